This design comes from an exercise in tuning for small area on the open sky130 flow, not from production work.
At most, simulation tests tie the RTL to the original design; equivalence was not proved.
Runs are listed by start time; runs that overlapped did not see each other's results, and the first one shown may already differ from the original design.
Some runs may be left out. An edit can pass the tests and still lose a function that they never use.
For runs 3 to 5, only the layout was checked, not whether the RTL still works.
Power and IR drop assume default switching activity.

==> design/flow/constraint.sdc <==
create_clock -name core_clock -period 8.0 [get_ports {clk}]
set_input_delay 1.6000 -clock core_clock [delete_from_list [all_inputs] [get_ports {clk}]]
set_output_delay 1.6000 -clock core_clock [all_outputs]
set_load 0.01 [all_outputs]
==> design/flow/design.v <==
module irsar_dec8b10b (
    input  wire [9:0] code,
    input  wire       rd_in,       
    output reg        code_err,
    output reg        is_k285,
    output reg        is_k277,
    output reg        is_k237,
    output wire [7:0] data,        
    output wire       rd_out       
);
    wire [5:0] s6 = code[9:4];     
    wire [3:0] s4 = code[3:0];     
    reg [4:0] x;           
    reg       ok6_neg;     
    reg       ok6_pos;     
    reg       k28_pfx;     
    always @* begin
        x = 5'd0; ok6_neg = 1'b0; ok6_pos = 1'b0; k28_pfx = 1'b0;
        case (s6)
            6'b100111: begin x = 5'd0;  ok6_neg = 1'b1; end
            6'b011000: begin x = 5'd0;  ok6_pos = 1'b1; end
            6'b011101: begin x = 5'd1;  ok6_neg = 1'b1; end
            6'b100010: begin x = 5'd1;  ok6_pos = 1'b1; end
            6'b101101: begin x = 5'd2;  ok6_neg = 1'b1; end
            6'b010010: begin x = 5'd2;  ok6_pos = 1'b1; end
            6'b110001: begin x = 5'd3;  ok6_neg = 1'b1; ok6_pos = 1'b1; end
            6'b110101: begin x = 5'd4;  ok6_neg = 1'b1; end
            6'b001010: begin x = 5'd4;  ok6_pos = 1'b1; end
            6'b101001: begin x = 5'd5;  ok6_neg = 1'b1; ok6_pos = 1'b1; end
            6'b011001: begin x = 5'd6;  ok6_neg = 1'b1; ok6_pos = 1'b1; end
            6'b111000: begin x = 5'd7;  ok6_neg = 1'b1; end
            6'b000111: begin x = 5'd7;  ok6_pos = 1'b1; end
            6'b111001: begin x = 5'd8;  ok6_neg = 1'b1; end
            6'b000110: begin x = 5'd8;  ok6_pos = 1'b1; end
            6'b100101: begin x = 5'd9;  ok6_neg = 1'b1; ok6_pos = 1'b1; end
            6'b010101: begin x = 5'd10; ok6_neg = 1'b1; ok6_pos = 1'b1; end
            6'b110100: begin x = 5'd11; ok6_neg = 1'b1; ok6_pos = 1'b1; end
            6'b001101: begin x = 5'd12; ok6_neg = 1'b1; ok6_pos = 1'b1; end
            6'b101100: begin x = 5'd13; ok6_neg = 1'b1; ok6_pos = 1'b1; end
            6'b011100: begin x = 5'd14; ok6_neg = 1'b1; ok6_pos = 1'b1; end
            6'b010111: begin x = 5'd15; ok6_neg = 1'b1; end
            6'b101000: begin x = 5'd15; ok6_pos = 1'b1; end
            6'b011011: begin x = 5'd16; ok6_neg = 1'b1; end
            6'b100100: begin x = 5'd16; ok6_pos = 1'b1; end
            6'b100011: begin x = 5'd17; ok6_neg = 1'b1; ok6_pos = 1'b1; end
            6'b010011: begin x = 5'd18; ok6_neg = 1'b1; ok6_pos = 1'b1; end
            6'b110010: begin x = 5'd19; ok6_neg = 1'b1; ok6_pos = 1'b1; end
            6'b001011: begin x = 5'd20; ok6_neg = 1'b1; ok6_pos = 1'b1; end
            6'b101010: begin x = 5'd21; ok6_neg = 1'b1; ok6_pos = 1'b1; end
            6'b011010: begin x = 5'd22; ok6_neg = 1'b1; ok6_pos = 1'b1; end
            6'b111010: begin x = 5'd23; ok6_neg = 1'b1; end
            6'b000101: begin x = 5'd23; ok6_pos = 1'b1; end
            6'b110011: begin x = 5'd24; ok6_neg = 1'b1; end
            6'b001100: begin x = 5'd24; ok6_pos = 1'b1; end
            6'b100110: begin x = 5'd25; ok6_neg = 1'b1; ok6_pos = 1'b1; end
            6'b010110: begin x = 5'd26; ok6_neg = 1'b1; ok6_pos = 1'b1; end
            6'b110110: begin x = 5'd27; ok6_neg = 1'b1; end
            6'b001001: begin x = 5'd27; ok6_pos = 1'b1; end
            6'b001110: begin x = 5'd28; ok6_neg = 1'b1; ok6_pos = 1'b1; end
            6'b101110: begin x = 5'd29; ok6_neg = 1'b1; end
            6'b010001: begin x = 5'd29; ok6_pos = 1'b1; end
            6'b011110: begin x = 5'd30; ok6_neg = 1'b1; end
            6'b100001: begin x = 5'd30; ok6_pos = 1'b1; end
            6'b101011: begin x = 5'd31; ok6_neg = 1'b1; end
            6'b010100: begin x = 5'd31; ok6_pos = 1'b1; end
            6'b001111: begin x = 5'd28; ok6_neg = 1'b1; k28_pfx = 1'b1; end
            6'b110000: begin x = 5'd28; ok6_pos = 1'b1; k28_pfx = 1'b1; end
            default:   ;
        endcase
    end
    wire [2:0] ones6 = {2'b00, s6[0]} + {2'b00, s6[1]} + {2'b00, s6[2]} +
                       {2'b00, s6[3]} + {2'b00, s6[4]} + {2'b00, s6[5]};
    wire [2:0] ones4 = {2'b00, s4[0]} + {2'b00, s4[1]} + {2'b00, s4[2]} + {2'b00, s4[3]};
    wire rd6 = (ones6 > 3'd3)      ? 1'b1 :
               (ones6 < 3'd3)      ? 1'b0 :
               (s6 == 6'b000111)   ? 1'b1 :
               (s6 == 6'b111000)   ? 1'b0 : rd_in;
    assign rd_out = (ones4 > 3'd2)     ? 1'b1 :
                    (ones4 < 3'd2)     ? 1'b0 :
                    (s4 == 4'b0011)    ? 1'b1 :
                    (s4 == 4'b1100)    ? 1'b0 : rd6;
    reg [2:0] y;           
    reg       ok4;         
    reg       alt7;        
    always @* begin
        y = 3'd0; ok4 = 1'b0; alt7 = 1'b0;
        if (!rd6) begin
            case (s4)
                4'b1011: begin y = 3'd0; ok4 = 1'b1; end
                4'b1001: begin y = 3'd1; ok4 = 1'b1; end
                4'b0101: begin y = 3'd2; ok4 = 1'b1; end
                4'b1100: begin y = 3'd3; ok4 = 1'b1; end
                4'b1101: begin y = 3'd4; ok4 = 1'b1; end
                4'b1010: begin y = 3'd5; ok4 = 1'b1; end
                4'b0110: begin y = 3'd6; ok4 = 1'b1; end
                4'b1110: begin y = 3'd7; ok4 = 1'b1; end
                4'b0111: begin y = 3'd7; ok4 = 1'b1; alt7 = 1'b1; end
                default: ;
            endcase
        end else begin
            case (s4)
                4'b0100: begin y = 3'd0; ok4 = 1'b1; end
                4'b1001: begin y = 3'd1; ok4 = 1'b1; end
                4'b0101: begin y = 3'd2; ok4 = 1'b1; end
                4'b0011: begin y = 3'd3; ok4 = 1'b1; end
                4'b0010: begin y = 3'd4; ok4 = 1'b1; end
                4'b1010: begin y = 3'd5; ok4 = 1'b1; end
                4'b0110: begin y = 3'd6; ok4 = 1'b1; end
                4'b0001: begin y = 3'd7; ok4 = 1'b1; end
                4'b1000: begin y = 3'd7; ok4 = 1'b1; alt7 = 1'b1; end
                default: ;
            endcase
        end
    end
    wire needs_alt = rd6 ? (x == 5'd11 || x == 5'd13 || x == 5'd14)
                         : (x == 5'd17 || x == 5'd18 || x == 5'd20);
    wire ok6 = rd_in ? ok6_pos : ok6_neg;
    always @* begin
        is_k285 = 1'b0; is_k277 = 1'b0; is_k237 = 1'b0; code_err = 1'b0;
        if (!ok6 || !ok4) begin
            code_err = 1'b1;
        end else if (k28_pfx) begin
            if ((rd6 && s4 == 4'b1010) || (!rd6 && s4 == 4'b0101))
                is_k285 = 1'b1;
            else
                code_err = 1'b1;
        end else if (y == 3'd7 && alt7 && !needs_alt) begin
            if (x == 5'd27)      is_k277 = 1'b1;
            else if (x == 5'd23) is_k237 = 1'b1;
            else                 code_err = 1'b1;
        end else if (y == 3'd7 && !alt7 && needs_alt) begin
            code_err = 1'b1;
        end
    end
    assign data = {y, x};
endmodule
module irsar_link_rx (
    input  wire        clk,
    input  wire        rst,           
    input  wire        sym_valid,
    input  wire [9:0]  sym,           
    output reg         pay_valid,
    output reg  [7:0]  pay_data,
    output reg  [6:0]  pay_index,
    output reg         hdr_valid,
    output reg  [7:0]  hdr_opc,
    output reg  [7:0]  hdr_hop,
    output reg  [2:0]  hdr_tag,
    output reg         hdr_rsp,
    output reg         hdr_late,
    output reg         hdr_lin,
    output reg  [6:0]  hdr_len,
    output reg         frm_done,
    output reg         frm_ok,
    output reg  [2:0]  frm_err,
    output reg  [15:0] frm_crc,
    output wire        in_frame,
    output reg         rd_pos,
    output reg  [15:0] cnt_ok,
    output reg  [15:0] cnt_rej,
    output reg  [15:0] cnt_cerr
);
    localparam [2:0] ERR_NONE = 3'd0,
                     ERR_CODE = 3'd1,
                     ERR_LEN  = 3'd2,
                     ERR_K    = 3'd3,
                     ERR_CRC  = 3'd4,
                     ERR_SOF  = 3'd5;
    localparam [2:0] S_HUNT  = 3'd0,    
                     S_ARMED = 3'd1,    
                     S_HDR   = 3'd2,
                     S_PAY   = 3'd3,
                     S_CRC1  = 3'd4,
                     S_CRC2  = 3'd5;
    localparam [15:0] CRC_POLY = 16'hBAAD;
    localparam [6:0]  MAX_LEN  = 7'd96;
    wire       c_err, c_k285, c_k277, c_k237, rd_next;
    wire [7:0] c_data;
    irsar_dec8b10b u_dec (
        .code     (sym),
        .rd_in    (rd_pos),
        .code_err (c_err),
        .is_k285  (c_k285),
        .is_k277  (c_k277),
        .is_k237  (c_k237),
        .data     (c_data),
        .rd_out   (rd_next)
    );
    wire c_k = c_k285 | c_k277 | c_k237;
    reg [2:0]  state;
    reg [1:0]  hdr_cnt;
    reg [6:0]  pay_cnt;
    reg [6:0]  len_q;
    reg [15:0] crc;
    reg [7:0]  crc_hi;
    reg [7:0]  hdr0, hdr1, hdr2;
    assign in_frame = (state == S_HDR) || (state == S_PAY) ||
                      (state == S_CRC1) || (state == S_CRC2);
    reg [15:0] crc_next;
    integer i;
    always @* begin
        crc_next = crc ^ {c_data, 8'h00};
        for (i = 0; i < 8; i = i + 1)
            crc_next = crc_next[15] ? ((crc_next << 1) ^ CRC_POLY) : (crc_next << 1);
    end
    wire [15:0] crc_rx = {crc_hi, c_data};
    always @(posedge clk) begin
        if (rst) begin
            state     <= S_HUNT;
            rd_pos    <= 1'b0;
            hdr_cnt   <= 2'd0;
            pay_cnt   <= 7'd0;
            len_q     <= 7'd0;
            crc       <= 16'hFFFF;
            crc_hi    <= 8'h00;
            hdr0      <= 8'h00;
            hdr1      <= 8'h00;
            hdr2      <= 8'h00;
            pay_valid <= 1'b0;
            pay_data  <= 8'h00;
            pay_index <= 7'd0;
            hdr_valid <= 1'b0;
            hdr_opc   <= 8'h00;
            hdr_hop   <= 8'h00;
            hdr_tag   <= 3'd0;
            hdr_rsp   <= 1'b0;
            hdr_late  <= 1'b0;
            hdr_lin   <= 1'b0;
            hdr_len   <= 7'd0;
            frm_done  <= 1'b0;
            frm_ok    <= 1'b0;
            frm_err   <= ERR_NONE;
            frm_crc   <= 16'h0000;
            cnt_ok    <= 16'h0000;
            cnt_rej   <= 16'h0000;
            cnt_cerr  <= 16'h0000;
        end else begin
            pay_valid <= 1'b0;
            hdr_valid <= 1'b0;
            frm_done  <= 1'b0;
            if (sym_valid) begin
                rd_pos <= rd_next;
                if (c_err && cnt_cerr != 16'hFFFF)
                    cnt_cerr <= cnt_cerr + 16'd1;
                case (state)
                    S_HUNT, S_ARMED: begin
                        if (c_k285) begin
                            state <= S_ARMED;
                        end else if (c_k277) begin
                            if (state == S_ARMED) begin
                                state   <= S_HDR;
                                hdr_cnt <= 2'd0;
                                crc     <= 16'hFFFF;
                            end else begin
                                state    <= S_HUNT;
                                frm_done <= 1'b1;
                                frm_ok   <= 1'b0;
                                frm_err  <= ERR_SOF;
                                if (cnt_rej != 16'hFFFF) cnt_rej <= cnt_rej + 16'd1;
                            end
                        end else if (c_k237) begin
                            state <= state;    
                        end else begin
                            state <= S_HUNT;   
                        end
                    end
                    default: begin             
                        if (c_err || c_k) begin
                            state    <= c_k285 ? S_ARMED : S_HUNT;
                            frm_done <= 1'b1;
                            frm_ok   <= 1'b0;
                            frm_err  <= c_err ? ERR_CODE : ERR_K;
                            if (cnt_rej != 16'hFFFF) cnt_rej <= cnt_rej + 16'd1;
                        end else begin
                            case (state)
                                S_HDR: begin
                                    crc     <= crc_next;
                                    hdr_cnt <= hdr_cnt + 2'd1;
                                    case (hdr_cnt)
                                        2'd0: hdr0 <= c_data;
                                        2'd1: hdr1 <= c_data;
                                        2'd2: hdr2 <= c_data;
                                        default: begin
                                            if (c_data > {1'b0, MAX_LEN}) begin
                                                state    <= S_HUNT;
                                                frm_done <= 1'b1;
                                                frm_ok   <= 1'b0;
                                                frm_err  <= ERR_LEN;
                                                if (cnt_rej != 16'hFFFF) cnt_rej <= cnt_rej + 16'd1;
                                            end else begin
                                                len_q     <= c_data[6:0];
                                                pay_cnt   <= 7'd0;
                                                state     <= (c_data == 8'd0) ? S_CRC1 : S_PAY;
                                                hdr_valid <= 1'b1;
                                                hdr_opc   <= hdr0;
                                                hdr_hop   <= hdr1;
                                                hdr_tag   <= hdr2[7:5];
                                                hdr_rsp   <= hdr2[4];
                                                hdr_late  <= hdr2[3];
                                                hdr_lin   <= hdr2[2];
                                                hdr_len   <= c_data[6:0];
                                            end
                                        end
                                    endcase
                                end
                                S_PAY: begin
                                    crc       <= crc_next;
                                    pay_valid <= 1'b1;
                                    pay_data  <= c_data;
                                    pay_index <= pay_cnt;
                                    pay_cnt   <= pay_cnt + 7'd1;
                                    if (pay_cnt + 7'd1 == len_q)
                                        state <= S_CRC1;
                                end
                                S_CRC1: begin
                                    crc_hi <= c_data;
                                    state  <= S_CRC2;
                                end
                                default: begin     
                                    state    <= S_HUNT;
                                    frm_done <= 1'b1;
                                    frm_crc  <= crc_rx;
                                    if (crc_rx == crc) begin
                                        frm_ok  <= 1'b1;
                                        frm_err <= ERR_NONE;
                                        if (cnt_ok != 16'hFFFF) cnt_ok <= cnt_ok + 16'd1;
                                    end else begin
                                        frm_ok  <= 1'b0;
                                        frm_err <= ERR_CRC;
                                        if (cnt_rej != 16'hFFFF) cnt_rej <= cnt_rej + 16'd1;
                                    end
                                end
                            endcase
                        end
                    end
                endcase
            end
        end
    end
endmodule
==> design/flow/config.mk <==
export PLATFORM = sky130hd
export DESIGN_NAME = irsar_link_rx
export DESIGN_NICKNAME = irsar_link_rx
export VERILOG_FILES = /design/flow/design.v
export SDC_FILE = /design/flow/constraint.sdc
export NUM_CORES = 4
export LEC_CHECK = 0
export CAP_MARGIN = 20
export CORE_MARGIN = 2
export CORE_UTILIZATION = 40
export SLEW_MARGIN = 20
==> design/flow/run.sh <==
#!/bin/bash
# synth_recipe.tcl (not shown) runs the flow's synth.tcl, then flattens the netlist and writes it again
# the make line also repeats each setting of config.mk as NAME=value (left out here)
make -C /OpenROAD-flow-scripts/flow DESIGN_CONFIG=/design/flow/config.mk WORK_HOME=/design/flow/orfs CLKGATE_MAP_FILE= SYNTH_SCRIPT=/design/flow/synth_recipe.tcl finish
==> impl_results.md, run 1 <==
- Reg-to-Reg Start: rd_pos
- Fin crit share: 88.8%
- DP Wirelength: 17.9 mm
- Critical Path Fanout Max: 11
- Top cells by area, synth: dfxtp_1 37%, nand2_1 5.9%, mux2i_1 5.6%
- Die width: 158 um
- Total gr overflow: 0
- Reg clk slew, reported paths: 0.07 ns
- Area occupied by multi-input gates: 5570 sq um
- CTS Hold Buffers Added: 0
- Share of the synthesized area in the top cell type: 36.6%
- P per Cell Area: 175 nW/um^2
- RR Endpoint: cnt_rej[15]
- Die area: 25000 sq um
- Post-CTS sizing: 0
- Most numerous cell in the Yosys netlist: dfxtp_1
- Initial Util: 40.7%
- Site Rows: 56
- Worst-Skew Late Latency: 0.43 ns
- # IOs: 130
- Register area share after synthesis: 36.6%
- EDFF count, synth: 0
- Maximum vdd drop: 132 uV
- Antenna Nets Post-Route: 0
- Wirelength per Cell: 16.0 um
- Syn Std Cell Area: 9510 sq um
- Hold Fails Final Rpt: 0
- Lkg Pwr: 0.00428 uW
- Slew Limit Headroom: 29.5%
- Buffers on Ports: 129
- Synth warn: 2
- Largest net degree at the start of global routing: 108
- Main synth FF type: dfxtp_1
- Worst setup EP type: flip-flop
- Final setup viols: 0
- Total GRT Usage: 20.4%
- Clock buffer depth: 2
- Final GP Congestion: 0.896
- Least-Margin Pin Slew: 1.06 ns
- Fin crit period: 7.10 ns
- Clock Skews: 0.0105 ns
- WL final: 25.2 mm
- Crit Path Category: in -> reg
- Flops & latches, synth: 174
- Hold crit path type: reg -> reg
- Final setup TNS: 0 ns
- Async SR Flop Fraction: 0%
- Worst path arrival time: 7.42 ns
- Worst Hold Slack: 0.453 ns
- Number of setup buffers added after CTS: 0
- Crit. Startpoint: sym[4]
- N_diodes: 0
- First-pass GRT wire length: 40.8 mm
- Max Fclk: 141 MHz
- H-tree Lvls: 4
- Share of cells above drive strength 1: 7.37%
- Status: finished clean
- Unrepaired setup endpoints after global routing: false
- Root Driver: clkbuf_16
- # fillers: 2330
- Antenna violations before repair: 0
- Register Area: 3480 sq um
- TritonCTS clock tree: built
- Top post-synthesis cells by count: 174 x dfxtp_1, 150 x nand2_1, 115 x nor2_1, 97 x a21oi_1, 59 x xnor2_1
- Worst r2r path cells: 11
- Post-synth top area cell: dfxtp_1
- Vias in the first global route: 7648
- Vias after detailed routing: 8300
- DRC errors left: 0
- Count of unique library cells instantiated by Yosys: 91
- Number of max-cap violations: 0
- Via/cell ratio: 5.29
- Worst EP required: 8.32 ns
- Core area: 23400 sq um
- Area growth from synthesis to layout: 21.8%
- Total CTS buffers: 17
- CP Launch Type: input port
- Nets: 1278
- Sink Count: 174
- Syn_area_per_cell: 8.39 sq um
- DR pass1 iterations: 5
- Initial DRC Count: 551
- Die height: 158 um
- R2R Setup Slk: 4.12 ns
- Final max-slew violation count: 0
- Cells after synthesis: 1134
- Crit path capture: cnt_rej[15]
[cells in the final DEF, fill, tap and decap left out, drive strengths merged, types with 5 or more instances in the layout]
cell           synthesis  final
a211oi                 7      7
a21oi                100    100
a311oi                 5      5
a31oi                  6      6
and2                  10     10
and3                  18     18
buf                   25     16
clkbuf                33     20
clkdlybuf4s50          0    128
dfxtp                174    174
ha                    24     24
inv                   37     43
mux2i                 53     53
nand2                150    150
nand2b                16     16
nand3                 41     41
nand3b                 5      5
nand4                  8      8
nor2                 117    117
nor2b                  9      9
nor3                  30     30
nor4                  11     11
o211ai                 8      8
o21a                   8      8
o21ai                 35     35
o22a                  17     17
o22ai                  6      6
o31ai                  6      6
or3                   12     12
or4                    6      6
xnor2                 59     59
xor2                  36     36
[final cells by class]
type,count,share of cell area [%]
timing repair buffer,144,12.2
tap,319,3.45
clock inverter,11,1.11
clock buffer,20,3.86
sequential,174,30.1
multi-input combinational,862,48.1
inverter,38,1.23
[per-stage QoR]
step	power [uW]	cells	cell area, sq um	utilization [%]	setup slack [ns]
5_1_grt	2120	1568	11600	49.5	0.454
6_report	2030	1568	11600	49.5	0.899
4_1_cts	2050	1567	11600	49.4	0.979
2_1_floorplan	1150	1134	9510	-	2.03
3_5_place_dp	1220	1536	11000	47.0	0.527
3_3_place_gp	1220	1536	11000	47.0	0.701
[critical path: stages]
cell and delay [ns]:
clkdlybuf4s50_1 0.58, inv_1 0.13, ha_1 0.39, inv_1 0.14
fa_1 0.44, fa_1 0.36, inv_1 0.07, fa_1 0.40
nand2b_1 0.07, a21oi_1 0.06, a21oi_2 0.51, mux2i_1 0.17
or3_1 0.48, nor4_2 0.40, o211ai_1 0.29, or2_0 0.49
nor4_4 0.45, a311oi_1 0.17, a41o_1 0.22
[state kept, by name, indices dropped and copies added, names as in the netlist, 2 cells and up]
register / flops
hdr_tag: 3
frm_crc: 16
hdr_len: 7
hdr0: 8
hdr1: 8
hdr_cnt: 2
frm_err: 3
cnt_cerr: 16
crc_hi: 8
hdr_opc: 8
pay_index: 7
hdr2: 6
hdr_hop: 8
cnt_rej: 16
state: 3
cnt_ok: 16
pay_cnt: 7
crc: 16
pay_data: 8
[kinds of logic (layout without fill, tap and decap cells)]
group                      after synthesis  after routing  synth area share (%)
AOI/OAI and AO/OA                      229            229                  16.0
xor gates and xnor gates                95             95                  8.75
adders and majority gates               29             29                  4.12
buffers and inverters                   98            213                  4.91
DFF                                    174            174                  36.6
muxes                                   57             57                  6.05
and+or+nand+nor                        452            452                  23.6
[routing by layer]
| layer | vias up | GRT usage (%) | share of wire (%) |
|---|---|---|---|
| met5 | - | 0 | 0 |
| met4 | 0 | 4.93 | 0.86 |
| met3 | 13 | 3.28 | 4.3 |
| met2 | 199 | 32.9 | 46 |
| met1 | 3927 | 28.5 | 49 |
| li1 | 4161 | - | - |
[worst min-delay path by stage]
stage                       start    endpoint  slack [ns]  cells past startpoint
after floorplan           hdr1[0]  hdr_hop[0]        0.43                      2
after global placement    hdr2[2]     hdr_lin        0.44                      2
after detailed placement  hdr1[3]  hdr_hop[3]        0.45                      2
after CTS                 hdr1[3]  hdr_hop[3]        0.46                      2
after global routing      hdr1[3]  hdr_hop[3]        0.46                      2
final                     hdr1[3]  hdr_hop[3]        0.45                      2
[power by group]
group	leakage (uW)	internal, uW	switching, uW
combinational	0.00260	130	204
sequential	0.00140	870	4.48
clock	0.000279	448	376
total	0.00428	1450	584
==> run 2: changes to the inputs <==
==> design/flow/design.v (replaced) <==
module irsar_dec8b10b (
    input  wire [9:0] code,
    input  wire       rd_in,       
    output reg        code_err,
    output reg        is_k285,
    output reg        is_k277,
    output reg        is_k237,
    output wire [7:0] data,        
    output wire       rd_out       
);
    wire [5:0] s6 = code[9:4];     
    wire [3:0] s4 = code[3:0];     
    reg [4:0] x;           
    reg       ok6_neg;     
    reg       ok6_pos;     
    reg       k28_pfx;     
    always @* begin
        x = 5'd0; ok6_neg = 1'b0; ok6_pos = 1'b0; k28_pfx = 1'b0;
        case (s6)
            6'b100111: begin x = 5'd0;  ok6_neg = 1'b1; end
            6'b011000: begin x = 5'd0;  ok6_pos = 1'b1; end
            6'b011101: begin x = 5'd1;  ok6_neg = 1'b1; end
            6'b100010: begin x = 5'd1;  ok6_pos = 1'b1; end
            6'b101101: begin x = 5'd2;  ok6_neg = 1'b1; end
            6'b010010: begin x = 5'd2;  ok6_pos = 1'b1; end
            6'b110001: begin x = 5'd3;  ok6_neg = 1'b1; ok6_pos = 1'b1; end
            6'b110101: begin x = 5'd4;  ok6_neg = 1'b1; end
            6'b001010: begin x = 5'd4;  ok6_pos = 1'b1; end
            6'b101001: begin x = 5'd5;  ok6_neg = 1'b1; ok6_pos = 1'b1; end
            6'b011001: begin x = 5'd6;  ok6_neg = 1'b1; ok6_pos = 1'b1; end
            6'b111000: begin x = 5'd7;  ok6_neg = 1'b1; end
            6'b000111: begin x = 5'd7;  ok6_pos = 1'b1; end
            6'b111001: begin x = 5'd8;  ok6_neg = 1'b1; end
            6'b000110: begin x = 5'd8;  ok6_pos = 1'b1; end
            6'b100101: begin x = 5'd9;  ok6_neg = 1'b1; ok6_pos = 1'b1; end
            6'b010101: begin x = 5'd10; ok6_neg = 1'b1; ok6_pos = 1'b1; end
            6'b110100: begin x = 5'd11; ok6_neg = 1'b1; ok6_pos = 1'b1; end
            6'b001101: begin x = 5'd12; ok6_neg = 1'b1; ok6_pos = 1'b1; end
            6'b101100: begin x = 5'd13; ok6_neg = 1'b1; ok6_pos = 1'b1; end
            6'b011100: begin x = 5'd14; ok6_neg = 1'b1; ok6_pos = 1'b1; end
            6'b010111: begin x = 5'd15; ok6_neg = 1'b1; end
            6'b101000: begin x = 5'd15; ok6_pos = 1'b1; end
            6'b011011: begin x = 5'd16; ok6_neg = 1'b1; end
            6'b100100: begin x = 5'd16; ok6_pos = 1'b1; end
            6'b100011: begin x = 5'd17; ok6_neg = 1'b1; ok6_pos = 1'b1; end
            6'b010011: begin x = 5'd18; ok6_neg = 1'b1; ok6_pos = 1'b1; end
            6'b110010: begin x = 5'd19; ok6_neg = 1'b1; ok6_pos = 1'b1; end
            6'b001011: begin x = 5'd20; ok6_neg = 1'b1; ok6_pos = 1'b1; end
            6'b101010: begin x = 5'd21; ok6_neg = 1'b1; ok6_pos = 1'b1; end
            6'b011010: begin x = 5'd22; ok6_neg = 1'b1; ok6_pos = 1'b1; end
            6'b111010: begin x = 5'd23; ok6_neg = 1'b1; end
            6'b000101: begin x = 5'd23; ok6_pos = 1'b1; end
            6'b110011: begin x = 5'd24; ok6_neg = 1'b1; end
            6'b001100: begin x = 5'd24; ok6_pos = 1'b1; end
            6'b100110: begin x = 5'd25; ok6_neg = 1'b1; ok6_pos = 1'b1; end
            6'b010110: begin x = 5'd26; ok6_neg = 1'b1; ok6_pos = 1'b1; end
            6'b110110: begin x = 5'd27; ok6_neg = 1'b1; end
            6'b001001: begin x = 5'd27; ok6_pos = 1'b1; end
            6'b001110: begin x = 5'd28; ok6_neg = 1'b1; ok6_pos = 1'b1; end
            6'b101110: begin x = 5'd29; ok6_neg = 1'b1; end
            6'b010001: begin x = 5'd29; ok6_pos = 1'b1; end
            6'b011110: begin x = 5'd30; ok6_neg = 1'b1; end
            6'b100001: begin x = 5'd30; ok6_pos = 1'b1; end
            6'b101011: begin x = 5'd31; ok6_neg = 1'b1; end
            6'b010100: begin x = 5'd31; ok6_pos = 1'b1; end
            6'b001111: begin x = 5'd28; ok6_neg = 1'b1; k28_pfx = 1'b1; end
            6'b110000: begin x = 5'd28; ok6_pos = 1'b1; k28_pfx = 1'b1; end
            default:   ;
        endcase
    end
    wire [2:0] ones6 = {2'b00, s6[0]} + {2'b00, s6[1]} + {2'b00, s6[2]} +
                       {2'b00, s6[3]} + {2'b00, s6[4]} + {2'b00, s6[5]};
    wire [2:0] ones4 = {2'b00, s4[0]} + {2'b00, s4[1]} + {2'b00, s4[2]} + {2'b00, s4[3]};
    wire rd6 = (ones6 > 3'd3)      ? 1'b1 :
               (ones6 < 3'd3)      ? 1'b0 :
               (s6 == 6'b000111)   ? 1'b1 :
               (s6 == 6'b111000)   ? 1'b0 : rd_in;
    assign rd_out = (ones4 > 3'd2)     ? 1'b1 :
                    (ones4 < 3'd2)     ? 1'b0 :
                    (s4 == 4'b0011)    ? 1'b1 :
                    (s4 == 4'b1100)    ? 1'b0 : rd6;
    reg [2:0] y;           
    reg       ok4;         
    reg       alt7;        
    always @* begin
        y = 3'd0; ok4 = 1'b0; alt7 = 1'b0;
        if (!rd6) begin
            case (s4)
                4'b1011: begin y = 3'd0; ok4 = 1'b1; end
                4'b1001: begin y = 3'd1; ok4 = 1'b1; end
                4'b0101: begin y = 3'd2; ok4 = 1'b1; end
                4'b1100: begin y = 3'd3; ok4 = 1'b1; end
                4'b1101: begin y = 3'd4; ok4 = 1'b1; end
                4'b1010: begin y = 3'd5; ok4 = 1'b1; end
                4'b0110: begin y = 3'd6; ok4 = 1'b1; end
                4'b1110: begin y = 3'd7; ok4 = 1'b1; end
                4'b0111: begin y = 3'd7; ok4 = 1'b1; alt7 = 1'b1; end
                default: ;
            endcase
        end else begin
            case (s4)
                4'b0100: begin y = 3'd0; ok4 = 1'b1; end
                4'b1001: begin y = 3'd1; ok4 = 1'b1; end
                4'b0101: begin y = 3'd2; ok4 = 1'b1; end
                4'b0011: begin y = 3'd3; ok4 = 1'b1; end
                4'b0010: begin y = 3'd4; ok4 = 1'b1; end
                4'b1010: begin y = 3'd5; ok4 = 1'b1; end
                4'b0110: begin y = 3'd6; ok4 = 1'b1; end
                4'b0001: begin y = 3'd7; ok4 = 1'b1; end
                4'b1000: begin y = 3'd7; ok4 = 1'b1; alt7 = 1'b1; end
                default: ;
            endcase
        end
    end
    wire needs_alt = rd6 ? (x == 5'd11 || x == 5'd13 || x == 5'd14)
                         : (x == 5'd17 || x == 5'd18 || x == 5'd20);
    wire ok6 = rd_in ? ok6_pos : ok6_neg;
    always @* begin
        is_k285 = 1'b0; is_k277 = 1'b0; is_k237 = 1'b0; code_err = 1'b0;
        if (!ok6 || !ok4) begin
            code_err = 1'b1;
        end else if (k28_pfx) begin
            if ((rd6 && s4 == 4'b1010) || (!rd6 && s4 == 4'b0101))
                is_k285 = 1'b1;
            else
                code_err = 1'b1;
        end else if (y == 3'd7 && alt7 && !needs_alt) begin
            if (x == 5'd27)      is_k277 = 1'b1;
            else if (x == 5'd23) is_k237 = 1'b1;
            else                 code_err = 1'b1;
        end else if (y == 3'd7 && !alt7 && needs_alt) begin
            code_err = 1'b1;
        end
    end
    assign data = {y, x};
endmodule
module irsar_link_rx (
    input  wire        clk,
    input  wire        rst,           
    input  wire        sym_valid,
    input  wire [9:0]  sym,           
    output reg         pay_valid,
    output wire [7:0]  pay_data,
    output reg  [6:0]  pay_index,
    output reg         hdr_valid,
    output wire [7:0]  hdr_opc,
    output wire [7:0]  hdr_hop,
    output wire [2:0]  hdr_tag,
    output wire        hdr_rsp,
    output wire        hdr_late,
    output wire        hdr_lin,
    output reg  [6:0]  hdr_len,
    output reg         frm_done,
    output wire        frm_ok,
    output reg  [2:0]  frm_err,
    output wire [15:0] frm_crc,
    output reg         in_frame,
    output reg         rd_pos,
    output reg  [15:0] cnt_ok,
    output reg  [15:0] cnt_rej,
    output reg  [15:0] cnt_cerr
);
    localparam [15:0] CRC_POLY = 16'hBAAD;
    wire       c_err, c_k285, c_k277, c_k237, rd_next;
    wire [7:0] c_data;
    irsar_dec8b10b u_dec (
        .code     (sym),
        .rd_in    (rd_pos),
        .code_err (c_err),
        .is_k285  (c_k285),
        .is_k277  (c_k277),
        .is_k237  (c_k237),
        .data     (c_data),
        .rd_out   (rd_next)
    );
    wire c_k   = c_k285 | c_k277 | c_k237;
    wire c_dat = !c_err && !c_k;
    reg [2:0]  st;
    reg [15:0] crc;
    reg [7:0]  b2, b1, b0;
    assign hdr_opc  = b2;
    assign hdr_hop  = b1;
    assign hdr_tag  = b0[7:5];
    assign hdr_rsp  = b0[4];
    assign hdr_late = b0[3];
    assign hdr_lin  = b0[2];
    assign pay_data = b0;
    assign frm_crc  = {b1, b0};
    assign frm_ok   = (frm_err == 3'd0);
    reg [15:0] crc_next;
    integer i;
    always @* begin
        crc_next = crc ^ {c_data, 8'h00};
        for (i = 0; i < 8; i = i + 1)
            crc_next = crc_next[15] ? ((crc_next << 1) ^ CRC_POLY) : (crc_next << 1);
    end
    wire [6:0] idx_inc  = pay_index + 7'd1;
    wire       len_bad  = c_data > 8'd96;
    wire       s_hdr3   = (st == 3'd3);
    wire       s_pay    = (st == 3'd4);
    wire       s_crc2   = (st == 3'd5);
    wire       pay_last = (idx_inc == hdr_len);    
    wire       crc_good = (crc_next == 16'h0000);
    wire res    = in_frame ? (!c_dat || (s_hdr3 && len_bad) || s_crc2)
                           : (c_k277 && !st[0]);
    wire res_ok = in_frame && c_dat && s_crc2 && crc_good;
    reg       in_frame_n;
    reg [2:0] st_n;
    always @* begin
        in_frame_n = in_frame;
        st_n       = st;
        if (!in_frame) begin
            if (c_k277) begin
                in_frame_n = st[0];            
                st_n       = 3'd0;
            end else if (!c_k237) begin
                st_n[0] = c_k285;
            end
        end else if (res) begin
            in_frame_n = 1'b0;
            st_n       = {2'b00, c_k285};
        end else if (s_pay && !pay_last) begin
            st_n = 3'd4;
        end else begin
            st_n = st + 3'd1;
        end
    end
    always @(posedge clk) begin
        if (rst) begin
            in_frame  <= 1'b0;
            st[0]     <= 1'b0;
            rd_pos    <= 1'b0;
            pay_valid <= 1'b0;
            hdr_valid <= 1'b0;
            frm_done  <= 1'b0;
            cnt_ok    <= 16'h0000;
            cnt_rej   <= 16'h0000;
            cnt_cerr  <= 16'h0000;
        end else begin
            pay_valid <= sym_valid && in_frame && c_dat && s_pay && !pay_last;
            hdr_valid <= sym_valid && in_frame && c_dat && s_hdr3 && !len_bad;
            frm_done  <= sym_valid && res;
            if (sym_valid) begin
                rd_pos   <= rd_next;
                in_frame <= in_frame_n;
                st[0]    <= st_n[0];
                if (c_err && cnt_cerr != 16'hFFFF)
                    cnt_cerr <= cnt_cerr + 16'd1;
                if (res && res_ok && cnt_ok != 16'hFFFF)
                    cnt_ok <= cnt_ok + 16'd1;
                if (res && !res_ok && cnt_rej != 16'hFFFF)
                    cnt_rej <= cnt_rej + 16'd1;
            end
        end
    end
    always @(posedge clk) begin
        frm_err[0] <= !in_frame || !c_dat;
        frm_err[1] <= in_frame && !c_err && (c_k || s_hdr3);
        frm_err[2] <= !in_frame || (c_dat && st[2] && !crc_good);
        if (sym_valid)
            st[2:1] <= st_n[2:1];
        if (!in_frame)
            crc <= 16'hFFFF;
        else if (sym_valid)
            crc <= crc_next;
        if (!in_frame)
            pay_index <= 7'h7F;
        else if (sym_valid && s_pay)
            pay_index <= idx_inc;
        if (sym_valid && s_hdr3)
            hdr_len <= c_data[6:0];
        if (sym_valid && !s_hdr3) begin
            b2 <= b1;
            b1 <= b0;
            b0 <= c_data;
        end
    end
endmodule
==> impl_results.md, run 2 <==
- Status: finished clean
- Final worst setup slack: 0.720 ns
- Core area: 18700 sq um
- Area occupied by multi-input gates: 4550 sq um
- Hold crit path type: reg -> reg
- Number of max-cap violations: 0
- Final max-slew violation count: 0
- Register area share after synthesis: 33.9%
- Reg clk slew, reported paths: 0.06 ns
- Async SR Flop Fraction: 0%
- Flops & latches, synth: 113
- Slew Limit Headroom: 52.3%
- Clock Skews: 0.0157 ns
- CTS Hold Buffers Added: 0
- Syn Std Cell Area: 7640 sq um
- Fin crit share: 91.0%
- Nets: 1024
- Total GRT Usage: 19.4%
- Worst setup EP type: flip-flop
- R2R Setup Slk: 3.96 ns
- Cells after synthesis: 884
- Total CTS buffers: 17
- Vias in the first global route: 6154
- Antenna violations before repair: 0
- Sink Count: 113
- Most frequent cells in the layout: 128 x clkdlybuf4s50_1, 80 x dfxtp_1, 78 x nand2_1
- Placed insts: 1201
- Compound-Gate Fraction of Synth Area: 19.3%
- Post-CTS sizing: 0
- Pre-CTS setup slack: 0.299 ns
- Adder-cell share of the synthesized area: 4.49%
- Post-synthesis mux area share: 4.28%
- Initial Util: 40.8%
- Die height: 142 um
- DP Wirelength: 14.1 mm
- Register Area: 2590 sq um
- Worst-Skew Late Latency: 0.42 ns
- Largest net degree at the start of global routing: 71
- Max Fclk: 137 MHz
- N_diodes: 0
- Top cells by area, synth: dfxtp_1 21%, edfxtp_1 13%, xnor2_1 4.2%
- DRC errors left: 0
- Number of setup buffers added after CTS: 0
- Least-Margin Pin Slew: 0.716 ns
- Most numerous cell in the Yosys netlist: dfxtp_1
- Antenna Nets Post-Route: 0
- Fin crit period: 7.28 ns
- Final setup viols: 0
- Die width: 142 um
- Vias after detailed routing: 6719
- Count of unique library cells instantiated by Yosys: 85
- DP Area: 9010 sq um
- Simple-Gate Fraction of Synth Area: 23.8%
- Finished Core Util: 51.4%
- # fillers: 1752
- Synth warn: 2
- Maximum vdd drop: 129 uV
- Layout Cells excl Fill: 1233
- # IOs: 130
- Share of cells above drive strength 1: 9.51%
- Post-synth top area cell: dfxtp_1
- Xor/xnor cell area share of the yosys netlist: 7.44%
- Final setup TNS: 0 ns
- Die area: 20200 sq um
- Main combinational cell family by area after synthesis: simple AND/OR/NAND/NOR gates
- Hold Fails Final Rpt: 0
- Critical Path Fanout Max: 30
- P per Cell Area: 217 nW/um^2
- Buffers on Ports: 129
- Total gr overflow: 0
- Initial DRC Count: 411
- First-pass GRT wire length: 31.5 mm
- EDFF count, synth: 33
- Via/cell ratio: 5.45
- Clock buffer depth: 2
- H-tree Lvls: 4
- Syn_area_per_cell: 8.64 sq um
- Unrepaired setup endpoints after global routing: false
- WL final: 19.4 mm
- Crit Path Category: in -> reg
- Commonest non-fill, non-tap cell in the layout: clkdlybuf4s50_1
- Root Driver: clkbuf_16
- CP Launch Type: input port
- TritonCTS clock tree: built
- Wirelength per Cell: 15.7 um
- Area growth from synthesis to layout: 25.7%
- Design area: 9610 sq um
- Main synth FF type: dfxtp_1
- Lkg Pwr: 0.00369 uW
- Site Rows: 50
- Top post-synthesis cells by count: 80 x dfxtp_1, 78 x nand2_1, 66 x nor2_1, 46 x a21oi_1, 46 x o21ai_0
- Final GP Congestion: 0.854
- Worst path arrival time: 7.56 ns
- DR pass1 iterations: 5
- Share of the synthesized area in the top cell type: 21.0%
- Worst EP required: 8.28 ns
==> run 2: changes by cell type in the layout (fill, tap and decap cells not counted), sizes merged, moves of 17 or more <==
cell    previous run  this run
nor2             117        66
xor2              36        15
nor3              30        12
o22a              17         0
edfxtp             0        33
dfxtp            174        80
xnor2             59        39
a21oi            100        46
nand2            150        79
mux2i             53        15
==> run 2: worst max-delay path, cell delays in order <==
cell	delay [ns]
clkdlybuf4s50_1	0.48
inv_1	0.07
ha_1	0.31
inv_1	0.14
fa_1	0.45
fa_1	0.37
inv_1	0.07
fa_1	0.39
nor2b_1	0.19
a31o_2	0.29
or3_4	0.39
and3b_1	0.22
or2_1	0.27
xnor3_2	0.50
xnor2_4	0.30
mux2_4	0.35
a2bb2oi_4	0.18
o41ai_4	0.38
buf_4	0.32
mux2i_1	0.21
nor2_1	0.05
==> run 2: final cells by class <==
type                       count  share of cell area (%)
clock buffer                  21                    5.03
clock inverter                11                    1.11
inverter                      40                    1.56
multi-input combinational    666                    47.4
sequential                   113                    27.0
tap                          234                    3.05
timing repair buffer         148                    14.9
==> run 2: through the flow <==
step	hold WS, ns	power, uW
after detailed placement	0.468	1340
after global placement	0.460	1340
after CTS	0.479	2100
after floorplan	0.444	1180
after global routing	0.502	2200
final	0.471	2090
==> run 2: cells by family (layout without fill, tap and decap cells) <==
| logic type | count (synthesis) | after routing |
|---|---|---|
| and+or+nand+nor | 343 | 343 |
| AOI/OAI and AO/OA | 212 | 212 |
| DFF | 113 | 113 |
| buffers and inverters | 105 | 220 |
| xor gates and xnor gates | 57 | 57 |
| muxes | 29 | 29 |
| adders and majority gates | 25 | 25 |
==> run 2: metal layers <==
layer	track usage, %	vias to the layer above	share of wire (%)
met5	0	-	0
met4	5.00	0	1.3
met3	4.17	25	4.6
met2	31.3	161	46
met1	26.5	3155	48
li1	-	3378	-
==> run 2: report_power, final <==
group,internal (uW),switching [uW],total [uW]
combinational,312,376,689
sequential,620,22.3,642
clock,490,266,756
total,1420,665,2090
==> run 2: worst paths after layout <==
| kind | from | to | cells past startpoint |
|---|---|---|---|
| max | sym[4] | cnt_rej[1] | 21 |
| min | b1[1] | b2[1] | 0 |
| max reg2reg | rd_pos | cnt_rej[1] | 12 |
| min reg2reg | b1[1] | b2[1] | 0 |
==> run 3: changes to the inputs <==
==> design/flow/design.v (replaced) <==
module irsar_dec8b10b (
    input  wire [9:0] code,
    input  wire       rd_in,       
    output wire       code_err,
    output wire       is_k,        
    output wire       is_k285,
    output wire       is_k277,
    output wire [7:0] data,        
    output wire       rd_out       
);
    wire [5:0] s6 = code[9:4];     
    wire [3:0] s4 = code[3:0];     
    reg pos6, neg6;
    always @* begin
        case (s6)
            6'b000111: pos6 = 1'd1;
            6'b001111: pos6 = 1'd1;
            6'b010111: pos6 = 1'd1;
            6'b011011: pos6 = 1'd1;
            6'b011101: pos6 = 1'd1;
            6'b011110: pos6 = 1'd1;
            6'b011111: pos6 = 1'd1;
            6'b100111: pos6 = 1'd1;
            6'b101011: pos6 = 1'd1;
            6'b101101: pos6 = 1'd1;
            6'b101110: pos6 = 1'd1;
            6'b101111: pos6 = 1'd1;
            6'b110011: pos6 = 1'd1;
            6'b110101: pos6 = 1'd1;
            6'b110110: pos6 = 1'd1;
            6'b110111: pos6 = 1'd1;
            6'b111001: pos6 = 1'd1;
            6'b111010: pos6 = 1'd1;
            6'b111011: pos6 = 1'd1;
            6'b111100: pos6 = 1'd1;
            6'b111101: pos6 = 1'd1;
            6'b111110: pos6 = 1'd1;
            6'b111111: pos6 = 1'd1;
            default: pos6 = 1'd0;
        endcase
    end
    always @* begin
        case (s6)
            6'b000000: neg6 = 1'd1;
            6'b000001: neg6 = 1'd1;
            6'b000010: neg6 = 1'd1;
            6'b000011: neg6 = 1'd1;
            6'b000100: neg6 = 1'd1;
            6'b000101: neg6 = 1'd1;
            6'b000110: neg6 = 1'd1;
            6'b001000: neg6 = 1'd1;
            6'b001001: neg6 = 1'd1;
            6'b001010: neg6 = 1'd1;
            6'b001100: neg6 = 1'd1;
            6'b010000: neg6 = 1'd1;
            6'b010001: neg6 = 1'd1;
            6'b010010: neg6 = 1'd1;
            6'b010100: neg6 = 1'd1;
            6'b011000: neg6 = 1'd1;
            6'b100000: neg6 = 1'd1;
            6'b100001: neg6 = 1'd1;
            6'b100010: neg6 = 1'd1;
            6'b100100: neg6 = 1'd1;
            6'b101000: neg6 = 1'd1;
            6'b110000: neg6 = 1'd1;
            6'b111000: neg6 = 1'd1;
            default: neg6 = 1'd0;
        endcase
    end
    wire rd6 = pos6 || (rd_in && !neg6);
    wire pos4 = (s4 == 4'b0111 || s4 == 4'b1011 || s4 == 4'b1101 || s4 == 4'b1110 || s4 == 4'b1111 || s4 == 4'b0011);
    wire neg4 = (s4 == 4'b1000 || s4 == 4'b0100 || s4 == 4'b0010 || s4 == 4'b0001 || s4 == 4'b0000 || s4 == 4'b1100);
    assign rd_out = pos4 || (rd6 && !neg4);
    reg [4:0] x;
    reg [2:0] y;
    always @* begin
        case (s6)
            6'b000000: x = 5'd0;
            6'b000001: x = 5'd0;
            6'b000010: x = 5'd16;
            6'b000011: x = 5'd16;
            6'b000100: x = 5'd8;
            6'b000101: x = 5'd23;
            6'b000110: x = 5'd8;
            6'b000111: x = 5'd7;
            6'b001000: x = 5'd4;
            6'b001001: x = 5'd27;
            6'b001010: x = 5'd4;
            6'b001011: x = 5'd20;
            6'b001100: x = 5'd24;
            6'b001101: x = 5'd12;
            6'b001110: x = 5'd28;
            6'b001111: x = 5'd28;
            6'b010000: x = 5'd2;
            6'b010001: x = 5'd29;
            6'b010010: x = 5'd2;
            6'b010011: x = 5'd18;
            6'b010100: x = 5'd31;
            6'b010101: x = 5'd10;
            6'b010110: x = 5'd26;
            6'b010111: x = 5'd15;
            6'b011000: x = 5'd0;
            6'b011001: x = 5'd6;
            6'b011010: x = 5'd22;
            6'b011011: x = 5'd16;
            6'b011100: x = 5'd14;
            6'b011101: x = 5'd1;
            6'b011110: x = 5'd30;
            6'b011111: x = 5'd30;
            6'b100000: x = 5'd1;
            6'b100001: x = 5'd30;
            6'b100010: x = 5'd1;
            6'b100011: x = 5'd17;
            6'b100100: x = 5'd16;
            6'b100101: x = 5'd9;
            6'b100110: x = 5'd25;
            6'b100111: x = 5'd0;
            6'b101000: x = 5'd15;
            6'b101001: x = 5'd5;
            6'b101010: x = 5'd21;
            6'b101011: x = 5'd31;
            6'b101100: x = 5'd13;
            6'b101101: x = 5'd2;
            6'b101110: x = 5'd29;
            6'b101111: x = 5'd29;
            6'b110000: x = 5'd3;
            6'b110001: x = 5'd3;
            6'b110010: x = 5'd19;
            6'b110011: x = 5'd24;
            6'b110100: x = 5'd11;
            6'b110101: x = 5'd4;
            6'b110110: x = 5'd27;
            6'b110111: x = 5'd27;
            6'b111000: x = 5'd7;
            6'b111001: x = 5'd8;
            6'b111010: x = 5'd23;
            6'b111011: x = 5'd23;
            6'b111100: x = 5'd15;
            6'b111101: x = 5'd15;
            6'b111110: x = 5'd31;
            6'b111111: x = 5'd31;
            default: x = 5'd0;
        endcase
    end
    always @* begin
        case (s4)
            4'b0000: y = 3'd7;
            4'b0001: y = 3'd7;
            4'b0010: y = 3'd4;
            4'b0011: y = 3'd3;
            4'b0100: y = 3'd0;
            4'b0101: y = 3'd2;
            4'b0110: y = 3'd6;
            4'b0111: y = 3'd7;
            4'b1000: y = 3'd7;
            4'b1001: y = 3'd1;
            4'b1010: y = 3'd5;
            4'b1011: y = 3'd0;
            4'b1100: y = 3'd3;
            4'b1101: y = 3'd4;
            4'b1110: y = 3'd7;
            4'b1111: y = 3'd7;
            default: y = 3'd0;
        endcase
    end
    reg v6n, v6p;
    always @* begin
        case (s6)
            6'b001011: v6n = 1'd1;
            6'b001101: v6n = 1'd1;
            6'b001110: v6n = 1'd1;
            6'b001111: v6n = 1'd1;
            6'b010011: v6n = 1'd1;
            6'b010101: v6n = 1'd1;
            6'b010110: v6n = 1'd1;
            6'b010111: v6n = 1'd1;
            6'b011001: v6n = 1'd1;
            6'b011010: v6n = 1'd1;
            6'b011011: v6n = 1'd1;
            6'b011100: v6n = 1'd1;
            6'b011101: v6n = 1'd1;
            6'b011110: v6n = 1'd1;
            6'b100011: v6n = 1'd1;
            6'b100101: v6n = 1'd1;
            6'b100110: v6n = 1'd1;
            6'b100111: v6n = 1'd1;
            6'b101001: v6n = 1'd1;
            6'b101010: v6n = 1'd1;
            6'b101011: v6n = 1'd1;
            6'b101100: v6n = 1'd1;
            6'b101101: v6n = 1'd1;
            6'b101110: v6n = 1'd1;
            6'b110001: v6n = 1'd1;
            6'b110010: v6n = 1'd1;
            6'b110011: v6n = 1'd1;
            6'b110100: v6n = 1'd1;
            6'b110101: v6n = 1'd1;
            6'b110110: v6n = 1'd1;
            6'b111000: v6n = 1'd1;
            6'b111001: v6n = 1'd1;
            6'b111010: v6n = 1'd1;
            default: v6n = 1'd0;
        endcase
    end
    always @* begin
        case (s6)
            6'b000101: v6p = 1'd1;
            6'b000110: v6p = 1'd1;
            6'b000111: v6p = 1'd1;
            6'b001001: v6p = 1'd1;
            6'b001010: v6p = 1'd1;
            6'b001011: v6p = 1'd1;
            6'b001100: v6p = 1'd1;
            6'b001101: v6p = 1'd1;
            6'b001110: v6p = 1'd1;
            6'b010001: v6p = 1'd1;
            6'b010010: v6p = 1'd1;
            6'b010011: v6p = 1'd1;
            6'b010100: v6p = 1'd1;
            6'b010101: v6p = 1'd1;
            6'b010110: v6p = 1'd1;
            6'b011000: v6p = 1'd1;
            6'b011001: v6p = 1'd1;
            6'b011010: v6p = 1'd1;
            6'b011100: v6p = 1'd1;
            6'b100001: v6p = 1'd1;
            6'b100010: v6p = 1'd1;
            6'b100011: v6p = 1'd1;
            6'b100100: v6p = 1'd1;
            6'b100101: v6p = 1'd1;
            6'b100110: v6p = 1'd1;
            6'b101000: v6p = 1'd1;
            6'b101001: v6p = 1'd1;
            6'b101010: v6p = 1'd1;
            6'b101100: v6p = 1'd1;
            6'b110000: v6p = 1'd1;
            6'b110001: v6p = 1'd1;
            6'b110010: v6p = 1'd1;
            6'b110100: v6p = 1'd1;
            default: v6p = 1'd0;
        endcase
    end
    wire ok6 = rd_in ? v6p : v6n;
    wire ok4 = rd6 ? (s4 == 4'b0100 || s4 == 4'b1001 || s4 == 4'b0101 || s4 == 4'b0011 ||
                      s4 == 4'b0010 || s4 == 4'b1010 || s4 == 4'b0110 || s4 == 4'b0001 || s4 == 4'b1000)
                   : (s4 == 4'b1011 || s4 == 4'b1001 || s4 == 4'b0101 || s4 == 4'b1100 ||
                      s4 == 4'b1101 || s4 == 4'b1010 || s4 == 4'b0110 || s4 == 4'b1110 || s4 == 4'b0111);
    wire p7 = rd6 ? (s4 == 4'b0001) : (s4 == 4'b1110);    
    wire a7 = rd6 ? (s4 == 4'b1000) : (s4 == 4'b0111);    
    wire needs = rd6 ? (s6 == 6'b110100 || s6 == 6'b101100 || s6 == 6'b011100)
                     : (s6 == 6'b100011 || s6 == 6'b010011 || s6 == 6'b001011);
    wire k28 = (s6[3] == s6[2]) && (s6[2] == s6[1]) && (s6[1] == s6[0]);    
    wire kx  = (s6 == 6'b111010 || s6 == 6'b000101 || s6 == 6'b110110 || s6 == 6'b001001);  
    assign code_err = !ok6 || !ok4 || (k28 && s4 != (rd6 ? 4'b1010 : 4'b0101)) ||
                      (p7 && needs) || (a7 && !needs && !kx);
    assign is_k285 = !code_err && k28;
    assign is_k    = !code_err && (k28 || (a7 && kx));
    assign is_k277 = !code_err && a7 && kx && !x[2];
    assign data = {y, x};
endmodule
module irsar_link_rx (
    input  wire        clk,
    input  wire        rst,           
    input  wire        sym_valid,
    input  wire [9:0]  sym,           
    output reg         pay_valid,
    output wire [7:0]  pay_data,
    output reg  [6:0]  pay_index,
    output reg         hdr_valid,
    output wire [7:0]  hdr_opc,
    output wire [7:0]  hdr_hop,
    output wire [2:0]  hdr_tag,
    output wire        hdr_rsp,
    output wire        hdr_late,
    output wire        hdr_lin,
    output reg  [6:0]  hdr_len,
    output reg         frm_done,
    output wire        frm_ok,
    output reg  [2:0]  frm_err,
    output wire [15:0] frm_crc,
    output reg         in_frame,
    output reg         rd_pos,
    output wire [15:0] cnt_ok,
    output wire [15:0] cnt_rej,
    output wire [15:0] cnt_cerr
);
    localparam [15:0] CRC_POLY = 16'hBAAD;
    wire       c_err, c_k, c_k285, c_k277, rd_next;
    wire [7:0] c_data;
    irsar_dec8b10b u_dec (
        .code     (sym),
        .rd_in    (rd_pos),
        .code_err (c_err),
        .is_k     (c_k),
        .is_k285  (c_k285),
        .is_k277  (c_k277),
        .data     (c_data),
        .rd_out   (rd_next)
    );
    wire c_k237 = c_k && !c_k285 && !c_k277;
    wire c_dat  = !c_err && !c_k;
    reg [2:0]  st;
    reg [15:0] crc;
    reg [7:0]  b2, b1, b0;
    assign hdr_opc  = b2;
    assign hdr_hop  = b1;
    assign hdr_tag  = b0[7:5];
    assign hdr_rsp  = b0[4];
    assign hdr_late = b0[3];
    assign hdr_lin  = b0[2];
    assign pay_data = b0;
    assign frm_crc  = {b1, b0};
    assign frm_ok   = (frm_err == 3'd0);
    reg [15:0] crc_next;
    integer i;
    always @* begin
        crc_next = crc ^ {c_data, 8'h00};
        for (i = 0; i < 8; i = i + 1)
            crc_next = crc_next[15] ? ((crc_next << 1) ^ CRC_POLY) : (crc_next << 1);
    end
    wire [6:0] idx_inc  = pay_index + 7'd1;
    wire       len_bad  = c_data > 8'd96;
    wire       s_hdr3   = (st == 3'd3);
    wire       s_pay    = (st == 3'd4);
    wire       s_crc2   = (st == 3'd5);
    wire       pay_last = (idx_inc == hdr_len);    
    wire       crc_good = (crc_next == 16'h0000);
    wire res    = in_frame ? (!c_dat || (s_hdr3 && len_bad) || s_crc2)
                           : (c_k277 && !st[0]);
    wire res_ok = in_frame && c_dat && s_crc2 && crc_good;
    irsar_satcnt u_cnt_ok   (.clk(clk), .rst(rst), .inc(sym_valid && res && res_ok),  .q(cnt_ok));
    irsar_satcnt u_cnt_rej  (.clk(clk), .rst(rst), .inc(sym_valid && res && !res_ok), .q(cnt_rej));
    irsar_satcnt u_cnt_cerr (.clk(clk), .rst(rst), .inc(sym_valid && c_err),          .q(cnt_cerr));
    reg       in_frame_n;
    reg [2:0] st_n;
    always @* begin
        in_frame_n = in_frame;
        st_n       = st;
        if (!in_frame) begin
            if (c_k277) begin
                in_frame_n = st[0];            
                st_n       = 3'd0;
            end else if (!c_k237) begin
                st_n[0] = c_k285;
            end
        end else if (res) begin
            in_frame_n = 1'b0;
            st_n       = {2'b00, c_k285};
        end else if (s_pay && !pay_last) begin
            st_n = 3'd4;
        end else begin
            st_n = st + 3'd1;
        end
    end
    always @(posedge clk) begin
        if (rst) begin
            in_frame  <= 1'b0;
            st[0]     <= 1'b0;
            rd_pos    <= 1'b0;
            pay_valid <= 1'b0;
            hdr_valid <= 1'b0;
            frm_done  <= 1'b0;
        end else begin
            pay_valid <= sym_valid && in_frame && c_dat && s_pay && !pay_last;
            hdr_valid <= sym_valid && in_frame && c_dat && s_hdr3 && !len_bad;
            frm_done  <= sym_valid && res;
            if (sym_valid) begin
                rd_pos   <= rd_next;
                in_frame <= in_frame_n;
                st[0]    <= st_n[0];
            end
        end
    end
    always @(posedge clk) begin
        frm_err[0] <= !in_frame || !c_dat;
        frm_err[1] <= in_frame && !c_err && (c_k || s_hdr3);
        frm_err[2] <= !in_frame || (c_dat && st[2] && !crc_good);
        if (sym_valid)
            st[2:1] <= st_n[2:1];
        if (!in_frame)
            crc <= 16'hFFFF;
        else if (sym_valid)
            crc <= crc_next;
        if (!in_frame)
            pay_index <= 7'h7F;
        else if (sym_valid && s_pay)
            pay_index <= idx_inc;
        if (sym_valid && s_hdr3)
            hdr_len <= c_data[6:0];
        if (sym_valid && !s_hdr3) begin
            b2 <= b1;
            b1 <= b0;
            b0 <= c_data;
        end
    end
endmodule
module irsar_satcnt (
    input  wire        clk,
    input  wire        rst,
    input  wire        inc,
    output reg  [15:0] q
);
    reg [16:0] t;       
    reg [15:0] n;
    integer k;
    always @* begin
        t[0] = inc;
        for (k = 0; k < 16; k = k + 1)
            t[k+1] = t[k] & q[k];
        for (k = 0; k < 16; k = k + 1)
            n[k] = (q[k] ^ t[k]) | t[16];     
    end
    always @(posedge clk)
        if (rst) q <= 16'h0000;
        else     q <= n;
endmodule
==> design/flow/flow/run.sh (new file) <==
#!/bin/bash
# Layout flow: the standard ORFS flow, with the port buffers made of the smallest
# buffer cell (an output port drives only its fixed 0.01 pF load).
set -euo pipefail
cat >> config.mk <<'CFG'
export BUFFER_PORTS_ARGS = -buffer_cell sky130_fd_sc_hd__buf_1
CFG
bash standard.sh > standard_flow.log 2>&1
==> design/flow/standard.sh (new file) <==
#!/bin/bash
# synth_recipe.tcl (not shown) runs the flow's synth.tcl, then flattens the netlist and writes it again
# the make line also repeats each setting of config.mk as NAME=value (left out here)
make -C /OpenROAD-flow-scripts/flow DESIGN_CONFIG=/design/flow/config.mk WORK_HOME=/design/flow/orfs CLKGATE_MAP_FILE= SYNTH_SCRIPT=/design/flow/synth_recipe.tcl "${@:-finish}"
--- a/design/flow/config.mk
+++ b/design/flow/config.mk
@@ -9,3 +9,4 @@
 export CORE_MARGIN = 2
 export CORE_UTILIZATION = 40
 export SLEW_MARGIN = 20
+export BUFFER_PORTS_ARGS = -buffer_cell sky130_fd_sc_hd__buf_1
removed: design/flow/run.sh
==> impl_results.md, run 3 <==
- Syn_area_per_cell: 9.40 sq um
- Total GRT Usage: 17.3%
- Top post-synthesis cells by count: 127 x nor2_1, 80 x dfxtp_1, 62 x ha_1, 48 x nand2_1, 39 x xnor2_1
- Largest net degree at the start of global routing: 54
- Crit. Startpoint: sym[6]
- H-tree Lvls: 4
- Worst-Skew Late Latency: 0.41 ns
- RR Endpoint: u_cnt_rej.q[2]
- Nets: 920
- Reg clk slew, reported paths: 0.05 ns
- Die area: 17600 sq um
- Area growth from synthesis to layout: 21.2%
- Fin crit share: 95.1%
- Most frequent cells in the layout: 128 x buf_1, 126 x nor2_1, 80 x dfxtp_1
- Status: finished clean
- Die width: 133 um
- Slew Limit Headroom: 56.5%
- Critical hold path startpoint: b1[7]
- Initial Util: 40.5%
- R2R Setup Slk: 2.18 ns
- Async SR Flop Fraction: 0%
- Most numerous cell in the Yosys netlist: nor2_1
- Total CTS buffers: 17
- Crit path capture: u_cnt_rej.q[2]
- Most frequent CP cell: ha_1
- WL final: 15.0 mm
- Final max-slew violation count: 0
- WP depth: 30
- Worst setup EP type: flip-flop
- Hold crit path type: reg -> reg
- First-pass GRT wire length: 24.2 mm
- Wirelength per Cell: 13.9 um
- Final worst setup slack: 0.394 ns
- Vias after detailed routing: 5242
- Total power: 2000 uW
- Total gr overflow: 0
- # fillers: 1593
- Clock Skews: 0.00753 ns
- Buffers on Ports: 129
- Count of unique library cells instantiated by Yosys: 67
- Max Fclk: 131 MHz
- Share of the synthesized area in the top cell type: 24.1%
- DR pass1 iterations: 4
- Worst EP required: 8.27 ns
- Number of setup buffers added after CTS: 0
- Share of cells above drive strength 1: 11.6%
- DRC errors left: 0
- P per Cell Area: 249 nW/um^2
- Final GP Congestion: 0.861
- TritonCTS clock tree: built
- Die height: 133 um
- CP max stage delay: 0.45 ns
- Lkg Pwr: 0.00343 uW
- Worst path top cell family by delay: adder cells
- Fin crit period: 7.61 ns
- Crit Path Category: in -> reg
- DP Wirelength: 11.3 mm
- Flops & latches, synth: 113
- Cells after synthesis: 706
- # IOs: 130
- Critical path's slowest cell: xnor3_1
- WP buf/inv: 3
- Initial DRC Count: 297
- Top cells by area, synth: dfxtp_1 24%, edfxtp_1 15%, ha_1 12%
- Sink Count: 113
- N_diodes: 0
- Least-Margin Pin Slew: 0.652 ns
- Clock buffer depth: 2
- Maximum vdd drop: 134 uV
- Antenna violations before repair: 0
- Post-synth top area cell: dfxtp_1
- Final setup viols: 0
- Core area: 16400 sq um
- Critical Path Fanout Max: 15
- Number of max-cap violations: 0
- Worst r2r path cells: 27
- Site Rows: 47
- Register area share after synthesis: 39.1%
- Synth warn: 3
- Main synth FF type: dfxtp_1
- Vias in the first global route: 4840
- Syn Std Cell Area: 6640 sq um
- Reg-to-Reg Start: crc[13]
- Root Driver: clkbuf_16
- CP Launch Type: input port
- Hold Fails Final Rpt: 0
- EDFF count, synth: 33
- Pre-CTS setup slack: -0.0447 ns
- Commonest non-fill, non-tap cell in the layout: buf_1
- Antenna Nets Post-Route: 0
- Worst path arrival time: 7.88 ns
- Via/cell ratio: 4.87
run 3: changes by cell type after synthesis, moves of 9 or more:
cell,change
a211oi_1,-9
a21oi_1,-30
a31o_2,-9
and3_1,-16
ha_1,+41
inv_1,-23
nand2_1,-30
nand2b_1,-13
nand3_1,-22
nor2_1,+61
o21ai_0,-13
run 3: kinds of logic (layout without fill, tap and decap cells):
family / count (synthesis) / count (layout) / synth area share, %
fa+ha+maj: 64 / 64 / 12.0
simple gates: 265 / 265 / 18.3
xor+xnor: 69 / 69 / 11.2
mux: 12 / 12 / 1.87
compound gates: 107 / 107 / 11.3
buf+inv: 76 / 226 / 6.28
flops: 113 / 113 / 39.1
run 3: power by group:
group	switching, uW	internal [uW]
clock	241	492
sequential	20.3	619
combinational	315	314
run 3: layout make-up:
cell class,count,area (sq um),share of cell area [%]
multi-input cells,517,3650,45.4
repair buffers,179,873,10.9
inverters,17,63.8,0.793
flip-flops and latches,113,2590,32.2
well taps,220,275,3.42
clock inverters,4,45.0,0.560
clock buffers,26,542,6.73
run 3: per-layer routing:
| metal | track usage, % | vias up | wire (um) |
|---|---|---|---|
| li1 | - | 2708 | - |
| met2 | 27.7 | 109 | 7090 |
| met5 | 0 | - | 0 |
| met1 | 22.3 | 2412 | 7010 |
| met3 | 5.29 | 13 | 696 |
| met4 | 5.50 | 0 | 198 |
run 3: repair_timing:
action,CTS,global route
hold buffers,0,0
hold endpoints to repair,0,0
endpoints found under the setup margin,0,15
resized for setup,0,4
run 3: worst min-delay path by stage:
stage               endpoint  cells past startpoint
global route           b2[1]                      0
CTS                    b2[7]                      0
floorplan            crc[10]                      2
detailed placement     b2[7]                      0
finish                 b2[7]                      0
global placement       b2[7]                      0
run 3: metrics by stage:
| step | setup TNS (ns) | utilization (%) | cell area [sq um] | hold slack, ns | cells |
|---|---|---|---|---|---|
| 4_1_cts | 0 | 48.9 | 8030 | 0.469 | 1076 |
| 3_5_place_dp | -0.518 | 45.4 | 7440 | 0.458 | 1046 |
| 2_1_floorplan | 0 | - | 6640 | 0.463 | 706 |
| 3_3_place_gp | 0 | 45.3 | 7440 | 0.456 | 1046 |
| 6_report | 0 | 49.0 | 8050 | 0.473 | 1076 |
| 5_1_grt | -0.000425 | 49.0 | 8050 | 0.481 | 1076 |
==> run 4: changes to the inputs <==
==> design/flow/flow/run.sh (replaced) <==
#!/bin/bash
# Layout flow: the standard ORFS flow (standard.sh) with three changes that only make
# the layout smaller:
#  - synthesis is the standard flow's own script with an area-oriented ABC mapping script (area.abc)
#    in place of ORFS's delay-oriented one; registers come out as in the standard synthesis
#  - the port buffers are the smallest buffer cell (each output drives a fixed 0.01 pF)
#  - extra ORFS settings from extra.mk, if present
set -euo pipefail
here=$(pwd)
export AREA_ABC_SCRIPT=$here/flow/area.abc
export FLOW_SYNTH_TCL=$here/synth_recipe.tcl
cat >> config.mk <<'CFG'
export BUFFER_PORTS_ARGS = -buffer_cell sky130_fd_sc_hd__buf_1
CFG
if [[ -f flow/extra.mk ]]; then cat flow/extra.mk >> config.mk; fi
bash standard.sh SYNTH_SCRIPT=$here/flow/area_synth.tcl finish > standard_flow.log 2>&1
==> design/flow/flow/area.abc (new file) <==
strash
dch -f
map -a
mfs2
strash
dch -f
map -a
mfs2
strash
&get -n
&st
&dch -f
&nf -a -R 1000
&put
topo
==> design/flow/flow/area_synth.tcl (new file) <==
# The standard flow's synthesis (synth_recipe.tcl) with an area-oriented ABC script in place of ORFS's
# delay-oriented one; everything else, registers included, is as the standard synthesis makes it
proc abc {args} {
  set i [lsearch -exact $args -script]
  if {$i >= 0} { lset args [expr {$i + 1}] $::env(AREA_ABC_SCRIPT) }
  yosys abc {*}$args
}
source $::env(FLOW_SYNTH_TCL)
==> impl_results.md, run 4 <==
- Adder-cell share of the synthesized area: 13.5%
- Share of the synthesized area in the top cell type: 27.9%
- Cells after synthesis: 603
- Most frequent CP cell: ha_1
- Number of max-cap violations: 0
- Syn Std Cell Area: 5730 sq um
- Total GRT Usage: 18.0%
- Final GP Congestion: 0.933
- Core area: 13900 sq um
- Fin crit share: 95.0%
- Top post-synthesis cells by count: 140 x nor2_1, 80 x dfxtp_1, 62 x ha_1, 45 x nand2_1, 35 x xnor2_1
- Status: finished clean
- Post-synth top area cell: dfxtp_1
- Maximum vdd drop: 146 uV
- Final setup viols: 0
- Compound-Gate Fraction of Synth Area: 10.7%
- Count of unique library cells instantiated by Yosys: 44
- Site Rows: 43
- Main combinational cell family by area after synthesis: simple AND/OR/NAND/NOR gates
- Most numerous cell in the Yosys netlist: nor2_1
- # IOs: 130
- TritonCTS clock tree: built
- WL final: 14.1 mm
- Critical Path Fanout Max: 8
- DRC errors left: 0
- Worst path top cell family by delay: adder cells
- DP Wirelength: 10.4 mm
- Top cells by area, synth: dfxtp_1 28%, edfxtp_1 17%, ha_1 14%
- Synth warn: 3
- Max Fclk: 132 MHz
- Slew Limit Headroom: 27.7%
- # fillers: 1243
- Area growth from synthesis to layout: 33.7%
- CP max stage delay: 0.29 ns
- Simple-Gate Fraction of Synth Area: 17.4%
- Antenna violations before repair: 0
- Crit Path Category: in -> reg
- Total gr overflow: 0
- Largest net degree at the start of global routing: 55
- Antenna Nets Post-Route: 0
- Die height: 124 um
- Lkg Pwr: 0.00324 uW
- Vias after detailed routing: 5007
- WP buf/inv: 5
- Nets: 891
- Flops & latches, synth: 113
- Syn_area_per_cell: 9.51 sq um
- Final setup TNS: 0 ns
- DP Area: 6910 sq um
- Xor/xnor cell area share of the yosys netlist: 9.17%
- Post-synthesis mux area share: 0.196%
- Clock Skews: 0.00674 ns
- Worst-Skew Late Latency: 0.41 ns
- Worst path arrival time: 7.84 ns
- Clock buffer depth: 2
- Initial DRC Count: 259
- Async SR Flop Fraction: 0%
- CP Launch Type: input port
- Fin crit period: 7.60 ns
- Reg clk slew, reported paths: 0.05 ns
- EDFF count, synth: 33
- H-tree Lvls: 4
- Wirelength per Cell: 14.0 um
- First-pass GRT wire length: 21.6 mm
- Commonest non-fill, non-tap cell in the layout: nor2_1
- Most frequent cells in the layout: 139 x nor2_1, 128 x buf_1, 85 x buf_4
- Design area: 7660 sq um
- Main synth FF type: dfxtp_1
- Final max-slew violation count: 0
- Initial Util: 41.1%
- Total CTS buffers: 17
- DR pass1 iterations: 5
- Buffers on Ports: 129
- Sink Count: 113
- Hold crit path type: reg -> reg
- Die width: 124 um
- Die area: 15300 sq um
- Least-Margin Pin Slew: 1.08 ns
- Via/cell ratio: 4.96
- N_diodes: 0
- Vias in the first global route: 4645
- P per Cell Area: 236 nW/um^2
- Share of cells above drive strength 1: 17.4%
- Root Driver: clkbuf_16
- Worst setup EP type: flip-flop
- Critical path's slowest cell: xnor2_2
- Worst EP required: 8.24 ns
- Register area share after synthesis: 45.2%
- Hold Fails Final Rpt: 0
run 4: cell count changes in the layout (fill, tap and decap cells not counted), sizes merged, moves of 11 or more:
| cell | before | now |
|---|---|---|
| nor2 | 127 | 140 |
| a21oi | 16 | 29 |
| or3 | 12 | 1 |
| inv | 17 | 3 |
| buf | 178 | 215 |
| o21ai | 35 | 21 |
| clkinv | 3 | 16 |
run 4: logic make-up after synthesis:
logic type,count (synthesis)
adders and majority gates,62
and+or+nand+nor,236
buffers and inverters,35
DFF,113
AOI/OAI and AO/OA,96
muxes,1
xor gates and xnor gates,60
run 4: cell type report:
class	count	area (sq um)	area share, %
clock buffer	20	437	5.70
clock inverter	12	93.8	1.22
inverter	13	52.6	0.686
multi-input combinational	455	3120	40.7
sequential	113	2590	33.8
tap	180	225	2.94
timing repair buffer	216	1150	15.0
run 4: metal layers:
metal	global-route usage (%)	up-vias	routed length [um]
met3	4.12	29	793
met2	30.6	153	6840
met4	7.24	0	321
met1	21.9	2309	6160
met5	0	-	0
li1	-	2516	-
run 4: timing repair:
item	in CTS	in global routing
setup buffers	0	4
resized for setup	0	40
endpoints found under the setup margin	0	43
hold buffers	0	0
run 4: report_power, final:
group          switching (uW)  internal [uW]  leakage (uW)
clock network             250            420      0.000246
logic                     246            276       0.00203
registers                9.33            607      0.000967
total                     505           1300       0.00324
run 4: metrics by stage:
stage	hold slack [ns]	instances	setup WS, ns	total power, uW	utilization [%]
finish	0.465	1009	0.402	1810	55.0
global route	0.498	1009	-0.0566	1890	55.0
CTS	0.472	1005	0.0570	1770	53.4
detailed placement	0.464	973	-0.366	1090	49.6
global placement	0.457	973	-0.198	1090	49.6
floorplan	0.467	603	0.0334	867	-
run 4: worst register-to-register path: cells and delay by family, from the launching register on:
family,cells,cell delay (ns)
adders and majority gates,15,2.73
buffers and inverters,4,0.66
xor gates and xnor gates,7,1.38
and+or+nand+nor,7,0.80
DFF,1,0.33
run 4: worst paths after layout:
path / slack [ns] / from / endpoint / cells past startpoint
max: 0.40 / sym[4] / u_cnt_rej.q[7] / 37
min: 0.47 / b1[0] / b2[0] / 0
max reg2reg: 1.94 / crc[14] / u_cnt_rej.q[7] / 33
min reg2reg: 0.47 / b1[0] / b2[0] / 0
==> run 5: changes to the inputs <==
==> design/flow/flow/extra.mk (new file) <==
export CTS_ARGS = -sink_clustering_enable -repair_clock_nets -buf_list sky130_fd_sc_hd__clkbuf_4 -sink_clustering_size 24 -sink_clustering_max_diameter 60
--- a/design/flow/config.mk
+++ b/design/flow/config.mk
@@ -8,5 +8,7 @@
 export CAP_MARGIN = 20
 export CORE_MARGIN = 2
 export CORE_UTILIZATION = 40
+export GPL_TIMING_DRIVEN = 0
 export SLEW_MARGIN = 20
 export BUFFER_PORTS_ARGS = -buffer_cell sky130_fd_sc_hd__buf_1
+export CTS_ARGS = -sink_clustering_enable -repair_clock_nets -buf_list sky130_fd_sc_hd__clkbuf_4 -sink_clustering_size 24 -sink_clustering_max_diameter 60
==> impl_results.md, run 5 <==
- Status: finished clean
- RR Endpoint: u_cnt_rej.q[10]
- Clock power frac: 31.4%
- Seq pwr share: 39.9%
- R2R Setup Slk: 1.72 ns
- CP max stage delay: 0.35 ns
- Max Fclk: 129 MHz
- Number of max-cap violations: 0
- Pre-CTS setup slack: -1.81 ns
- Count of unique library cells instantiated by Yosys: 44
- Total power: 1540 uW
- Worst r2r path cells: 31
- Share of cells above drive strength 1: 16.2%
- Internal power consumption: 1060 uW
- Sink Count: 113
- Syn Std Cell Area: 5730 sq um
- Most frequent CP cell: ha_1
- WP buf/inv: 3
- Crit Path Category: in -> reg
- Most numerous cell in the Yosys netlist: nor2_1
- WP depth: 34
- Flops & latches, synth: 113
- Final setup TNS: 0 ns
- Worst path arrival time: 8.17 ns
- Final setup viols: 0
- Initial Util: 41.1%
- Syn_area_per_cell: 9.51 sq um
- Clock Skews: 0.0133 ns
- Cells after synthesis: 603
- Antenna violations before repair: 1
- H-tree Lvls: 4
- Die area: 15300 sq um
- First-pass GRT wire length: 21.1 mm
- WL final: 13.4 mm
- DR pass1 iterations: 6
- Unrepaired setup endpoints after global routing: true
- Fin crit share: 96.9%
- Worst setup EP type: flip-flop
- DP Wirelength: 9.63 mm
- Worst path top cell family by delay: adder cells
- Vias in the first global route: 4511
- Slew Limit Headroom: 48.4%
- Finished Core Util: 52.2%
- Fin crit period: 7.75 ns
- Most frequent cells in the layout: 137 x nor2_1, 120 x buf_1, 80 x dfxtp_1
- Main synth FF type: dfxtp_1
- Worst-Skew Late Latency: 0.53 ns
- Largest net degree at the start of global routing: 44
- Commonest non-fill, non-tap cell in the layout: nor2_1
- CP Launch Type: input port
- EDFF count, synth: 33
- Root Driver: clkbuf_4
- Reg-to-Reg Start: crc[14]
- Worst EP required: 8.42 ns
- Reg clk slew, reported paths: 0.12 ns
- Async SR Flop Fraction: 0%
- Hold depth: 0
- Hold crit path type: reg -> reg
- Lkg Pwr: 0.00302 uW
- Combinational Power Share: 28.7%
- Antenna Nets Post-Route: 0
- # IOs: 130
- Vias after detailed routing: 4887
- Critical Path Fanout Max: 15
- Least-Margin Pin Slew: 0.773 ns
- DRC errors left: 0
- Share of the synthesized area in the top cell type: 27.9%
- Maximum vdd drop: 122 uV
- Hold worst-path end: b2[3]
- Critical hold path startpoint: b1[3]
- TritonCTS clock tree: built
- Top post-synthesis cells by count: 140 x nor2_1, 80 x dfxtp_1, 62 x ha_1, 45 x nand2_1, 35 x xnor2_1
- P per Cell Area: 212 nW/um^2
- Post-synth top area cell: dfxtp_1
- Crit. Startpoint: sym[3]
- Buffers on Ports: 129
- Critical path's slowest cell: nor2b_1
- Hold Fails Final Rpt: 0
- Initial DRC Count: 324
- Die height: 124 um
- Total gr overflow: 0
- Final GP Congestion: 0.904
- Clock buffer depth: 2
- Total CTS buffers: 17
- Final worst setup slack: 0.246 ns
- Via/cell ratio: 5.05
- Core area: 13900 sq um
- Switching power: 483 uW
- Synth warn: 3
- Worst Hold Slack: 0.477 ns
- Register area share after synthesis: 45.2%
- Nets: 848
- Sw Share: 31.4%
- Final max-slew violation count: 0
- Top cells by area, synth: dfxtp_1 28%, edfxtp_1 17%, ha_1 14%
- Wirelength per Cell: 13.9 um
- Die width: 124 um
- Site Rows: 43
- Total GRT Usage: 17.6%
- Area growth from synthesis to layout: 26.8%
-- run 5: metal layers --
layer,up-vias,global-route usage (%),wire (um)
met5,-,0,0
met1,2291,21.7,5720
met4,0,6.39,165
met3,14,5.13,928
li1,2425,-,-
met2,157,29.4,6580
-- run 5: timing repair --
action	CTS	global route
hold buffers	0	0
setup buffers	8	12
endpoints found under the setup margin	47	33
pin swaps	4	10
gates cloned	0	0
gates resized for setup	28	36
-- run 5: worst max-delay path by stage --
stage	to	slack, ns
final	u_cnt_rej.q[10]	0.25
after global routing	u_cnt_rej.q[8]	-0.08
after CTS	u_cnt_rej.q[10]	0.008
after detailed placement	u_cnt_rej.q[10]	-1.81
after global placement	u_cnt_rej.q[4]	-1.75
after floorplan	u_cnt_rej.q[0]	0.03
-- run 5: power groups by stage --
stage,combinational (uW),sequential [uW],clock (uW)
2_1_floorplan,234,633,0
3_5_place_dp,319,628,0
6_report,442,615,484
3_3_place_gp,310,628,0
4_1_cts,384,615,498
5_1_grt,475,617,526
-- run 5: cell families (layout without fill, tap and decap cells) --
kind of cell,count (synthesis),count (layout),synth area share [%]
AOI/OAI and AO/OA,96,96,10.7
buffers and inverters,35,218,3.73
DFF,113,113,45.2
xor gates and xnor gates,60,60,9.17
muxes,1,1,0.196
and+or+nand+nor,236,236,17.4
adders and majority gates,62,62,13.5
other,0,1,0
-- run 5: cell type report --
class	instances	area (sq um)
Inverter	13	55.1
Fill cell	1303	6670
Sequential cell	113	2590
Antenna cell	1	2.50
Timing Repair Buffer	151	679
Multi-Input combinational cell	455	3210
Clock inverter	15	210
Buffer	22	165
Tap cell	180	225
Clock buffer	17	128
-- run 5: per-stage QoR --
| step | area, sq um | cells |
|---|---|---|
| floorplan | 5740 | 603 |
| global placement | 6450 | 912 |
| detailed placement | 6480 | 914 |
| CTS | 7030 | 954 |
| global route | 7270 | 967 |
| finish | 7270 | 967 |
==> run 6: changes to the inputs <==
--- a/design/flow/design.v
+++ b/design/flow/design.v
@@ -263,10 +263,10 @@
     input  wire        rst,           
     input  wire        sym_valid,
     input  wire [9:0]  sym,           
-    output reg         pay_valid,
+    output wire        pay_valid,
     output wire [7:0]  pay_data,
     output reg  [6:0]  pay_index,
-    output reg         hdr_valid,
+    output wire        hdr_valid,
     output wire [7:0]  hdr_opc,
     output wire [7:0]  hdr_hop,
     output wire [2:0]  hdr_tag,
@@ -274,9 +274,9 @@
     output wire        hdr_late,
     output wire        hdr_lin,
     output reg  [6:0]  hdr_len,
-    output reg         frm_done,
+    output wire        frm_done,
     output wire        frm_ok,
-    output reg  [2:0]  frm_err,
+    output wire [2:0]  frm_err,
     output wire [15:0] frm_crc,
     output reg         in_frame,
     output reg         rd_pos,
@@ -300,17 +300,22 @@
     wire c_k237 = c_k && !c_k285 && !c_k277;
     wire c_dat  = !c_err && !c_k;
     reg [2:0]  st;
+    reg        last_v;        
     reg [15:0] crc;
     reg [7:0]  b2, b1, b0;
-    assign hdr_opc  = b2;
-    assign hdr_hop  = b1;
-    assign hdr_tag  = b0[7:5];
-    assign hdr_rsp  = b0[4];
-    assign hdr_late = b0[3];
-    assign hdr_lin  = b0[2];
-    assign pay_data = b0;
-    assign frm_crc  = {b1, b0};
-    assign frm_ok   = (frm_err == 3'd0);
+    assign hdr_opc   = b2;
+    assign hdr_hop   = b1;
+    assign hdr_tag   = b0[7:5];
+    assign hdr_rsp   = b0[4];
+    assign hdr_late  = b0[3];
+    assign hdr_lin   = b0[2];
+    assign pay_data  = b0;
+    assign frm_crc   = {b1, b0};
+    assign frm_err   = hdr_len[2:0];
+    assign frm_ok    = (frm_err == 3'd0);
+    assign pay_valid = last_v && in_frame && (st == 3'd6);
+    assign hdr_valid = last_v && in_frame && (st == 3'd4);
+    assign frm_done  = last_v && !in_frame && st[1];
     reg [15:0] crc_next;
     integer i;
     always @* begin
@@ -318,16 +323,28 @@
         for (i = 0; i < 8; i = i + 1)
             crc_next = crc_next[15] ? ((crc_next << 1) ^ CRC_POLY) : (crc_next << 1);
     end
-    wire [6:0] idx_inc  = pay_index + 7'd1;
-    wire       len_bad  = c_data > 8'd96;
+    reg  [6:0] idx_inc;
+    reg  [7:0] idx_cy;
+    integer j;
+    always @* begin
+        idx_cy[0] = 1'b1;
+        for (j = 0; j < 7; j = j + 1) begin
+            idx_inc[j]  = pay_index[j] ^ idx_cy[j];
+            idx_cy[j+1] = pay_index[j] & idx_cy[j];
+        end
+    end
+    wire       len_bad  = c_data[7] || (c_data[6] && c_data[5] && (c_data[4:0] != 5'd0));    
     wire       s_hdr3   = (st == 3'd3);
-    wire       s_pay    = (st == 3'd4);
+    wire       s_pay    = st[2] && !st[0];              
     wire       s_crc2   = (st == 3'd5);
-    wire       pay_last = (idx_inc == hdr_len);    
-    wire       crc_good = (crc_next == 16'h0000);
+    wire       pay_last = (idx_inc == hdr_len);         
+    wire       crc_good = (crc[7:0] == 8'h00) && (c_data == crc[15:8]);
     wire res    = in_frame ? (!c_dat || (s_hdr3 && len_bad) || s_crc2)
                            : (c_k277 && !st[0]);
     wire res_ok = in_frame && c_dat && s_crc2 && crc_good;
+    wire [2:0] res_code = {!in_frame || (c_dat && st[2] && !crc_good),
+                           in_frame && !c_err && (c_k || s_hdr3),
+                           !in_frame || !c_dat};
     irsar_satcnt u_cnt_ok   (.clk(clk), .rst(rst), .inc(sym_valid && res && res_ok),  .q(cnt_ok));
     irsar_satcnt u_cnt_rej  (.clk(clk), .rst(rst), .inc(sym_valid && res && !res_ok), .q(cnt_rej));
     irsar_satcnt u_cnt_cerr (.clk(clk), .rst(rst), .inc(sym_valid && c_err),          .q(cnt_cerr));
@@ -337,33 +354,30 @@
         in_frame_n = in_frame;
         st_n       = st;
         if (!in_frame) begin
+            st_n[1] = res;
             if (c_k277) begin
                 in_frame_n = st[0];            
-                st_n       = 3'd0;
+                st_n       = {1'b0, !st[0], 1'b0};
             end else if (!c_k237) begin
                 st_n[0] = c_k285;
             end
         end else if (res) begin
             in_frame_n = 1'b0;
-            st_n       = {2'b00, c_k285};
-        end else if (s_pay && !pay_last) begin
-            st_n = 3'd4;
+            st_n       = {2'b01, c_k285};
+        end else if (s_pay) begin
+            st_n = pay_last ? 3'd5 : 3'd6;
         end else begin
             st_n = st + 3'd1;
         end
     end
     always @(posedge clk) begin
         if (rst) begin
-            in_frame  <= 1'b0;
-            st[0]     <= 1'b0;
-            rd_pos    <= 1'b0;
-            pay_valid <= 1'b0;
-            hdr_valid <= 1'b0;
-            frm_done  <= 1'b0;
+            in_frame <= 1'b0;
+            st[0]    <= 1'b0;
+            rd_pos   <= 1'b0;
+            last_v   <= 1'b0;
         end else begin
-            pay_valid <= sym_valid && in_frame && c_dat && s_pay && !pay_last;
-            hdr_valid <= sym_valid && in_frame && c_dat && s_hdr3 && !len_bad;
-            frm_done  <= sym_valid && res;
+            last_v <= sym_valid;
             if (sym_valid) begin
                 rd_pos   <= rd_next;
                 in_frame <= in_frame_n;
@@ -372,9 +386,6 @@
         end
     end
     always @(posedge clk) begin
-        frm_err[0] <= !in_frame || !c_dat;
-        frm_err[1] <= in_frame && !c_err && (c_k || s_hdr3);
-        frm_err[2] <= !in_frame || (c_dat && st[2] && !crc_good);
         if (sym_valid)
             st[2:1] <= st_n[2:1];
         if (!in_frame)
@@ -385,8 +396,12 @@
             pay_index <= 7'h7F;
         else if (sym_valid && s_pay)
             pay_index <= idx_inc;
+        if (sym_valid && res)
+            hdr_len[2:0] <= res_code;
+        else if (sym_valid && s_hdr3)
+            hdr_len[2:0] <= c_data[2:0];
         if (sym_valid && s_hdr3)
-            hdr_len <= c_data[6:0];
+            hdr_len[6:3] <= c_data[6:3];
         if (sym_valid && !s_hdr3) begin
             b2 <= b1;
             b1 <= b0;
@@ -400,12 +415,16 @@
     input  wire        inc,
     output reg  [15:0] q
 );
+    wire       lo_ones = &q[7:0];
     reg [16:0] t;       
     reg [15:0] n;
     integer k;
     always @* begin
         t[0] = inc;
-        for (k = 0; k < 16; k = k + 1)
+        for (k = 0; k < 8; k = k + 1)
+            t[k+1] = t[k] & q[k];
+        t[8] = inc & lo_ones;
+        for (k = 8; k < 16; k = k + 1)
             t[k+1] = t[k] & q[k];
         for (k = 0; k < 16; k = k + 1)
             n[k] = (q[k] ^ t[k]) | t[16];     
==> design/flow/flow/extra.mk (replaced) <==
export CTS_ARGS = -sink_clustering_enable -repair_clock_nets -dont_use_dummy_load -buf_list sky130_fd_sc_hd__clkbuf_8 -sink_clustering_size 24 -sink_clustering_max_diameter 60
export REMOVE_ABC_BUFFERS = 1
--- a/design/flow/config.mk
+++ b/design/flow/config.mk
@@ -11,4 +11,5 @@
 export GPL_TIMING_DRIVEN = 0
 export SLEW_MARGIN = 20
 export BUFFER_PORTS_ARGS = -buffer_cell sky130_fd_sc_hd__buf_1
-export CTS_ARGS = -sink_clustering_enable -repair_clock_nets -buf_list sky130_fd_sc_hd__clkbuf_4 -sink_clustering_size 24 -sink_clustering_max_diameter 60
+export CTS_ARGS = -sink_clustering_enable -repair_clock_nets -dont_use_dummy_load -buf_list sky130_fd_sc_hd__clkbuf_8 -sink_clustering_size 24 -sink_clustering_max_diameter 60
+export REMOVE_ABC_BUFFERS = 1
==> impl_results.md, run 6 <==
- TritonCTS clock tree: built
- P per Cell Area: 174 nW/um^2
- Root Driver: clkbuf_8
- CP Launch Type: input port
- Final max-slew violation count: 0
- Top cells by area, synth: dfxtp_1 26%, edfxtp_1 17%, ha_1 14%
- Crit Path Category: in -> reg
- Die width: 125 um
- Site Rows: 44
- First-pass GRT wire length: 20.6 mm
- Initial Util: 40.6%
- Area growth from synthesis to layout: 11.8%
- Critical Path Fanout Max: 15
- Final setup viols: 0
- Worst Hold Slack: 0.477 ns
- Worst path arrival time: 7.44 ns
- Unrepaired setup endpoints after global routing: false
- Wirelength per Cell: 13.6 um
- Critical path's slowest cell: nor2_1
- Synth warn: 3
- # fillers: 1418
- Commonest non-fill, non-tap cell in the layout: nor2_1
- EDFF count, synth: 33
- Die area: 15600 sq um
- Sink Count: 108
- DRC errors left: 0
- Finished Core Util: 45.4%
- Total gr overflow: 0
- Maximum vdd drop: 89.7 uV
- Nets: 818
- Slew Limit Headroom: 34.4%
- Total GRT Usage: 15.8%
- Final GP Congestion: 0.896
- WL final: 12.6 mm
- Vias after detailed routing: 4764
- Main synth FF type: dfxtp_1
- Die height: 125 um
- Count of unique library cells instantiated by Yosys: 47
- Syn Std Cell Area: 5850 sq um
- Lkg Pwr: 0.00266 uW
- Reg clk slew, reported paths: 0.10 ns
- H-tree Lvls: 3
- Antenna Nets Post-Route: 0
- Reg-to-Reg Start: rd_pos
- Initial DRC Count: 323
- Max Fclk: 140 MHz
- Core area: 14400 sq um
- Crit. Startpoint: sym[4]
- Worst-Skew Late Latency: 0.37 ns
- Status: finished clean
- Clock Skews: 0.0301 ns
- Post-synth top area cell: dfxtp_1
- Most frequent cells in the layout: 129 x nor2_1, 126 x buf_1, 74 x dfxtp_1
- Total CTS buffers: 9
- Fin crit period: 7.16 ns
- Area occupied by multi-input gates: 3080 sq um
- N_diodes: 0
- DP Wirelength: 9.57 mm
- Via/cell ratio: 5.17
- CP max stage delay: 0.49 ns
- Number of max-cap violations: 0
- Worst EP required: 8.28 ns
- Least-Margin Pin Slew: 0.978 ns
- Syn_area_per_cell: 9.39 sq um
- Register Area: 2490 sq um
- CTS Hold Buffers Added: 0
- Antenna violations before repair: 0
- Hold Fails Final Rpt: 0
- # IOs: 130
- Design area: 6540 sq um
- DR pass1 iterations: 5
- Top post-synthesis cells by count: 130 x nor2_1, 75 x dfxtp_1, 65 x ha_1, 57 x nand2_1, 33 x edfxtp_1
- Critical hold path startpoint: b0[1]
- Cells after synthesis: 623
- Fin crit share: 89.5%
- Vias in the first global route: 4359
- Hold crit path type: reg -> reg
- Worst setup EP type: flip-flop
- Async SR Flop Fraction: 0%
- Most numerous cell in the Yosys netlist: nor2_1
- Clock buffer depth: 2
- Largest net degree at the start of global routing: 40
- Share of the synthesized area in the top cell type: 25.7%
- Buffers on Ports: 129
- Share of cells above drive strength 1: 2.17%
- DP Area: 6420 sq um
- Most frequent CP cell: ha_1
- Flops & latches, synth: 108
- Register area share after synthesis: 42.6%
[run 6: path summary, 6_finish.rpt]
kind                                  endpoint  slack [ns]  depth (start not counted)
worst max register to register  u_cnt_rej.q[7]        3.16                         22
worst max-delay path            u_cnt_rej.q[7]        0.84                         30
worst min register to register           b1[1]        0.48                          0
worst min-delay path                     b1[1]        0.48                          0
[run 6: what timing repair did]
action | CTS | global route
resized for setup | 0 | 6
setup endpoints to repair | 0 | 30
setup buffers | 0 | 0
[run 6: kinds of logic after synthesis]
logic type | after synthesis | synth area share, %
XOR/XNOR | 55 | 8.96
adder cells (fa/ha/maj) | 65 | 13.9
flip-flops | 108 | 42.6
buffers and inverters | 49 | 4.75
AND/OR/NAND/NOR | 239 | 17.4
AO/OA/AOI/OAI | 103 | 11.7
multiplexers | 4 | 0.706
[run 6: worst max-delay path: cells and delay by family]
kind / cells / cell delay [ns]
buf+inv: 2 / 0.48
fa+ha+maj: 8 / 1.37
compound gates: 11 / 1.79
simple gates: 9 / 2.21
[run 6: per-stage QoR]
step           TNS, ns  total power (uW)  setup slack, ns  cells
5_1_grt              0              1200            0.146    922
3_3_place_gp         0               884           0.0240    911
3_5_place_dp     -2.61               890           -0.144    913
6_report             0              1140            0.837    922
4_1_cts              0              1150            0.230    922
2_1_floorplan        0               818             1.68    598
[run 6: power by group]
| group | internal, uW | switching [uW] |
|---|---|---|
| sequential | 579 | 8.74 |
| combinational | 122 | 167 |
| clock | 102 | 157 |
[run 6: area by class of cell]
type / count / area share (%)
clock buffer: 9 / 1.89
inverter: 24 / 1.38
multi-input combinational: 466 / 47.1
sequential: 108 / 38.1
tap: 184 / 3.52
timing repair buffer: 131 / 7.99
[run 6: routing by layer]
layer	track usage, %	vias to the layer above	wire length (um)
li1	-	2394	-
met2	25.6	133	5880
met1	21.8	2225	5820
met3	2.27	12	658
met4	4.97	0	204
met5	0	-	0
==> run 7: changes to the inputs <==
==> design/flow/flow/area.abc (replaced) <==
strash
&get -n
&st
&dch -f
&nf -a -R 1000
&put
mfs2
strash
&get -n
&st
&dch -f
&nf -a -R 1000
&put
mfs2
strash
&get -n
&st
&dch -f
&nf -a -R 1000
&put
mfs2
strash
&get -n
&st
&dch -f
&nf -a -R 1000
&put
mfs2
strash
&get -n
&st
&dch -f
&nf -a -R 1000
&put
mfs2
strash
&get -n
&st
&dch -f
&nf -a -R 1000
&put
mfs2
strash
&get -n
&st
&dch -f
&nf -a -R 1000
&put
mfs2
strash
&get -n
&st
&dch -f
&nf -a -R 1000
&put
mfs2
strash
&get -n
&st
&dch -f
&nf -a -R 1000
&put
mfs2
strash
&get -n
&st
&dch -f
&nf -a -R 1000
&put
mfs2
strash
&get -n
&st
&dch -f
&nf -a -R 1000
&put
mfs2
strash
&get -n
&st
&dch -f
&nf -a -R 1000
&put
mfs2
strash
&get -n
&st
&dch -f
&nf -a -R 1000
&put
mfs2
strash
&get -n
&st
&dch -f
&nf -a -R 1000
&put
mfs2
strash
&get -n
&st
&dch -f
&nf -a -R 1000
&put
mfs2
strash
&get -n
&st
&dch -f
&nf -a -R 1000
&put
mfs2
strash
&get -n
&st
&dch -f
&nf -a -R 1000
&put
mfs2
strash
&get -n
&st
&dch -f
&nf -a -R 1000
&put
mfs2
strash
&get -n
&st
&dch -f
&nf -a -R 1000
&put
mfs2
strash
&get -n
&st
&dch -f
&nf -a -R 1000
&put
mfs2
strash
&get -n
&st
&dch -f
&nf -a -R 1000
&put
mfs2
strash
&get -n
&st
&dch -f
&nf -a -R 1000
&put
mfs2
strash
&get -n
&st
&dch -f
&nf -a -R 1000
&put
mfs2
strash
&get -n
&st
&dch -f
&nf -a -R 1000
&put
mfs2
strash
&get -n
&st
&dch -f
&nf -a -R 1000
&put
mfs2
strash
&get -n
&st
&dch -f
&nf -a -R 1000
&put
mfs2
strash
&get -n
&st
&dch -f
&nf -a -R 1000
&put
mfs2
strash
&get -n
&st
&dch -f
&nf -a -R 1000
&put
mfs2
strash
&get -n
&st
&dch -f
&nf -a -R 1000
&put
mfs2
strash
&get -n
&st
&dch -f
&nf -a -R 1000
&put
==> design/flow/flow/extra.mk (replaced) <==
export CTS_ARGS = -sink_clustering_enable -repair_clock_nets -dont_use_dummy_load -buf_list sky130_fd_sc_hd__clkbuf_8 -sink_clustering_size 24 -sink_clustering_max_diameter 60
export REMOVE_ABC_BUFFERS = 1
export ADDER_MAP_FILE =
--- a/design/flow/config.mk
+++ b/design/flow/config.mk
@@ -13,3 +13,4 @@
 export BUFFER_PORTS_ARGS = -buffer_cell sky130_fd_sc_hd__buf_1
 export CTS_ARGS = -sink_clustering_enable -repair_clock_nets -dont_use_dummy_load -buf_list sky130_fd_sc_hd__clkbuf_8 -sink_clustering_size 24 -sink_clustering_max_diameter 60
 export REMOVE_ABC_BUFFERS = 1
+export ADDER_MAP_FILE =
==> impl_results.md, run 7 <==
- R2R Setup Slk: 2.92 ns
- Register area share after synthesis: 47.1%
- Hold crit path type: reg -> reg
- Worst path top cell family by delay: simple AND/OR/NAND/NOR gates
- Top cells by area, synth: dfxtp_1 28%, edfxtp_1 19%, a21oi_1 8.6%
- Sink Count: 108
- Site Rows: 42
- Most numerous cell in the Yosys netlist: a21oi_1
- Vias after detailed routing: 4608
- Worst EP required: 8.30 ns
- Reg clk slew, reported paths: 0.09 ns
- Antenna Nets Post-Route: 0
- H-tree Lvls: 3
- Fin crit share: 91.2%
- Total CTS buffers: 9
- Number of max-cap violations: 0
- Top post-synthesis cells by count: 91 x a21oi_1, 75 x dfxtp_1, 64 x nor2_1, 52 x xnor2_1, 48 x nand2_1
- Layout Cells excl Fill: 880
- Initial Util: 40.4%
- Internal power consumption: 762 uW
- Antenna violations before repair: 0
- WP buf/inv: 1
- Final GP Congestion: 0.887
- Pre-CTS setup slack: -0.430 ns
- Initial DRC Count: 327
- Crit. Startpoint: sym[8]
- Die width: 119 um
- CTS Hold Buffers Added: 0
- Seq pwr share: 54.9%
- Slew Limit Headroom: 41.2%
- Wirelength per Cell: 13.8 um
- Placed insts: 871
- Register Area: 2490 sq um
- Async SR Flop Fraction: 0%
- Lkg Pwr: 0.00199 uW
- Clock Skews: 0.0218 ns
- Buffers on Ports: 129
- Critical Path Fanout Max: 13
- First-pass GRT wire length: 20.2 mm
- WL final: 12.1 mm
- Syn Std Cell Area: 5290 sq um
- Vias in the first global route: 4234
- Via/cell ratio: 5.24
- Commonest non-fill, non-tap cell in the layout: buf_1
- Final worst setup slack: 0.706 ns
- Largest net degree at the start of global routing: 36
- Switching power: 310 uW
- Worst setup EP type: flip-flop
- Final max-slew violation count: 0
- DR pass1 iterations: 4
- Total GRT Usage: 17.4%
- Max Fclk: 137 MHz
- Worst Hold Slack: 0.477 ns
- Combinational Power Share: 20.8%
- Most frequent CP cell: nor2_1
- Syn_area_per_cell: 8.98 sq um
- N_diodes: 0
- Fin crit period: 7.29 ns
- Clock buffer depth: 2
- Most frequent cells in the layout: 126 x buf_1, 90 x a21oi_1, 75 x dfxtp_1
- WP depth: 25
- Share of the synthesized area in the top cell type: 28.4%
- Maximum vdd drop: 61.6 uV
- Area occupied by multi-input gates: 2580 sq um
- Crit Path Category: in -> reg
- Sw Share: 28.9%
- Core area: 13100 sq um
- Total gr overflow: 0
- Post-synth top area cell: dfxtp_1
- Final setup viols: 0
- CP Launch Type: input port
- # IOs: 130
- Reg-to-Reg Start: rd_pos
- Cells after synthesis: 589
- RR Endpoint: u_cnt_ok.q[1]
- Worst-Skew Late Latency: 0.37 ns
- Area growth from synthesis to layout: 13.7%
- Count of unique library cells instantiated by Yosys: 41
- Crit path capture: u_cnt_ok.q[1]
- Worst r2r path cells: 18
- DRC errors left: 0
- EDFF count, synth: 33
- Critical hold path startpoint: b0[1]
- Root Driver: clkbuf_8
- TritonCTS clock tree: built
- Least-Margin Pin Slew: 0.872 ns
- DP Wirelength: 8.90 mm
- Share of cells above drive strength 1: 3.41%
- Nets: 719
- Flops & latches, synth: 108
- P per Cell Area: 178 nW/um^2
- Worst path arrival time: 7.59 ns
- CP max stage delay: 0.48 ns
- Die area: 14200 sq um
- Main synth FF type: dfxtp_1
- Status: finished clean
- Hold Fails Final Rpt: 0
- # fillers: 1278
- Clock power frac: 24.4%
- Critical path's slowest cell: a2111oi_1
- Unrepaired setup endpoints after global routing: false
- Synth warn: 3
- Die height: 119 um
-- run 7: how the worst min path moves through the flow --
stage | depth (start not counted) | to
floorplan | 2 | crc[7]
global placement | 0 | b2[2]
detailed placement | 0 | b2[1]
CTS | 0 | b1[1]
global route | 0 | b1[1]
finish | 0 | b1[1]
-- run 7: power by group through the flow --
stage	Clock [uW]	Sequential (uW)	Combinational (uW)
6_report	261	588	223
3_3_place_gp	0	601	209
4_1_cts	277	588	216
2_1_floorplan	0	610	142
3_5_place_dp	0	601	214
5_1_grt	294	590	246
-- run 7: repair_timing --
item / in CTS / in global routing
setup endpoints to repair: 13 / 32
resized for setup: 1 / 13
setup buffers: 0 / 0
hold endpoints to repair: 0 / 0
-- run 7: final cells by class --
type,count,share of cell area (%)
Multi-Input combinational cell,435,42.8
Sequential cell,108,41.4
Timing Repair Buffer,131,8.70
Tap cell,176,3.66
Clock buffer,9,2.06
Inverter,21,1.31
-- run 7: metal layers --
layer | GRT usage [%] | part of all wire (%) | routed length [um] | vias up
met5 | 0 | 0 | 0 | -
met4 | 7.37 | 2.1 | 255 | 0
met3 | 3.50 | 5.1 | 620 | 24
met2 | 28.2 | 47 | 5740 | 147
met1 | 22.7 | 45 | 5510 | 2135
li1 | - | - | - | 2302
-- run 7: cell families after synthesis --
group	Yosys count	synth area share, %
flip-flops	108	47.1
multiplexers	3	0.568
XOR/XNOR	73	12.1
buffers and inverters	46	5.04
AO/OA/AOI/OAI	172	19.0
AND/OR/NAND/NOR	187	16.2
-- run 7: metrics by stage --
step	cell area [sq um]	util [%]	TNS, ns	power [uW]
2_1_floorplan	5100	-	0	753
3_3_place_gp	5810	44.4	-3.40	810
3_5_place_dp	5840	44.7	-6.73	816
4_1_cts	5970	45.6	0	1080
5_1_grt	6010	46.0	0	1130
6_report	6010	46.0	0	1070
==> run 8: changes to the inputs <==
--- a/design/flow/design.v
+++ b/design/flow/design.v
@@ -302,15 +302,15 @@
     reg [2:0]  st;
     reg        last_v;        
     reg [15:0] crc;
-    reg [7:0]  b2, b1, b0;
-    assign hdr_opc   = b2;
-    assign hdr_hop   = b1;
-    assign hdr_tag   = b0[7:5];
-    assign hdr_rsp   = b0[4];
-    assign hdr_late  = b0[3];
-    assign hdr_lin   = b0[2];
-    assign pay_data  = b0;
-    assign frm_crc   = {b1, b0};
+    reg [7:0]  byte_a, byte_b;
+    assign hdr_opc   = byte_a;
+    assign hdr_hop   = byte_b;
+    assign hdr_tag   = pay_index[5:3];
+    assign hdr_rsp   = pay_index[2];
+    assign hdr_late  = pay_index[1];
+    assign hdr_lin   = pay_index[0];
+    assign pay_data  = byte_b;
+    assign frm_crc   = {byte_a, byte_b};
     assign frm_err   = hdr_len[2:0];
     assign frm_ok    = (frm_err == 3'd0);
     assign pay_valid = last_v && in_frame && (st == 3'd6);
@@ -334,10 +334,14 @@
         end
     end
     wire       len_bad  = c_data[7] || (c_data[6] && c_data[5] && (c_data[4:0] != 5'd0));    
+    wire       s_hdr0   = (st == 3'd0);
+    wire       s_hdr1   = (st == 3'd1);
+    wire       s_hdr2   = (st == 3'd2);
     wire       s_hdr3   = (st == 3'd3);
     wire       s_pay    = st[2] && !st[0];              
     wire       s_crc2   = (st == 3'd5);
-    wire       pay_last = (idx_inc == hdr_len);         
+    wire [6:0] idx_next = st[1] ? idx_inc : 7'd0;       
+    wire       pay_last = (idx_next == hdr_len);        
     wire       crc_good = (crc[7:0] == 8'h00) && (c_data == crc[15:8]);
     wire res    = in_frame ? (!c_dat || (s_hdr3 && len_bad) || s_crc2)
                            : (c_k277 && !st[0]);
@@ -392,21 +396,20 @@
             crc <= 16'hFFFF;
         else if (sym_valid)
             crc <= crc_next;
-        if (!in_frame)
-            pay_index <= 7'h7F;
+        if (sym_valid && s_hdr2)
+            pay_index <= {1'b0, c_data[7:2]};
         else if (sym_valid && s_pay)
-            pay_index <= idx_inc;
+            pay_index <= idx_next;
         if (sym_valid && res)
             hdr_len[2:0] <= res_code;
         else if (sym_valid && s_hdr3)
             hdr_len[2:0] <= c_data[2:0];
         if (sym_valid && s_hdr3)
             hdr_len[6:3] <= c_data[6:3];
-        if (sym_valid && !s_hdr3) begin
-            b2 <= b1;
-            b1 <= b0;
-            b0 <= c_data;
-        end
+        if (sym_valid && (s_hdr0 || (s_pay && pay_last)))
+            byte_a <= c_data;
+        if (sym_valid && (s_hdr1 || st[2]))
+            byte_b <= c_data;
     end
 endmodule
 module irsar_satcnt (
==> impl_results.md, run 8 <==
- Status: finished clean
- Flops & latches, synth: 100
- Final max-slew violation count: 0
- P per Cell Area: 174 nW/um^2
- GRT busiest layer: met2
- Fin crit share: 92.9%
- Area growth from synthesis to layout: 11.5%
- Finished Core Util: 45.9%
- Most numerous cell in the Yosys netlist: a21oi_1
- Core area: 12700 sq um
- DR pass1 iterations: 4
- Met2 usage: 27.6%
- Critical hold path startpoint: u_cnt_ok.q[15]
- EDFF count, synth: 31
- Worst-Skew Late Latency: 0.38 ns
- Initial DRC Count: 266
- Main combinational cell family by area after synthesis: compound AO/OA/AOI/OAI gates
- WL final: 12.2 mm
- Crit Path Category: in -> reg
- Post-synth top area cell: dfxtp_1
- Worst r2r path cells: 22
- Largest net degree at the start of global routing: 38
- # fillers: 1253
- Antenna Nets Post-Route: 0
- Via/cell ratio: 5.23
- Max Fclk: 135 MHz
- Vias after detailed routing: 4450
- Main synth FF type: dfxtp_1
- H-tree Lvls: 3
- Maximum vdd drop: 65.8 uV
- Unrepaired setup endpoints after global routing: false
- Cells after synthesis: 573
- Reg-to-Reg Start: rd_pos
- Critical Path Fanout Max: 14
- Final GP Congestion: 0.883
- Site Rows: 41
- Register Area: 2310 sq um
- First-pass GRT wire length: 19.5 mm
- Met1 GRT Util: 22.9%
- Sink Count: 100
- Worst EP required: 8.24 ns
- Hold depth: 2
- Worst path arrival time: 7.67 ns
- Slew Limit Headroom: 46.0%
- Share of cells above drive strength 1: 1.91%
- Clock buffer depth: 2
- Simple-Gate Fraction of Synth Area: 17.5%
- Crit. Startpoint: sym[4]
- Die width: 118 um
- Number of max-cap violations: 0
- Compound-Gate Fraction of Synth Area: 18.8%
- Count of unique library cells instantiated by Yosys: 43
- Least-Margin Pin Slew: 0.810 ns
- Adder-cell share of the synthesized area: 0%
- Post-synthesis mux area share: 0.788%
- Root Driver: clkbuf_8
- Total GRT Usage: 17.0%
- TritonCTS clock tree: built
- CTS Hold Buffers Added: 0
- Commonest non-fill, non-tap cell in the layout: buf_1
- Fin crit period: 7.43 ns
- Final setup viols: 0
- Top post-synthesis cells by count: 76 x a21oi_1, 69 x dfxtp_1, 55 x xnor2_1, 43 x nand2_1, 41 x nor2_1
- Wirelength per Cell: 14.3 um
- Clock Skews: 0.0353 ns
- Die height: 118 um
- Syn Std Cell Area: 5240 sq um
- Most frequent cells in the layout: 128 x buf_1, 76 x a21oi_1, 69 x dfxtp_1
- Antenna violations before repair: 0
- Lkg Pwr: 0.00187 uW
- Share of the synthesized area in the top cell type: 26.4%
- M3 GR Usage: 3.72%
- Top cells by area, synth: dfxtp_1 26%, edfxtp_1 18%, xnor2_1 9.2%
- # IOs: 130
- Nets: 694
- Initial Util: 41.2%
- Worst setup EP type: flip-flop
- Worst Hold Slack: 0.486 ns
- Total CTS buffers: 9
- Xor/xnor cell area share of the yosys netlist: 13.0%
- Total gr overflow: 0
- Die area: 14000 sq um
- Hold Fails Final Rpt: 0
- Syn_area_per_cell: 9.14 sq um
- Async SR Flop Fraction: 0%
- Hold crit path type: reg -> reg
- Buffers on Ports: 129
- CP Launch Type: input port
- N_diodes: 0
- Register area share after synthesis: 44.1%
- DRC errors left: 0
- Vias in the first global route: 3841
- Area occupied by multi-input gates: 2630 sq um
- Synth warn: 3
- DP Wirelength: 8.85 mm
- Reg clk slew, reported paths: 0.08 ns
## run 8: stage by stage
step | area, sq um | setup slack [ns] | total power (uW) | TNS [ns] | std cells
2_1_floorplan | 4990 | 1.51 | 713 | 0 | 540
3_3_place_gp | 5690 | -0.0918 | 768 | -1.12 | 841
3_5_place_dp | 5710 | -0.178 | 771 | -2.37 | 842
4_1_cts | 5830 | 0.217 | 1030 | 0 | 851
5_1_grt | 5840 | 0.0636 | 1070 | 0 | 851
6_report | 5840 | 0.566 | 1020 | 0 | 851
## run 8: critical path, cell delays in order
cell and delay [ns]:
buf_1 0.35, or2_0 0.34, a21oi_1 0.14, a21oi_1 0.38
o22ai_1 0.14, o21a_1 0.24, o21ai_0 0.15, a21oi_1 0.08
a211oi_1 0.27, o311a_1 0.35, nor3b_2 0.34, nand2_1 0.16
a21o_1 0.24, a21oi_1 0.18, nor3_1 0.11, and2_0 0.30
and3_1 0.28, and3_1 0.24, and3_1 0.24, and3_1 0.24
and3_1 0.24, and3_1 0.23, and3_1 0.24, and3_1 0.23
nand2_2 0.25, a21oi_1 0.10
## run 8: layout make-up
type / count / area share, %
Multi-Input combinational cell: 426 / 45.1
Sequential cell: 100 / 39.6
Timing Repair Buffer: 130 / 8.65
Tap cell: 172 / 3.68
Clock buffer: 9 / 2.12
Inverter: 14 / 0.900
## run 8: final timing paths
check / slack (ns) / end
max: 0.57 / u_cnt_rej.q[0]
min reg2reg: 0.49 / u_cnt_ok.q[14]
min: 0.49 / u_cnt_ok.q[14]
max reg2reg: 2.63 / u_cnt_rej.q[0]
## run 8: logic make-up (layout without fill, tap and decap cells)
family                 count (synthesis)  in the layout
AND/OR/NAND/NOR                      182            182
AO/OA/AOI/OAI                        162            162
flip-flops                           100            100
XOR/XNOR                              78             78
buffers and inverters                 47            153
multiplexers                           4              4
## run 8: layer usage
layer  wire (um)  up-vias  share of wire, %
met3         776        6               6.4
met4          76        0              0.62
li1            -     2245                 -
met1        5630     2051                46
met5           0        -                 0
met2        5710      148                47
## run 8: what timing repair did
action	CTS	global route
gates resized for setup	0	4
setup buffers	0	0
setup endpoints to repair	0	26
## run 8: where the power goes
part	total (uW)	leakage [uW]	internal (uW)	switching (uW)
Clock	257	0.0000647	101	155
Combinational	219	0.000957	87.1	132
Sequential	542	0.000849	534	8.33
==> run 9: changes to the inputs <==
==> design/flow/flow/extra.mk (replaced) <==
export CTS_ARGS = -sink_clustering_enable -repair_clock_nets -dont_use_dummy_load -buf_list "sky130_fd_sc_hd__clkbuf_4 sky130_fd_sc_hd__clkbuf_8" -sink_clustering_size 24 -sink_clustering_max_diameter 60
export REMOVE_ABC_BUFFERS = 1
export ADDER_MAP_FILE =
--- a/design/flow/config.mk
+++ b/design/flow/config.mk
@@ -11,6 +11,6 @@
 export GPL_TIMING_DRIVEN = 0
 export SLEW_MARGIN = 20
 export BUFFER_PORTS_ARGS = -buffer_cell sky130_fd_sc_hd__buf_1
-export CTS_ARGS = -sink_clustering_enable -repair_clock_nets -dont_use_dummy_load -buf_list sky130_fd_sc_hd__clkbuf_8 -sink_clustering_size 24 -sink_clustering_max_diameter 60
+export CTS_ARGS = -sink_clustering_enable -repair_clock_nets -dont_use_dummy_load -buf_list "sky130_fd_sc_hd__clkbuf_4 sky130_fd_sc_hd__clkbuf_8" -sink_clustering_size 24 -sink_clustering_max_diameter 60
 export REMOVE_ABC_BUFFERS = 1
 export ADDER_MAP_FILE =
==> impl_results.md, run 9 <==
- Via/cell ratio: 5.23
- Hold Fails Final Rpt: 0
- Root Driver: clkbuf_8
- Most frequent CP cell: and3_1
- Slew Limit Headroom: 46.0%
- Share of cells above drive strength 1: 1.91%
- Initial DRC Count: 266
- Commonest non-fill, non-tap cell in the layout: buf_1
- TritonCTS clock tree: built
- Synth warn: 3
- Vias in the first global route: 3841
- Nets: 694
- Total GRT Usage: 17.0%
- Worst EP required: 8.24 ns
- CP Launch Type: input port
- Worst Hold Slack: 0.486 ns
- Most frequent cells in the layout: 128 x buf_1, 76 x a21oi_1, 69 x dfxtp_1
- WP buf/inv: 1
- Worst setup EP type: flip-flop
- Critical path's slowest cell: a21oi_1
- Area growth from synthesis to layout: 11.5%
- Share of the synthesized area in the top cell type: 26.4%
- EDFF count, synth: 31
- Worst path top cell family by delay: simple AND/OR/NAND/NOR gates
- Antenna Nets Post-Route: 0
- Post-CTS sizing: 0
- Worst-Skew Late Latency: 0.38 ns
- Site Rows: 41
- Final worst setup slack: 0.566 ns
- Least-Margin Pin Slew: 0.810 ns
- Maximum vdd drop: 65.8 uV
- Fin crit share: 92.9%
- Die area: 14000 sq um
- Fin crit period: 7.43 ns
- Final GP Congestion: 0.883
- Crit Path Category: in -> reg
- Status: finished clean
- Top cells by area, synth: dfxtp_1 26%, edfxtp_1 18%, xnor2_1 9.2%
- Buffers on Ports: 129
- R2R Setup Slk: 2.63 ns
- Die width: 118 um
- Die height: 118 um
- H-tree Lvls: 3
- Total CTS buffers: 9
- Initial Util: 41.2%
- Final setup viols: 0
- Total gr overflow: 0
- N_diodes: 0
- Antenna violations before repair: 0
- Clock Skews: 0.0353 ns
- Wirelength per Cell: 14.3 um
- Worst path arrival time: 7.67 ns
- WL final: 12.2 mm
- Core area: 12700 sq um
- Largest net degree at the start of global routing: 38
- Critical Path Fanout Max: 14
- Sink Count: 100
- CP max stage delay: 0.38 ns
- First-pass GRT wire length: 19.5 mm
- Unrepaired setup endpoints after global routing: false
- Count of unique library cells instantiated by Yosys: 43
- Top post-synthesis cells by count: 76 x a21oi_1, 69 x dfxtp_1, 55 x xnor2_1, 43 x nand2_1, 41 x nor2_1
- Max Fclk: 135 MHz
- Syn Std Cell Area: 5240 sq um
- # IOs: 130
- DR pass1 iterations: 4
- Register area share after synthesis: 44.1%
- Syn_area_per_cell: 9.14 sq um
- Pre-CTS setup slack: -0.178 ns
- Most numerous cell in the Yosys netlist: a21oi_1
- Flops & latches, synth: 100
- Cells after synthesis: 573
- Number of max-cap violations: 0
- DP Wirelength: 8.85 mm
- Number of setup buffers added after CTS: 0
- Post-synth top area cell: dfxtp_1
- Final max-slew violation count: 0
- Reg clk slew, reported paths: 0.08 ns
- Async SR Flop Fraction: 0%
- P per Cell Area: 174 nW/um^2
- Vias after detailed routing: 4450
- CTS Hold Buffers Added: 0
- DRC errors left: 0
- Main synth FF type: dfxtp_1
- Lkg Pwr: 0.00187 uW
- Hold crit path type: reg -> reg
- Clock buffer depth: 2
-- run 9: path summary, 6_finish.rpt --
path                                        to  cells past startpoint           start
worst max register to register  u_cnt_rej.q[0]                     22          rd_pos
worst min register to register  u_cnt_ok.q[14]                      2  u_cnt_ok.q[15]
worst min-delay path            u_cnt_ok.q[14]                      2  u_cnt_ok.q[15]
worst max-delay path            u_cnt_rej.q[0]                     26          sym[4]
-- run 9: power by group --
part / total (uW) / internal [uW] / switching, uW / leakage, uW
clock network: 257 / 101 / 155 / 0.0000647
registers: 542 / 534 / 8.33 / 0.000849
logic: 219 / 87.1 / 132 / 0.000957
total: 1020 / 722 / 295 / 0.00187
-- run 9: metrics by stage --
| stage | instance area, sq um | utilization (%) | TNS, ns | std cells | power [uW] |
|---|---|---|---|---|---|
| 2_1_floorplan | 4990 | - | 0 | 540 | 713 |
| 3_3_place_gp | 5690 | 44.7 | -1.12 | 841 | 768 |
| 3_5_place_dp | 5710 | 44.9 | -2.37 | 842 | 771 |
| 5_1_grt | 5840 | 45.9 | 0 | 851 | 1070 |
| 4_1_cts | 5830 | 45.9 | 0 | 851 | 1030 |
| 6_report | 5840 | 45.9 | 0 | 851 | 1020 |
-- run 9: area by class of cell --
cell class / count / area, sq um
Fill cell: 1253 / 6880
Multi-Input combinational cell: 426 / 2630
Sequential cell: 100 / 2310
Timing Repair Buffer: 130 / 505
Tap cell: 172 / 215
Clock buffer: 9 / 124
Inverter: 14 / 52.6
-- run 9: routing by layer --
layer	GRT usage [%]	vias to the layer above	share of wire, %
met4	4.61	0	0.62
met5	0	-	0
met1	22.9	2051	46
li1	-	2245	-
met2	27.6	148	47
met3	3.72	6	6.4
-- run 9: logic make-up (layout without fill, tap and decap cells) --
logic type,count (synthesis),in the layout,share of synthesized area [%]
buffers and inverters,47,153,5.73
and+or+nand+nor,182,182,17.5
AOI/OAI and AO/OA,162,162,18.8
muxes,4,4,0.788
DFF,100,100,44.1
xor gates and xnor gates,78,78,13.0
-- run 9: worst reg2reg max path, cell delays in order, from the launching register on --
cell and delay [ns]:
dfxtp_1 0.43, a21oi_1 0.10, o21a_1 0.24, o21ai_0 0.15
a21oi_1 0.08, a211oi_1 0.27, o311a_1 0.35, nor3b_2 0.34
nand2_1 0.17, a21o_1 0.24, a21oi_1 0.18, nor3_1 0.11
and2_0 0.30, and3_1 0.28, and3_1 0.24, and3_1 0.24
and3_1 0.24, and3_1 0.24, and3_1 0.24, and3_1 0.24
and3_1 0.23, nand2_2 0.25, a21oi_1 0.11
==> run 10: changes to the inputs <==
==> design/flow/flow/extra.mk (replaced) <==
export CTS_ARGS = -sink_clustering_enable -repair_clock_nets -dont_use_dummy_load -buf_list sky130_fd_sc_hd__clkbuf_16 -sink_clustering_size 50 -sink_clustering_max_diameter 150
export REMOVE_ABC_BUFFERS = 1
export ADDER_MAP_FILE =
--- a/design/flow/config.mk
+++ b/design/flow/config.mk
@@ -11,6 +11,6 @@
 export GPL_TIMING_DRIVEN = 0
 export SLEW_MARGIN = 20
 export BUFFER_PORTS_ARGS = -buffer_cell sky130_fd_sc_hd__buf_1
-export CTS_ARGS = -sink_clustering_enable -repair_clock_nets -dont_use_dummy_load -buf_list "sky130_fd_sc_hd__clkbuf_4 sky130_fd_sc_hd__clkbuf_8" -sink_clustering_size 24 -sink_clustering_max_diameter 60
+export CTS_ARGS = -sink_clustering_enable -repair_clock_nets -dont_use_dummy_load -buf_list sky130_fd_sc_hd__clkbuf_16 -sink_clustering_size 50 -sink_clustering_max_diameter 150
 export REMOVE_ABC_BUFFERS = 1
 export ADDER_MAP_FILE =
==> impl_results.md, run 10 <==
- Antenna Nets Post-Route: 0
- Critical hold path startpoint: u_cnt_ok.q[15]
- Hold depth: 2
- Largest net degree at the start of global routing: 38
- Fin crit period: 7.45 ns
- Core area: 12700 sq um
- Total CTS buffers: 9
- Worst r2r path cells: 22
- Unrepaired setup endpoints after global routing: false
- Antenna violations before repair: 0
- TritonCTS clock tree: built
- Fin crit share: 93.1%
- Commonest non-fill, non-tap cell in the layout: buf_1
- Critical path's slowest cell: a21oi_1
- Worst-Skew Late Latency: 0.35 ns
- Synth warn: 3
- Combinational Power Share: 19.4%
- Initial DRC Count: 278
- Lkg Pwr: 0.00192 uW
- CTS Hold Buffers Added: 0
- EDFF count, synth: 31
- Status: finished clean
- R2R Setup Slk: 2.65 ns
- Slew Limit Headroom: 44.8%
- Hold worst-path end: u_cnt_ok.q[14]
- Number of max-cap violations: 0
- Most frequent CP cell: and3_1
- DP Wirelength: 8.85 mm
- Clock buffer depth: 2
- Register area share after synthesis: 44.1%
- Maximum vdd drop: 89.2 uV
- Count of unique library cells instantiated by Yosys: 43
- Top cells by area, synth: dfxtp_1 26%, edfxtp_1 18%, xnor2_1 9.2%
- Total gr overflow: 0
- Worst Hold Slack: 0.482 ns
- Share of the synthesized area in the top cell type: 26.4%
- Site Rows: 41
- Hold crit path type: reg -> reg
- Post-CTS sizing: 0
- WP buf/inv: 1
- Vias in the first global route: 3906
- Least-Margin Pin Slew: 0.828 ns
- Die width: 118 um
- Max Fclk: 134 MHz
- Area occupied by multi-input gates: 2630 sq um
- Worst path arrival time: 7.65 ns
- Internal power consumption: 820 uW
- Share of cells above drive strength 1: 1.91%
- Final setup TNS: 0 ns
- Most numerous cell in the Yosys netlist: a21oi_1
- Die height: 118 um
- Pre-CTS setup slack: -0.178 ns
- P per Cell Area: 189 nW/um^2
- CP max stage delay: 0.38 ns
- Flops & latches, synth: 100
- Initial Util: 41.2%
- Async SR Flop Fraction: 0%
- Root Driver: clkbuf_16
- # fillers: 1246
- Buffers on Ports: 129
- Syn_area_per_cell: 9.14 sq um
- Switching power: 305 uW
- Main synth FF type: dfxtp_1
- First-pass GRT wire length: 19.6 mm
- Final max-slew violation count: 0
- Worst setup EP type: flip-flop
- Sw Share: 27.1%
- Reg-to-Reg Start: rd_pos
- N_diodes: 0
- Post-synth top area cell: dfxtp_1
- # IOs: 130
- Seq pwr share: 48.2%
- Critical Path Fanout Max: 14
- Vias after detailed routing: 4461
- Total GRT Usage: 17.1%
- Cells after synthesis: 573
- DRC errors left: 0
- Reg clk slew, reported paths: 0.06 ns
- Syn Std Cell Area: 5240 sq um
- Final worst setup slack: 0.554 ns
- Wirelength per Cell: 14.3 um
- RR Endpoint: u_cnt_rej.q[0]
- Hold Fails Final Rpt: 0
- Worst path top cell family by delay: simple AND/OR/NAND/NOR gates
- Via/cell ratio: 5.24
- WL final: 12.2 mm
- Die area: 14000 sq um
- Register Area: 2310 sq um
- Top post-synthesis cells by count: 76 x a21oi_1, 69 x dfxtp_1, 55 x xnor2_1, 43 x nand2_1, 41 x nor2_1
- Number of setup buffers added after CTS: 0
- Crit Path Category: in -> reg
- Nets: 694
- Most frequent cells in the layout: 128 x buf_1, 76 x a21oi_1, 69 x dfxtp_1
- Area growth from synthesis to layout: 13.5%
- DR pass1 iterations: 4
- Final GP Congestion: 0.883
- Clock power frac: 32.4%
- Final setup viols: 0
- CP Launch Type: input port
- Worst EP required: 8.21 ns
- Clock Skews: 0.0222 ns
- H-tree Lvls: 3
- Sink Count: 100
run 10: cell counts after synthesis:
Identical to the previous run, type by type.
run 10: how the worst max path moves through the flow:
stage	startpoint	to	slack (ns)	depth (start not counted)
3_5_place_dp	sym[6]	u_cnt_rej.q[6]	-0.18	23
5_1_grt	sym[6]	u_cnt_rej.q[0]	0.05	23
2_1_floorplan	sym[5]	u_cnt_rej.q[13]	1.51	25
4_1_cts	sym[6]	u_cnt_rej.q[0]	0.19	23
3_3_place_gp	sym[4]	u_cnt_rej.q[13]	-0.09	26
6_report	sym[4]	u_cnt_rej.q[0]	0.55	26
run 10: kinds of logic (layout without fill, tap and decap cells):
| group | after synthesis | in the layout | synth area share (%) |
|---|---|---|---|
| flops | 100 | 100 | 44.1 |
| compound gates | 162 | 162 | 18.8 |
| buf+inv | 47 | 153 | 5.73 |
| mux | 4 | 4 | 0.788 |
| xor+xnor | 78 | 78 | 13.0 |
| simple gates | 182 | 182 | 17.5 |
run 10: cell type report:
type,instances,share of cell area (%)
inverters,14,0.884
flip-flops and latches,100,38.9
clock buffers,9,3.79
repair buffers,130,8.51
well taps,172,3.62
multi-input cells,426,44.3
run 10: metrics by stage:
| stage | utilization [%] | instances | total power, uW | instance area [sq um] |
|---|---|---|---|---|
| 3_3_place_gp | 44.7 | 841 | 768 | 5690 |
| 5_1_grt | 46.7 | 851 | 1180 | 5940 |
| 4_1_cts | 46.7 | 851 | 1140 | 5940 |
| 6_report | 46.7 | 851 | 1130 | 5940 |
| 2_1_floorplan | - | 540 | 713 | 4990 |
| 3_5_place_dp | 44.9 | 842 | 771 | 5710 |
run 10: worst register-to-register path: cells and delay by family (launching register included):
kind | cells | cell delay (ns)
simple gates | 13 | 3.12
compound gates | 9 | 1.70
flops | 1 | 0.43
run 10: per-layer routing:
layer | vias to the layer above | wire, um | track usage [%] | share of wire [%]
met4 | 0 | 73 | 4.17 | 0.60
met3 | 5 | 705 | 3.72 | 5.8
met2 | 147 | 5760 | 28.2 | 47
li1 | 2241 | - | - | -
met5 | - | 0 | 0 | 0
met1 | 2068 | 5640 | 22.8 | 46
run 10: power by group through the flow:
stage | Clock, uW | Combinational, uW | Sequential [uW]
2_1_floorplan | 0 | 152 | 561
3_3_place_gp | 0 | 214 | 554
3_5_place_dp | 0 | 216 | 554
4_1_cts | 375 | 218 | 543
5_1_grt | 391 | 241 | 545
6_report | 364 | 218 | 543
==> run 11: changes to the inputs <==
--- a/design/flow/flow/area.abc
+++ b/design/flow/flow/area.abc
@@ -207,3 +207,213 @@
 &dch -f
 &nf -a -R 1000
 &put
+mfs2
+strash
+&get -n
+&st
+&dch -f
+&nf -a -R 1000
+&put
+mfs2
+strash
+&get -n
+&st
+&dch -f
+&nf -a -R 1000
+&put
+mfs2
+strash
+&get -n
+&st
+&dch -f
+&nf -a -R 1000
+&put
+mfs2
+strash
+&get -n
+&st
+&dch -f
+&nf -a -R 1000
+&put
+mfs2
+strash
+&get -n
+&st
+&dch -f
+&nf -a -R 1000
+&put
+mfs2
+strash
+&get -n
+&st
+&dch -f
+&nf -a -R 1000
+&put
+mfs2
+strash
+&get -n
+&st
+&dch -f
+&nf -a -R 1000
+&put
+mfs2
+strash
+&get -n
+&st
+&dch -f
+&nf -a -R 1000
+&put
+mfs2
+strash
+&get -n
+&st
+&dch -f
+&nf -a -R 1000
+&put
+mfs2
+strash
+&get -n
+&st
+&dch -f
+&nf -a -R 1000
+&put
+mfs2
+strash
+&get -n
+&st
+&dch -f
+&nf -a -R 1000
+&put
+mfs2
+strash
+&get -n
+&st
+&dch -f
+&nf -a -R 1000
+&put
+mfs2
+strash
+&get -n
+&st
+&dch -f
+&nf -a -R 1000
+&put
+mfs2
+strash
+&get -n
+&st
+&dch -f
+&nf -a -R 1000
+&put
+mfs2
+strash
+&get -n
+&st
+&dch -f
+&nf -a -R 1000
+&put
+mfs2
+strash
+&get -n
+&st
+&dch -f
+&nf -a -R 1000
+&put
+mfs2
+strash
+&get -n
+&st
+&dch -f
+&nf -a -R 1000
+&put
+mfs2
+strash
+&get -n
+&st
+&dch -f
+&nf -a -R 1000
+&put
+mfs2
+strash
+&get -n
+&st
+&dch -f
+&nf -a -R 1000
+&put
+mfs2
+strash
+&get -n
+&st
+&dch -f
+&nf -a -R 1000
+&put
+mfs2
+strash
+&get -n
+&st
+&dch -f
+&nf -a -R 1000
+&put
+mfs2
+strash
+&get -n
+&st
+&dch -f
+&nf -a -R 1000
+&put
+mfs2
+strash
+&get -n
+&st
+&dch -f
+&nf -a -R 1000
+&put
+mfs2
+strash
+&get -n
+&st
+&dch -f
+&nf -a -R 1000
+&put
+mfs2
+strash
+&get -n
+&st
+&dch -f
+&nf -a -R 1000
+&put
+mfs2
+strash
+&get -n
+&st
+&dch -f
+&nf -a -R 1000
+&put
+mfs2
+strash
+&get -n
+&st
+&dch -f
+&nf -a -R 1000
+&put
+mfs2
+strash
+&get -n
+&st
+&dch -f
+&nf -a -R 1000
+&put
+mfs2
+strash
+&get -n
+&st
+&dch -f
+&nf -a -R 1000
+&put
+mfs2
+strash
+&get -n
+&st
+&dch -f
+&nf -a -R 1000
+&put
==> design/flow/flow/extra.mk (replaced) <==
export CTS_ARGS = -sink_clustering_enable -repair_clock_nets -dont_use_dummy_load -buf_list sky130_fd_sc_hd__clkbuf_8 -sink_clustering_size 24 -sink_clustering_max_diameter 60
export REMOVE_ABC_BUFFERS = 1
export ADDER_MAP_FILE =
--- a/design/flow/config.mk
+++ b/design/flow/config.mk
@@ -11,6 +11,6 @@
 export GPL_TIMING_DRIVEN = 0
 export SLEW_MARGIN = 20
 export BUFFER_PORTS_ARGS = -buffer_cell sky130_fd_sc_hd__buf_1
-export CTS_ARGS = -sink_clustering_enable -repair_clock_nets -dont_use_dummy_load -buf_list sky130_fd_sc_hd__clkbuf_16 -sink_clustering_size 50 -sink_clustering_max_diameter 150
+export CTS_ARGS = -sink_clustering_enable -repair_clock_nets -dont_use_dummy_load -buf_list sky130_fd_sc_hd__clkbuf_8 -sink_clustering_size 24 -sink_clustering_max_diameter 60
 export REMOVE_ABC_BUFFERS = 1
 export ADDER_MAP_FILE =
==> impl_results.md, run 11 <==
- Worst path arrival time: 7.81 ns
- Syn_area_per_cell: 9.08 sq um
- Most frequent CP cell: and3_1
- CP max stage delay: 0.51 ns
- Slew Limit Headroom: 38.5%
- Total CTS buffers: 9
- Crit Path Category: in -> reg
- Maximum vdd drop: 93.6 uV
- N_diodes: 0
- Antenna violations before repair: 0
- Internal power consumption: 718 uW
- Core area: 12600 sq um
- Met3 wire length: 732 um
- Finished Core Util: 46.2%
- Final GP Congestion: 0.879
- Commonest non-fill, non-tap cell in the layout: buf_1
- Sink Count: 100
- Top post-synthesis cells by count: 69 x dfxtp_1, 67 x a21oi_1, 55 x nor2_1, 48 x nand2_1, 46 x xnor2_1
- Cells after synthesis: 569
- Post-synth top area cell: dfxtp_1
- Syn Std Cell Area: 5160 sq um
- First-pass GRT wire length: 20.3 mm
- Clock power frac: 25.8%
- Sw Share: 29.3%
- Top Metal Used: met4
- Hold Fails Final Rpt: 0
- Flops & latches, synth: 100
- EDFF count, synth: 31
- Vias after detailed routing: 4483
- Number of max-cap violations: 0
- Lkg Pwr: 0.00196 uW
- Switching power: 298 uW
- Area growth from synthesis to layout: 12.9%
- Status: finished clean
- Reg clk slew, reported paths: 0.09 ns
- DP Wirelength: 8.95 mm
- Least-Margin Pin Slew: 0.918 ns
- Total GRT Usage: 17.9%
- Metal2 WL: 5.91 mm
- H-tree Lvls: 3
- Total gr overflow: 0
- Via/cell ratio: 5.29
- Root Driver: clkbuf_8
- Clock buffer depth: 2
- Antenna Nets Post-Route: 0
- Most frequent cells in the layout: 122 x buf_1, 69 x dfxtp_1, 67 x a21oi_1
- Die area: 13800 sq um
- Register area share after synthesis: 44.8%
- Worst setup EP type: flip-flop
- Clock Skews: 0.0227 ns
- WL met1: 5.50 mm
- WL final: 12.3 mm
- Seq pwr share: 53.5%
- Top cells by area, synth: dfxtp_1 27%, edfxtp_1 18%, xnor2_1 7.8%
- Final setup viols: 0
- Fin crit period: 7.54 ns
- Vias in the first global route: 4114
- Final max-slew violation count: 0
- Total power: 1020 uW
- Critical path's slowest cell: or4_1
- Async SR Flop Fraction: 0%
- Count of unique library cells instantiated by Yosys: 50
- Share of the synthesized area in the top cell type: 26.7%
- Unrepaired setup endpoints after global routing: true
- Initial Util: 40.9%
- # IOs: 130
- Worst EP required: 8.27 ns
- Main synth FF type: dfxtp_1
- P per Cell Area: 174 nW/um^2
- Fin crit share: 94.3%
- Site Rows: 41
- Die width: 118 um
- Die height: 118 um
- Wirelength per Cell: 14.5 um
- Initial DRC Count: 211
- Share of cells above drive strength 1: 4.00%
- Max Fclk: 133 MHz
- Largest net degree at the start of global routing: 36
- Worst-Skew Late Latency: 0.38 ns
- Most numerous cell in the Yosys netlist: dfxtp_1
- TritonCTS clock tree: built
- Critical Path Fanout Max: 14
- DRC errors left: 0
- Nets: 690
- Synth warn: 3
- Buffers on Ports: 129
- CP Launch Type: input port
- DR pass1 iterations: 5
- Hold crit path type: reg -> reg
- Combinational Power Share: 20.8%
[run 11: cell count changes after synthesis, moves of 3 or more]
cell      change
a211oi_1      -3
nor4_1        -3
and2_0        -5
xor2_1        +9
nand2_1       +5
nor2b_1       -4
xnor2_1       -9
or2_0         -3
clkinv_1      +5
a21o_1        +3
a21oi_1       -9
nor2_1       +14
[run 11: cells by family after synthesis]
group	Yosys count	synth area share [%]
and+or+nand+nor	181	16.7
AOI/OAI and AO/OA	154	18.4
DFF	100	44.8
xor gates and xnor gates	78	13.2
buffers and inverters	52	6.18
muxes	4	0.799
[run 11: stage by stage]
stage / cell area [sq um] / worst slack (ns) / hold WS [ns] / TNS, ns / cells
finish: 5830 / 0.455 / 0.494 / 0 / 847
global route: 5830 / -0.00579 / 0.524 / -0.00579 / 847
CTS: 5790 / 0.0474 / 0.498 / 0 / 847
detailed placement: 5640 / -1.17 / 0.476 / -20.49 / 838
global placement: 5620 / -1.17 / 0.464 / -20.25 / 837
floorplan: 4920 / 0.515 / 0.478 / 0 / 536
[run 11: critical path, delay by kind of cell]
family | cells | cell delay [ns]
multiplexers | 1 | 0.42
AO/OA/AOI/OAI | 8 | 1.61
XOR/XNOR | 1 | 0.24
AND/OR/NAND/NOR | 17 | 3.67
buffers and inverters | 2 | 0.27
[run 11: power by group through the flow]
stage	Sequential, uW	Clock [uW]	Combinational [uW]
after floorplan	561	0	140
after global placement	554	0	202
after detailed placement	555	0	205
after CTS	543	268	208
after global routing	544	293	233
final	543	262	211
[run 11: final cells by class]
class	count	area, sq um
Multi-Input combinational cell	417	2590
Clock buffer	9	124
Timing Repair Buffer	130	518
Fill cell	1221	6790
Sequential cell	100	2310
Tap cell	172	215
Inverter	19	71.3
[run 11: timing repair]
item,4_1_cts,5_1_grt
hold buffers,0,0
endpoints found under the setup margin,16,29
cloned,0,0
resized for setup,10,12
setup buffers,0,0
[run 11: layer usage]
metal	track usage, %	vias up
met2	29.9	159
met4	6.40	0
met3	4.46	17
met5	0	-
li1	-	2207
met1	22.3	2100
[run 11: final timing paths]
path	end	from	cells after the start	slack (ns)
worst max-delay path	u_cnt_rej.q[2]	sym[4]	29	0.46
worst min-delay path	pay_index[6]	pay_index[6]	2	0.49
worst max register to register	u_cnt_rej.q[2]	rd_pos	25	2.87
worst min register to register	pay_index[6]	pay_index[6]	2	0.49
==> run 12: changes to the inputs <==
==> design/flow/flow/extra.mk (replaced) <==
export CTS_ARGS = -sink_clustering_enable -repair_clock_nets -dont_use_dummy_load -root_buf sky130_fd_sc_hd__clkbuf_8 -buf_list sky130_fd_sc_hd__clkbuf_4 -sink_clustering_size 24 -sink_clustering_max_diameter 60
export REMOVE_ABC_BUFFERS = 1
export ADDER_MAP_FILE =
--- a/design/flow/config.mk
+++ b/design/flow/config.mk
@@ -11,6 +11,6 @@
 export GPL_TIMING_DRIVEN = 0
 export SLEW_MARGIN = 20
 export BUFFER_PORTS_ARGS = -buffer_cell sky130_fd_sc_hd__buf_1
-export CTS_ARGS = -sink_clustering_enable -repair_clock_nets -dont_use_dummy_load -buf_list sky130_fd_sc_hd__clkbuf_8 -sink_clustering_size 24 -sink_clustering_max_diameter 60
+export CTS_ARGS = -sink_clustering_enable -repair_clock_nets -dont_use_dummy_load -root_buf sky130_fd_sc_hd__clkbuf_8 -buf_list sky130_fd_sc_hd__clkbuf_4 -sink_clustering_size 24 -sink_clustering_max_diameter 60
 export REMOVE_ABC_BUFFERS = 1
 export ADDER_MAP_FILE =
==> impl_results.md, run 12 <==
- Most numerous cell in the Yosys netlist: dfxtp_1
- Share of cells above drive strength 1: 4.00%
- Clock power frac: 25.8%
- EDFF count, synth: 31
- Lkg Pwr: 0.00196 uW
- Internal power consumption: 718 uW
- Critical Path Fanout Max: 14
- WL final: 12.3 mm
- H-tree Lvls: 3
- Site Rows: 41
- Top post-synthesis cells by count: 69 x dfxtp_1, 67 x a21oi_1, 55 x nor2_1, 48 x nand2_1, 46 x xnor2_1
- Buffers on Ports: 129
- Vias after detailed routing: 4483
- Least-Margin Pin Slew: 0.918 ns
- Seq pwr share: 53.5%
- # IOs: 130
- Top cells by area, synth: dfxtp_1 27%, edfxtp_1 18%, xnor2_1 7.8%
- Status: finished clean
- Total CTS buffers: 9
- Die height: 118 um
- Worst path arrival time: 7.81 ns
- N_diodes: 0
- Unrepaired setup endpoints after global routing: true
- Syn_area_per_cell: 9.08 sq um
- Most frequent cells in the layout: 122 x buf_1, 69 x dfxtp_1, 67 x a21oi_1
- Largest net degree at the start of global routing: 36
- Synth warn: 3
- Core area: 12600 sq um
- Syn Std Cell Area: 5160 sq um
- Final setup TNS: 0 ns
- CP max stage delay: 0.51 ns
- Sw Share: 29.3%
- Hold Fails Final Rpt: 0
- Commonest non-fill, non-tap cell in the layout: buf_1
- Main synth FF type: dfxtp_1
- # fillers: 1221
- Post-synth top area cell: dfxtp_1
- Die width: 118 um
- Area occupied by multi-input gates: 2590 sq um
- Fin crit period: 7.54 ns
- Vias in the first global route: 4114
- Flops & latches, synth: 100
- DR pass1 iterations: 5
- DP Wirelength: 8.95 mm
- CTS Hold Buffers Added: 0
- Worst EP required: 8.27 ns
- DRC errors left: 0
- Count of unique library cells instantiated by Yosys: 50
- Reg clk slew, reported paths: 0.09 ns
- P per Cell Area: 174 nW/um^2
- Sink Count: 100
- Area growth from synthesis to layout: 12.9%
- Register area share after synthesis: 44.8%
- First-pass GRT wire length: 20.3 mm
- Wirelength per Cell: 14.5 um
- Antenna Nets Post-Route: 0
- Number of max-cap violations: 0
- Die area: 13800 sq um
- CP Launch Type: input port
- Clock Skews: 0.0227 ns
- Final max-slew violation count: 0
- Switching power: 298 uW
- Most frequent CP cell: and3_1
- Initial DRC Count: 211
- Worst path top cell family by delay: simple AND/OR/NAND/NOR gates
- Share of the synthesized area in the top cell type: 26.7%
- Maximum vdd drop: 93.6 uV
- Crit Path Category: in -> reg
- Number of setup buffers added after CTS: 0
- WP buf/inv: 2
- Total GRT Usage: 17.9%
- Worst-Skew Late Latency: 0.38 ns
- Async SR Flop Fraction: 0%
- Clock buffer depth: 2
- Worst setup EP type: flip-flop
- Total gr overflow: 0
- Combinational Power Share: 20.8%
- Final GP Congestion: 0.879
- Register Area: 2310 sq um
- Antenna violations before repair: 0
- Final setup viols: 0
- Initial Util: 40.9%
- TritonCTS clock tree: built
- Slew Limit Headroom: 38.5%
- Hold crit path type: reg -> reg
- Max Fclk: 133 MHz
- Fin crit share: 94.3%
- Cells after synthesis: 569
- Critical path's slowest cell: or4_1
- Root Driver: clkbuf_8
- Total power: 1020 uW
- Nets: 690
- Via/cell ratio: 5.29
==> run 12: layout make-up <==
type	count	area share, %
clock buffers	9	2.12
well taps	172	3.69
inverters	19	1.22
flip-flops and latches	100	39.6
multi-input cells	417	44.4
repair buffers	130	8.88
==> run 12: layer usage <==
layer  track usage, %  vias up  part of all wire, %
met5                0        -                    0
met4             6.40        0                  1.4
met3             4.46       17                  5.9
met2             29.9      159                   48
met1             22.3     2100                   45
li1                 -     2207                    -
==> run 12: worst paths after layout <==
path / startpoint / slack, ns / depth (start not counted) / endpoint
max: sym[4] / 0.46 / 29 / u_cnt_rej.q[2]
min: pay_index[6] / 0.49 / 2 / pay_index[6]
max reg2reg: rd_pos / 2.87 / 25 / u_cnt_rej.q[2]
min reg2reg: pay_index[6] / 0.49 / 2 / pay_index[6]
==> run 12: timing repair <==
| action | 4_1_cts | 5_1_grt |
|---|---|---|
| gates resized for setup | 10 | 12 |
| pin swaps | 0 | 0 |
| endpoints found under the hold margin | 0 | 0 |
| setup endpoints to repair | 16 | 29 |
==> run 12: power by group through the flow <==
stage               clock, uW  sequential (uW)  combinational (uW)
floorplan                   0              561                 140
global placement            0              554                 202
detailed placement          0              555                 205
CTS                       268              543                 208
global route              293              544                 233
finish                    262              543                 211
==> run 12: logic make-up after synthesis <==
logic type	share of synthesized area (%)
buffers and inverters	6.18
and+or+nand+nor	16.7
DFF	44.8
AOI/OAI and AO/OA	18.4
xor gates and xnor gates	13.2
muxes	0.799
==> run 12: worst reg2reg max path: stages (launching register included) <==
cell and delay (ns):
dfxtp_1 0.41, nand2_1 0.07, a31oi_1 0.36, o21bai_1 0.20, nand2_1 0.10, nor2_1 0.16
a21oi_1 0.09, nand2_1 0.18, nor4_1 0.10, o21ai_1 0.21, nand2b_1 0.18, o21ai_0 0.11
nor2_1 0.11, nand2_1 0.16, nor2_1 0.27, and2_0 0.23, and3_1 0.25, and3_1 0.26
and3_1 0.26, and3_1 0.25, and3_1 0.25, and3_1 0.26, and3_1 0.27, nand2_4 0.14
o21a_1 0.14, nor2_1 0.07
==> run 12: stage by stage <==
| step | worst slack (ns) | util (%) | hold slack, ns | area [sq um] | cells |
|---|---|---|---|---|---|
| 3_5_place_dp | -1.17 | 44.7 | 0.476 | 5640 | 838 |
| 3_3_place_gp | -1.17 | 44.5 | 0.464 | 5620 | 837 |
| 2_1_floorplan | 0.515 | - | 0.478 | 4920 | 536 |
| 5_1_grt | -0.00579 | 46.2 | 0.524 | 5830 | 847 |
| 6_report | 0.455 | 46.2 | 0.494 | 5830 | 847 |
| 4_1_cts | 0.0474 | 45.9 | 0.498 | 5790 | 847 |
==> run 13: changes to the inputs <==
==> design/flow/flow/extra.mk (replaced) <==
export CTS_ARGS = -sink_clustering_enable -repair_clock_nets -dont_use_dummy_load -buf_list sky130_fd_sc_hd__clkbuf_8 -sink_clustering_size 30 -sink_clustering_max_diameter 200 -sink_clustering_levels 1
export REMOVE_ABC_BUFFERS = 1
export ADDER_MAP_FILE =
--- a/design/flow/config.mk
+++ b/design/flow/config.mk
@@ -11,6 +11,6 @@
 export GPL_TIMING_DRIVEN = 0
 export SLEW_MARGIN = 20
 export BUFFER_PORTS_ARGS = -buffer_cell sky130_fd_sc_hd__buf_1
-export CTS_ARGS = -sink_clustering_enable -repair_clock_nets -dont_use_dummy_load -root_buf sky130_fd_sc_hd__clkbuf_8 -buf_list sky130_fd_sc_hd__clkbuf_4 -sink_clustering_size 24 -sink_clustering_max_diameter 60
+export CTS_ARGS = -sink_clustering_enable -repair_clock_nets -dont_use_dummy_load -buf_list sky130_fd_sc_hd__clkbuf_8 -sink_clustering_size 30 -sink_clustering_max_diameter 200 -sink_clustering_levels 1
 export REMOVE_ABC_BUFFERS = 1
 export ADDER_MAP_FILE =
==> impl_results.md, run 13 <==
- P per Cell Area: 174 nW/um^2
- Hold Fails Final Rpt: 0
- Slew Limit Headroom: 38.5%
- Register Area: 2310 sq um
- Worst path arrival time: 7.81 ns
- Area occupied by multi-input gates: 2590 sq um
- Antenna Nets Post-Route: 0
- Vias after detailed routing: 4483
- CP Launch Type: input port
- Cells after synthesis: 569
- Final max-slew violation count: 0
- Crit path capture: u_cnt_rej.q[2]
- Vias in the first global route: 4114
- Worst path top cell family by delay: simple AND/OR/NAND/NOR gates
- Worst r2r path cells: 25
- Status: finished clean
- TritonCTS clock tree: built
- EDFF count, synth: 31
- Total gr overflow: 0
- Final worst setup slack: 0.455 ns
- Total CTS buffers: 9
- WL final: 12.3 mm
- Internal power consumption: 718 uW
- Share of the synthesized area in the top cell type: 26.7%
- DR pass1 iterations: 5
- Fin crit period: 7.54 ns
- RR Endpoint: u_cnt_rej.q[2]
- DRC errors left: 0
- Top post-synthesis cells by count: 69 x dfxtp_1, 67 x a21oi_1, 55 x nor2_1, 48 x nand2_1, 46 x xnor2_1
- Max Fclk: 133 MHz
- Unrepaired setup endpoints after global routing: true
- Site Rows: 41
- Design area: 5830 sq um
- Worst-Skew Late Latency: 0.38 ns
- R2R Setup Slk: 2.87 ns
- Final GP Congestion: 0.879
- Synth warn: 3
- Seq pwr share: 53.5%
- Sink Count: 100
- Lkg Pwr: 0.00196 uW
- Count of unique library cells instantiated by Yosys: 50
- Nets: 690
- DP Area: 5640 sq um
- Switching power: 298 uW
- Register area share after synthesis: 44.8%
- Via/cell ratio: 5.29
- WP depth: 29
- Post-synth top area cell: dfxtp_1
- Core area: 12600 sq um
- Total power: 1020 uW
- Top cells by area, synth: dfxtp_1 27%, edfxtp_1 18%, xnor2_1 7.8%
- DP Wirelength: 8.95 mm
- Most frequent cells in the layout: 122 x buf_1, 69 x dfxtp_1, 67 x a21oi_1
- Clock power frac: 25.8%
- Die area: 13800 sq um
- Die height: 118 um
- Wirelength per Cell: 14.5 um
- CP max stage delay: 0.51 ns
- Number of max-cap violations: 0
- # fillers: 1221
- Clock Skews: 0.0227 ns
- Maximum vdd drop: 93.6 uV
- Critical Path Fanout Max: 14
- Reg-to-Reg Start: rd_pos
- Hold crit path type: reg -> reg
- Reg clk slew, reported paths: 0.09 ns
- Antenna violations before repair: 0
- Crit Path Category: in -> reg
- Share of cells above drive strength 1: 4.00%
- Syn Std Cell Area: 5160 sq um
- Initial Util: 40.9%
- Crit. Startpoint: sym[4]
- Root Driver: clkbuf_8
- Die width: 118 um
- Area growth from synthesis to layout: 12.9%
- Initial DRC Count: 211
- Syn_area_per_cell: 9.08 sq um
- Worst setup EP type: flip-flop
- Combinational Power Share: 20.8%
- Total GRT Usage: 17.9%
- Flops & latches, synth: 100
- CTS Hold Buffers Added: 0
- Fin crit share: 94.3%
- Largest net degree at the start of global routing: 36
- Critical path's slowest cell: or4_1
- Pre-CTS setup slack: -1.17 ns
- Worst Hold Slack: 0.494 ns
- Clock buffer depth: 2
- Main synth FF type: dfxtp_1
- N_diodes: 0
- Least-Margin Pin Slew: 0.918 ns
- First-pass GRT wire length: 20.3 mm
- Most numerous cell in the Yosys netlist: dfxtp_1
- # IOs: 130
- H-tree Lvls: 3
- Async SR Flop Fraction: 0%
- Finished Core Util: 46.2%
- Sw Share: 29.3%
- Worst EP required: 8.27 ns
- Final setup viols: 0
- WP buf/inv: 2
- Buffers on Ports: 129
- Commonest non-fill, non-tap cell in the layout: buf_1
- Most frequent CP cell: and3_1
-- run 13: cell counts after synthesis --
No cell type changed its count.
-- run 13: repair_timing --
| item | 4_1_cts | 5_1_grt |
|---|---|---|
| pin swaps | 0 | 0 |
| gates resized for setup | 10 | 12 |
| setup endpoints to repair | 16 | 29 |
| setup buffers | 0 | 0 |
| gates cloned | 0 | 0 |
-- run 13: cell type report --
class                   count  area share [%]
repair buffers            130            8.88
inverters                  19            1.22
flip-flops and latches    100            39.6
clock buffers               9            2.12
multi-input cells         417            44.4
well taps                 172            3.69
-- run 13: how the worst min path moves through the flow --
stage | cells past startpoint | endpoint | start | slack, ns
finish | 2 | pay_index[6] | pay_index[6] | 0.49
global route | 2 | pay_index[6] | pay_index[6] | 0.52
CTS | 2 | u_cnt_rej.q[14] | u_cnt_rej.q[15] | 0.50
detailed placement | 2 | u_cnt_rej.q[14] | u_cnt_rej.q[15] | 0.48
global placement | 2 | u_cnt_rej.q[14] | u_cnt_rej.q[15] | 0.46
floorplan | 1 | crc[10] | crc[10] | 0.48
-- run 13: power groups by stage --
stage               registers (uW)  logic, uW  clock network, uW
global route                   544        233                293
CTS                            543        208                268
finish                         543        211                262
floorplan                      561        140                  0
detailed placement             555        205                  0
global placement               554        202                  0
-- run 13: kinds of logic after synthesis --
logic type             count (synthesis)  share of synthesized area (%)
AND/OR/NAND/NOR                      181                           16.7
XOR/XNOR                              78                           13.2
AO/OA/AOI/OAI                        154                           18.4
multiplexers                           4                          0.799
flip-flops                           100                           44.8
buffers and inverters                 52                           6.18
-- run 13: worst register-to-register path, stage by stage (launching register included) --
cell and delay (ns):
dfxtp_1 0.41, nand2_1 0.07, a31oi_1 0.36, o21bai_1 0.20, nand2_1 0.10, nor2_1 0.16
a21oi_1 0.09, nand2_1 0.18, nor4_1 0.10, o21ai_1 0.21, nand2b_1 0.18, o21ai_0 0.11
nor2_1 0.11, nand2_1 0.16, nor2_1 0.27, and2_0 0.23, and3_1 0.25, and3_1 0.26
and3_1 0.26, and3_1 0.25, and3_1 0.25, and3_1 0.26, and3_1 0.27, nand2_4 0.14
o21a_1 0.14, nor2_1 0.07
-- run 13: per-layer routing --
metal  GRT usage [%]  share of wire (%)
met3            4.46                5.9
met4            6.40                1.4
met5               0                  0
met1            22.3                 45
met2            29.9                 48
-- run 13: through the flow --
stage / TNS [ns] / std cells
after global routing: -0.00579 / 847
after floorplan: 0 / 536
after CTS: 0 / 847
final: 0 / 847
after global placement: -20.25 / 837
after detailed placement: -20.49 / 838
==> run 14: changes to the inputs <==
==> design/flow/flow/extra.mk (replaced) <==
export CTS_ARGS = -repair_clock_nets -dont_use_dummy_load -buf_list sky130_fd_sc_hd__clkbuf_8
export REMOVE_ABC_BUFFERS = 1
export ADDER_MAP_FILE =
--- a/design/flow/config.mk
+++ b/design/flow/config.mk
@@ -11,6 +11,6 @@
 export GPL_TIMING_DRIVEN = 0
 export SLEW_MARGIN = 20
 export BUFFER_PORTS_ARGS = -buffer_cell sky130_fd_sc_hd__buf_1
-export CTS_ARGS = -sink_clustering_enable -repair_clock_nets -dont_use_dummy_load -buf_list sky130_fd_sc_hd__clkbuf_8 -sink_clustering_size 30 -sink_clustering_max_diameter 200 -sink_clustering_levels 1
+export CTS_ARGS = -repair_clock_nets -dont_use_dummy_load -buf_list sky130_fd_sc_hd__clkbuf_8
 export REMOVE_ABC_BUFFERS = 1
 export ADDER_MAP_FILE =
==> impl_results.md, run 14 <==
- Final setup TNS: 0 ns
- CP max stage delay: 0.51 ns
- Critical hold path startpoint: pay_index[6]
- Synth warn: 3
- Share of cells above drive strength 1: 4.00%
- Cells after synthesis: 569
- Syn Std Cell Area: 5160 sq um
- Final GP Congestion: 0.879
- Final max-slew violation count: 0
- Async SR Flop Fraction: 0%
- Critical Path Fanout Max: 14
- Area growth from synthesis to layout: 12.9%
- Pre-CTS setup slack: -1.17 ns
- Via/cell ratio: 5.29
- P per Cell Area: 174 nW/um^2
- Site Rows: 41
- Seq pwr share: 53.5%
- Root Driver: clkbuf_8
- Hold depth: 2
- Die width: 118 um
- EDFF count, synth: 31
- Placed insts: 838
- Worst path arrival time: 7.81 ns
- Least-Margin Pin Slew: 0.918 ns
- Lkg Pwr: 0.00196 uW
- Largest net degree at the start of global routing: 36
- Count of unique library cells instantiated by Yosys: 50
- Worst setup EP type: flip-flop
- Worst r2r path cells: 25
- Crit Path Category: in -> reg
- Sink Count: 100
- Die area: 13800 sq um
- Flops & latches, synth: 100
- Clock buffer depth: 2
- Hold Fails Final Rpt: 0
- Total gr overflow: 0
- Antenna Nets Post-Route: 0
- N_diodes: 0
- Combinational Power Share: 20.8%
- Post-synth top area cell: dfxtp_1
- Core area: 12600 sq um
- Number of max-cap violations: 0
- Antenna violations before repair: 0
- Final worst setup slack: 0.455 ns
- Fin crit period: 7.54 ns
- Die height: 118 um
- Vias in the first global route: 4114
- Most frequent CP cell: and3_1
- Status: finished clean
- Clock power frac: 25.8%
- Layout Cells excl Fill: 847
- Internal power consumption: 718 uW
- Clock Skews: 0.0227 ns
- Vias after detailed routing: 4483
- Worst EP required: 8.27 ns
- Unrepaired setup endpoints after global routing: true
- Top post-synthesis cells by count: 69 x dfxtp_1, 67 x a21oi_1, 55 x nor2_1, 48 x nand2_1, 46 x xnor2_1
- Top cells by area, synth: dfxtp_1 27%, edfxtp_1 18%, xnor2_1 7.8%
- R2R Setup Slk: 2.87 ns
- Reg-to-Reg Start: rd_pos
- CP Launch Type: input port
- Fin crit share: 94.3%
- Register area share after synthesis: 44.8%
- Commonest non-fill, non-tap cell in the layout: buf_1
- Main synth FF type: dfxtp_1
- Max Fclk: 133 MHz
- DP Wirelength: 8.95 mm
- Most frequent cells in the layout: 122 x buf_1, 69 x dfxtp_1, 67 x a21oi_1
- Finished Core Util: 46.2%
- Switching power: 298 uW
- TritonCTS clock tree: built
- CTS Hold Buffers Added: 0
- Final setup viols: 0
- # IOs: 130
- Initial Util: 40.9%
- Initial DRC Count: 211
- Hold worst-path end: pay_index[6]
- DP Area: 5640 sq um
- WL final: 12.3 mm
- Share of the synthesized area in the top cell type: 26.7%
- Slew Limit Headroom: 38.5%
- H-tree Lvls: 3
- DR pass1 iterations: 5
- RR Endpoint: u_cnt_rej.q[2]
- Total GRT Usage: 17.9%
- Critical path's slowest cell: or4_1
- Total CTS buffers: 9
- Buffers on Ports: 129
- Most numerous cell in the Yosys netlist: dfxtp_1
- Design area: 5830 sq um
- Worst-Skew Late Latency: 0.38 ns
- DRC errors left: 0
- Sw Share: 29.3%
- Syn_area_per_cell: 9.08 sq um
- Maximum vdd drop: 93.6 uV
- Reg clk slew, reported paths: 0.09 ns
- Hold crit path type: reg -> reg
- Wirelength per Cell: 14.5 um
- First-pass GRT wire length: 20.3 mm
- Nets: 690
-- run 14: what timing repair did --
action / in CTS / in global routing
resized for setup: 10 / 12
setup buffers: 0 / 0
pin swaps: 0 / 0
endpoints found under the setup margin: 16 / 29
-- run 14: final cells by class --
cell class / count / area, sq um
repair buffers: 130 / 518
clock buffers: 9 / 124
well taps: 172 / 215
inverters: 19 / 71.3
multi-input cells: 417 / 2590
fillers: 1221 / 6790
flip-flops and latches: 100 / 2310
-- run 14: worst max-delay path: cells and delay by family --
family                 cells  cell delay [ns]
XOR/XNOR                   1             0.24
buffers and inverters      2             0.27
AO/OA/AOI/OAI              8             1.61
multiplexers               1             0.42
AND/OR/NAND/NOR           17             3.67
-- run 14: cells by family (layout without fill, tap and decap cells) --
kind of cell              count (synthesis)  count (layout)  synth area share [%]
AOI/OAI and AO/OA                       154             154                  18.4
xor gates and xnor gates                 78              78                  13.2
buffers and inverters                    52             158                  6.18
DFF                                     100             100                  44.8
muxes                                     4               4                 0.799
and+or+nand+nor                         181             181                  16.7
-- run 14: worst max path at each step --
stage | from | endpoint | slack, ns | depth (start not counted)
finish | sym[4] | u_cnt_rej.q[2] | 0.46 | 29
global route | sym[4] | u_cnt_rej.q[2] | -0.006 | 32
CTS | sym[8] | u_cnt_rej.q[2] | 0.05 | 29
detailed placement | sym[7] | u_cnt_rej.q[6] | -1.17 | 30
global placement | sym[6] | u_cnt_rej.q[4] | -1.17 | 30
floorplan | sym[6] | u_cnt_rej.q[2] | 0.52 | 29
-- run 14: through the flow --
stage / total power, uW / hold slack [ns]
4_1_cts: 1020 / 0.498
3_5_place_dp: 760 / 0.476
6_report: 1020 / 0.494
3_3_place_gp: 756 / 0.464
2_1_floorplan: 702 / 0.478
5_1_grt: 1070 / 0.524
-- run 14: layer usage --
metal	GRT usage (%)	part of all wire [%]	vias up
li1	-	-	2207
met1	22.3	45	2100
met2	29.9	48	159
met3	4.46	5.9	17
met4	6.40	1.4	0
met5	0	0	-
-- run 14: power groups by stage --
stage               clock network (uW)  registers (uW)  logic, uW
floorplan                            0             561        140
global placement                     0             554        202
detailed placement                   0             555        205
CTS                                268             543        208
global route                       293             544        233
finish                             262             543        211
==> run 15: changes to the inputs <==
--- a/design/flow/design.v
+++ b/design/flow/design.v
@@ -419,7 +419,8 @@
     output reg  [15:0] q
 );
     wire       lo_ones = &q[7:0];
-    reg [16:0] t;       
+    wire       sat_inc = inc & lo_ones & (&q[15:8]);    
+    reg [15:0] t;       
     reg [15:0] n;
     integer k;
     always @* begin
@@ -427,10 +428,10 @@
         for (k = 0; k < 8; k = k + 1)
             t[k+1] = t[k] & q[k];
         t[8] = inc & lo_ones;
-        for (k = 8; k < 16; k = k + 1)
+        for (k = 8; k < 15; k = k + 1)
             t[k+1] = t[k] & q[k];
         for (k = 0; k < 16; k = k + 1)
-            n[k] = (q[k] ^ t[k]) | t[16];     
+            n[k] = (q[k] ^ t[k]) | sat_inc;   
     end
     always @(posedge clk)
         if (rst) q <= 16'h0000;
==> design/flow/flow/extra.mk (replaced) <==
export CTS_ARGS = -sink_clustering_enable -repair_clock_nets -dont_use_dummy_load -buf_list sky130_fd_sc_hd__clkbuf_8 -sink_clustering_size 24 -sink_clustering_max_diameter 60
export REMOVE_ABC_BUFFERS = 1
export ADDER_MAP_FILE =
--- a/design/flow/config.mk
+++ b/design/flow/config.mk
@@ -11,6 +11,6 @@
 export GPL_TIMING_DRIVEN = 0
 export SLEW_MARGIN = 20
 export BUFFER_PORTS_ARGS = -buffer_cell sky130_fd_sc_hd__buf_1
-export CTS_ARGS = -repair_clock_nets -dont_use_dummy_load -buf_list sky130_fd_sc_hd__clkbuf_8
+export CTS_ARGS = -sink_clustering_enable -repair_clock_nets -dont_use_dummy_load -buf_list sky130_fd_sc_hd__clkbuf_8 -sink_clustering_size 24 -sink_clustering_max_diameter 60
 export REMOVE_ABC_BUFFERS = 1
 export ADDER_MAP_FILE =
==> impl_results.md, run 15 <==
- Status: finished clean
- Maximum vdd drop: 95.5 uV
- # IOs: 130
- Worst setup EP type: flip-flop
- Main combinational cell family by area after synthesis: simple AND/OR/NAND/NOR gates
- Clock Skews: 0.0231 ns
- Die width: 118 um
- Xor/xnor cell area share of the yosys netlist: 12.9%
- CP max stage delay: 0.45 ns
- P per Cell Area: 175 nW/um^2
- Top Metal Used: met4
- Top post-synthesis cells by count: 69 x dfxtp_1, 63 x nor2_1, 62 x a21oi_1, 61 x nand2_1, 47 x xnor2_1
- Reg clk slew, reported paths: 0.07 ns
- Worst EP required: 8.28 ns
- Final max-slew violation count: 0
- Slew Limit Headroom: 40.7%
- Placed insts: 852
- Flops & latches, synth: 100
- Unrepaired setup endpoints after global routing: false
- Total gr overflow: 0
- WL met1: 5.49 mm
- CP Launch Type: input port
- N_diodes: 0
- Site Rows: 41
- Initial Util: 41.0%
- WP buf/inv: 2
- Count of unique library cells instantiated by Yosys: 42
- Total CTS buffers: 9
- Fin crit share: 90.6%
- Critical path's slowest cell: a31oi_1
- Metal2 WL: 5.55 mm
- H-tree Lvls: 3
- Commonest non-fill, non-tap cell in the layout: buf_1
- Register area share after synthesis: 44.7%
- Number of setup buffers added after CTS: 0
- DR pass1 iterations: 7
- Met3 wire length: 968 um
- DP Wirelength: 9.02 mm
- Antenna violations before repair: 0
- Antenna Nets Post-Route: 0
- Hold crit path type: reg -> reg
- Final GP Congestion: 0.855
- Total GRT Usage: 17.8%
- Vias in the first global route: 4158
- EDFF count, synth: 31
- Post-synthesis mux area share: 0.774%
- DRC errors left: 0
- Die area: 13900 sq um
- Syn_area_per_cell: 8.88 sq um
- Final setup viols: 0
- Buffers on Ports: 129
- Main synth FF type: dfxtp_1
- Register Area: 2310 sq um
- Initial DRC Count: 298
- Worst-Skew Late Latency: 0.38 ns
- Async SR Flop Fraction: 0%
- Worst path arrival time: 7.53 ns
- Via/cell ratio: 5.25
- Hold Fails Final Rpt: 0
- Area occupied by multi-input gates: 2580 sq um
- Most numerous cell in the Yosys netlist: dfxtp_1
- Share of the synthesized area in the top cell type: 26.7%
- Lkg Pwr: 0.00188 uW
- Largest net degree at the start of global routing: 39
- Share of cells above drive strength 1: 2.03%
- Core area: 12600 sq um
- Final setup TNS: 0 ns
- Sink Count: 100
- Nets: 704
- # fillers: 1278
- Synth warn: 3
- Post-CTS sizing: 0
- Fin crit period: 7.25 ns
- Max Fclk: 138 MHz
- Critical Path Fanout Max: 11
- Die height: 118 um
- Worst path top cell family by delay: simple AND/OR/NAND/NOR gates
- Vias after detailed routing: 4523
- Simple-Gate Fraction of Synth Area: 19.0%
- Syn Std Cell Area: 5170 sq um
- Post-synth top area cell: dfxtp_1
- Clock buffer depth: 2
- Adder-cell share of the synthesized area: 0%
- Least-Margin Pin Slew: 0.880 ns
- Most frequent CP cell: nor2_1
- Most frequent cells in the layout: 127 x buf_1, 69 x dfxtp_1, 63 x nor2_1
- CTS Hold Buffers Added: 0
- Cells after synthesis: 583
- Root Driver: clkbuf_8
- TritonCTS clock tree: built
- Layout Cells excl Fill: 861
- Compound-Gate Fraction of Synth Area: 17.1%
- Top cells by area, synth: dfxtp_1 27%, edfxtp_1 18%, xnor2_1 8.0%
- R2R Setup Slk: 2.81 ns
- Crit Path Category: in -> reg
- First-pass GRT wire length: 20.3 mm
- Area growth from synthesis to layout: 11.8%
- Number of max-cap violations: 0
- WL final: 12.2 mm
- Wirelength per Cell: 14.2 um
-- run 15: worst reg2reg max path, stage by stage (launching register included) --
cell	delay (ns)
dfxtp_1	0.40
nand2_1	0.07
a31oi_1	0.45
nor2_1	0.08
a21oi_1	0.16
nor3b_1	0.31
nand3_1	0.19
a21o_1	0.29
a21oi_1	0.14
nand3_1	0.14
nor2_1	0.21
o21ai_0	0.18
nand2_1	0.13
nor2_1	0.07
and3_1	0.22
nor2_1	0.24
and2_0	0.30
nand3_1	0.19
nor2_1	0.26
and3_1	0.25
nand2_1	0.10
nor2_1	0.23
and2_0	0.21
a21oi_1	0.08
a211oi_1	0.19
-- run 15: kinds of logic after synthesis --
logic type / Yosys count
simple gates: 211
compound gates: 148
flops: 100
xor+xnor: 76
buf+inv: 44
mux: 4
-- run 15: worst paths after layout --
kind / startpoint / end / depth (start not counted)
setup / recovery: sym[4] / u_cnt_rej.q[13] / 32
hold / removal: pay_index[6] / pay_index[6] / 2
setup reg to reg: rd_pos / u_cnt_rej.q[13] / 24
hold reg to reg: pay_index[6] / pay_index[6] / 2
-- run 15: final cells by class --
| type | count | share of cell area [%] |
|---|---|---|
| well taps | 172 | 3.72 |
| flip-flops and latches | 100 | 40.0 |
| inverters | 11 | 0.714 |
| repair buffers | 130 | 8.76 |
| clock buffers | 9 | 2.14 |
| multi-input cells | 439 | 44.7 |
-- run 15: per-layer routing --
metal | vias to the layer above | track usage, %
li1 | 2256 | -
met1 | 2087 | 23.2
met2 | 167 | 28.5
met3 | 13 | 4.89
met4 | 0 | 6.40
met5 | - | 0
-- run 15: power breakdown --
group          internal, uW  switching (uW)
Clock                   101             154
Combinational          87.3             130
Sequential              534            7.69
Total                   722             292
-- run 15: per-stage QoR --
stage	utilization (%)	setup WS, ns	power, uW	hold slack, ns	instance area [sq um]
floorplan	-	1.62	712	0.475	4930
global placement	44.6	0.361	767	0.476	5630
detailed placement	44.8	0.293	770	0.499	5650
CTS	45.7	0.670	1030	0.516	5770
global route	45.8	0.0121	1070	0.526	5780
finish	45.8	0.754	1010	0.511	5780

## re-timing with driven ports
In the flow no input, the clock included, has a driving cell. The finished layouts below were timed again as built, in two steps. Step 1: set_driving_cell puts a clkbuf_16 on clk and a buf_2 on each other input, an assumption about the parent block. Step 2 moves the port delays by t, midway between the first and last clock arrival at a register: inputs arrive t later, outputs are due t later. That takes back most of the time a late clock gives input paths. Slacks: no drivers / after step 1 / after step 2; pairs: no drivers / after step 1.
| run | t, ns | setup WS [ns] | worst hold slack (ns) | clock arrival spread, ns | slew at the worst register clock pin (ns) |
|---|---|---|---|---|---|
| run 1 | 0.471 | 0.899 / 0.913 / 0.442 | 0.453 / 0.453 / 0.453 | 0.012 / 0.012 | 0.07 / 0.07 |
| run 2 | 0.453 | 0.720 / 0.740 / 0.287 | 0.471 / 0.471 / 0.471 | 0.016 / 0.016 | 0.06 / 0.06 |
| run 3 | 0.448 | 0.394 / 0.417 / -0.031 | 0.473 / 0.473 / 0.473 | 0.007 / 0.008 | 0.05 / 0.05 |
| run 4 | 0.442 | 0.402 / 0.416 / -0.025 | 0.465 / 0.465 / 0.465 | 0.007 / 0.007 | 0.05 / 0.05 |
| run 5 | 0.551 | 0.246 / 0.243 / -0.308 | 0.477 / 0.477 / 0.477 | 0.015 / 0.016 | 0.12 / 0.12 |
| run 6 | 0.382 | 0.837 / 0.847 / 0.465 | 0.477 / 0.477 / 0.477 | 0.030 / 0.030 | 0.11 / 0.11 |
| run 7 | 0.399 | 0.706 / 0.717 / 0.318 | 0.477 / 0.477 / 0.477 | 0.022 / 0.022 | 0.10 / 0.10 |
| run 8 | 0.402 | 0.566 / 0.578 / 0.176 | 0.486 / 0.486 / 0.486 | 0.036 / 0.036 | 0.11 / 0.11 |
| run 9 | 0.402 | 0.566 / 0.578 / 0.176 | 0.486 / 0.486 / 0.486 | 0.036 / 0.036 | 0.11 / 0.11 |
| run 10 | 0.376 | 0.554 / 0.571 / 0.195 | 0.482 / 0.482 / 0.482 | 0.022 / 0.022 | 0.08 / 0.08 |
| run 11 | 0.401 | 0.455 / 0.471 / 0.070 | 0.494 / 0.494 / 0.494 | 0.023 / 0.022 | 0.10 / 0.10 |
| run 12 | 0.401 | 0.455 / 0.471 / 0.070 | 0.494 / 0.494 / 0.494 | 0.023 / 0.022 | 0.10 / 0.10 |
| run 13 | 0.401 | 0.455 / 0.471 / 0.070 | 0.494 / 0.494 / 0.494 | 0.023 / 0.022 | 0.10 / 0.10 |
| run 14 | 0.401 | 0.455 / 0.471 / 0.070 | 0.494 / 0.494 / 0.494 | 0.023 / 0.022 | 0.10 / 0.10 |
| run 15 | 0.400 | 0.754 / 0.766 / 0.366 | 0.511 / 0.511 / 0.511 | 0.023 / 0.024 | 0.09 / 0.09 |
Met with ideal ports but missed after step 2: setup timing in run 3, run 4 and run 5. For run 5, which loses most, drivers alone change the setup slack by -0.003 ns; drivers and shift together by -0.554 ns.
